This is an optimization exercise on Yosys and OpenROAD, whose aim is small area, a short achievable clock period and few clock cycles per item, not a production implementation.
Where RTL was checked, it was by simulation tests only, not by an equivalence proof against the original.
The runs stand in the order in which they began. Some may have run side by side, so a run need not build on the results above it, and the first need not be the original design.
Not every run is shown, and edits may drop behaviour that the tests do not exercise.
Function not checked in runs 3, 4, 7 to 9, 13 and 15: the RTL went through the layout flow alone. The clock port is modelled as an ideal driver; clocking choices that lean on that would not hold on a real chip.

==> design.v <==
module mxq_block (
    input  wire         clk,
    input  wire         rst,         
    input  wire         in_valid,
    output wire         in_ready,
    input  wire [31:0]  in_data,     
    input  wire [2:0]   in_fmt,      
    input  wire         in_rmode,    
    output wire         out_valid,
    input  wire         out_ready,
    output wire [7:0]   out_scale,
    output wire [255:0] out_elems,
    output wire [5:0]   out_flush,
    output wire         out_nan
);
    localparam [2:0] FMT_FP4  = 3'd0,    
                     FMT_E2M3 = 3'd1,
                     FMT_E3M2 = 3'd2,
                     FMT_E4M3 = 3'd3,
                     FMT_E5M2 = 3'd4,
                     FMT_INT8 = 3'd5;
    localparam [1:0] S_LOAD  = 2'd0,
                     S_SCALE = 2'd1,
                     S_CONV  = 2'd2,
                     S_SEND  = 2'd3;
    reg  [1:0]  state;
    reg  [4:0]  idx;
    reg  [31:0] buf_q [0:31];
    reg  [2:0]  fmt;
    reg         rmode;
    reg  [7:0]  max_exp;        
    reg         any_nan;
    reg         any_inf;
    reg  [7:0]  scale;
    reg  [7:0]  code_q [0:31];
    reg  [5:0]  flush_cnt;
    reg         nan_out;
    function [3:0] fmt_emax(input [2:0] f);
        case (f)
            FMT_FP4:  fmt_emax = 4'd2;
            FMT_E2M3: fmt_emax = 4'd2;
            FMT_E3M2: fmt_emax = 4'd4;
            FMT_E4M3: fmt_emax = 4'd8;
            FMT_E5M2: fmt_emax = 4'd15;
            default:  fmt_emax = 4'd0;    
        endcase
    endfunction
    function [8:0] quantise(input [31:0] v, input [2:0] f, input rm,
                            input [7:0] sc);
        reg        sgn;
        reg [7:0]  ex;
        reg [23:0] sig;
        reg [2:0]  m;         
        reg [4:0]  bias;
        reg [7:0]  largest;   
        integer    te;        
        integer    shift;
        reg [24:0] q;
        reg [24:0] q_ext;
        reg        guard;
        reg        sticky;
        reg        up;
        integer    k;
        reg [8:0]  mag;
        reg [7:0]  code;
        reg        flushed;
        begin
            sgn = v[31];
            ex  = v[30:23];
            sig = {1'b1, v[22:0]};
            q_ext = {1'b0, sig};
            case (f)
                FMT_FP4:  begin m = 3'd1; bias = 5'd1;  largest = 8'h07; end
                FMT_E2M3: begin m = 3'd3; bias = 5'd1;  largest = 8'h1F; end
                FMT_E3M2: begin m = 3'd2; bias = 5'd3;  largest = 8'h1F; end
                FMT_E4M3: begin m = 3'd3; bias = 5'd7;  largest = 8'h7E; end
                FMT_E5M2: begin m = 3'd2; bias = 5'd15; largest = 8'h7B; end
                default:  begin m = 3'd6; bias = 5'd1;  largest = 8'h7F; end
            endcase
            flushed = 1'b0;
            if (ex == 8'd0) begin
                mag = 9'd0;
            end else begin
                te = ex - sc + bias;
                if (te >= 1)
                    shift = 23 - m;
                else
                    shift = 23 - m + (1 - te);
                if (shift > 25)
                    shift = 25;
                q = {1'b0, sig} >> shift;
                guard  = q_ext[shift-1];
                sticky = 1'b0;
                for (k = 0; k < 24; k = k + 1)
                    if (k < shift - 1 && sig[k])
                        sticky = 1'b1;
                up = !rm && guard && (sticky || q[0]);
                q = q + up;
                if (te >= 1)
                    mag = ((te - 1) << m) + q;
                else
                    mag = q[8:0];
                if (mag > {1'b0, largest})
                    mag = {1'b0, largest};
                if (mag == 9'd0)
                    flushed = 1'b1;
            end
            if (f == FMT_INT8) begin
                if (sgn)
                    code = 8'd0 - mag[7:0];
                else
                    code = mag[7:0];
            end else begin
                code = mag[7:0];
                case (f)
                    FMT_FP4:            code[3] = sgn;
                    FMT_E2M3, FMT_E3M2: code[5] = sgn;
                    default:            code[7] = sgn;
                endcase
            end
            quantise = {flushed, code};
        end
    endfunction
    wire [7:0]  in_ex   = in_data[30:23];
    wire [22:0] in_frac = in_data[22:0];
    wire [31:0] in_flushed = (in_ex == 8'd0) ? {in_data[31], 31'd0} : in_data;
    wire        in_is_sub  = (in_ex == 8'd0) && (in_frac != 23'd0);
    wire        in_is_inf  = (in_ex == 8'hFF) && (in_frac == 23'd0);
    wire        in_is_nan  = (in_ex == 8'hFF) && (in_frac != 23'd0);
    assign in_ready = (state == S_LOAD);
    wire in_fire = in_valid && in_ready;
    wire [3:0] emax     = fmt_emax(fmt);
    wire [7:0] scale_nx = (max_exp == 8'd0) ? 8'h7F :
                          (max_exp > {4'd0, emax}) ? (max_exp - {4'd0, emax}) :
                          8'd0;
    wire [8:0] conv = quantise(buf_q[idx], fmt, rmode, scale);
    integer i;
    always @(posedge clk) begin
        if (rst) begin
            state     <= S_LOAD;
            idx       <= 5'd0;
            max_exp   <= 8'd0;
            any_nan   <= 1'b0;
            any_inf   <= 1'b0;
            flush_cnt <= 6'd0;
            nan_out   <= 1'b0;
            scale     <= 8'd0;
            fmt       <= 3'd0;
            rmode     <= 1'b0;
        end else begin
            case (state)
                S_LOAD: if (in_fire) begin
                    buf_q[idx] <= in_flushed;
                    if (idx == 5'd0) begin
                        fmt       <= in_fmt;
                        rmode     <= in_rmode;
                        max_exp   <= (in_is_inf || in_is_nan) ? 8'd0 : in_ex;
                        any_nan   <= in_is_nan;
                        any_inf   <= in_is_inf;
                        flush_cnt <= {5'd0, in_is_sub};
                    end else begin
                        if (!in_is_inf && !in_is_nan && in_ex > max_exp)
                            max_exp <= in_ex;
                        any_nan   <= any_nan | in_is_nan;
                        any_inf   <= any_inf | in_is_inf;
                        flush_cnt <= flush_cnt + {5'd0, in_is_sub};
                    end
                    idx <= idx + 5'd1;
                    if (idx == 5'd31)
                        state <= S_SCALE;
                end
                S_SCALE: begin
                    idx <= 5'd0;
                    if (any_nan || any_inf) begin
                        scale   <= 8'hFF;
                        nan_out <= !any_nan;
                        for (i = 0; i < 32; i = i + 1)
                            code_q[i] <= 8'd0;
                        state <= S_SEND;
                    end else begin
                        scale   <= scale_nx;
                        nan_out <= 1'b0;
                        state   <= S_CONV;
                    end
                end
                S_CONV: begin
                    code_q[idx] <= conv[7:0];
                    flush_cnt   <= flush_cnt + {5'd0, conv[8]};
                    idx         <= idx + 5'd1;
                    if (idx == 5'd31)
                        state <= S_SEND;
                end
                S_SEND: if (out_ready) begin
                    state <= S_LOAD;
                    idx   <= 5'd0;
                end
                default: state <= S_LOAD;
            endcase
        end
    end
    reg [255:0] elems_pk;
    integer j;
    always @(*) begin
        elems_pk = 256'd0;
        for (j = 0; j < 32; j = j + 1) begin
            case (fmt)
                FMT_FP4:            elems_pk[4*j +: 4] = code_q[j][3:0];
                FMT_E2M3, FMT_E3M2: elems_pk[6*j +: 6] = code_q[j][5:0];
                default:            elems_pk[8*j +: 8] = code_q[j];
            endcase
        end
    end
    assign out_valid = (state == S_SEND);
    assign out_scale = scale;
    assign out_elems = elems_pk;
    assign out_flush = flush_cnt;
    assign out_nan   = nan_out;
endmodule
==> run.sh <==
#!/bin/bash
# synth_recipe.tcl (not shown) runs the flow's synth.tcl, then flattens the netlist and writes it again
# the make line also repeats each setting of config.mk as NAME=value (left out here)
make -C /OpenROAD-flow-scripts/flow DESIGN_CONFIG=/design/flow/config.mk WORK_HOME=/design/flow/orfs CLKGATE_MAP_FILE= SYNTH_SCRIPT=/design/flow/synth_recipe.tcl finish
==> config.mk <==
export PLATFORM = sky130hd
export DESIGN_NAME = mxq_block
export DESIGN_NICKNAME = mxq_block
export VERILOG_FILES = /design/flow/design.v
export SDC_FILE = /design/flow/constraint.sdc
export NUM_CORES = 4
export LEC_CHECK = 0
export CAP_MARGIN = 20
export CORE_MARGIN = 2
export CORE_UTILIZATION = 40
export SLEW_MARGIN = 20
==> constraint.sdc <==
create_clock -name core_clock -period 14.0 [get_ports {clk}]
set_input_delay 2.8000 -clock core_clock [delete_from_list [all_inputs] [get_ports {clk}]]
set_output_delay 2.8000 -clock core_clock [all_outputs]
set_load 0.01 [all_outputs]
==> flow_metrics.env, run 1 <==
export IMPL_synth_cells=4104
export IMPL_hpwl_mm=118
export IMPL_ys_warnings_count=1
export IMPL_fmax_mhz=74.6
export IMPL_setup_viol=0
export IMPL_cts_buffers=139
export IMPL_antenna_found_initial=9
export IMPL_crit_path_frequent_cell="nand2_1"
export IMPL_post_route_period_util=0.957
export IMPL_fp_row_count=143
export IMPL_syn_cell_area_mm2=0.0607
export IMPL_drt_iter0_drc=4536
export IMPL_drive_gt1_frac=0.201
export IMPL_post_dp_cell_area_mm2=0.0670
export IMPL_port_buffers=312
export IMPL_post_synth_num_cell_types=111
export IMPL_seq_area_mm2=0.0393
export IMPL_post_route_min_period_ps=13400
export IMPL_via_count=38800
export IMPL_synth_fp_nets=4224
export IMPL_grt_max_degree=249
export IMPL_synth_edff_count=1280
export IMPL_hold_path_class="register to register"
export IMPL_dieArea_mm2=0.155
export IMPL_fp_dieW_um=394
export IMPL_ant_nets=0
export IMPL_layout_commonest_cell="edfxtp_1"
export IMPL_initial_core_util=0.401
export IMPL_fin_skew_ps=65.9
export IMPL_cts_root_buf="clkbuf_16"
export IMPL_reg2reg_slack_ps=600
export IMPL_critPathKind="register to register"
export IMPL_rsz0062_at_grt="true"
export IMPL_r2r_end="code_q[23][4]"
export IMPL_wirelength_mm=191
export IMPL_maxCapViolCount=0
export IMPL_stdcell_area_mm2=0.0720
export IMPL_ys_seq_area_frac=0.646
export IMPL_status="no timing/DRC/antenna violations"
export IMPL_routed_via_density=5.85
export IMPL_crit_family="simple AND/OR/NAND/NOR gates"
export IMPL_hold_depth=2
export IMPL_min_to="max_exp[4]"
export IMPL_num_io_pins=313
export IMPL_cp_slowest_cell="or4_1"
export IMPL_holdCritStartpoint="max_exp[4]"
export IMPL_wl_per_cell_um=28.8
export IMPL_core_area_mm2=0.151
export IMPL_chipHeight_um=394
export IMPL_grt_pass1_vias=37500
export IMPL_grt_overflow=0
export IMPL_worst_slew_pin_slew_ps=1110
export IMPL_cts_sinks=1321
export IMPL_clock_latency_ps=770
export IMPL_start_kind="register"
export IMPL_synth_area_per_cell_um2=14.8
export IMPL_cts_max_path_buffers=3
export IMPL_syn_to_final_growth_pct=18.6
export IMPL_fillers=13200
export IMPL_gp_congestion=0.958
export IMPL_hold_viol=0
export IMPL_worst_setup_path_end_kind="register"
export IMPL_cts_hold_buf=0
export IMPL_cts_tree="done"
export IMPL_multi_input_area_mm2=0.0208
export IMPL_cpPeakStageDelay_ps=550
export IMPL_cp_max_fo=8
export IMPL_required_ps=14600
export IMPL_nNetsFinal=4606
export IMPL_gr_usage_all_layers=0.240
export IMPL_slew_viol_final=0
export IMPL_clk_transition_reported_paths_ps=60
export IMPL_r2r_cells=62
export IMPL_most_common_layout_cells="edfxtp_1, nand2_1, mux4_2"
export IMPL_ys_seq_elements=1321
export IMPL_slew_headroom=0.240
export IMPL_dr_pass1_iters=6
export IMPL_h_tree_depth=4
export IMPL_grt_pass1_wl_mm=272
export IMPL_async_flop_share=0
export IMPL_path_buf_inv=7
export IMPL_cp_arrival_ps=14000
export IMPL_synth_main_ff_cell="edfxtp_1"
export IMPL_drcViolationCount=0
-- area by class of cell --
type                       count  area share
clock buffer                 182      0.0511
timing repair buffer         502      0.0655
inverter                      72     0.00377
multi-input combinational   2450       0.288
clock inverter                70      0.0108
tap                         2030      0.0353
antenna                        1   0.0000347
sequential                  1321       0.545
-- per-stage QoR --
step / std cells / setup TNS, ps / setup slack (ps) / hold WS [ps] / util
final: 6628 / 0 / 596 / 470 / 0.476
after detailed placement: 6345 / -3950 / -128 / 460 / 0.443
after CTS: 6597 / 0 / 57.7 / 469 / 0.473
after floorplan: 4104 / 0 / 22.3 / 437 / -
after global routing: 6627 / -3730 / -104 / 492 / 0.476
after global placement: 6345 / -51.5 / -51.5 / 458 / 0.443
-- per-layer routing --
metal | vias to the layer above | global-route usage | part of all wire
met4 | 8 | 0.0794 | 0.034
met5 | - | 0 | 0.00025
met3 | 325 | 0.0362 | 0.073
li1 | 16600 | - | -
met2 | 1721 | 0.387 | 0.48
met1 | 20100 | 0.335 | 0.42
-- cell usage after synthesis (17+ instances only) --
library cell / count / area share
o211ai_1: 24 / 0.0030
nor2_2: 31 / 0.0032
clkbuf_1: 180 / 0.011
nand2_1: 439 / 0.027
xnor2_1: 33 / 0.0048
nor4_1: 17 / 0.0018
buf_1: 44 / 0.0027
nand3_1: 53 / 0.0044
edfxtp_1: 1280 / 0.63
and2_1: 100 / 0.010
inv_1: 70 / 0.0043
xor2_1: 17 / 0.0025
dfxtp_1: 41 / 0.014
buf_2: 21 / 0.0017
nand4_1: 17 / 0.0018
a21oi_1: 131 / 0.011
mux4_2: 323 / 0.12
mux2i_1: 164 / 0.027
mux2_2: 21 / 0.0039
ha_1: 75 / 0.015
nor2_1: 324 / 0.020
o21ai_0: 255 / 0.021
nor3_1: 91 / 0.0075
a21o_1: 32 / 0.0040
or2_2: 20 / 0.0021
-- tightest hold or removal path, cell delays in order (launching register included) --
cell and delay, ps:
dfxtp_1 320, nand2_1 50, a21oi_1 50
-- repair_timing --
item / in CTS / in global routing
pin swaps: 0 / 25
setup buffers: 0 / 27
cloned: 0 / 2
setup endpoints to repair: 67 / 262
gates resized for setup: 6 / 57
-- sequential cells by signal, indices dropped and copies added (netlist names), named ones only --
| register | cells |
|---|---|
| any_inf | 1 |
| any_nan | 1 |
| buf_q | 1024 |
| code_q | 256 |
| flush_cnt | 6 |
| fmt | 3 |
| idx | 5 |
| max_exp | 8 |
| nan_out | 1 |
| rmode | 1 |
| scale | 8 |
| state | 2 |
-- cells by family (layout without fill, tap and decap cells) --
group                      count (synthesis)  in the layout  share of synthesized area
adders and majority gates                 80             80                     0.0171
AOI/OAI and AO/OA                        602            602                     0.0621
muxes                                    510            510                      0.151
and+or+nand+nor                         1206           1206                     0.0928
buffers and inverters                    333            826                     0.0226
other                                      0              1                          0
xor gates and xnor gates                  52             52                    0.00785
DFF                                     1321           1321                      0.646
-- worst max path at each step --
stage / from / end / slack, ps / cells after the start
final: register / code_q[23][4] / 600 / 62
after global routing: register / code_q[13][4] / -100 / 65
after CTS: register / code_q[23][4] / 60 / 62
after detailed placement: register / flush_cnt[4] / -130 / 63
after global placement: register / flush_cnt[4] / -50 / 64
after floorplan: register / code_q[31][4] / 20 / 71
Testbench counts, summed over its fixed seeds: cycles 33,792, items 512.
Power of run 1 is not shown: the default activity estimate is doubtful for this run.
==> run 2: changes to the inputs <==
==> design.v (replaced) <==
module mxq_block (
    input  wire         clk,
    input  wire         rst,         
    input  wire         in_valid,
    output wire         in_ready,
    input  wire [31:0]  in_data,     
    input  wire [2:0]   in_fmt,      
    input  wire         in_rmode,    
    output wire         out_valid,
    input  wire         out_ready,
    output wire [7:0]   out_scale,
    output wire [255:0] out_elems,
    output wire [5:0]   out_flush,
    output wire         out_nan
);
    localparam [2:0] FMT_FP4  = 3'd0,    
                     FMT_E2M3 = 3'd1,
                     FMT_E3M2 = 3'd2,
                     FMT_E4M3 = 3'd3,
                     FMT_E5M2 = 3'd4,
                     FMT_INT8 = 3'd5;
    localparam integer NR = 34;          
    localparam [5:0]   NRM1 = NR - 1;
    function [3:0] fmt_emax(input [2:0] f);
        case (f)
            FMT_FP4:  fmt_emax = 4'd2;
            FMT_E2M3: fmt_emax = 4'd2;
            FMT_E3M2: fmt_emax = 4'd4;
            FMT_E4M3: fmt_emax = 4'd8;
            FMT_E5M2: fmt_emax = 4'd15;
            default:  fmt_emax = 4'd0;    
        endcase
    endfunction
    function [4:0] fmt_bias(input [2:0] f);
        case (f)
            FMT_FP4:  fmt_bias = 5'd1;
            FMT_E2M3: fmt_bias = 5'd1;
            FMT_E3M2: fmt_bias = 5'd3;
            FMT_E4M3: fmt_bias = 5'd7;
            FMT_E5M2: fmt_bias = 5'd15;
            default:  fmt_bias = 5'd1;
        endcase
    endfunction
    function [2:0] fmt_m(input [2:0] f);
        case (f)
            FMT_FP4:  fmt_m = 3'd1;
            FMT_E2M3: fmt_m = 3'd3;
            FMT_E3M2: fmt_m = 3'd2;
            FMT_E4M3: fmt_m = 3'd3;
            FMT_E5M2: fmt_m = 3'd2;
            default:  fmt_m = 3'd6;
        endcase
    endfunction
    function [7:0] fmt_largest(input [2:0] f);
        case (f)
            FMT_FP4:  fmt_largest = 8'h07;
            FMT_E2M3: fmt_largest = 8'h1F;
            FMT_E3M2: fmt_largest = 8'h1F;
            FMT_E4M3: fmt_largest = 8'h7E;
            FMT_E5M2: fmt_largest = 8'h7B;
            default:  fmt_largest = 8'h7F;
        endcase
    endfunction
    reg  [16:0] ring [0:NR-1];
    reg  [5:0]  lbl;         
    reg  [5:0]  wl;          
    reg  [5:0]  rlm;         
    reg  [5:0]  occ;         
    reg  [4:0]  w;           
    reg         ir;          
    wire        wr = in_valid && ir && !rst;
    wire [16:0] in_red = {in_data[31], in_data[30:23], in_data[22:16],
                          |in_data[15:0]};
    integer p;
    always @(posedge clk) begin
        ring[0] <= wr ? in_red : ring[NR-1];
        for (p = 1; p < NR; p = p + 1)
            ring[p] <= ring[p-1];
    end
    reg  [7:0]  e_ex;
    reg         e_fz;        
    reg         e_v, e_first, e_last;
    reg  [7:0]  r_max;
    reg         r_nan, r_inf;
    reg  [5:0]  r_fl;
    reg  [2:0]  r_fmt;
    reg         r_rm;
    wire        e_max  = (e_ex == 8'hFF);
    wire        e_isn  = e_max && !e_fz;
    wire        e_isi  = e_max && e_fz;
    wire        e_iss  = (e_ex == 8'd0) && !e_fz;
    wire [7:0]  e_nm   = e_max ? 8'd0 : e_ex;
    wire [7:0]  n_max  = (e_first || e_nm > r_max) ? e_nm : r_max;
    wire        n_nan  = e_isn || (!e_first && r_nan);
    wire        n_inf  = e_isi || (!e_first && r_inf);
    wire [5:0]  n_fl   = (e_first ? 6'd0 : r_fl) + {5'd0, e_iss};
    wire        fin    = e_v && e_last;      
    reg         q_v;
    reg  [7:0]  q_max;
    reg         q_nan, q_inf;
    reg  [5:0]  q_fl;
    reg  [2:0]  q_fmt;
    reg         q_rm;
    reg         c_act;
    reg  [4:0]  ci;          
    reg  [2:0]  c_fmt;
    reg         c_rm;
    reg  [8:0]  c_kb;        
    reg  [9:0]  c_k2;        
    reg  [7:0]  c_sc;
    reg         c_nanblk, c_nanout;
    reg  [5:0]  c_fl;
    wire [7:0]  l_max = q_v ? q_max : n_max;
    wire        l_nan = q_v ? q_nan : n_nan;
    wire        l_inf = q_v ? q_inf : n_inf;
    wire [5:0]  l_fl  = q_v ? q_fl  : n_fl;
    wire [2:0]  l_fmt = q_v ? q_fmt : r_fmt;
    wire        l_rm  = q_v ? q_rm  : r_rm;
    wire [3:0]  l_emax = fmt_emax(l_fmt);
    wire [4:0]  l_bias = fmt_bias(l_fmt);
    wire [2:0]  l_m    = fmt_m(l_fmt);
    wire        l_big  = l_max > {4'd0, l_emax};
    wire [8:0]  l_kb   = l_big ? ({1'b0, l_max} - {5'd0, l_emax} - {4'd0, l_bias})
                               : (9'd0 - {4'd0, l_bias});
    wire [9:0]  l_k2   = l_big ? ({2'b0, l_max} - {6'd0, l_emax} - {5'd0, l_bias}
                                  - {7'd0, l_m} + 10'd8)
                               : (10'd8 - {7'd0, l_m} - {5'd0, l_bias});
    wire [7:0]  l_sc   = (l_nan || l_inf) ? 8'hFF :
                         (l_max == 8'd0)  ? 8'h7F :
                         l_big ? (l_max - {4'd0, l_emax}) : 8'd0;
    wire [16:0] rd      = ring[NR-2];
    wire        rd_s    = rd[16];
    wire [7:0]  rd_ex   = rd[15:8];
    wire [7:0]  rd_sig  = {1'b1, rd[7:1]};
    wire        rd_st   = rd[0];
    wire [2:0]  s1_m    = fmt_m(c_fmt);
    wire        s1_zero = (rd_ex == 8'd0);
    wire [9:0]  s1_te   = {2'b0, rd_ex} - {c_kb[8], c_kb};
    wire [9:0]  s1_ss   = c_k2 - {2'b0, rd_ex};
    wire        s1_norm = !s1_te[9] && (s1_te != 10'd0);
    wire        s1_sat  = !s1_ss[9] && (s1_ss > 10'd8);
    wire [3:0]  s1_sh   = s1_norm ? (4'd7 - {1'b0, s1_m}) :
                          s1_sat  ? 4'd9 : s1_ss[3:0];
    reg  [6:0]  s1_q;
    reg         s1_g, s1_stk;
    reg  [6:0]  s1_mag;
    integer k;
    always @(*) begin
        s1_q   = rd_sig >> s1_sh;
        s1_g   = (s1_sh == 4'd0 || s1_sh > 4'd8) ? 1'b0 : rd_sig[s1_sh - 4'd1];
        s1_stk = rd_st;
        for (k = 0; k < 7; k = k + 1)
            if (k + 2 <= s1_sh && rd_sig[k])
                s1_stk = 1'b1;
        if (s1_zero) begin
            s1_mag = 7'd0;
            s1_g   = 1'b0;
        end else if (s1_norm) begin
            case (s1_m)
                3'd1:    s1_mag = {s1_te[5:0], rd_sig[6]};
                3'd2:    s1_mag = {s1_te[4:0], rd_sig[6:5]};
                3'd3:    s1_mag = {s1_te[3:0], rd_sig[6:4]};
                default: s1_mag = {s1_te[0],   rd_sig[6:1]};
            endcase
        end else begin
            s1_mag = s1_q;
        end
    end
    reg         s2_v;
    reg  [6:0]  s2_mag;
    reg         s2_g, s2_stk, s2_s, s2_zero, s2_last;
    reg  [2:0]  k_fmt;
    reg         k_rm, k_nanblk, k_nanout;
    reg  [7:0]  k_sc;
    reg  [5:0]  k_fl;
    reg         ov;
    reg  [255:0] oel;
    reg  [7:0]  osc;
    reg  [5:0]  ofl;
    reg         onan;
    wire        com     = s2_v && (!ov || out_ready);
    wire        s2_free = !s2_v || com;
    wire        iss     = c_act && (lbl == rlm) && s2_free;
    wire        s2_up   = !k_rm && s2_g && (s2_stk || s2_mag[0]);
    wire [7:0]  s2_lg   = fmt_largest(k_fmt);
    wire        s2_ovf  = ({1'b0, s2_mag} > s2_lg) ||
                          ({1'b0, s2_mag} == s2_lg && s2_up);
    wire        s2_int  = (k_fmt == FMT_INT8);
    wire        s2_neg  = s2_int && s2_s;
    wire [7:0]  s2_inc  = ({1'b0, s2_mag} ^ {8{s2_neg}}) + {7'd0, s2_up ^ s2_neg};
    reg  [7:0]  s2_code;
    always @(*) begin
        if (s2_ovf)
            s2_code = s2_neg ? (8'd0 - s2_lg) : s2_lg;
        else
            s2_code = s2_inc;
        if (!s2_int) begin
            case (k_fmt)
                FMT_FP4:            s2_code[3] = s2_s;
                FMT_E2M3, FMT_E3M2: s2_code[5] = s2_s;
                default:            s2_code[7] = s2_s;
            endcase
        end
        if (k_nanblk)
            s2_code = 8'd0;
    end
    wire        s2_fl   = !k_nanblk && !s2_zero && (s2_mag == 7'd0) && !s2_up;
    wire [5:0]  s2_flc  = k_fl + {5'd0, s2_fl};
    wire        c_done  = !c_act || (iss && ci == 5'd31);
    wire        c_load  = c_done && (q_v || fin);
    wire [5:0]  lbl_n   = (lbl == NRM1) ? 6'd0 : lbl + 6'd1;
    wire [5:0]  wl_n    = wr ? ((wl == NRM1) ? 6'd0 : wl + 6'd1) : wl;
    wire [5:0]  occ_n   = occ + {5'd0, wr} - {5'd0, iss};
    wire [4:0]  w_n     = w + {4'd0, wr};
    wire        q_v_n   = (q_v && !c_load) || (fin && q_v) || (fin && !c_load);
    always @(posedge clk) begin
        if (rst) begin
            lbl   <= 6'd0;
            wl    <= 6'd0;
            rlm   <= NRM1;
            occ   <= 6'd0;
            w     <= 5'd0;
            ir    <= 1'b1;
            e_v   <= 1'b0;
            q_v   <= 1'b0;
            c_act <= 1'b0;
            ci    <= 5'd0;
            s2_v  <= 1'b0;
            ov    <= 1'b0;
        end else begin
            lbl <= lbl_n;
            wl  <= wl_n;
            occ <= occ_n;
            w   <= w_n;
            ir  <= (lbl_n == wl_n) && (occ_n != NR[5:0]) &&
                   (w_n != 5'd31 || !q_v_n);
            e_v <= wr;
            q_v <= q_v_n;
            if (iss) begin
                rlm <= (rlm == NRM1) ? 6'd0 : rlm + 6'd1;
                ci  <= ci + 5'd1;
            end
            if (c_load) begin
                c_act <= 1'b1;
                ci    <= 5'd0;
            end else if (c_done) begin
                c_act <= 1'b0;
            end
            if (s2_free)
                s2_v <= iss;
            if (com && s2_last)
                ov <= 1'b1;
            else if (out_ready)
                ov <= 1'b0;
        end
    end
    always @(posedge clk) begin
        if (wr) begin
            e_ex    <= in_data[30:23];
            e_fz    <= (in_data[22:0] == 23'd0);
            e_first <= (w == 5'd0);
            e_last  <= (w == 5'd31);
        end
        if (wr && w == 5'd0) begin
            r_fmt <= in_fmt;
            r_rm  <= in_rmode;
        end
        if (e_v) begin
            r_max <= n_max;
            r_nan <= n_nan;
            r_inf <= n_inf;
            r_fl  <= n_fl;
        end
        if (fin && (q_v || !c_load)) begin
            q_max <= n_max;
            q_nan <= n_nan;
            q_inf <= n_inf;
            q_fl  <= n_fl;
            q_fmt <= r_fmt;
            q_rm  <= r_rm;
        end
        if (c_load) begin
            c_fmt    <= l_fmt;
            c_rm     <= l_rm;
            c_kb     <= l_kb;
            c_k2     <= l_k2;
            c_sc     <= l_sc;
            c_nanblk <= l_nan || l_inf;
            c_nanout <= l_inf && !l_nan;
            c_fl     <= l_fl;
        end
        if (iss && s2_free) begin
            s2_mag  <= s1_mag;
            s2_g    <= s1_g;
            s2_stk  <= s1_stk;
            s2_s    <= rd_s;
            s2_zero <= s1_zero;
            s2_last <= (ci == 5'd31);
        end
        if (iss && ci == 5'd0) begin
            k_fmt    <= c_fmt;
            k_rm     <= c_rm;
            k_nanblk <= c_nanblk;
            k_nanout <= c_nanout;
            k_sc     <= c_sc;
        end
        if (iss && ci == 5'd0)
            k_fl <= c_fl;
        else if (com)
            k_fl <= s2_flc;
        if (com) begin
            case (k_fmt)
                FMT_FP4:            oel <= {128'd0, s2_code[3:0], oel[127:4]};
                FMT_E2M3, FMT_E3M2: oel <= {64'd0, s2_code[5:0], oel[191:6]};
                default:            oel <= {s2_code, oel[255:8]};
            endcase
        end
        if (com && s2_last) begin
            osc  <= k_sc;
            ofl  <= s2_flc;
            onan <= k_nanout;
        end
    end
    assign in_ready  = ir;
    assign out_valid = ov;
    assign out_scale = osc;
    assign out_elems = oel;
    assign out_flush = ofl;
    assign out_nan   = onan;
endmodule
==> flow_metrics.env, run 2 <==
export IMPL_yosysMostFrequentCell="dfxtp_1"
export IMPL_yosysTopAreaCell="dfxtp_1"
export IMPL_synth_area_per_cell_um2=12.7
export IMPL_worst_setup_path_end_kind="register"
export IMPL_antenna_found_initial=8
export IMPL_synth_fp_nets=2946
export IMPL_ys_warnings_count=2
export IMPL_cpPeakStageDelay_ps=540
export IMPL_drcViolationCount=0
export IMPL_dieArea_mm2=0.0922
export IMPL_layout_commonest_cell="dfxtp_1"
export IMPL_post_route_min_period_ps=7000
export IMPL_ant_nets=0
export IMPL_chipHeight_um=304
export IMPL_start_kind="register"
export IMPL_port_buffers=312
export IMPL_cts_sinks=1011
export IMPL_core_area_mm2=0.0886
export IMPL_grt_pass1_vias=22100
export IMPL_post_route_period_util=0.500
export IMPL_gr_usage_all_layers=0.164
export IMPL_via_count=22600
export IMPL_largest_register_ffs=578
export IMPL_r2r_cells=29
export IMPL_biggestRegsByFlops="ring: 578 flops, oel: 256 flops, c_k2: 10 flops"
export IMPL_maxCapViolCount=0
export IMPL_post_cts_setup_buffers=0
export IMPL_routed_via_density=5.17
export IMPL_wirelength_mm=77.9
export IMPL_clk_transition_reported_paths_ps=60
export IMPL_async_flop_share=0
export IMPL_ys_seq_area_frac=0.673
export IMPL_cp_arrival_ps=7360
export IMPL_grt_overflow=0
export IMPL_drive_gt1_frac=0.0746
export IMPL_synth_top_area_share=0.345
export IMPL_clock_latency_ps=670
export IMPL_cts_tree="done"
export IMPL_hold_viol=0
export IMPL_status="no timing/DRC/antenna violations"
export IMPL_hold_depth=0
export IMPL_most_common_layout_cells="dfxtp_1, edfxtp_1, nand2_1"
export IMPL_crit_family="adder cells"
export IMPL_min_to="ring[25][7]"
export IMPL_synth_cells=2821
export IMPL_synth_edff_count=393
export IMPL_synth_main_ff_cell="dfxtp_1"
export IMPL_grt_pass1_wl_mm=124
export IMPL_drt_iter0_drc=1583
export IMPL_cts_repair_resized=0
export IMPL_fillers=7643
export IMPL_r2r_end="c_k2[8]"
export IMPL_critPathKind="register to register"
export IMPL_slew_headroom=0.279
export IMPL_setup_viol=0
export IMPL_wl_per_cell_um=17.8
export IMPL_rsz0062_at_grt="false"
export IMPL_reg2reg_slack_ps=7000
export IMPL_dr_pass1_iters=5
export IMPL_slew_viol_final=0
export IMPL_cts_root_buf="clkbuf_16"
export IMPL_grt_max_degree=170
export IMPL_cts_max_path_buffers=3
export IMPL_fp_dieW_um=304
export IMPL_synth_area_leaders="dfxtp_1, edfxtp_1, a22o_1, nand2_1, mux2i_1"
export IMPL_cp_max_fo=11
export IMPL_setup_tns_ps=0
export IMPL_num_io_pins=313
export IMPL_cts_buffers=101
export IMPL_holdCritStartpoint="ring[24][7]"
export IMPL_cts_hold_buf=0
export IMPL_ys_seq_elements=1011
export IMPL_fin_skew_ps=44.7
export IMPL_worst_slew_pin_slew_ps=1080
export IMPL_synthTopCellsByCount="dfxtp_1, edfxtp_1, nand2_1, a22o_1, mux2i_1"
export IMPL_hold_path_class="register to register"
export IMPL_path_buf_inv=2
export IMPL_h_tree_depth=3
export IMPL_cp_slowest_cell="fa_1"
export IMPL_required_ps=14370
export IMPL_post_synth_num_cell_types=75
export IMPL_largest_register="ring"
export IMPL_reg2reg_from="e_ex[4]"
export IMPL_initial_core_util=0.405
export IMPL_gp_congestion=0.802
export IMPL_syn_to_final_growth_pct=21.9
export IMPL_fmax_mhz=143
export IMPL_fp_row_count=109
export IMPL_syn_cell_area_mm2=0.0359
export IMPL_crit_path_frequent_cell="ha_1"
export IMPL_nNetsFinal=3242
export IMPL_hpwl_mm=50.2
-- run 2: cell count changes in the layout (fill, tap and decap cells not counted), moves of 68 or more --
cell / delta
dfxtp_1: +582
buf_4: -154
o21ai_0: -196
mux4_2: -321
a22o_1: +187
edfxtp_1: -887
nor2_1: -202
a21oi_1: -68
o211ai_1: +105
-- run 2: kinds of logic (layout without fill, tap and decap cells) --
kind of cell / Yosys count / count (layout) / synth area share
xor gates and xnor gates: 73 / 73 / 0.0178
and+or+nand+nor: 714 / 714 / 0.0907
other: 0 / 1 / 0
adders and majority gates: 85 / 85 / 0.0317
muxes: 160 / 160 / 0.0459
AOI/OAI and AO/OA: 557 / 557 / 0.117
DFF: 1011 / 1011 / 0.673
buffers and inverters: 221 / 602 / 0.0236
-- run 2: metal layers --
layer	vias up	part of all wire	track usage
met3	134	0.056	0.0335
met1	11100	0.45	0.221
met4	12	0.026	0.0509
li1	10800	-	-
met5	-	0.00094	0
met2	598	0.47	0.267
-- run 2: worst max-delay path by stage --
stage	startpoint	endpoint	slack, ps	depth (start not counted)
2_1_floorplan	out_ready	k_fl[0]	4190	3
3_3_place_gp	e_ex[7]	c_k2[8]	7270	29
3_5_place_dp	e_ex[7]	c_k2[8]	7090	29
4_1_cts	e_ex[4]	c_k2[8]	7040	29
5_1_grt	e_ex[4]	c_k2[8]	6430	29
6_report	e_ex[4]	c_k2[8]	7000	29
-- run 2: area by class of cell --
type / count / area, um2 / share of cell area
diodes: 1 / 2.50 / 0.0000572
clock inverters: 55 / 699 / 0.0160
well taps: 1165 / 1460 / 0.0333
flip-flops and latches: 1011 / 24200 / 0.552
clock buffers: 133 / 2850 / 0.0651
inverters: 81 / 312 / 0.00712
multi-input cells: 1589 / 10900 / 0.250
repair buffers: 333 / 3330 / 0.0761
-- run 2: metrics by stage --
step	hold slack, ps	setup slack [ps]	area (um2)	util	instances
floorplan	310	4190	35900	-	2821
global placement	310	7270	40100	0.453	4177
detailed placement	312	7090	40200	0.453	4177
CTS	301	7040	43700	0.493	4365
global route	305	6430	43800	0.494	4368
finish	307	7000	43800	0.494	4368
Testbench counts for the RTL of run 2, summed over its fixed seeds: cycles 16,664, items 512.
Power of run 2 is not shown: the default activity estimate is doubtful for this run.
==> run 3: changes to the inputs <==
==> design.v (replaced) <==
module mxq_block (
    input  wire         clk,
    input  wire         rst,         
    input  wire         in_valid,
    output wire         in_ready,
    input  wire [31:0]  in_data,     
    input  wire [2:0]   in_fmt,      
    input  wire         in_rmode,    
    output wire         out_valid,
    input  wire         out_ready,
    output wire [7:0]   out_scale,
    output wire [255:0] out_elems,
    output wire [5:0]   out_flush,
    output wire         out_nan
);
    localparam [2:0] FMT_FP4  = 3'd0,    
                     FMT_E2M3 = 3'd1,
                     FMT_E3M2 = 3'd2,
                     FMT_E4M3 = 3'd3,
                     FMT_E5M2 = 3'd4,
                     FMT_INT8 = 3'd5;
    localparam integer NR = 34;          
    localparam [5:0]   NRM1 = NR - 1;
    function [3:0] fmt_emax(input [2:0] f);
        case (f)
            FMT_FP4:  fmt_emax = 4'd2;
            FMT_E2M3: fmt_emax = 4'd2;
            FMT_E3M2: fmt_emax = 4'd4;
            FMT_E4M3: fmt_emax = 4'd8;
            FMT_E5M2: fmt_emax = 4'd15;
            default:  fmt_emax = 4'd0;    
        endcase
    endfunction
    function [4:0] fmt_bias(input [2:0] f);
        case (f)
            FMT_FP4:  fmt_bias = 5'd1;
            FMT_E2M3: fmt_bias = 5'd1;
            FMT_E3M2: fmt_bias = 5'd3;
            FMT_E4M3: fmt_bias = 5'd7;
            FMT_E5M2: fmt_bias = 5'd15;
            default:  fmt_bias = 5'd1;
        endcase
    endfunction
    function [2:0] fmt_m(input [2:0] f);
        case (f)
            FMT_FP4:  fmt_m = 3'd1;
            FMT_E2M3: fmt_m = 3'd3;
            FMT_E3M2: fmt_m = 3'd2;
            FMT_E4M3: fmt_m = 3'd3;
            FMT_E5M2: fmt_m = 3'd2;
            default:  fmt_m = 3'd6;
        endcase
    endfunction
    function [7:0] fmt_largest(input [2:0] f);
        case (f)
            FMT_FP4:  fmt_largest = 8'h07;
            FMT_E2M3: fmt_largest = 8'h1F;
            FMT_E3M2: fmt_largest = 8'h1F;
            FMT_E4M3: fmt_largest = 8'h7E;
            FMT_E5M2: fmt_largest = 8'h7B;
            default:  fmt_largest = 8'h7F;
        endcase
    endfunction
    function [19:0] conv_k(input [7:0] mx, input [2:0] f);
        reg [3:0] emax;
        reg [4:0] bias;
        reg [2:0] m;
        reg       big;
        reg [8:0] kb;
        reg [9:0] k2;
        begin
            emax = fmt_emax(f);
            bias = fmt_bias(f);
            m    = fmt_m(f);
            big  = mx > {4'd0, emax};
            if (big) begin
                kb = {1'b0, mx} - {5'd0, emax} - {4'd0, bias};
                k2 = {2'b0, mx} - {6'd0, emax} - {5'd0, bias} - {7'd0, m} + 10'd8;
            end else begin
                kb = 9'd0 - {4'd0, bias};
                k2 = 10'd8 - {7'd0, m} - {5'd0, bias};
            end
            conv_k = {big, kb, k2};
        end
    endfunction
    reg  [16:0] ring [0:NR-1];
    reg  [5:0]  lbl;         
    reg  [5:0]  wl;          
    reg  [5:0]  rlm;         
    reg  [5:0]  occ;         
    reg  [4:0]  w;           
    reg         ir;          
    wire        wr = in_valid && ir;
    wire [16:0] in_red = {in_data[31], in_data[30:23], in_data[22:16],
                          |in_data[15:0]};
    integer p;
    always @(posedge clk) begin
        ring[0] <= wr ? in_red : ring[NR-1];
        for (p = 1; p < NR; p = p + 1)
            ring[p] <= ring[p-1];
    end
    reg  [7:0]  e_ex;
    reg         e_fz;        
    reg         e_v, e_first, e_last;
    reg  [7:0]  r_max;
    reg         r_nan, r_inf;
    reg  [5:0]  r_fl;
    reg  [2:0]  r_fmt;
    reg         r_rm;
    reg         sp;          
    wire        e_max  = (e_ex == 8'hFF);
    wire        e_isn  = e_max && !e_fz;
    wire        e_isi  = e_max && e_fz;
    wire        e_iss  = (e_ex == 8'd0) && !e_fz;
    wire [7:0]  e_nm   = e_max ? 8'd0 : e_ex;
    wire        e_sel  = e_v && (e_first || e_nm > r_max);
    wire [7:0]  n_max  = e_sel ? e_nm : r_max;
    wire        n_nan  = e_v ? (e_isn || (!e_first && r_nan)) : r_nan;
    wire        n_inf  = e_v ? (e_isi || (!e_first && r_inf)) : r_inf;
    wire [5:0]  n_fl   = e_v ? ((e_first ? 6'd0 : r_fl) + {5'd0, e_iss}) : r_fl;
    wire        fin    = e_v && e_last;      
    wire        st_rdy = fin || sp;
    wire [19:0] k_e    = conv_k(e_nm, r_fmt);
    wire [19:0] k_r    = conv_k(r_max, r_fmt);
    wire [19:0] n_k    = e_sel ? k_e : k_r;
    reg         c_act;
    reg  [4:0]  ci;          
    reg  [2:0]  c_fmt;
    reg         c_rm;
    reg         c_big, c_zero;
    reg  [8:0]  c_kb;        
    reg  [9:0]  c_k2;        
    reg         c_nanblk, c_nanout;
    reg  [5:0]  c_fl;
    wire [16:0] rd      = ring[NR-2];
    wire        rd_s    = rd[16];
    wire [7:0]  rd_ex   = rd[15:8];
    wire [7:0]  rd_sig  = {1'b1, rd[7:1]};
    wire        rd_st   = rd[0];
    wire [2:0]  s1_m    = fmt_m(c_fmt);
    wire        s1_zero = (rd_ex == 8'd0);
    wire [9:0]  s1_d    = {c_kb[8], c_kb} - {2'b0, rd_ex};   
    wire [5:0]  s1_te   = rd_ex[5:0] - c_kb[5:0];
    wire [9:0]  s1_ss   = c_k2 - {2'b0, rd_ex};
    wire        s1_norm = s1_d[9];
    wire        s1_sat  = (s1_ss[8:4] != 5'd0) || (s1_ss[3:0] > 4'd8);
    reg  [6:0]  s1_mag;
    reg         s1_g, s1_stk;
    reg  [6:0]  sn_mag, ss_mag;
    reg         sn_g, sn_stk, ss_g, ss_stk;
    integer k;
    always @(*) begin
        case (s1_m)
            3'd1: begin
                sn_mag = {s1_te[5:0], rd_sig[6]};
                sn_g   = rd_sig[5];
                sn_stk = rd_st || (rd_sig[4:0] != 5'd0);
            end
            3'd2: begin
                sn_mag = {s1_te[4:0], rd_sig[6:5]};
                sn_g   = rd_sig[4];
                sn_stk = rd_st || (rd_sig[3:0] != 4'd0);
            end
            3'd3: begin
                sn_mag = {s1_te[3:0], rd_sig[6:4]};
                sn_g   = rd_sig[3];
                sn_stk = rd_st || (rd_sig[2:0] != 3'd0);
            end
            default: begin
                sn_mag = {s1_te[0], rd_sig[6:1]};
                sn_g   = rd_sig[0];
                sn_stk = rd_st;
            end
        endcase
        ss_mag = rd_sig >> s1_ss[3:0];
        ss_g   = (s1_ss[3:0] == 4'd0 || s1_sat) ? 1'b0 : rd_sig[s1_ss[3:0] - 4'd1];
        ss_stk = rd_st;
        for (k = 0; k < 7; k = k + 1)
            if (k + 2 <= s1_ss[3:0] && rd_sig[k])
                ss_stk = 1'b1;
        if (s1_sat)
            ss_mag = 7'd0;
        if (s1_zero) begin
            s1_mag = 7'd0;
            s1_g   = 1'b0;
            s1_stk = sn_stk;
        end else if (s1_norm) begin
            s1_mag = sn_mag;
            s1_g   = sn_g;
            s1_stk = sn_stk;
        end else begin
            s1_mag = ss_mag;
            s1_g   = ss_g;
            s1_stk = ss_stk;
        end
    end
    reg         s2_v;
    reg  [6:0]  s2_mag;
    reg         s2_g, s2_stk, s2_s, s2_zero;
    reg         s2_e0, s2_e1, s2_last;
    reg  [2:0]  k_fmt;
    reg         k_rm, k_nanblk, k_nanout;
    reg  [7:0]  k_sc;
    reg  [5:0]  k_fl;
    reg  [7:0]  xb;          
    reg         ov;
    reg  [255:8] oel;
    reg  [7:0]  xo;
    reg  [7:0]  osc;
    reg  [5:0]  ofl;
    reg         onan;
    wire        com     = s2_v && (s2_e0 || !ov);
    wire        com_r   = com && !s2_e0;
    wire        s2_free = !s2_v || com;
    wire        iss     = c_act && (lbl == rlm) && s2_free;
    wire        k_fp4   = (k_fmt == FMT_FP4);
    wire        k_fp6   = (k_fmt == FMT_E2M3) || (k_fmt == FMT_E3M2);
    wire        s2_up   = !k_rm && s2_g && (s2_stk || s2_mag[0]);
    wire [7:0]  s2_lg   = fmt_largest(k_fmt);
    wire        s2_ovf  = ({1'b0, s2_mag} > s2_lg) ||
                          ({1'b0, s2_mag} == s2_lg && s2_up);
    wire        s2_int  = (k_fmt == FMT_INT8);
    wire        s2_neg  = s2_int && s2_s;
    wire [7:0]  s2_inc  = ({1'b0, s2_mag} ^ {8{s2_neg}}) + {7'd0, s2_up ^ s2_neg};
    reg  [7:0]  s2_code;
    always @(*) begin
        if (s2_ovf)
            s2_code = s2_neg ? (8'd0 - s2_lg) : s2_lg;
        else
            s2_code = s2_inc;
        if (!s2_int) begin
            if (k_fp4)
                s2_code[3] = s2_s;
            else if (k_fp6)
                s2_code[5] = s2_s;
            else
                s2_code[7] = s2_s;
        end
        if (k_nanblk)
            s2_code = 8'd0;
    end
    wire        s2_fl   = !k_nanblk && !s2_zero && (s2_mag == 7'd0) && !s2_up;
    wire [5:0]  s2_flc  = k_fl + {5'd0, s2_fl};
    reg  [255:8] oel_n;
    integer b;
    always @(*) begin
        for (b = 8; b < 256; b = b + 1) begin
            if (k_fp4 && b < 128)
                oel_n[b] = (b < 124) ? oel[b+4] : s2_code[b-124];
            else if (k_fp6 && b < 192)
                oel_n[b] = (b < 186) ? oel[b+6] : s2_code[b-186];
            else if (b < 248)
                oel_n[b] = oel[b+8];
            else
                oel_n[b] = (!k_fp4 && !k_fp6) ? s2_code[b-248] : 1'b0;
        end
    end
    wire        c_done  = !c_act || (iss && ci == 5'd31);
    wire        c_load  = c_done && st_rdy;
    wire [5:0]  lbl_n   = (lbl == NRM1) ? 6'd0 : lbl + 6'd1;
    wire [5:0]  wl_n    = wr ? ((wl == NRM1) ? 6'd0 : wl + 6'd1) : wl;
    wire [5:0]  occ_n   = occ + {5'd0, wr} - {5'd0, iss};
    wire [4:0]  w_n     = w + {4'd0, wr};
    wire [5:0]  rlm_n   = iss ? ((rlm == NRM1) ? 6'd0 : rlm + 6'd1) : rlm;
    wire [4:0]  ci_n    = c_load ? 5'd0 : ci + {4'd0, iss};
    wire        c_act_n = c_load || (c_act && !c_done);
    wire        sp_n    = st_rdy && !c_load;
    wire        fin_n   = wr && (w == 5'd31);
    wire        s2_v_n  = s2_free ? iss : s2_v;
    wire        s2_e0_n = s2_free ? (ci == 5'd0) : s2_e0;
    wire        ov_n    = (com_r && s2_last) || (ov && !out_ready);
    wire        s2_free_nn = !s2_v_n || s2_e0_n || !ov_n;
    wire        iss_nn  = c_act_n && (lbl_n == rlm_n) && s2_free_nn;
    wire        c_done_nn = !c_act_n || (iss_nn && ci_n == 5'd31);
    wire        ir_n    = (lbl_n == wl_n) && (occ_n != NR[5:0]) &&
                          (w_n != 5'd0 || !(sp_n || fin_n) || c_done_nn);
    always @(posedge clk) begin
        if (rst) begin
            lbl   <= 6'd0;
            wl    <= 6'd0;
            rlm   <= NRM1;
            occ   <= 6'd0;
            w     <= 5'd0;
            ir    <= 1'b1;
            e_v   <= 1'b0;
            sp    <= 1'b0;
            c_act <= 1'b0;
            ci    <= 5'd0;
            s2_v  <= 1'b0;
            ov    <= 1'b0;
        end else begin
            lbl   <= lbl_n;
            wl    <= wl_n;
            occ   <= occ_n;
            w     <= w_n;
            ir    <= ir_n;
            e_v   <= wr;
            sp    <= sp_n;
            rlm   <= rlm_n;
            ci    <= ci_n;
            c_act <= c_act_n;
            s2_v  <= s2_v_n;
            ov    <= ov_n;
        end
    end
    always @(posedge clk) begin
        if (wr) begin
            e_ex    <= in_data[30:23];
            e_fz    <= (in_data[22:0] == 23'd0);
            e_first <= (w == 5'd0);
            e_last  <= (w == 5'd31);
        end
        if (wr && w == 5'd0) begin
            r_fmt <= in_fmt;
            r_rm  <= in_rmode;
        end
        if (e_v) begin
            r_max <= n_max;
            r_nan <= n_nan;
            r_inf <= n_inf;
            r_fl  <= n_fl;
        end
        if (c_load) begin
            c_fmt    <= r_fmt;
            c_rm     <= r_rm;
            c_big    <= n_k[19];
            c_kb     <= n_k[18:10];
            c_k2     <= n_k[9:0];
            c_zero   <= (n_max == 8'd0);
            c_nanblk <= n_nan || n_inf;
            c_nanout <= n_inf && !n_nan;
            c_fl     <= n_fl;
        end
        if (iss && s2_free) begin
            s2_mag  <= s1_mag;
            s2_g    <= s1_g;
            s2_stk  <= s1_stk;
            s2_s    <= rd_s;
            s2_zero <= s1_zero;
            s2_e0   <= (ci == 5'd0);
            s2_e1   <= (ci == 5'd1);
            s2_last <= (ci == 5'd31);
        end
        if (iss && ci == 5'd0) begin
            k_fmt    <= c_fmt;
            k_rm     <= c_rm;
            k_nanblk <= c_nanblk;
            k_nanout <= c_nanout;
            k_sc     <= c_nanblk ? 8'hFF :
                        c_zero   ? 8'h7F :
                        c_big    ? (c_kb[7:0] + {3'd0, fmt_bias(c_fmt)}) : 8'd0;
        end
        if (iss && ci == 5'd0)
            k_fl <= c_fl;
        else if (com)
            k_fl <= s2_flc;
        if (com && s2_e0) begin
            xb[3:0] <= s2_code[3:0];
            if (!k_fp4)
                xb[5:4] <= s2_code[5:4];
            if (!k_fp4 && !k_fp6)
                xb[7:6] <= s2_code[7:6];
        end
        if (com && s2_e1) begin
            if (k_fp4)
                xb[7:4] <= s2_code[3:0];
            if (k_fp6)
                xb[7:6] <= s2_code[1:0];
        end
        if (com_r)
            oel <= oel_n;
        if (com_r && s2_last) begin
            xo   <= xb;
            osc  <= k_sc;
            ofl  <= s2_flc;
            onan <= k_nanout;
        end
    end
    assign in_ready  = ir;
    assign out_valid = ov;
    assign out_scale = osc;
    assign out_elems = {oel, xo};
    assign out_flush = ofl;
    assign out_nan   = onan;
endmodule
==> flow_metrics.env, run 3 <==
export IMPL_status="no timing/DRC/antenna violations"
export IMPL_grt_pass1_vias=21700
export IMPL_syn_cell_area_mm2=0.0365
export IMPL_gp_congestion=0.832
export IMPL_cts_repair_resized=0
export IMPL_rsz0062_at_grt="false"
export IMPL_synth_main_ff_cell="dfxtp_1"
export IMPL_dr_pass1_iters=5
export IMPL_cts_buffers=98
export IMPL_synthTopCellsByCount="dfxtp_1, nand2_1, edfxtp_1, mux2i_1, o211ai_1"
export IMPL_post_cts_setup_buffers=0
export IMPL_hold_path_class="register to register"
export IMPL_post_synth_num_cell_types=75
export IMPL_drive_gt1_frac=0.0660
export IMPL_synth_edff_count=372
export IMPL_gr_usage_all_layers=0.164
export IMPL_use_met3=0.0335
export IMPL_worst_setup_path_end_kind="register"
export IMPL_setup_tns_ps=0
export IMPL_slew_viol_final=0
export IMPL_ant_nets=0
export IMPL_grt_pass1_wl_mm=123
export IMPL_post_route_period_util=0.379
export IMPL_port_buffers=312
export IMPL_syn_to_final_growth_pct=19.4
export IMPL_synth_area_leaders="dfxtp_1, edfxtp_1, nand2_1, mux2i_1, ha_1"
export IMPL_layout_commonest_cell="dfxtp_1"
export IMPL_critPathKind="input pin to register"
export IMPL_cts_root_buf="clkbuf_16"
export IMPL_synth_top_area_share=0.341
export IMPL_post_route_min_period_ps=5310
export IMPL_hold_viol=0
export IMPL_ys_warnings_count=188
export IMPL_grt_overflow=0
export IMPL_cts_sinks=994
export IMPL_setup_viol=0
export IMPL_synth_fp_nets=3170
export IMPL_core_area_mm2=0.0901
export IMPL_ys_seq_area_frac=0.648
export IMPL_largest_register="ring"
export IMPL_chipHeight_um=306
export IMPL_grtUsageMet2=0.262
export IMPL_clock_latency_ps=680
export IMPL_cp_arrival_ps=5840
export IMPL_wl_per_cell_um=17.4
export IMPL_synth_area_per_cell_um2=12.1
export IMPL_required_ps=14530
export IMPL_worst_slew_pin_slew_ps=1120
export IMPL_biggestRegsByFlops="ring: 578 flops, oel: 248 flops"
export IMPL_antenna_found_initial=2
export IMPL_routed_via_density=5.04
export IMPL_h_tree_depth=3
export IMPL_initial_core_util=0.405
export IMPL_most_common_layout_cells="dfxtp_1, nand2_1, edfxtp_1"
export IMPL_maxCapViolCount=0
export IMPL_final_util=0.483
export IMPL_start_kind="input pin"
export IMPL_yosysMostFrequentCell="dfxtp_1"
export IMPL_synth_cells=3011
export IMPL_cts_max_path_buffers=3
export IMPL_cts_hold_buf=0
export IMPL_fillers=8002
export IMPL_wirelength_mm=78.5
export IMPL_fp_row_count=110
export IMPL_yosysTopAreaCell="dfxtp_1"
export IMPL_fp_dieW_um=306
export IMPL_grt_max_degree=184
export IMPL_num_io_pins=313
export IMPL_cts_tree="done"
export IMPL_dieArea_mm2=0.0936
export IMPL_cp_max_fo=12
export IMPL_fin_skew_ps=25.5
export IMPL_drt_iter0_drc=1500
export IMPL_via_count=22700
export IMPL_fmax_mhz=188
export IMPL_slew_headroom=0.254
export IMPL_clk_transition_reported_paths_ps=60
export IMPL_drcViolationCount=0
export IMPL_stdcell_count=4507
export IMPL_nNetsFinal=3410
export IMPL_placed_cells=4326
export IMPL_num_antenna_cells=0
export IMPL_async_flop_share=0
export IMPL_met1_usage=0.226
export IMPL_hpwl_mm=51.6
export IMPL_largest_register_ffs=578
export IMPL_grt_busiest_layer="met2"
export IMPL_ys_seq_elements=994
## run 3: final timing paths
path / startpoint / end / slack [ps] / depth (start not counted)
worst max-delay path: in_valid / ir / 8690 / 15
worst min-delay path: ring[27][1] / ring[28][1] / 320 / 0
worst max register to register: r_fmt[1] / c_k2[8] / 9200 / 18
worst min register to register: ring[27][1] / ring[28][1] / 320 / 0
## run 3: final cells by class
type	instances	area, um2	share of cell area
tap	1176	1470	0.0338
inverter	116	435	0.0100
sequential	994	23600	0.542
multi-input combinational	1707	11500	0.263
clock inverter	42	429	0.00985
clock buffer	138	2810	0.0645
timing repair buffer	334	3310	0.0761
## run 3: cells by family (layout without fill, tap and decap cells)
kind of cell / Yosys count / count (layout) / synth area share
buffers and inverters: 310 / 630 / 0.0386
muxes: 165 / 165 / 0.0471
and+or+nand+nor: 807 / 807 / 0.0976
adders and majority gates: 119 / 119 / 0.0445
DFF: 994 / 994 / 0.648
xor gates and xnor gates: 91 / 91 / 0.0219
AOI/OAI and AO/OA: 525 / 525 / 0.103
## run 3: critical path, stage by stage
cell and delay (ps):
clkdlybuf4s50_1 460, nand2_1 260, ha_1 390, inv_1 60, ha_1 150, inv_1 50, fa_1 390, inv_1 70
a21oi_1 50, o21bai_1 140, xor2_1 80, or4_1 390, or3_1 320, a41oi_1 160, a31oi_1 50
## run 3: per-stage QoR
step | instance area [um2] | hold slack, ps | worst slack (ps)
after floorplan | 36500 | 310 | 2020
after global placement | 40300 | 310 | 8000
after detailed placement | 40300 | 312 | 8000
after CTS | 43500 | 317 | 8690
after global routing | 43600 | 318 | 8480
final | 43600 | 316 | 8690
## run 3: routing by layer
metal  vias up  part of all wire
met2       553              0.46
met5         -                 0
met3       117             0.054
li1      11100                 -
met1     11000              0.47
met4         0             0.022
Power of run 3 is not shown: the default activity estimate is doubtful for this run.
==> run 4: changes to the inputs <==
--- a/config.mk
+++ b/config.mk
@@ -5,6 +5,7 @@
 export SDC_FILE = /design/flow/constraint.sdc
 export NUM_CORES = 4
 export LEC_CHECK = 0
+export ABC_CLOCK_PERIOD_IN_PS = 4000
 export CAP_MARGIN = 20
 export CORE_MARGIN = 2
 export CORE_UTILIZATION = 40
==> flow_metrics.env, run 4 <==
export IMPL_antenna_found_initial=2
export IMPL_rsz0062_at_grt="false"
export IMPL_post_dp_cell_area_mm2=0.0403
export IMPL_grt_overflow=0
export IMPL_synth_edff_count=372
export IMPL_synth_top_area_share=0.341
export IMPL_crit_path_frequent_cell="inv_1"
export IMPL_r2r_cells=18
export IMPL_grt_max_degree=184
export IMPL_cts_tree="done"
export IMPL_cp_max_fo=12
export IMPL_seq_area_mm2=0.0236
export IMPL_slew_viol_final=0
export IMPL_syn_cell_area_mm2=0.0365
export IMPL_core_area_mm2=0.0901
export IMPL_routed_via_density=5.04
export IMPL_most_common_layout_cells="dfxtp_1, nand2_1, edfxtp_1"
export IMPL_yosysMostFrequentCell="dfxtp_1"
export IMPL_cts_root_buf="clkbuf_16"
export IMPL_fp_row_count=110
export IMPL_synth_fp_nets=3170
export IMPL_gr_usage_all_layers=0.164
export IMPL_cpPeakStageDelay_ps=460
export IMPL_cts_sinks=994
export IMPL_grt_pass1_wl_mm=123
export IMPL_reg2reg_slack_ps=9200
export IMPL_cts_hold_buf=0
export IMPL_gp_congestion=0.832
export IMPL_clock_latency_ps=680
export IMPL_post_route_min_period_ps=5310
export IMPL_final_util=0.483
export IMPL_ant_nets=0
export IMPL_hold_path_class="register to register"
export IMPL_initial_core_util=0.405
export IMPL_start_kind="input pin"
export IMPL_hold_viol=0
export IMPL_drive_gt1_frac=0.0660
export IMPL_setup_tns_ps=0
export IMPL_ys_seq_elements=994
export IMPL_dr_pass1_iters=5
export IMPL_grt_pass1_vias=21700
export IMPL_cp_arrival_ps=5840
export IMPL_post_synth_num_cell_types=75
export IMPL_fillers=8002
export IMPL_num_io_pins=313
export IMPL_dieArea_mm2=0.0936
export IMPL_drt_iter0_drc=1500
export IMPL_wl_per_cell_um=17.4
export IMPL_hold_depth=0
export IMPL_ys_seq_area_frac=0.648
export IMPL_cts_buffers=98
export IMPL_drcViolationCount=0
export IMPL_fmax_mhz=188
export IMPL_maxCapViolCount=0
export IMPL_synth_main_ff_cell="dfxtp_1"
export IMPL_port_buffers=312
export IMPL_timing_final_ws_setup_ps=8690
export IMPL_yosysTopAreaCell="dfxtp_1"
export IMPL_num_antenna_cells=0
export IMPL_reg2reg_from="r_fmt[1]"
export IMPL_h_tree_depth=3
export IMPL_required_ps=14530
export IMPL_stdcell_area_mm2=0.0436
export IMPL_slew_headroom=0.254
export IMPL_synth_cells=3011
export IMPL_synth_area_leaders="dfxtp_1, edfxtp_1, nand2_1, mux2i_1, ha_1"
export IMPL_path_cells="clkdlybuf4s50_1 -> nand2_1 -> ha_1 -> inv_1 -> ha_1 -> inv_1 -> fa_1 -> inv_1 -> a21oi_1 -> o21bai_1 -> xor2_1 -> or4_1 -> or3_1 -> a41oi_1 -> a31oi_1"
export IMPL_post_route_period_util=0.379
export IMPL_holdCritStartpoint="ring[27][1]"
export IMPL_fp_dieW_um=306
export IMPL_cp_slowest_cell="clkdlybuf4s50_1"
export IMPL_biggestRegsByFlops="ring: 578 flops, oel: 248 flops"
export IMPL_nNetsFinal=3410
export IMPL_cts_repair_resized=0
export IMPL_setup_viol=0
export IMPL_layout_commonest_cell="dfxtp_1"
export IMPL_largest_register_ffs=578
export IMPL_syn_to_final_growth_pct=19.4
export IMPL_multi_input_area_mm2=0.0115
export IMPL_hpwl_mm=51.6
export IMPL_cts_max_path_buffers=3
export IMPL_ys_warnings_count=188
export IMPL_post_cts_setup_buffers=0
export IMPL_status="no timing/DRC/antenna violations"
export IMPL_worst_setup_path_end_kind="register"
export IMPL_via_count=22700
export IMPL_async_flop_share=0
export IMPL_min_to="ring[28][1]"
export IMPL_clk_transition_reported_paths_ps=60
export IMPL_fin_skew_ps=25.5
export IMPL_r2r_end="c_k2[8]"
export IMPL_critPathKind="input pin to register"
export IMPL_chipHeight_um=306
export IMPL_synthTopCellsByCount="dfxtp_1, nand2_1, edfxtp_1, mux2i_1, o211ai_1"
export IMPL_wirelength_mm=78.5
export IMPL_largest_register="ring"
export IMPL_synth_area_per_cell_um2=12.1
export IMPL_worst_slew_pin_slew_ps=1120
export IMPL_dp_slack_ps=8000
==> run 4: cell counts after synthesis <==
No cell type changed its count.
==> run 4: layout make-up <==
type / instances / share of cell area
well taps: 1176 / 0.0338
flip-flops and latches: 994 / 0.542
clock buffers: 138 / 0.0645
repair buffers: 334 / 0.0761
multi-input cells: 1707 / 0.263
clock inverters: 42 / 0.00985
inverters: 116 / 0.0100
==> run 4: how the worst max path moves through the flow <==
stage	depth (start not counted)	start	to	slack (ps)
global placement	15	in_valid	ir	8000
floorplan	8	ov	ir	2020
CTS	15	in_valid	ir	8690
global route	15	in_valid	ir	8480
finish	15	in_valid	ir	8690
detailed placement	15	in_valid	ir	8000
==> run 4: routing by layer <==
layer  up-vias  global-route usage  routed length (um)
met2       553               0.262               36000
met5         -                   0                   0
met4         0              0.0471                1760
met3       117              0.0335                4220
li1      11100                   -                   -
met1     11000               0.226               36500
==> run 4: cell families (layout without fill, tap and decap cells) <==
kind of cell,Yosys count,after routing,synth area share
AOI/OAI and AO/OA,525,525,0.103
muxes,165,165,0.0471
adders and majority gates,119,119,0.0445
DFF,994,994,0.648
buffers and inverters,310,630,0.0386
xor gates and xnor gates,91,91,0.0219
and+or+nand+nor,807,807,0.0976
==> run 4: metrics by stage <==
step | hold WS, ps | std cells
finish | 316 | 4507
global route | 318 | 4507
CTS | 317 | 4506
detailed placement | 312 | 4326
global placement | 310 | 4326
floorplan | 310 | 3011
==> run 4: critical path: cells and delay by family <==
| family | cells | cell delay [ps] |
|---|---|---|
| AOI/OAI and AO/OA | 4 | 400 |
| xor gates and xnor gates | 1 | 80 |
| adders and majority gates | 3 | 930 |
| buffers and inverters | 4 | 640 |
| and+or+nand+nor | 3 | 970 |
Power of run 4 is not shown: the default activity estimate is doubtful for this run.
==> run 5: changes to the inputs <==
--- a/design.v
+++ b/design.v
@@ -87,7 +87,7 @@
     reg  [5:0]  lbl;         
     reg  [5:0]  wl;          
     reg  [5:0]  rlm;         
-    reg  [5:0]  occ;         
+    reg         full;        
     reg  [4:0]  w;           
     reg         ir;          
     wire        wr = in_valid && ir;
@@ -99,30 +99,16 @@
         for (p = 1; p < NR; p = p + 1)
             ring[p] <= ring[p-1];
     end
-    reg  [7:0]  e_ex;
-    reg         e_fz;        
-    reg         e_v, e_first, e_last;
     reg  [7:0]  r_max;
     reg         r_nan, r_inf;
-    reg  [5:0]  r_fl;
     reg  [2:0]  r_fmt;
     reg         r_rm;
+    reg         fin;         
     reg         sp;          
-    wire        e_max  = (e_ex == 8'hFF);
-    wire        e_isn  = e_max && !e_fz;
-    wire        e_isi  = e_max && e_fz;
-    wire        e_iss  = (e_ex == 8'd0) && !e_fz;
-    wire [7:0]  e_nm   = e_max ? 8'd0 : e_ex;
-    wire        e_sel  = e_v && (e_first || e_nm > r_max);
-    wire [7:0]  n_max  = e_sel ? e_nm : r_max;
-    wire        n_nan  = e_v ? (e_isn || (!e_first && r_nan)) : r_nan;
-    wire        n_inf  = e_v ? (e_isi || (!e_first && r_inf)) : r_inf;
-    wire [5:0]  n_fl   = e_v ? ((e_first ? 6'd0 : r_fl) + {5'd0, e_iss}) : r_fl;
-    wire        fin    = e_v && e_last;      
+    wire [7:0]  in_ex  = in_data[30:23];
+    wire        in_max = (in_ex == 8'hFF);
+    wire        in_fz  = (in_data[22:0] == 23'd0);
     wire        st_rdy = fin || sp;
-    wire [19:0] k_e    = conv_k(e_nm, r_fmt);
-    wire [19:0] k_r    = conv_k(r_max, r_fmt);
-    wire [19:0] n_k    = e_sel ? k_e : k_r;
     reg         c_act;
     reg  [4:0]  ci;          
     reg  [2:0]  c_fmt;
@@ -131,7 +117,7 @@
     reg  [8:0]  c_kb;        
     reg  [9:0]  c_k2;        
     reg         c_nanblk, c_nanout;
-    reg  [5:0]  c_fl;
+    wire [19:0] n_k = conv_k(r_max, r_fmt);
     wire [16:0] rd      = ring[NR-2];
     wire        rd_s    = rd[16];
     wire [7:0]  rd_ex   = rd[15:8];
@@ -139,6 +125,7 @@
     wire        rd_st   = rd[0];
     wire [2:0]  s1_m    = fmt_m(c_fmt);
     wire        s1_zero = (rd_ex == 8'd0);
+    wire        s1_sub  = s1_zero && ((rd[7:1] != 7'd0) || rd_st);
     wire [9:0]  s1_d    = {c_kb[8], c_kb} - {2'b0, rd_ex};   
     wire [5:0]  s1_te   = rd_ex[5:0] - c_kb[5:0];
     wire [9:0]  s1_ss   = c_k2 - {2'b0, rd_ex};
@@ -196,7 +183,7 @@
     end
     reg         s2_v;
     reg  [6:0]  s2_mag;
-    reg         s2_g, s2_stk, s2_s, s2_zero;
+    reg         s2_g, s2_stk, s2_s, s2_zero, s2_sub;
     reg         s2_e0, s2_e1, s2_last;
     reg  [2:0]  k_fmt;
     reg         k_rm, k_nanblk, k_nanout;
@@ -239,7 +226,8 @@
         if (k_nanblk)
             s2_code = 8'd0;
     end
-    wire        s2_fl   = !k_nanblk && !s2_zero && (s2_mag == 7'd0) && !s2_up;
+    wire        s2_fl   = s2_sub ||
+                          (!k_nanblk && !s2_zero && (s2_mag == 7'd0) && !s2_up);
     wire [5:0]  s2_flc  = k_fl + {5'd0, s2_fl};
     reg  [255:8] oel_n;
     integer b;
@@ -259,7 +247,7 @@
     wire        c_load  = c_done && st_rdy;
     wire [5:0]  lbl_n   = (lbl == NRM1) ? 6'd0 : lbl + 6'd1;
     wire [5:0]  wl_n    = wr ? ((wl == NRM1) ? 6'd0 : wl + 6'd1) : wl;
-    wire [5:0]  occ_n   = occ + {5'd0, wr} - {5'd0, iss};
+    wire        full_n  = (full || (wr && wl == rlm)) && !iss;
     wire [4:0]  w_n     = w + {4'd0, wr};
     wire [5:0]  rlm_n   = iss ? ((rlm == NRM1) ? 6'd0 : rlm + 6'd1) : rlm;
     wire [4:0]  ci_n    = c_load ? 5'd0 : ci + {4'd0, iss};
@@ -269,20 +257,29 @@
     wire        s2_v_n  = s2_free ? iss : s2_v;
     wire        s2_e0_n = s2_free ? (ci == 5'd0) : s2_e0;
     wire        ov_n    = (com_r && s2_last) || (ov && !out_ready);
-    wire        s2_free_nn = !s2_v_n || s2_e0_n || !ov_n;
-    wire        iss_nn  = c_act_n && (lbl_n == rlm_n) && s2_free_nn;
-    wire        c_done_nn = !c_act_n || (iss_nn && ci_n == 5'd31);
-    wire        ir_n    = (lbl_n == wl_n) && (occ_n != NR[5:0]) &&
-                          (w_n != 5'd0 || !(sp_n || fin_n) || c_done_nn);
+    wire        ov_c    = com_r && s2_last;
+    wire        cdn_pre = !c_act_n || ((lbl_n == rlm_n) && ci_n == 5'd31 &&
+                                       (!s2_v_n || s2_e0_n));
+    wire        cdn_a   = c_act_n && (lbl_n == rlm_n) && ci_n == 5'd31;
+    wire        cdn_r0  = cdn_pre || (cdn_a && !(ov_c || ov));
+    wire        cdn_r1  = cdn_pre || (cdn_a && !ov_c);
+    wire        cdn     = out_ready ? cdn_r1 : cdn_r0;
+    wire [5:0]  wl_p1   = (wl == NRM1) ? 6'd0 : wl + 6'd1;
+    wire        base1   = (lbl_n == wl_p1) && !((full || wl == rlm) && !iss);
+    wire        base0   = (lbl_n == wl) && !(full && !iss);
+    wire        need1   = (w == 5'd31);
+    wire        need0   = (w == 5'd0) && sp_n;
+    wire        ir_n    = wr ? (base1 && (!need1 || cdn))
+                             : (base0 && (!need0 || cdn));
     always @(posedge clk) begin
         if (rst) begin
             lbl   <= 6'd0;
             wl    <= 6'd0;
             rlm   <= NRM1;
-            occ   <= 6'd0;
+            full  <= 1'b0;
             w     <= 5'd0;
             ir    <= 1'b1;
-            e_v   <= 1'b0;
+            fin   <= 1'b0;
             sp    <= 1'b0;
             c_act <= 1'b0;
             ci    <= 5'd0;
@@ -291,10 +288,10 @@
         end else begin
             lbl   <= lbl_n;
             wl    <= wl_n;
-            occ   <= occ_n;
+            full  <= full_n;
             w     <= w_n;
             ir    <= ir_n;
-            e_v   <= wr;
+            fin   <= fin_n;
             sp    <= sp_n;
             rlm   <= rlm_n;
             ci    <= ci_n;
@@ -304,21 +301,17 @@
         end
     end
     always @(posedge clk) begin
-        if (wr) begin
-            e_ex    <= in_data[30:23];
-            e_fz    <= (in_data[22:0] == 23'd0);
-            e_first <= (w == 5'd0);
-            e_last  <= (w == 5'd31);
-        end
         if (wr && w == 5'd0) begin
             r_fmt <= in_fmt;
             r_rm  <= in_rmode;
-        end
-        if (e_v) begin
-            r_max <= n_max;
-            r_nan <= n_nan;
-            r_inf <= n_inf;
-            r_fl  <= n_fl;
+            r_max <= in_max ? 8'd0 : in_ex;
+            r_nan <= in_max && !in_fz;
+            r_inf <= in_max && in_fz;
+        end else if (wr) begin
+            if (!in_max && in_ex > r_max)
+                r_max <= in_ex;
+            r_nan <= r_nan || (in_max && !in_fz);
+            r_inf <= r_inf || (in_max && in_fz);
         end
         if (c_load) begin
             c_fmt    <= r_fmt;
@@ -326,10 +319,9 @@
             c_big    <= n_k[19];
             c_kb     <= n_k[18:10];
             c_k2     <= n_k[9:0];
-            c_zero   <= (n_max == 8'd0);
-            c_nanblk <= n_nan || n_inf;
-            c_nanout <= n_inf && !n_nan;
-            c_fl     <= n_fl;
+            c_zero   <= (r_max == 8'd0);
+            c_nanblk <= r_nan || r_inf;
+            c_nanout <= r_inf && !r_nan;
         end
         if (iss && s2_free) begin
             s2_mag  <= s1_mag;
@@ -337,6 +329,7 @@
             s2_stk  <= s1_stk;
             s2_s    <= rd_s;
             s2_zero <= s1_zero;
+            s2_sub  <= s1_sub;
             s2_e0   <= (ci == 5'd0);
             s2_e1   <= (ci == 5'd1);
             s2_last <= (ci == 5'd31);
@@ -351,7 +344,7 @@
                         c_big    ? (c_kb[7:0] + {3'd0, fmt_bias(c_fmt)}) : 8'd0;
         end
         if (iss && ci == 5'd0)
-            k_fl <= c_fl;
+            k_fl <= 6'd0;
         else if (com)
             k_fl <= s2_flc;
         if (com && s2_e0) begin
--- a/config.mk
+++ b/config.mk
@@ -5,7 +5,6 @@
 export SDC_FILE = /design/flow/constraint.sdc
 export NUM_CORES = 4
 export LEC_CHECK = 0
-export ABC_CLOCK_PERIOD_IN_PS = 4000
 export CAP_MARGIN = 20
 export CORE_MARGIN = 2
 export CORE_UTILIZATION = 40
==> flow_metrics.env, run 5 <==
export IMPL_fmax_mhz=214
export IMPL_stdcell_area_mm2=0.0417
export IMPL_routed_via_density=5.01
export IMPL_nNetsFinal=3210
export IMPL_rsz0062_at_grt="false"
export IMPL_min_to="ring[21][1]"
export IMPL_hold_depth=0
export IMPL_cp_max_fo=30
export IMPL_dieArea_mm2=0.0888
export IMPL_hold_path_class="register to register"
export IMPL_largest_register_ffs=578
export IMPL_cts_repair_resized=0
export IMPL_status="no timing/DRC/antenna violations"
export IMPL_cp_slowest_cell="inv_1"
export IMPL_worst_setup_path_end_kind="register"
export IMPL_cts_tree="done"
export IMPL_port_buffers=312
export IMPL_core_area_mm2=0.0854
export IMPL_synth_top_area_share=0.361
export IMPL_timing_hold_ws_ps=315
export IMPL_synth_fp_nets=2973
export IMPL_setup_viol=0
export IMPL_post_synth_num_cell_types=85
export IMPL_cts_root_buf="clkbuf_16"
export IMPL_ys_seq_elements=967
export IMPL_gp_congestion=0.875
export IMPL_fp_dieW_um=298
export IMPL_grt_max_degree=162
export IMPL_layout_commonest_cell="dfxtp_1"
export IMPL_reg2reg_slack_ps=9560
export IMPL_r2r_cells=15
export IMPL_post_route_period_util=0.335
export IMPL_cts_hold_buf=0
export IMPL_slew_headroom=0.268
export IMPL_reg2reg_from="r_fmt[2]"
export IMPL_largest_register="ring"
export IMPL_cp_arrival_ps=5090
export IMPL_ys_seq_area_frac=0.659
export IMPL_post_dp_cell_area_mm2=0.0384
export IMPL_drcViolationCount=0
export IMPL_gr_usage_all_layers=0.165
export IMPL_via_count=21600
export IMPL_hold_viol=0
export IMPL_ys_warnings_count=188
export IMPL_yosysMostFrequentCell="dfxtp_1"
export IMPL_r2r_end="c_k2[8]"
export IMPL_clock_latency_ps=660
export IMPL_synth_area_per_cell_um2=12.2
export IMPL_post_cts_setup_buffers=0
export IMPL_synth_cells=2842
export IMPL_syn_cell_area_mm2=0.0346
export IMPL_h_tree_depth=3
export IMPL_initial_core_util=0.405
export IMPL_yosysTopAreaCell="dfxtp_1"
export IMPL_synth_edff_count=344
export IMPL_path_buf_inv=4
export IMPL_wl_met3_mm=3.86
export IMPL_fp_row_count=107
export IMPL_synth_area_leaders="dfxtp_1, edfxtp_1, nand2_1, mux2i_1, a22o_1"
export IMPL_required_ps=14400
export IMPL_fin_skew_ps=35.6
export IMPL_num_antenna_cells=0
export IMPL_syn_to_final_growth_pct=20.6
export IMPL_setup_tns_ps=0
export IMPL_ant_nets=0
export IMPL_biggestRegsByFlops="ring: 578 flops, oel: 248 flops"
export IMPL_slew_viol_final=0
export IMPL_fillers=7566
export IMPL_synth_main_ff_cell="dfxtp_1"
export IMPL_cpPeakStageDelay_ps=680
export IMPL_path_cells="clkdlybuf4s50_1 -> nand2_1 -> buf_4 -> inv_1 -> nand2_1 -> inv_1 -> nand2_1 -> and2_1"
export IMPL_num_io_pins=313
export IMPL_drt_iter0_drc=1464
export IMPL_top_layer_used="met4"
export IMPL_grt_overflow=0
export IMPL_holdCritStartpoint="ring[20][1]"
export IMPL_chipHeight_um=298
export IMPL_start_kind="input pin"
export IMPL_crit_family="buffers and inverters"
export IMPL_worst_slew_pin_slew_ps=1100
export IMPL_clk_transition_reported_paths_ps=60
export IMPL_cts_max_path_buffers=3
export IMPL_critPathKind="input pin to register"
export IMPL_async_flop_share=0
export IMPL_cts_buffers=97
export IMPL_hpwl_mm=49.3
export IMPL_crit_path_frequent_cell="nand2_1"
export IMPL_grt_pass1_wl_mm=119
export IMPL_wl_per_cell_um=17.3
export IMPL_wirelength_mm=74.6
export IMPL_crit_path_start="in_valid"
export IMPL_grt_pass1_vias=21100
export IMPL_cts_sinks=967
export IMPL_synthTopCellsByCount="dfxtp_1, nand2_1, edfxtp_1, mux2i_1, o211ai_1"
export IMPL_most_common_layout_cells="dfxtp_1, nand2_1, edfxtp_1"
export IMPL_drive_gt1_frac=0.0718
export IMPL_dr_pass1_iters=7
export IMPL_antenna_found_initial=0
export IMPL_wl_met2_mm=34.4
export IMPL_maxCapViolCount=0
export IMPL_met1Wirelength_mm=34.5
export IMPL_post_route_min_period_ps=4680
[run 5: cell types whose count changed after synthesis, moves of 9 or more]
cell and delta:
mux2_2 -33, xnor2_1 -15, nor4_1 -9, nor2b_1 -12
clkbuf_1 -13, a21oi_1 -25, inv_1 -38, ha_1 -20
nand2_1 +42, a22oi_1 -11, o21ai_0 -13, edfxtp_1 -28
[run 5: area by class of cell]
type                    count  area (um2)  share of cell area
clock buffers             138        2830              0.0680
multi-input cells        1604       10600               0.253
clock inverters            43         465              0.0112
repair buffers            332        3320              0.0795
inverters                  77         289             0.00693
well taps                1144        1430              0.0343
flip-flops and latches    967       22800               0.547
[run 5: worst reg2reg max path, delay by kind of cell, from the launching register on]
| family | cells | cell delay [ps] |
|---|---|---|
| compound gates | 6 | 990 |
| flops | 1 | 530 |
| buf+inv | 2 | 160 |
| fa+ha+maj | 4 | 1620 |
| xor+xnor | 1 | 160 |
| simple gates | 2 | 680 |
[run 5: worst max-delay path by stage]
| stage | endpoint | cells after the start |
|---|---|---|
| finish | r_max[6] | 8 |
| global route | r_max[5] | 8 |
| CTS | r_max[6] | 8 |
| detailed placement | r_max[6] | 8 |
| global placement | r_max[6] | 8 |
| floorplan | oel[100] | 3 |
[run 5: cell families (layout without fill, tap and decap cells)]
family	Yosys count	in the layout	synth area share
xor gates and xnor gates	85	85	0.0246
muxes	138	138	0.0414
DFF	967	967	0.659
buffers and inverters	271	590	0.0373
and+or+nand+nor	833	833	0.105
adders and majority gates	92	92	0.0354
AOI/OAI and AO/OA	456	456	0.0966
[run 5: per-stage QoR]
step                      utilization  setup slack, ps  std cells
after floorplan                     -             6880       2842
final                           0.488             9320       4305
after detailed placement        0.449             8590       4123
after global routing            0.488             9090       4305
after global placement          0.449             8660       4123
after CTS                       0.488             9290       4304
[run 5: layer usage]
metal / global-route usage / vias to the layer above
met3: 0.0288 / 139
met4: 0.0477 / 0
met1: 0.231 / 10500
met2: 0.263 / 583
met5: 0 / -
li1: - / 10400
Testbench counts for the RTL of run 5, summed over its fixed seeds: cycles 16,664, items 512.
Power of run 5 is not shown: the default activity estimate is doubtful for this run.
==> run 6: changes to the inputs <==
--- a/config.mk
+++ b/config.mk
@@ -8,4 +8,5 @@
 export CAP_MARGIN = 20
 export CORE_MARGIN = 2
 export CORE_UTILIZATION = 40
+export CTS_BUF_LIST = sky130_fd_sc_hd__clkbuf_4
 export SLEW_MARGIN = 20
==> flow_metrics.env, run 6 <==
export IMPL_ant_nets=0
export IMPL_cts_root_buf="clkbuf_4"
export IMPL_synthTopCellsByCount="dfxtp_1, nand2_1, edfxtp_1, mux2i_1, o211ai_1"
export IMPL_async_flop_share=0
export IMPL_ys_seq_area_frac=0.659
export IMPL_chipHeight_um=298
export IMPL_synth_top_area_share=0.361
export IMPL_largest_register_ffs=578
export IMPL_yosysMostFrequentCell="dfxtp_1"
export IMPL_cts_buffers=235
export IMPL_fmax_mhz=200
export IMPL_rsz0062_at_grt="false"
export IMPL_status="no timing/DRC/antenna violations"
export IMPL_synth_fp_nets=2973
export IMPL_cp_arrival_ps=2210
export IMPL_syn_cell_area_mm2=0.0346
export IMPL_biggestRegsByFlops="ring: 578 flops, oel: 248 flops"
export IMPL_drive_gt1_frac=0.129
export IMPL_grt_pass1_vias=22500
export IMPL_grt_overflow=0
export IMPL_reg2reg_from="r_fmt[2]"
export IMPL_setup_viol=0
export IMPL_largest_register="ring"
export IMPL_hpwl_mm=49.3
export IMPL_wl_per_cell_um=16.5
export IMPL_gr_usage_all_layers=0.169
export IMPL_nNetsFinal=3348
export IMPL_cpPeakStageDelay_ps=640
export IMPL_reg2reg_slack_ps=9560
export IMPL_post_route_period_util=0.358
export IMPL_grt_pass1_wl_mm=121
export IMPL_start_kind="register"
export IMPL_dieArea_mm2=0.0888
export IMPL_clk_transition_reported_paths_ps=70
export IMPL_maxCapViolCount=0
export IMPL_drcViolationCount=0
export IMPL_drt_iter0_drc=1435
export IMPL_antenna_found_initial=2
export IMPL_path_cells="clkdlybuf4s50_1"
export IMPL_h_tree_depth=4
export IMPL_synth_edff_count=344
export IMPL_most_common_layout_cells="dfxtp_1, nand2_1, clkbuf_4"
export IMPL_fp_row_count=107
export IMPL_cp_slowest_cell="clkdlybuf4s50_1"
export IMPL_worst_setup_path_end_kind="output port"
export IMPL_fin_skew_ps=61.8
export IMPL_num_io_pins=313
export IMPL_synth_main_ff_cell="dfxtp_1"
export IMPL_dr_pass1_iters=6
export IMPL_initial_core_util=0.405
export IMPL_via_count=22600
export IMPL_port_buffers=312
export IMPL_cts_sinks=967
export IMPL_synth_cells=2842
export IMPL_ys_seq_elements=967
export IMPL_hold_depth=0
export IMPL_post_route_min_period_ps=5010
export IMPL_layout_commonest_cell="dfxtp_1"
export IMPL_critPathKind="register to output port"
export IMPL_syn_to_final_growth_pct=20.3
export IMPL_slew_headroom=0.268
export IMPL_r2r_cells=15
export IMPL_path_buf_inv=1
export IMPL_synth_area_leaders="dfxtp_1, edfxtp_1, nand2_1, mux2i_1, a22o_1"
export IMPL_yosysTopAreaCell="dfxtp_1"
export IMPL_slew_viol_final=0
export IMPL_grt_max_degree=162
export IMPL_cts_max_path_buffers=3
export IMPL_setup_tns_ps=0
export IMPL_holdCritStartpoint="ring[28][0]"
export IMPL_r2r_end="c_k2[8]"
export IMPL_gp_congestion=0.875
export IMPL_core_area_mm2=0.0854
export IMPL_worst_slew_pin_slew_ps=1100
export IMPL_cts_repair_resized=0
export IMPL_clock_latency_ps=1100
export IMPL_ys_warnings_count=188
export IMPL_routed_via_density=4.94
export IMPL_required_ps=11200
export IMPL_cts_hold_buf=0
export IMPL_synth_area_per_cell_um2=12.2
export IMPL_fillers=7706
export IMPL_cp_max_fo=6
export IMPL_fp_dieW_um=298
export IMPL_post_cts_setup_buffers=0
export IMPL_hold_path_class="register to register"
export IMPL_wirelength_mm=75.7
export IMPL_hold_viol=0
export IMPL_min_to="ring[29][0]"
export IMPL_cts_tree="done"
export IMPL_post_synth_num_cell_types=85
export IMPL_crit_family="buffers and inverters"
-- run 6: logic make-up after synthesis --
family | share of synthesized area
AOI/OAI and AO/OA | 0.0966
xor gates and xnor gates | 0.0246
adders and majority gates | 0.0354
buffers and inverters | 0.0373
DFF | 0.659
muxes | 0.0414
and+or+nand+nor | 0.105
-- run 6: routing by layer --
metal,vias up,part of all wire,GRT usage
met2,729,0.46,0.262
met3,149,0.059,0.0402
met4,0,0.028,0.0731
met5,-,0,0
li1,10900,-,-
met1,10900,0.46,0.227
-- run 6: metrics by stage --
stage / area [um2] / utilization / std cells / hold WS, ps / setup slack, ps
global route: 41600 / 0.487 / 4571 / 267 / 8830
floorplan: 34600 / - / 2842 / 310 / 6880
detailed placement: 38400 / 0.449 / 4123 / 312 / 8590
CTS: 41500 / 0.486 / 4566 / 259 / 8830
global placement: 38400 / 0.449 / 4123 / 310 / 8660
finish: 41600 / 0.487 / 4574 / 282 / 8990
-- run 6: cell type report --
type,count,area [um2],area share
sequential,967,22800,0.548
multi-input combinational,1604,10600,0.254
timing repair buffer,332,3320,0.0797
clock buffer,354,2660,0.0639
tap,1144,1430,0.0344
clock inverter,89,533,0.0128
inverter,77,289,0.00695
antenna,7,17.5,0.000421
-- run 6: worst max-delay path by stage --
stage	startpoint	slack, ps	to	cells after the start
2_1_floorplan	s2_e0	6880	oel[100]	3
4_1_cts	oel[28]	8830	out_elems[28]	1
3_5_place_dp	in_valid	8590	r_max[6]	8
3_3_place_gp	in_valid	8660	r_max[6]	8
6_report	oel[126]	8990	out_elems[126]	1
5_1_grt	oel[126]	8830	out_elems[126]	1
Power of run 6 is not shown: the default activity estimate is doubtful for this run.
==> run 7: changes to the inputs <==
--- a/design.v
+++ b/design.v
@@ -185,6 +185,7 @@
     reg  [6:0]  s2_mag;
     reg         s2_g, s2_stk, s2_s, s2_zero, s2_sub;
     reg         s2_e0, s2_e1, s2_last;
+    reg  [1:0]  s2_i;        
     reg  [2:0]  k_fmt;
     reg         k_rm, k_nanblk, k_nanout;
     reg  [7:0]  k_sc;
@@ -197,7 +198,6 @@
     reg  [5:0]  ofl;
     reg         onan;
     wire        com     = s2_v && (s2_e0 || !ov);
-    wire        com_r   = com && !s2_e0;
     wire        s2_free = !s2_v || com;
     wire        iss     = c_act && (lbl == rlm) && s2_free;
     wire        k_fp4   = (k_fmt == FMT_FP4);
@@ -229,20 +229,50 @@
     wire        s2_fl   = s2_sub ||
                           (!k_nanblk && !s2_zero && (s2_mag == 7'd0) && !s2_up);
     wire [5:0]  s2_flc  = k_fl + {5'd0, s2_fl};
-    reg  [255:8] oel_n;
-    integer b;
+    reg  [5:0]  pk;          
+    reg         pk_emit;
+    reg  [7:0]  pk_byte;
+    reg  [5:0]  pk_n;
     always @(*) begin
-        for (b = 8; b < 256; b = b + 1) begin
-            if (k_fp4 && b < 128)
-                oel_n[b] = (b < 124) ? oel[b+4] : s2_code[b-124];
-            else if (k_fp6 && b < 192)
-                oel_n[b] = (b < 186) ? oel[b+6] : s2_code[b-186];
-            else if (b < 248)
-                oel_n[b] = oel[b+8];
-            else
-                oel_n[b] = (!k_fp4 && !k_fp6) ? s2_code[b-248] : 1'b0;
+        pk_emit = 1'b1;
+        pk_byte = s2_code;
+        pk_n    = pk;
+        if (k_fp4) begin
+            pk_emit = s2_i[0];
+            pk_byte = {s2_code[3:0], pk[3:0]};
+            pk_n    = {2'b00, s2_code[3:0]};
+        end else if (k_fp6) begin
+            case (s2_i)
+                2'd0: begin
+                    pk_emit = 1'b0;
+                    pk_n    = s2_code[5:0];
+                end
+                2'd1: begin
+                    pk_byte = {s2_code[1:0], pk[5:0]};
+                    pk_n    = {2'b00, s2_code[5:2]};
+                end
+                2'd2: begin
+                    pk_byte = {s2_code[3:0], pk[3:0]};
+                    pk_n    = {4'd0, s2_code[5:4]};
+                end
+                default: begin
+                    pk_byte = {s2_code[5:0], pk[1:0]};
+                end
+            endcase
         end
     end
+    wire        pk_first = (k_fp4 || k_fp6) ? s2_e1 : s2_e0;
+    wire        sh_r     = com && pk_emit && !pk_first;
+    wire [255:8] oel_n;
+    assign oel_n[247:8]   = oel[255:16];
+    assign oel_n[255:248] = (!k_fp4 && !k_fp6) ? pk_byte : 8'd0;
+    wire [255:8] oel_d;
+    assign oel_d[255:192] = oel_n[255:192];
+    assign oel_d[191:184] = k_fp6 ? pk_byte : oel_n[191:184];
+    assign oel_d[183:136] = oel_n[183:136];
+    assign oel_d[135:128] = k_fp4 ? 8'd0 : oel_n[135:128];
+    assign oel_d[127:120] = k_fp4 ? pk_byte : oel_n[127:120];
+    assign oel_d[119:8]   = oel_n[119:8];
     wire        c_done  = !c_act || (iss && ci == 5'd31);
     wire        c_load  = c_done && st_rdy;
     wire [5:0]  lbl_n   = (lbl == NRM1) ? 6'd0 : lbl + 6'd1;
@@ -256,8 +286,8 @@
     wire        fin_n   = wr && (w == 5'd31);
     wire        s2_v_n  = s2_free ? iss : s2_v;
     wire        s2_e0_n = s2_free ? (ci == 5'd0) : s2_e0;
-    wire        ov_n    = (com_r && s2_last) || (ov && !out_ready);
-    wire        ov_c    = com_r && s2_last;
+    wire        ov_n    = (com && s2_last) || (ov && !out_ready);
+    wire        ov_c    = com && s2_last;
     wire        cdn_pre = !c_act_n || ((lbl_n == rlm_n) && ci_n == 5'd31 &&
                                        (!s2_v_n || s2_e0_n));
     wire        cdn_a   = c_act_n && (lbl_n == rlm_n) && ci_n == 5'd31;
@@ -332,6 +362,7 @@
             s2_sub  <= s1_sub;
             s2_e0   <= (ci == 5'd0);
             s2_e1   <= (ci == 5'd1);
+            s2_i    <= ci[1:0];
             s2_last <= (ci == 5'd31);
         end
         if (iss && ci == 5'd0) begin
@@ -347,22 +378,13 @@
             k_fl <= 6'd0;
         else if (com)
             k_fl <= s2_flc;
-        if (com && s2_e0) begin
-            xb[3:0] <= s2_code[3:0];
-            if (!k_fp4)
-                xb[5:4] <= s2_code[5:4];
-            if (!k_fp4 && !k_fp6)
-                xb[7:6] <= s2_code[7:6];
-        end
-        if (com && s2_e1) begin
-            if (k_fp4)
-                xb[7:4] <= s2_code[3:0];
-            if (k_fp6)
-                xb[7:6] <= s2_code[1:0];
-        end
-        if (com_r)
-            oel <= oel_n;
-        if (com_r && s2_last) begin
+        if (com)
+            pk <= pk_n;
+        if (com && pk_emit && pk_first)
+            xb <= pk_byte;
+        if (sh_r)
+            oel <= oel_d;
+        if (com && s2_last) begin
             xo   <= xb;
             osc  <= k_sc;
             ofl  <= s2_flc;
--- a/config.mk
+++ b/config.mk
@@ -8,5 +8,4 @@
 export CAP_MARGIN = 20
 export CORE_MARGIN = 2
 export CORE_UTILIZATION = 40
-export CTS_BUF_LIST = sky130_fd_sc_hd__clkbuf_4
 export SLEW_MARGIN = 20
==> flow_metrics.env, run 7 <==
export IMPL_r2r_cells=5
export IMPL_post_synth_num_cell_types=81
export IMPL_hold_path_class="register to register"
export IMPL_syn_to_final_growth_pct=19.5
export IMPL_reg2reg_from="k_fmt[1]"
export IMPL_post_route_period_util=0.343
export IMPL_ys_seq_area_frac=0.734
export IMPL_h_tree_depth=3
export IMPL_core_area_mm2=0.0776
export IMPL_synth_main_ff_cell="dfxtp_1"
export IMPL_clock_latency_ps=650
export IMPL_grt_pass1_vias=16200
export IMPL_grt_max_degree=80
export IMPL_hold_depth=0
export IMPL_biggestRegsByFlops="ring: 578 flops, oel: 248 flops"
export IMPL_cts_sinks=975
export IMPL_largest_register="ring"
export IMPL_antenna_found_initial=0
export IMPL_ys_warnings_count=2
export IMPL_layout_commonest_cell="dfxtp_1"
export IMPL_dr_pass1_iters=8
export IMPL_required_ps=14270
export IMPL_largest_register_ffs=578
export IMPL_worst_slew_pin_slew_ps=1120
export IMPL_grt_overflow=0
export IMPL_synth_cells=2249
export IMPL_grt_pass1_wl_mm=94.4
export IMPL_cp_arrival_ps=5080
export IMPL_maxCapViolCount=0
export IMPL_gp_congestion=0.886
export IMPL_fin_skew_ps=24.8
export IMPL_via_count=16400
export IMPL_critPathKind="input pin to register"
export IMPL_slew_headroom=0.251
export IMPL_cpPeakStageDelay_ps=720
export IMPL_clk_transition_reported_paths_ps=60
export IMPL_cts_max_path_buffers=3
export IMPL_synth_edff_count=356
export IMPL_setup_tns_ps=0
export IMPL_yosysTopAreaCell="dfxtp_1"
export IMPL_drcViolationCount=0
export IMPL_setup_viol=0
export IMPL_crit_path_start="in_data[24]"
export IMPL_synthTopCellsByCount="dfxtp_1, edfxtp_1, buf_4, nand2_1, nor2_1"
export IMPL_async_flop_share=0
export IMPL_r2r_end="oel[237]"
export IMPL_ys_seq_elements=975
export IMPL_port_buffers=312
export IMPL_synth_fp_nets=2385
export IMPL_syn_cell_area_mm2=0.0314
export IMPL_drive_gt1_frac=0.0805
export IMPL_multi_input_area_mm2=0.00620
export IMPL_fmax_mhz=208
export IMPL_worst_setup_path_end_kind="register"
export IMPL_cts_hold_buf=0
export IMPL_cp_slowest_cell="a21oi_1"
export IMPL_fillers=6690
export IMPL_min_to="ring[2][0]"
export IMPL_yosysMostFrequentCell="dfxtp_1"
export IMPL_chipHeight_um=284
export IMPL_num_antenna_cells=0
export IMPL_cts_tree="done"
export IMPL_fp_row_count=102
export IMPL_synth_top_area_share=0.394
export IMPL_cts_buffers=99
export IMPL_synth_area_per_cell_um2=14.0
export IMPL_routed_via_density=4.64
export IMPL_post_route_min_period_ps=4810
export IMPL_seq_area_mm2=0.0231
export IMPL_cts_repair_resized=0
export IMPL_most_common_layout_cells="dfxtp_1, edfxtp_1, clkdlybuf4s50_1"
export IMPL_path_cells="clkdlybuf4s50_1 -> ha_1 -> nor2b_1 -> o21a_1 -> o21ai_0 -> nand2b_1 -> a21oi_1 -> o21ai_0 -> o311ai_0 -> a21oi_1"
export IMPL_slew_viol_final=0
export IMPL_start_kind="input pin"
export IMPL_dieArea_mm2=0.0808
export IMPL_cts_root_buf="clkbuf_16"
export IMPL_wl_per_cell_um=17.3
export IMPL_holdCritStartpoint="ring[1][0]"
export IMPL_cp_max_fo=8
export IMPL_reg2reg_slack_ps=9450
export IMPL_status="no timing/DRC/antenna violations"
export IMPL_rsz0062_at_grt="false"
export IMPL_drt_iter0_drc=958
export IMPL_post_cts_setup_buffers=0
export IMPL_hold_viol=0
export IMPL_wirelength_mm=61.3
export IMPL_fp_dieW_um=284
export IMPL_gr_usage_all_layers=0.150
export IMPL_hpwl_mm=43.0
export IMPL_nNetsFinal=2546
export IMPL_synth_area_leaders="dfxtp_1, edfxtp_1, buf_4, ha_1, nand2_1"
export IMPL_ant_nets=0
export IMPL_num_io_pins=313
export IMPL_initial_core_util=0.405
[run 7: worst max-delay path by stage]
stage / slack, ps / to / cells past startpoint
after floorplan: 6390 / oel[100] / 6
after global placement: 8540 / r_max[5] / 10
after detailed placement: 8550 / r_max[4] / 10
after CTS: 9210 / r_max[1] / 10
after global routing: 9010 / oel[68] / 5
final: 9190 / r_max[1] / 10
[run 7: per-layer routing]
| layer | vias up | part of all wire | wire, um | global-route usage |
|---|---|---|---|---|
| li1 | 7876 | - | - | - |
| met1 | 7902 | 0.42 | 26000 | 0.187 |
| met2 | 522 | 0.48 | 29600 | 0.251 |
| met3 | 114 | 0.060 | 3680 | 0.0346 |
| met4 | 0 | 0.033 | 2030 | 0.0600 |
| met5 | - | 0 | 0 | 0 |
[run 7: cells by family after synthesis]
logic type | count (synthesis) | synth area share
AO/OA/AOI/OAI | 266 | 0.0556
XOR/XNOR | 84 | 0.0239
adder cells (fa/ha/maj) | 97 | 0.0409
buffers and inverters | 355 | 0.0686
flip-flops | 975 | 0.734
multiplexers | 18 | 0.00780
AND/OR/NAND/NOR | 454 | 0.0688
[run 7: final cells by class]
type	instances	area share
well taps	1040	0.0346
multi-input cells	919	0.165
clock inverters	55	0.0157
inverters	93	0.00929
repair buffers	322	0.0851
flip-flops and latches	975	0.614
clock buffers	132	0.0759
[run 7: critical path, delay by kind of cell]
family | cells | cell delay (ps)
adder cells (fa/ha/maj) | 1 | 330
AO/OA/AOI/OAI | 6 | 1260
AND/OR/NAND/NOR | 2 | 220
buffers and inverters | 1 | 480
[run 7: stage by stage]
step                      instances  area [um2]  hold slack, ps  worst slack, ps  utilization
final                          3536       37600             318             9190        0.484
after global routing           3536       37600             320             9010        0.484
after CTS                      3536       37600             318             9210        0.484
after detailed placement       3349       34100             312             8550        0.440
after global placement         3349       34100             310             8540        0.440
after floorplan                2249       31400             310             6390            -
Power of run 7 is not shown: the default activity estimate is doubtful for this run.
==> run 8: changes to the inputs <==
==> flow/run.sh (new file) <==
#!/bin/bash
# Layout flow: the standard layout (standard synthesis, floorplan,
# placement, CTS, routing) with one change: the input and output ports are
# buffered with sky130_fd_sc_hd__buf_2 instead of the delay buffer that
# buffer_ports picks by default. Every port still gets its own buffer.
set -euo pipefail
export BUFFER_PORTS_ARGS="-buffer_cell sky130_fd_sc_hd__buf_2"
bash standard.sh "BUFFER_PORTS_ARGS=$BUFFER_PORTS_ARGS" finish > standard_flow.log 2>&1
test -f out/final.def
==> standard.sh (new file) <==
#!/bin/bash
# synth_recipe.tcl (not shown) runs the flow's synth.tcl, then flattens the netlist and writes it again
# the make line also repeats each setting of config.mk as NAME=value (left out here)
make -C /OpenROAD-flow-scripts/flow DESIGN_CONFIG=/design/flow/config.mk WORK_HOME=/design/flow/orfs CLKGATE_MAP_FILE= SYNTH_SCRIPT=/design/flow/synth_recipe.tcl "${@:-finish}"
removed: run.sh
==> flow_metrics.env, run 8 <==
export IMPL_grt_overflow=0
export IMPL_fp_row_count=102
export IMPL_rsz0062_at_grt="false"
export IMPL_gr_usage_all_layers=0.148
export IMPL_hold_path_class="register to register"
export IMPL_hpwl_mm=42.4
export IMPL_gp_congestion=0.894
export IMPL_start_kind="input pin"
export IMPL_fmax_mhz=229
export IMPL_status="no timing/DRC/antenna violations"
export IMPL_required_ps=14270
export IMPL_synth_cells=2249
export IMPL_clk_transition_reported_paths_ps=70
export IMPL_grt_max_degree=198
export IMPL_post_synth_num_cell_types=81
export IMPL_cts_sinks=975
export IMPL_ys_seq_area_frac=0.734
export IMPL_drcViolationCount=0
export IMPL_cpPeakStageDelay_ps=690
export IMPL_nNetsFinal=2543
export IMPL_routed_via_density=4.64
export IMPL_post_route_period_util=0.312
export IMPL_yosysMostFrequentCell="dfxtp_1"
export IMPL_synth_fp_nets=2385
export IMPL_async_flop_share=0
export IMPL_largest_register="ring"
export IMPL_ys_warnings_count=2
export IMPL_path_cells="buf_2 -> ha_1 -> nor2b_1 -> o21a_1 -> o21ai_0 -> nand2b_1 -> a21oi_1 -> o21ai_0 -> o311ai_0 -> a21oi_1"
export IMPL_synth_main_ff_cell="dfxtp_1"
export IMPL_yosysTopAreaCell="dfxtp_1"
export IMPL_maxCapViolCount=0
export IMPL_via_count=16400
export IMPL_crit_family="compound AO/OA/AOI/OAI gates"
export IMPL_worst_setup_path_end_kind="register"
export IMPL_ys_seq_elements=975
export IMPL_clock_latency_ps=650
export IMPL_initial_core_util=0.405
export IMPL_grt_pass1_vias=16200
export IMPL_reg2reg_slack_ps=9680
export IMPL_multi_input_area_mm2=0.00621
export IMPL_cts_root_buf="clkbuf_16"
export IMPL_path_buf_inv=1
export IMPL_core_area_mm2=0.0776
export IMPL_hold_viol=0
export IMPL_cp_max_fo=8
export IMPL_seq_area_mm2=0.0231
export IMPL_chipHeight_um=284
export IMPL_timing_final_ws_setup_ps=9630
export IMPL_final_util=0.464
export IMPL_setup_tns_ps=0
export IMPL_synth_edff_count=356
export IMPL_drive_gt1_frac=0.207
export IMPL_antenna_found_initial=3
export IMPL_drt_iter0_drc=856
export IMPL_cts_tree="done"
export IMPL_post_route_min_period_ps=4370
export IMPL_h_tree_depth=3
export IMPL_cts_max_path_buffers=3
export IMPL_post_cts_setup_buffers=0
export IMPL_grt_pass1_wl_mm=94.0
export IMPL_num_io_pins=313
export IMPL_worst_slew_pin_slew_ps=1060
export IMPL_fillers=6891
export IMPL_largest_register_ffs=578
export IMPL_synthTopCellsByCount="dfxtp_1, edfxtp_1, buf_4, nand2_1, nor2_1"
export IMPL_critPathKind="input pin to register"
export IMPL_slew_headroom=0.292
export IMPL_syn_to_final_growth_pct=14.4
export IMPL_cp_arrival_ps=4630
export IMPL_synth_area_per_cell_um2=14.0
export IMPL_port_buffers=312
export IMPL_syn_cell_area_mm2=0.0314
export IMPL_most_common_layout_cells="dfxtp_1, edfxtp_1, buf_2"
export IMPL_synth_area_leaders="dfxtp_1, edfxtp_1, buf_4, ha_1, nand2_1"
export IMPL_dieArea_mm2=0.0808
export IMPL_cts_buffers=96
export IMPL_wl_per_cell_um=17.3
export IMPL_dp_slack_ps=8980
export IMPL_fp_dieW_um=284
export IMPL_setup_viol=0
export IMPL_wirelength_mm=61.0
export IMPL_slew_viol_final=0
export IMPL_ant_nets=0
export IMPL_cts_hold_buf=0
export IMPL_dr_pass1_iters=6
export IMPL_synth_top_area_share=0.394
export IMPL_layout_commonest_cell="dfxtp_1"
export IMPL_cts_repair_resized=0
export IMPL_cp_slowest_cell="a21oi_1"
export IMPL_biggestRegsByFlops="ring: 578 flops, oel: 248 flops"
export IMPL_fin_skew_ps=26.3
run 8: per-stage QoR:
step                      instance area (um2)  hold slack, ps  instances
after detailed placement                32600             312       3347
after CTS                               35900             311       3525
after floorplan                         31400             310       2249
after global placement                  32600             310       3347
after global routing                    36000             311       3527
final                                   36000             312       3528
run 8: per-layer routing:
layer  part of all wire  GRT usage  wire [um]
met1               0.42      0.186      25800
met2               0.49      0.251      29700
met3              0.065     0.0368       3940
met4              0.025     0.0497       1550
met5            0.00054          0         33
run 8: final timing paths:
check / from / to / cells past startpoint
min: ring[25][11] / ring[26][11] / 0
min reg2reg: ring[25][11] / ring[26][11] / 0
max reg2reg: r_fmt[1] / c_k2[8] / 16
max: in_data[24] / r_max[2] / 10
run 8: area by class of cell:
class / count / area share
inverters: 93 / 0.00971
clock inverters: 47 / 0.0159
clock buffers: 131 / 0.0774
flip-flops and latches: 975 / 0.642
repair buffers: 322 / 0.0463
multi-input cells: 919 / 0.173
diodes: 1 / 0.0000696
well taps: 1040 / 0.0362
run 8: logic make-up after synthesis:
group,Yosys count,share of synthesized area
AOI/OAI and AO/OA,266,0.0556
xor gates and xnor gates,84,0.0239
and+or+nand+nor,454,0.0688
muxes,18,0.00780
DFF,975,0.734
adders and majority gates,97,0.0409
buffers and inverters,355,0.0686
Power of run 8 is not shown: the default activity estimate is doubtful for this run.
==> run 9: changes to the inputs <==
--- a/design.v
+++ b/design.v
@@ -62,25 +62,26 @@
         endcase
     endfunction
     function [19:0] conv_k(input [7:0] mx, input [2:0] f);
-        reg [3:0] emax;
-        reg [4:0] bias;
-        reg [2:0] m;
+        reg [9:0] c1;        
+        reg [9:0] c2;        
+        reg [9:0] kb0;       
+        reg [9:0] k20;       
         reg       big;
-        reg [8:0] kb;
+        reg [9:0] kb;
         reg [9:0] k2;
         begin
-            emax = fmt_emax(f);
-            bias = fmt_bias(f);
-            m    = fmt_m(f);
-            big  = mx > {4'd0, emax};
-            if (big) begin
-                kb = {1'b0, mx} - {5'd0, emax} - {4'd0, bias};
-                k2 = {2'b0, mx} - {6'd0, emax} - {5'd0, bias} - {7'd0, m} + 10'd8;
-            end else begin
-                kb = 9'd0 - {4'd0, bias};
-                k2 = 10'd8 - {7'd0, m} - {5'd0, bias};
-            end
-            conv_k = {big, kb, k2};
+            case (f)
+                FMT_FP4:  begin c1 = 10'd3;  c2 = -10'd4; kb0 = -10'd1;  k20 = 10'd6;  end
+                FMT_E2M3: begin c1 = 10'd3;  c2 = -10'd2; kb0 = -10'd1;  k20 = 10'd4;  end
+                FMT_E3M2: begin c1 = 10'd7;  c2 = 10'd1;  kb0 = -10'd3;  k20 = 10'd3;  end
+                FMT_E4M3: begin c1 = 10'd15; c2 = 10'd10; kb0 = -10'd7;  k20 = -10'd2; end
+                FMT_E5M2: begin c1 = 10'd30; c2 = 10'd24; kb0 = -10'd15; k20 = -10'd9; end
+                default:  begin c1 = 10'd1;  c2 = -10'd1; kb0 = -10'd1;  k20 = 10'd1;  end
+            endcase
+            big = mx > {4'd0, fmt_emax(f)};
+            kb  = big ? ({2'b0, mx} - c1) : kb0;
+            k2  = big ? ({2'b0, mx} - c2) : k20;
+            conv_k = {big, kb[8:0], k2};
         end
     endfunction
     reg  [16:0] ring [0:NR-1];
@@ -109,6 +110,9 @@
     wire        in_max = (in_ex == 8'hFF);
     wire        in_fz  = (in_data[22:0] == 23'd0);
     wire        st_rdy = fin || sp;
+    wire        in_gt  = in_ex > r_max;
+    wire [7:0]  in_mx_n = in_max ? ((w == 5'd0) ? 8'd0 : r_max) :
+                          (in_gt || w == 5'd0) ? in_ex : r_max;
     reg         c_act;
     reg  [4:0]  ci;          
     reg  [2:0]  c_fmt;
@@ -186,6 +190,8 @@
     reg         s2_g, s2_stk, s2_s, s2_zero, s2_sub;
     reg         s2_e0, s2_e1, s2_last;
     reg  [1:0]  s2_i;        
+    reg         s2_shr;      
+    reg         sh_q;        
     reg  [2:0]  k_fmt;
     reg         k_rm, k_nanblk, k_nanout;
     reg  [7:0]  k_sc;
@@ -262,7 +268,6 @@
         end
     end
     wire        pk_first = (k_fp4 || k_fp6) ? s2_e1 : s2_e0;
-    wire        sh_r     = com && pk_emit && !pk_first;
     wire [255:8] oel_n;
     assign oel_n[247:8]   = oel[255:16];
     assign oel_n[255:248] = (!k_fp4 && !k_fp6) ? pk_byte : 8'd0;
@@ -287,6 +292,13 @@
     wire        s2_v_n  = s2_free ? iss : s2_v;
     wire        s2_e0_n = s2_free ? (ci == 5'd0) : s2_e0;
     wire        ov_n    = (com && s2_last) || (ov && !out_ready);
+    wire        c_fp4   = (c_fmt == FMT_FP4);
+    wire        c_fp6   = (c_fmt == FMT_E2M3) || (c_fmt == FMT_E3M2);
+    wire        is_shr  = c_fp4 ? (ci[0] && ci != 5'd1) :
+                          c_fp6 ? (ci[1:0] != 2'd0 && ci != 5'd1) :
+                          (ci != 5'd0);
+    wire        s2_shr_n = s2_free ? is_shr : s2_shr;
+    wire        sh_n    = s2_v_n && s2_shr_n && !ov_n;
     wire        ov_c    = com && s2_last;
     wire        cdn_pre = !c_act_n || ((lbl_n == rlm_n) && ci_n == 5'd31 &&
                                        (!s2_v_n || s2_e0_n));
@@ -315,6 +327,7 @@
             ci    <= 5'd0;
             s2_v  <= 1'b0;
             ov    <= 1'b0;
+            sh_q  <= 1'b0;
         end else begin
             lbl   <= lbl_n;
             wl    <= wl_n;
@@ -328,20 +341,18 @@
             c_act <= c_act_n;
             s2_v  <= s2_v_n;
             ov    <= ov_n;
+            sh_q  <= sh_n;
         end
     end
     always @(posedge clk) begin
         if (wr && w == 5'd0) begin
             r_fmt <= in_fmt;
             r_rm  <= in_rmode;
-            r_max <= in_max ? 8'd0 : in_ex;
-            r_nan <= in_max && !in_fz;
-            r_inf <= in_max && in_fz;
-        end else if (wr) begin
-            if (!in_max && in_ex > r_max)
-                r_max <= in_ex;
-            r_nan <= r_nan || (in_max && !in_fz);
-            r_inf <= r_inf || (in_max && in_fz);
+        end
+        if (wr) begin
+            r_max <= in_mx_n;
+            r_nan <= (r_nan && w != 5'd0) || (in_max && !in_fz);
+            r_inf <= (r_inf && w != 5'd0) || (in_max && in_fz);
         end
         if (c_load) begin
             c_fmt    <= r_fmt;
@@ -363,6 +374,7 @@
             s2_e0   <= (ci == 5'd0);
             s2_e1   <= (ci == 5'd1);
             s2_i    <= ci[1:0];
+            s2_shr  <= is_shr;
             s2_last <= (ci == 5'd31);
         end
         if (iss && ci == 5'd0) begin
@@ -382,7 +394,7 @@
             pk <= pk_n;
         if (com && pk_emit && pk_first)
             xb <= pk_byte;
-        if (sh_r)
+        if (sh_q)
             oel <= oel_d;
         if (com && s2_last) begin
             xo   <= xb;
==> run.sh (new file) <==
#!/bin/bash
# synth_recipe.tcl (not shown) runs the flow's synth.tcl, then flattens the netlist and writes it again
# the make line also repeats each setting of config.mk as NAME=value (left out here)
make -C /OpenROAD-flow-scripts/flow DESIGN_CONFIG=/design/flow/config.mk WORK_HOME=/design/flow/orfs CLKGATE_MAP_FILE= SYNTH_SCRIPT=/design/flow/synth_recipe.tcl finish
removed: flow/run.sh
removed: standard.sh
==> flow_metrics.env, run 9 <==
export IMPL_chipHeight_um=284
export IMPL_cts_repair_resized=0
export IMPL_num_io_pins=313
export IMPL_post_route_period_util=0.322
export IMPL_maxCapViolCount=0
export IMPL_synth_area_per_cell_um2=14.0
export IMPL_rsz0062_at_grt="false"
export IMPL_ys_warnings_count=2
export IMPL_crit_family="buffers and inverters"
export IMPL_yosysTopAreaCell="dfxtp_1"
export IMPL_synth_main_ff_cell="dfxtp_1"
export IMPL_port_buffers=312
export IMPL_path_buf_inv=1
export IMPL_slew_headroom=0.292
export IMPL_ys_seq_elements=977
export IMPL_cp_slowest_cell="clkdlybuf4s50_1"
export IMPL_synth_area_leaders="dfxtp_1, edfxtp_1, buf_4, ha_1, nand2_1"
export IMPL_via_count=16400
export IMPL_cts_sinks=977
export IMPL_gp_congestion=0.862
export IMPL_antenna_found_initial=1
export IMPL_hold_path_class="register to register"
export IMPL_multi_input_area_mm2=0.00614
export IMPL_initial_core_util=0.405
export IMPL_cp_arrival_ps=1710
export IMPL_grt_max_degree=88
export IMPL_cts_buffers=99
export IMPL_setup_tns_ps=0
export IMPL_clock_latency_ps=660
export IMPL_syn_to_final_growth_pct=19.8
export IMPL_dieArea_mm2=0.0808
export IMPL_hpwl_mm=41.2
export IMPL_setup_viol=0
export IMPL_synth_fp_nets=2367
export IMPL_slew_viol_final=0
export IMPL_largest_register="ring"
export IMPL_critPathKind="register to output port"
export IMPL_path_cells="clkdlybuf4s50_1"
export IMPL_cts_root_buf="clkbuf_16"
export IMPL_wirelength_mm=59.7
export IMPL_post_route_min_period_ps=4510
export IMPL_core_area_mm2=0.0776
export IMPL_grt_pass1_vias=16300
export IMPL_worst_setup_path_end_kind="output port"
export IMPL_fillers=6777
export IMPL_status="no timing/DRC/antenna violations"
export IMPL_fin_skew_ps=37.8
export IMPL_routed_via_density=4.63
export IMPL_seq_area_mm2=0.0231
export IMPL_yosysMostFrequentCell="dfxtp_1"
export IMPL_cpPeakStageDelay_ps=640
export IMPL_largest_register_ffs=578
export IMPL_synth_edff_count=357
export IMPL_start_kind="register"
export IMPL_post_cts_setup_buffers=0
export IMPL_most_common_layout_cells="dfxtp_1, edfxtp_1, clkdlybuf4s50_1"
export IMPL_fp_row_count=102
export IMPL_hold_viol=0
export IMPL_h_tree_depth=3
export IMPL_drt_iter0_drc=927
export IMPL_cts_max_path_buffers=3
export IMPL_layout_commonest_cell="dfxtp_1"
export IMPL_post_synth_num_cell_types=92
export IMPL_drive_gt1_frac=0.0880
export IMPL_gr_usage_all_layers=0.146
export IMPL_syn_cell_area_mm2=0.0314
export IMPL_clk_transition_reported_paths_ps=60
export IMPL_dr_pass1_iters=5
export IMPL_cts_hold_buf=0
export IMPL_fp_dieW_um=284
export IMPL_grt_pass1_wl_mm=93.1
export IMPL_synth_cells=2248
export IMPL_ys_seq_area_frac=0.737
export IMPL_async_flop_share=0
export IMPL_fmax_mhz=222
export IMPL_biggestRegsByFlops="ring: 578 flops, oel: 248 flops"
export IMPL_required_ps=11200
export IMPL_nNetsFinal=2523
export IMPL_wl_per_cell_um=16.9
export IMPL_worst_slew_pin_slew_ps=1060
export IMPL_drcViolationCount=0
export IMPL_synth_top_area_share=0.395
export IMPL_cp_max_fo=2
export IMPL_synthTopCellsByCount="dfxtp_1, edfxtp_1, buf_4, nand2_1, nor2_1"
export IMPL_cts_tree="done"
export IMPL_ant_nets=0
export IMPL_grt_overflow=0
[run 9: worst reg2reg max path, stage by stage, from the launching register on]
cell and delay [ps]:
edfxtp_1 560, a21oi_2 710, ha_1 380, nand2_1 200
a311o_1 330, or2_4 210, nand2_1 50, o221ai_1 660
nor2_1 120, a21oi_1 410, o21ai_0 140
[run 9: metrics by stage]
stage / setup slack, ps / cell area (um2) / instances / utilization / hold slack [ps]
6_report: 9490 / 37600 / 3531 / 0.485 / 297
5_1_grt: 9370 / 37600 / 3531 / 0.485 / 300
4_1_cts: 9430 / 37600 / 3530 / 0.485 / 292
3_5_place_dp: 8840 / 34100 / 3343 / 0.439 / 312
3_3_place_gp: 8870 / 34100 / 3343 / 0.439 / 310
2_1_floorplan: 7660 / 31400 / 2248 / - / 310
[run 9: worst paths after layout]
path                     start             end  slack (ps)  cells past startpoint
setup / recovery      oel[196]  out_elems[196]        9490                      1
hold / removal    ring[28][10]    ring[29][10]         300                      0
setup reg to reg      k_fmt[1]        oel[185]        9980                     10
hold reg to reg   ring[28][10]    ring[29][10]         300                      0
[run 9: area by class of cell]
class                   count  area share
diodes                      1   0.0000665
clock buffers             123      0.0741
clock inverters            64      0.0196
inverters                  80     0.00798
multi-input cells         921       0.163
flip-flops and latches    977       0.615
well taps                1040      0.0346
repair buffers            325      0.0855
[run 9: cell families after synthesis]
group	Yosys count	share of synthesized area
flops	977	0.737
buf+inv	350	0.0684
fa+ha+maj	80	0.0330
simple gates	444	0.0685
xor+xnor	80	0.0226
compound gates	299	0.0637
mux	18	0.00729
[run 9: metal layers]
layer / GRT usage / wire length [um] / vias to the layer above
met2: 0.246 / 28800 / 494
met4: 0.0529 / 1470 / 0
met3: 0.0327 / 3770 / 101
met5: 0 / 0 / -
li1: - / - / 7927
met1: 0.183 / 25600 / 7829
Power of run 9 is not shown: the default activity estimate is doubtful for this run.
==> run 10: changes to the inputs <==
--- a/design.v
+++ b/design.v
@@ -19,7 +19,7 @@
                      FMT_E4M3 = 3'd3,
                      FMT_E5M2 = 3'd4,
                      FMT_INT8 = 3'd5;
-    localparam integer NR = 34;          
+    localparam integer NR = 33;          
     localparam [5:0]   NRM1 = NR - 1;
     function [3:0] fmt_emax(input [2:0] f);
         case (f)
@@ -87,7 +87,7 @@
     reg  [16:0] ring [0:NR-1];
     reg  [5:0]  lbl;         
     reg  [5:0]  wl;          
-    reg  [5:0]  rlm;         
+    reg  [5:0]  rl;          
     reg         full;        
     reg  [4:0]  w;           
     reg         ir;          
@@ -122,7 +122,7 @@
     reg  [9:0]  c_k2;        
     reg         c_nanblk, c_nanout;
     wire [19:0] n_k = conv_k(r_max, r_fmt);
-    wire [16:0] rd      = ring[NR-2];
+    wire [16:0] rd      = ring[NR-1];
     wire        rd_s    = rd[16];
     wire [7:0]  rd_ex   = rd[15:8];
     wire [7:0]  rd_sig  = {1'b1, rd[7:1]};
@@ -205,7 +205,7 @@
     reg         onan;
     wire        com     = s2_v && (s2_e0 || !ov);
     wire        s2_free = !s2_v || com;
-    wire        iss     = c_act && (lbl == rlm) && s2_free;
+    wire        iss     = c_act && (lbl == rl) && s2_free;
     wire        k_fp4   = (k_fmt == FMT_FP4);
     wire        k_fp6   = (k_fmt == FMT_E2M3) || (k_fmt == FMT_E3M2);
     wire        s2_up   = !k_rm && s2_g && (s2_stk || s2_mag[0]);
@@ -282,9 +282,12 @@
     wire        c_load  = c_done && st_rdy;
     wire [5:0]  lbl_n   = (lbl == NRM1) ? 6'd0 : lbl + 6'd1;
     wire [5:0]  wl_n    = wr ? ((wl == NRM1) ? 6'd0 : wl + 6'd1) : wl;
-    wire        full_n  = (full || (wr && wl == rlm)) && !iss;
+    wire [5:0]  wl_p1   = (wl == NRM1) ? 6'd0 : wl + 6'd1;
+    wire        full_n1 = full || (!iss && wl_p1 == rl);
+    wire        full_n0 = full && !iss;
+    wire        full_n  = wr ? full_n1 : full_n0;
     wire [4:0]  w_n     = w + {4'd0, wr};
-    wire [5:0]  rlm_n   = iss ? ((rlm == NRM1) ? 6'd0 : rlm + 6'd1) : rlm;
+    wire [5:0]  rl_n    = iss ? ((rl == NRM1) ? 6'd0 : rl + 6'd1) : rl;
     wire [4:0]  ci_n    = c_load ? 5'd0 : ci + {4'd0, iss};
     wire        c_act_n = c_load || (c_act && !c_done);
     wire        sp_n    = st_rdy && !c_load;
@@ -300,15 +303,14 @@
     wire        s2_shr_n = s2_free ? is_shr : s2_shr;
     wire        sh_n    = s2_v_n && s2_shr_n && !ov_n;
     wire        ov_c    = com && s2_last;
-    wire        cdn_pre = !c_act_n || ((lbl_n == rlm_n) && ci_n == 5'd31 &&
-                                       (!s2_v_n || s2_e0_n));
-    wire        cdn_a   = c_act_n && (lbl_n == rlm_n) && ci_n == 5'd31;
-    wire        cdn_r0  = cdn_pre || (cdn_a && !(ov_c || ov));
-    wire        cdn_r1  = cdn_pre || (cdn_a && !ov_c);
-    wire        cdn     = out_ready ? cdn_r1 : cdn_r0;
-    wire [5:0]  wl_p1   = (wl == NRM1) ? 6'd0 : wl + 6'd1;
-    wire        base1   = (lbl_n == wl_p1) && !((full || wl == rlm) && !iss);
-    wire        base0   = (lbl_n == wl) && !(full && !iss);
+    wire        ip      = c_act_n && (lbl_n == rl_n);
+    wire        ip_pre  = !s2_v_n || s2_e0_n;
+    wire        iss_r0  = ip && (ip_pre || !(ov_c || ov));
+    wire        iss_r1  = ip && (ip_pre || !ov_c);
+    wire        iss_nx  = out_ready ? iss_r1 : iss_r0;
+    wire        cdn     = !c_act_n || (iss_nx && ci_n == 5'd31);
+    wire        base1   = (lbl_n == wl_p1) && (!full_n1 || iss_nx);
+    wire        base0   = (lbl_n == wl) && (!full_n0 || iss_nx);
     wire        need1   = (w == 5'd31);
     wire        need0   = (w == 5'd0) && sp_n;
     wire        ir_n    = wr ? (base1 && (!need1 || cdn))
@@ -317,7 +319,7 @@
         if (rst) begin
             lbl   <= 6'd0;
             wl    <= 6'd0;
-            rlm   <= NRM1;
+            rl    <= 6'd0;
             full  <= 1'b0;
             w     <= 5'd0;
             ir    <= 1'b1;
@@ -336,7 +338,7 @@
             ir    <= ir_n;
             fin   <= fin_n;
             sp    <= sp_n;
-            rlm   <= rlm_n;
+            rl    <= rl_n;
             ci    <= ci_n;
             c_act <= c_act_n;
             s2_v  <= s2_v_n;
==> flow/run.sh (new file) <==
#!/bin/bash
# Layout flow: the standard layout (standard synthesis, floorplan,
# placement, CTS, routing) with one change: the input and output ports are
# buffered with sky130_fd_sc_hd__buf_2 instead of the delay buffer that
# buffer_ports picks by default. Every port still gets its own buffer.
set -euo pipefail
export BUFFER_PORTS_ARGS="-buffer_cell sky130_fd_sc_hd__buf_2"
bash standard.sh "BUFFER_PORTS_ARGS=$BUFFER_PORTS_ARGS" finish > standard_flow.log 2>&1
test -f out/final.def
==> standard.sh (new file) <==
#!/bin/bash
# synth_recipe.tcl (not shown) runs the flow's synth.tcl, then flattens the netlist and writes it again
# the make line also repeats each setting of config.mk as NAME=value (left out here)
make -C /OpenROAD-flow-scripts/flow DESIGN_CONFIG=/design/flow/config.mk WORK_HOME=/design/flow/orfs CLKGATE_MAP_FILE= SYNTH_SCRIPT=/design/flow/synth_recipe.tcl "${@:-finish}"
removed: run.sh
==> flow_metrics.env, run 10 <==
export IMPL_num_antenna_cells=0
export IMPL_cts_hold_buf=0
export IMPL_chipHeight_um=281
export IMPL_hold_path_class="register to register"
export IMPL_post_route_period_util=0.336
export IMPL_cts_sinks=960
export IMPL_slew_viol_final=0
export IMPL_synth_edff_count=357
export IMPL_antenna_found_initial=1
export IMPL_grt_max_degree=87
export IMPL_cts_repair_resized=0
export IMPL_fp_dieW_um=281
export IMPL_cpPeakStageDelay_ps=730
export IMPL_most_common_layout_cells="dfxtp_1, edfxtp_1, buf_2"
export IMPL_cts_buffers=93
export IMPL_clk_transition_reported_paths_ps=60
export IMPL_wirelength_mm=57.8
export IMPL_cts_max_path_buffers=3
export IMPL_maxCapViolCount=0
export IMPL_setup_tns_ps=0
export IMPL_reg2reg_from="k_fmt[0]"
export IMPL_synth_main_ff_cell="dfxtp_1"
export IMPL_syn_to_final_growth_pct=14.4
export IMPL_post_route_min_period_ps=4700
export IMPL_yosysTopAreaCell="dfxtp_1"
export IMPL_gr_usage_all_layers=0.144
export IMPL_hpwl_mm=40.4
export IMPL_r2r_cells=12
export IMPL_largest_register_ffs=561
export IMPL_reg2reg_slack_ps=9300
export IMPL_wl_per_cell_um=16.8
export IMPL_r2r_end="oel[186]"
export IMPL_nNetsFinal=2458
export IMPL_grt_overflow=0
export IMPL_dr_pass1_iters=5
export IMPL_biggestRegsByFlops="ring: 561 flops, oel: 248 flops"
export IMPL_crit_family="simple AND/OR/NAND/NOR gates"
export IMPL_ys_seq_area_frac=0.741
export IMPL_synth_area_per_cell_um2=14.1
export IMPL_drive_gt1_frac=0.210
export IMPL_synth_top_area_share=0.392
export IMPL_cts_root_buf="clkbuf_16"
export IMPL_path_cells="nor2_1 -> nand2_1 -> inv_1 -> ha_1 -> nor2_1 -> nor2_1 -> a221o_1 -> nand2_2 -> mux2i_1 -> nor2_1 -> a221o_1 -> mux2_2"
export IMPL_port_buffers=312
export IMPL_clock_latency_ps=640
export IMPL_hold_depth=0
export IMPL_via_count=16000
export IMPL_synth_fp_nets=2306
export IMPL_slew_headroom=0.293
export IMPL_h_tree_depth=3
export IMPL_rsz0062_at_grt="false"
export IMPL_setup_viol=0
export IMPL_cp_slowest_cell="inv_1"
export IMPL_ant_nets=0
export IMPL_synth_cells=2186
export IMPL_required_ps=14400
export IMPL_core_area_mm2=0.0761
export IMPL_seq_area_mm2=0.0228
export IMPL_initial_core_util=0.405
export IMPL_num_io_pins=313
export IMPL_gp_congestion=0.819
export IMPL_async_flop_share=0
export IMPL_worst_setup_path_end_kind="register"
export IMPL_routed_via_density=4.63
export IMPL_cts_tree="done"
export IMPL_ys_warnings_count=2
export IMPL_start_kind="register"
export IMPL_fmax_mhz=213
export IMPL_post_synth_num_cell_types=84
export IMPL_grt_pass1_wl_mm=88.3
export IMPL_largest_register="ring"
export IMPL_path_buf_inv=1
export IMPL_critPathKind="register to register"
export IMPL_drt_iter0_drc=1048
export IMPL_dieArea_mm2=0.0792
export IMPL_layout_commonest_cell="dfxtp_1"
export IMPL_worst_slew_pin_slew_ps=1060
export IMPL_yosysMostFrequentCell="dfxtp_1"
export IMPL_status="no timing/DRC/antenna violations"
export IMPL_synthTopCellsByCount="dfxtp_1, edfxtp_1, buf_4, nand2_1, nor2_1"
export IMPL_fp_row_count=101
export IMPL_drcViolationCount=0
export IMPL_hold_viol=0
export IMPL_cp_arrival_ps=5100
export IMPL_holdCritStartpoint="ring[19][10]"
export IMPL_fin_skew_ps=26.5
export IMPL_ys_seq_elements=960
export IMPL_synth_area_leaders="dfxtp_1, edfxtp_1, buf_4, ha_1, nand2_1"
export IMPL_fillers=6801
export IMPL_min_to="ring[20][10]"
export IMPL_grt_pass1_vias=15600
export IMPL_syn_cell_area_mm2=0.0308
export IMPL_multi_input_area_mm2=0.00587
export IMPL_cp_max_fo=22
export IMPL_crit_path_frequent_cell="nor2_1"
export IMPL_post_cts_setup_buffers=0
==> run 10: cell count changes in the layout (fill, tap and decap cells not counted), moves of 8 or more <==
cell / before / now
buf_2: 1 / 312
clkbuf_1: 10 / 22
clkbuf_16: 106 / 97
clkdlybuf4s50_1: 311 / 0
clkinv_4: 9 / 1
dfxtp_1: 619 / 602
nand2_1: 151 / 122
nand3_1: 24 / 37
nor2b_1: 28 / 36
==> run 10: worst max path at each step <==
stage | startpoint | to | cells after the start
3_5_place_dp | in_valid | r_max[5] | 6
4_1_cts | in_valid | r_max[5] | 6
6_report | k_fmt[0] | oel[186] | 12
5_1_grt | k_fmt[0] | oel[186] | 12
2_1_floorplan | sh_q | oel[100] | 0
3_3_place_gp | in_valid | r_max[5] | 6
==> run 10: kinds of logic (layout without fill, tap and decap cells) <==
kind of cell               after synthesis  after routing  synth area share
and+or+nand+nor                        413            413            0.0668
muxes                                   15             15           0.00549
xor gates and xnor gates                82             82            0.0236
buffers and inverters                  349            581            0.0692
AOI/OAI and AO/OA                      287            287            0.0607
adders and majority gates               80             80            0.0337
DFF                                    960            960             0.741
==> run 10: final cells by class <==
class,instances,area share
Clock buffer,133,0.0768
Clock inverter,42,0.0168
Inverter,85,0.00906
Multi-Input combinational cell,877,0.167
Sequential cell,960,0.648
Tap cell,1030,0.0366
Timing Repair Buffer,321,0.0463
==> run 10: routing by layer <==
layer | GRT usage | vias to the layer above | part of all wire
met5 | 0 | - | 0
met4 | 0.0481 | 0 | 0.024
met3 | 0.0339 | 91 | 0.065
met2 | 0.241 | 508 | 0.48
met1 | 0.183 | 7696 | 0.43
li1 | - | 7679 | -
==> run 10: per-stage QoR <==
| stage | area, um2 | hold slack, ps | worst slack (ps) | util | std cells |
|---|---|---|---|---|---|
| 2_1_floorplan | 30800 | 310 | 7660 | - | 2186 |
| 3_3_place_gp | 31900 | 310 | 8580 | 0.419 | 3273 |
| 3_5_place_dp | 31900 | 312 | 8530 | 0.419 | 3273 |
| 4_1_cts | 35200 | 308 | 9250 | 0.463 | 3448 |
| 5_1_grt | 35200 | 324 | 9000 | 0.463 | 3448 |
| 6_report | 35200 | 311 | 9300 | 0.463 | 3448 |
Testbench counts for the RTL of run 10, summed over its fixed seeds: cycles 16,664, items 512.
Power of run 10 is not shown: the default activity estimate is doubtful for this run.
==> run 11: changes to the inputs <==
==> flow/run.sh (replaced) <==
#!/bin/bash
# Layout flow: the standard layout (standard synthesis, floorplan,
# placement, CTS, routing) with two changes:
#  * the input and output ports are buffered with sky130_fd_sc_hd__buf_2
#    instead of the delay buffer that buffer_ports picks by default (every
#    port still gets its own buffer);
#  * timing repair aims for more setup slack than the default, so that it
#    works on the paths that set the achieved period. The clock period and
#    the I/O constraints are the design's, unchanged.
set -euo pipefail
export BUFFER_PORTS_ARGS="-buffer_cell sky130_fd_sc_hd__buf_2"
export SETUP_SLACK_MARGIN=9.7
bash standard.sh "BUFFER_PORTS_ARGS=$BUFFER_PORTS_ARGS" "SETUP_SLACK_MARGIN=$SETUP_SLACK_MARGIN" finish > standard_flow.log 2>&1
test -f out/final.def
==> flow_metrics.env, run 11 <==
export IMPL_synth_xor_area_share=0.0236
export IMPL_hold_path_class="register to register"
export IMPL_cts_max_path_buffers=3
export IMPL_gp_congestion=0.822
export IMPL_fillers=6737
export IMPL_slew_headroom=0.326
export IMPL_dr_pass1_iters=5
export IMPL_wirelength_mm=57.9
export IMPL_cts_sinks=960
export IMPL_grt_overflow=0
export IMPL_synth_simple_gate_area_frac=0.0668
export IMPL_path_cells="buf_2"
export IMPL_async_flop_share=0
export IMPL_post_synth_num_cell_types=84
export IMPL_grt_pass1_vias=15800
export IMPL_ys_seq_elements=960
export IMPL_grt_max_degree=99
export IMPL_maxCapViolCount=0
export IMPL_synth_fp_nets=2306
export IMPL_drcViolationCount=0
export IMPL_syn_to_final_growth_pct=14.4
export IMPL_synth_area_leaders="dfxtp_1, edfxtp_1, buf_4, ha_1, nand2_1"
export IMPL_post_route_period_util=0.295
export IMPL_syn_cell_area_mm2=0.0308
export IMPL_nNetsFinal=2462
export IMPL_cp_arrival_ps=1330
export IMPL_required_ps=11200
export IMPL_synth_top_area_share=0.392
export IMPL_layout_commonest_cell="dfxtp_1"
export IMPL_yosysTopAreaCell="dfxtp_1"
export IMPL_drt_iter0_drc=1092
export IMPL_synth_cells=2186
export IMPL_slew_viol_final=0
export IMPL_worst_slew_pin_slew_ps=1010
export IMPL_setup_tns_ps=0
export IMPL_status="no timing/DRC/antenna violations"
export IMPL_core_area_mm2=0.0761
export IMPL_chipHeight_um=281
export IMPL_routed_via_density=4.60
export IMPL_wl_per_cell_um=16.8
export IMPL_dieArea_mm2=0.0792
export IMPL_initial_core_util=0.405
export IMPL_synthMuxAreaShare=0.00549
export IMPL_antenna_found_initial=1
export IMPL_cts_buffers=95
export IMPL_drive_gt1_frac=0.216
export IMPL_cts_root_buf="clkbuf_16"
export IMPL_port_buffers=312
export IMPL_biggestRegsByFlops="ring: 561 flops, oel: 248 flops"
export IMPL_setup_viol=0
export IMPL_grt_pass1_wl_mm=88.6
export IMPL_num_io_pins=313
export IMPL_most_common_layout_cells="dfxtp_1, edfxtp_1, buf_2"
export IMPL_start_kind="register"
export IMPL_largest_register_ffs=561
export IMPL_post_route_min_period_ps=4130
export IMPL_synth_compound_area_frac=0.0607
export IMPL_cp_slowest_cell="edfxtp_1"
export IMPL_ys_warnings_count=2
export IMPL_synth_fa_ha_area_frac=0.0337
export IMPL_fin_skew_ps=28.6
export IMPL_crit_family="flip-flops"
export IMPL_fmax_mhz=242
export IMPL_synth_edff_count=357
export IMPL_hpwl_mm=40.4
export IMPL_final_util=0.463
export IMPL_ys_seq_area_frac=0.741
export IMPL_path_buf_inv=1
export IMPL_synth_main_ff_cell="dfxtp_1"
export IMPL_gr_usage_all_layers=0.144
export IMPL_critPathKind="register to output port"
export IMPL_hold_viol=0
export IMPL_largest_register="ring"
export IMPL_ant_nets=0
export IMPL_yosysMostFrequentCell="dfxtp_1"
export IMPL_synth_comb_area_leader="buffers and inverters"
export IMPL_cpPeakStageDelay_ps=510
export IMPL_cp_max_fo=2
export IMPL_clock_latency_ps=650
export IMPL_fp_row_count=101
export IMPL_synthTopCellsByCount="dfxtp_1, edfxtp_1, buf_4, nand2_1, nor2_1"
export IMPL_cts_tree="done"
export IMPL_via_count=15900
export IMPL_worst_setup_path_end_kind="output port"
export IMPL_rsz0062_at_grt="false"
export IMPL_cts_hold_buf=0
export IMPL_synth_area_per_cell_um2=14.1
export IMPL_clk_transition_reported_paths_ps=60
export IMPL_fp_dieW_um=281
export IMPL_h_tree_depth=3
[run 11: cell counts after synthesis]
Identical to the previous run, type by type.
[run 11: final timing paths]
kind	start	end	slack [ps]	cells after the start
worst max-delay path	oel[199]	out_elems[199]	9870	1
worst min register to register	ring[3][0]	ring[4][0]	310	0
worst min-delay path	ring[3][0]	ring[4][0]	310	0
worst max register to register	k_fmt[0]	oel[186]	10080	12
[run 11: per-stage QoR]
step	cell area [um2]	hold WS, ps	cells	worst slack, ps
floorplan	30800	310	2186	9550
global placement	31900	309	3274	9130
detailed placement	31900	312	3274	9160
CTS	35200	320	3454	9810
global route	35200	325	3454	9710
finish	35200	314	3455	9870
[run 11: layout make-up]
type,instances,area [um2],share of cell area
multi-input combinational,877,5900,0.167
timing repair buffer,323,1650,0.0469
clock buffer,123,2630,0.0746
antenna,1,2.50,0.0000711
tap,1030,1290,0.0366
inverter,85,323,0.00917
clock inverter,56,632,0.0179
sequential,960,22800,0.647
[run 11: per-layer routing]
metal / track usage / wire length, um / share of wire / up-vias
li1: - / - / - / 7693
met1: 0.184 / 25100 / 0.43 / 7629
met2: 0.239 / 27400 / 0.47 / 470
met3: 0.0319 / 3670 / 0.063 / 116
met4: 0.0588 / 1760 / 0.030 / 0
met5: 0 / 0 / 0 / -
[run 11: cell families (layout without fill, tap and decap cells)]
| family | Yosys count | count (layout) |
|---|---|---|
| flip-flops | 960 | 960 |
| buffers and inverters | 349 | 587 |
| multiplexers | 15 | 15 |
| other | 0 | 1 |
| XOR/XNOR | 82 | 82 |
| AO/OA/AOI/OAI | 287 | 287 |
| AND/OR/NAND/NOR | 413 | 413 |
| adder cells (fa/ha/maj) | 80 | 80 |
[run 11: what timing repair did]
action | in CTS | in global routing
hold endpoints to repair | 0 | 0
setup buffers | 1 | 0
pin swaps | 0 | 0
resized for setup | 1 | 1
endpoints found under the setup margin | 1 | 1
Power of run 11 is not shown: the default activity estimate is doubtful for this run.
==> run 12: changes to the inputs <==
--- a/flow/run.sh
+++ b/flow/run.sh
@@ -6,9 +6,11 @@
 #    port still gets its own buffer);
 #  * timing repair aims for more setup slack than the default, so that it
 #    works on the paths that set the achieved period. The clock period and
-#    the I/O constraints are the design's, unchanged.
+#    the I/O constraints are the design's, unchanged;
+#  * clock tree: larger sink clusters and no dummy loads.
 set -euo pipefail
 export BUFFER_PORTS_ARGS="-buffer_cell sky130_fd_sc_hd__buf_2"
 export SETUP_SLACK_MARGIN=9.7
-bash standard.sh "BUFFER_PORTS_ARGS=$BUFFER_PORTS_ARGS" "SETUP_SLACK_MARGIN=$SETUP_SLACK_MARGIN" finish > standard_flow.log 2>&1
+export CTS_ARGS="-sink_clustering_enable -repair_clock_nets -sink_clustering_size 30 -sink_clustering_max_diameter 120 -dont_use_dummy_load"
+bash standard.sh "BUFFER_PORTS_ARGS=$BUFFER_PORTS_ARGS" "SETUP_SLACK_MARGIN=$SETUP_SLACK_MARGIN" "CTS_ARGS=$CTS_ARGS" finish > standard_flow.log 2>&1
 test -f out/final.def
==> flow_metrics.env, run 12 <==
export IMPL_ys_seq_area_frac=0.741
export IMPL_top_layer_used="met4"
export IMPL_synth_area_leaders="dfxtp_1, edfxtp_1, buf_4, ha_1, nand2_1"
export IMPL_synth_main_ff_cell="dfxtp_1"
export IMPL_cts_buffers=38
export IMPL_required_ps=14540
export IMPL_cts_sinks=960
export IMPL_synth_area_per_cell_um2=14.1
export IMPL_largest_register_ffs=561
export IMPL_wl_met2_mm=26.9
export IMPL_cp_arrival_ps=4670
export IMPL_chipHeight_um=281
export IMPL_synth_edff_count=357
export IMPL_biggestRegsByFlops="ring: 561 flops, oel: 248 flops"
export IMPL_num_io_pins=313
export IMPL_drt_iter0_drc=1017
export IMPL_most_common_layout_cells="dfxtp_1, edfxtp_1, buf_2"
export IMPL_post_dp_cell_area_mm2=0.0319
export IMPL_gp_congestion=0.822
export IMPL_final_util=0.433
export IMPL_synth_cells=2186
export IMPL_post_synth_num_cell_types=84
export IMPL_wirelength_mm=56.5
export IMPL_hold_path_class="register to register"
export IMPL_post_route_min_period_ps=4130
export IMPL_clk_transition_reported_paths_ps=110
export IMPL_dr_pass1_iters=6
export IMPL_status="no timing/DRC/antenna violations"
export IMPL_syn_to_final_growth_pct=6.98
export IMPL_syn_cell_area_mm2=0.0308
export IMPL_dieArea_mm2=0.0792
export IMPL_drive_gt1_frac=0.176
export IMPL_ys_warnings_count=2
export IMPL_yosysTopAreaCell="dfxtp_1"
export IMPL_grt_pass1_vias=15000
export IMPL_drcViolationCount=0
export IMPL_layout_commonest_cell="dfxtp_1"
export IMPL_ys_seq_elements=960
export IMPL_cts_root_buf="clkbuf_16"
export IMPL_yosysMostFrequentCell="dfxtp_1"
export IMPL_grt_pass1_wl_mm=85.6
export IMPL_reg2reg_slack_ps=10050
export IMPL_clock_latency_ps=610
export IMPL_h_tree_depth=2
export IMPL_synth_top_area_share=0.392
export IMPL_post_route_period_util=0.295
export IMPL_slew_headroom=0.319
export IMPL_fmax_mhz=242
export IMPL_routed_via_density=4.66
export IMPL_slew_viol_final=0
export IMPL_synthTopCellsByCount="dfxtp_1, edfxtp_1, buf_4, nand2_1, nor2_1"
export IMPL_worst_slew_pin_slew_ps=1020
export IMPL_core_area_mm2=0.0761
export IMPL_async_flop_share=0
export IMPL_nNetsFinal=2405
export IMPL_port_buffers=312
export IMPL_grt_overflow=0
export IMPL_antenna_found_initial=1
export IMPL_stdcell_area_mm2=0.0329
export IMPL_synth_fp_nets=2306
export IMPL_setup_tns_ps=0
export IMPL_initial_core_util=0.405
export IMPL_fin_skew_ps=47.5
export IMPL_fp_dieW_um=281
export IMPL_wl_met3_mm=3.26
export IMPL_rsz0062_at_grt="false"
export IMPL_met1Wirelength_mm=25.2
export IMPL_cts_max_path_buffers=3
export IMPL_hold_viol=0
export IMPL_start_kind="input pin"
export IMPL_hpwl_mm=40.4
export IMPL_gr_usage_all_layers=0.139
export IMPL_via_count=15500
export IMPL_setup_viol=0
export IMPL_maxCapViolCount=0
export IMPL_critPathKind="input pin to register"
export IMPL_fp_row_count=101
export IMPL_cts_tree="done"
export IMPL_worst_setup_path_end_kind="register"
export IMPL_ant_nets=0
export IMPL_largest_register="ring"
export IMPL_grt_max_degree=99
export IMPL_wl_per_cell_um=17.1
export IMPL_cp_max_fo=37
[run 12: stage by stage]
stage | hold slack (ps) | cells | setup WS [ps]
after floorplan | 310 | 2186 | 9550
after global placement | 309 | 3274 | 9130
after detailed placement | 312 | 3274 | 9160
after CTS | 307 | 3313 | 9800
after global routing | 309 | 3313 | 9710
final | 304 | 3314 | 9870
[run 12: critical path, stage by stage]
cell      delay (ps)
buf_2            110
nand2_1           90
buf_8            200
clkinv_1          80
buf_4            260
or4_1            610
nor4_4           170
nand2_1           80
o211ai_1         160
a31o_1           110
[run 12: path summary, 6_finish.rpt]
| check | from | endpoint | depth (start not counted) |
|---|---|---|---|
| worst min-delay path | ring[4][16] | ring[5][16] | 0 |
| worst min register to register | ring[4][16] | ring[5][16] | 0 |
| worst max register to register | k_fmt[0] | oel[186] | 12 |
| worst max-delay path | in_valid | ir | 10 |
[run 12: layout make-up]
| cell class | count | area (um2) |
|---|---|---|
| fill | 6908 | 43200 |
| sequential | 960 | 22800 |
| multi-input combinational | 877 | 5910 |
| timing repair buffer | 323 | 1660 |
| tap | 1030 | 1290 |
| clock buffer | 38 | 951 |
| inverter | 85 | 323 |
| antenna | 1 | 2.50 |
[run 12: cell families after synthesis]
logic type,after synthesis,synth area share
flip-flops,960,0.741
AND/OR/NAND/NOR,413,0.0668
buffers and inverters,349,0.0692
AO/OA/AOI/OAI,287,0.0607
XOR/XNOR,82,0.0236
adder cells (fa/ha/maj),80,0.0337
multiplexers,15,0.00549
[run 12: routing by layer]
| metal | up-vias | GRT usage |
|---|---|---|
| met1 | 7454 | 0.184 |
| met4 | 0 | 0.0398 |
| met5 | - | 0 |
| met3 | 76 | 0.0241 |
| li1 | 7491 | - |
| met2 | 433 | 0.234 |
[run 12: repair_timing]
| item | in CTS | in global routing |
|---|---|---|
| setup buffers | 1 | 0 |
| hold buffers | 0 | 0 |
| endpoints found under the setup margin | 1 | 1 |
| cloned | 0 | 0 |
| resized for setup | 1 | 3 |
Power of run 12 is not shown: the default activity estimate is doubtful for this run.
==> run 13: changes to the inputs <==
--- a/design.v
+++ b/design.v
@@ -61,27 +61,23 @@
             default:  fmt_largest = 8'h7F;
         endcase
     endfunction
-    function [19:0] conv_k(input [7:0] mx, input [2:0] f);
+    function [9:0] conv_k(input [7:0] mx, input [2:0] f);
         reg [9:0] c1;        
-        reg [9:0] c2;        
         reg [9:0] kb0;       
-        reg [9:0] k20;       
         reg       big;
         reg [9:0] kb;
-        reg [9:0] k2;
         begin
             case (f)
-                FMT_FP4:  begin c1 = 10'd3;  c2 = -10'd4; kb0 = -10'd1;  k20 = 10'd6;  end
-                FMT_E2M3: begin c1 = 10'd3;  c2 = -10'd2; kb0 = -10'd1;  k20 = 10'd4;  end
-                FMT_E3M2: begin c1 = 10'd7;  c2 = 10'd1;  kb0 = -10'd3;  k20 = 10'd3;  end
-                FMT_E4M3: begin c1 = 10'd15; c2 = 10'd10; kb0 = -10'd7;  k20 = -10'd2; end
-                FMT_E5M2: begin c1 = 10'd30; c2 = 10'd24; kb0 = -10'd15; k20 = -10'd9; end
-                default:  begin c1 = 10'd1;  c2 = -10'd1; kb0 = -10'd1;  k20 = 10'd1;  end
+                FMT_FP4:  begin c1 = 10'd3;  kb0 = -10'd1;  end
+                FMT_E2M3: begin c1 = 10'd3;  kb0 = -10'd1;  end
+                FMT_E3M2: begin c1 = 10'd7;  kb0 = -10'd3;  end
+                FMT_E4M3: begin c1 = 10'd15; kb0 = -10'd7;  end
+                FMT_E5M2: begin c1 = 10'd30; kb0 = -10'd15; end
+                default:  begin c1 = 10'd1;  kb0 = -10'd1;  end
             endcase
             big = mx > {4'd0, fmt_emax(f)};
             kb  = big ? ({2'b0, mx} - c1) : kb0;
-            k2  = big ? ({2'b0, mx} - c2) : k20;
-            conv_k = {big, kb[8:0], k2};
+            conv_k = {big, kb[8:0]};
         end
     endfunction
     reg  [16:0] ring [0:NR-1];
@@ -119,9 +115,8 @@
     reg         c_rm;
     reg         c_big, c_zero;
     reg  [8:0]  c_kb;        
-    reg  [9:0]  c_k2;        
     reg         c_nanblk, c_nanout;
-    wire [19:0] n_k = conv_k(r_max, r_fmt);
+    wire [9:0]  n_k = conv_k(r_max, r_fmt);
     wire [16:0] rd      = ring[NR-1];
     wire        rd_s    = rd[16];
     wire [7:0]  rd_ex   = rd[15:8];
@@ -132,9 +127,9 @@
     wire        s1_sub  = s1_zero && ((rd[7:1] != 7'd0) || rd_st);
     wire [9:0]  s1_d    = {c_kb[8], c_kb} - {2'b0, rd_ex};   
     wire [5:0]  s1_te   = rd_ex[5:0] - c_kb[5:0];
-    wire [9:0]  s1_ss   = c_k2 - {2'b0, rd_ex};
+    wire [3:0]  s1_ss   = s1_d[3:0] + (4'd8 - {1'b0, s1_m});
     wire        s1_norm = s1_d[9];
-    wire        s1_sat  = (s1_ss[8:4] != 5'd0) || (s1_ss[3:0] > 4'd8);
+    wire        s1_sat  = (s1_d[8:4] != 5'd0) || (s1_d[3:0] > {1'b0, s1_m});
     reg  [6:0]  s1_mag;
     reg         s1_g, s1_stk;
     reg  [6:0]  sn_mag, ss_mag;
@@ -193,8 +188,7 @@
     reg         s2_shr;      
     reg         sh_q;        
     reg  [2:0]  k_fmt;
-    reg         k_rm, k_nanblk, k_nanout;
-    reg  [7:0]  k_sc;
+    reg         k_rm, k_nanblk;
     reg  [5:0]  k_fl;
     reg  [7:0]  xb;          
     reg         ov;
@@ -359,9 +353,8 @@
         if (c_load) begin
             c_fmt    <= r_fmt;
             c_rm     <= r_rm;
-            c_big    <= n_k[19];
-            c_kb     <= n_k[18:10];
-            c_k2     <= n_k[9:0];
+            c_big    <= n_k[9];
+            c_kb     <= n_k[8:0];
             c_zero   <= (r_max == 8'd0);
             c_nanblk <= r_nan || r_inf;
             c_nanout <= r_inf && !r_nan;
@@ -383,10 +376,12 @@
             k_fmt    <= c_fmt;
             k_rm     <= c_rm;
             k_nanblk <= c_nanblk;
-            k_nanout <= c_nanout;
-            k_sc     <= c_nanblk ? 8'hFF :
-                        c_zero   ? 8'h7F :
-                        c_big    ? (c_kb[7:0] + {3'd0, fmt_bias(c_fmt)}) : 8'd0;
+        end
+        if (iss && ci == 5'd31) begin
+            osc  <= c_nanblk ? 8'hFF :
+                    c_zero   ? 8'h7F :
+                    c_big    ? (c_kb[7:0] + {3'd0, fmt_bias(c_fmt)}) : 8'd0;
+            onan <= c_nanout;
         end
         if (iss && ci == 5'd0)
             k_fl <= 6'd0;
@@ -400,9 +395,7 @@
             oel <= oel_d;
         if (com && s2_last) begin
             xo   <= xb;
-            osc  <= k_sc;
             ofl  <= s2_flc;
-            onan <= k_nanout;
         end
     end
     assign in_ready  = ir;
--- a/flow/run.sh
+++ b/flow/run.sh
@@ -10,7 +10,7 @@
 #  * clock tree: larger sink clusters and no dummy loads.
 set -euo pipefail
 export BUFFER_PORTS_ARGS="-buffer_cell sky130_fd_sc_hd__buf_2"
-export SETUP_SLACK_MARGIN=9.7
-export CTS_ARGS="-sink_clustering_enable -repair_clock_nets -sink_clustering_size 30 -sink_clustering_max_diameter 120 -dont_use_dummy_load"
+export SETUP_SLACK_MARGIN=9.9
+export CTS_ARGS="-sink_clustering_enable -repair_clock_nets -sink_clustering_size 24 -sink_clustering_max_diameter 100 -dont_use_dummy_load"
 bash standard.sh "BUFFER_PORTS_ARGS=$BUFFER_PORTS_ARGS" "SETUP_SLACK_MARGIN=$SETUP_SLACK_MARGIN" "CTS_ARGS=$CTS_ARGS" finish > standard_flow.log 2>&1
 test -f out/final.def
==> flow_metrics.env, run 13 <==
export IMPL_largest_register_ffs=561
export IMPL_cts_max_path_buffers=3
export IMPL_port_buffers=312
export IMPL_setup_viol=0
export IMPL_fillers=6724
export IMPL_synth_area_per_cell_um2=14.2
export IMPL_synth_top_area_share=0.400
export IMPL_routed_via_density=4.77
export IMPL_start_kind="register"
export IMPL_post_route_min_period_ps=4060
export IMPL_critPathKind="register to output port"
export IMPL_crit_path_start="oel[249]"
export IMPL_async_flop_share=0
export IMPL_grt_max_degree=84
export IMPL_gr_usage_all_layers=0.142
export IMPL_syn_to_final_growth_pct=7.97
export IMPL_syn_cell_area_mm2=0.0302
export IMPL_reg2reg_from="c_kb[0]"
export IMPL_cts_buffers=46
export IMPL_via_count=15300
export IMPL_wirelength_mm=57.6
export IMPL_gp_congestion=0.840
export IMPL_ys_warnings_count=2
export IMPL_post_synth_num_cell_types=83
export IMPL_cp_slowest_cell="edfxtp_1"
export IMPL_synth_area_leaders="dfxtp_1, edfxtp_1, buf_4, ha_1, nor2_1"
export IMPL_initial_core_util=0.405
export IMPL_yosysMostFrequentCell="dfxtp_1"
export IMPL_synth_cells=2125
export IMPL_fin_skew_ps=46.5
export IMPL_clock_latency_ps=610
export IMPL_largest_register="ring"
export IMPL_worst_setup_path_end_kind="output port"
export IMPL_r2r_cells=14
export IMPL_cp_arrival_ps=1260
export IMPL_r2r_end="s2_g"
export IMPL_num_antenna_cells=0
export IMPL_grt_pass1_wl_mm=86.3
export IMPL_maxCapViolCount=0
export IMPL_yosysTopAreaCell="dfxtp_1"
export IMPL_fp_row_count=100
export IMPL_worst_slew_pin_slew_ps=1010
export IMPL_clk_transition_reported_paths_ps=100
export IMPL_reg2reg_slack_ps=9960
export IMPL_rsz0062_at_grt="true"
export IMPL_path_cells="buf_2"
export IMPL_layout_commonest_cell="dfxtp_1"
export IMPL_cp_max_fo=2
export IMPL_status="no timing/DRC/antenna violations"
export IMPL_required_ps=11200
export IMPL_ys_seq_elements=942
export IMPL_antenna_found_initial=4
export IMPL_dieArea_mm2=0.0777
export IMPL_cts_tree="done"
export IMPL_synthTopCellsByCount="dfxtp_1, edfxtp_1, buf_4, nor2_1, nand2_1"
export IMPL_post_route_period_util=0.290
export IMPL_hpwl_mm=40.2
export IMPL_final_util=0.437
export IMPL_hold_viol=0
export IMPL_ant_nets=0
export IMPL_ys_seq_area_frac=0.737
export IMPL_crit_family="flip-flops"
export IMPL_biggestRegsByFlops="ring: 561 flops, oel: 248 flops, c_kb: 9 flops"
export IMPL_fp_dieW_um=279
export IMPL_drcViolationCount=0
export IMPL_drt_iter0_drc=1137
export IMPL_hold_path_class="register to register"
export IMPL_wl_per_cell_um=17.9
export IMPL_slew_headroom=0.328
export IMPL_grt_overflow=0
export IMPL_chipHeight_um=279
export IMPL_slew_viol_final=0
export IMPL_synth_fp_nets=2237
export IMPL_fmax_mhz=246
export IMPL_nNetsFinal=2362
export IMPL_h_tree_depth=2
export IMPL_synth_main_ff_cell="dfxtp_1"
export IMPL_cts_sinks=942
export IMPL_holdCritStartpoint="ring[1][2]"
export IMPL_worstSetupEndpoint="out_elems[249]"
export IMPL_grt_pass1_vias=14700
export IMPL_core_area_mm2=0.0746
export IMPL_drive_gt1_frac=0.200
export IMPL_num_io_pins=313
export IMPL_path_buf_inv=1
export IMPL_most_common_layout_cells="dfxtp_1, edfxtp_1, buf_2"
export IMPL_cp_depth=1
export IMPL_setup_tns_ps=0
export IMPL_cts_root_buf="clkbuf_16"
export IMPL_cpPeakStageDelay_ps=500
export IMPL_synth_edff_count=339
export IMPL_dr_pass1_iters=6
-- run 13: cell types whose count changed after synthesis, moves of 10 or more --
cell	before	now
edfxtp_1	357	339
nand2_1	122	88
a21oi_1	76	58
o21ai_1	2	16
o21ai_0	73	63
inv_1	83	71
xnor2_1	46	35
nor2b_1	36	22
or3_1	7	17
-- run 13: worst min-delay path by stage --
stage / to / slack (ps) / depth (start not counted)
4_1_cts: ring[4][0] / 300 / 0
2_1_floorplan: ring[10][0] / 310 / 0
3_3_place_gp: ring[12][5] / 310 / 0
6_report: ring[2][2] / 310 / 0
5_1_grt: ring[2][2] / 300 / 0
3_5_place_dp: ring[12][12] / 310 / 0
-- run 13: area by class of cell --
class                           instances  area [um2]  share of cell area
Tap cell                              969        1210              0.0372
Clock buffer                           46        1150              0.0353
Timing Repair Buffer                  344        1820              0.0558
Timing Repair inverter                  1        7.51            0.000230
Inverter                               74         288             0.00883
Sequential cell                       942       22300               0.683
Multi-Input combinational cell        841        5870               0.180
-- run 13: logic make-up after synthesis --
family | count (synthesis) | share of synthesized area
adder cells (fa/ha/maj) | 72 | 0.0313
multiplexers | 28 | 0.0115
flip-flops | 942 | 0.737
AO/OA/AOI/OAI | 270 | 0.0573
buffers and inverters | 343 | 0.0712
XOR/XNOR | 74 | 0.0246
AND/OR/NAND/NOR | 396 | 0.0671
-- run 13: what timing repair did --
action / 4_1_cts / 5_1_grt
hold buffers: 0 / 0
pin swaps: 0 / 1
resized for setup: 10 / 8
setup buffers: 16 / 9
endpoints found under the setup margin: 57 / 40
gates cloned: 1 / 1
-- run 13: layer usage --
metal | routed length, um | track usage
met5 | 13 | 0
met4 | 1230 | 0.0389
met3 | 3330 | 0.0274
met2 | 27700 | 0.243
met1 | 25300 | 0.184
-- run 13: stage by stage --
stage / hold slack [ps] / worst slack, ps / cells / cell area, um2
final: 307 / 9940 / 3217 / 32600
after global routing: 298 / 9600 / 3217 / 32600
after CTS: 303 / 9760 / 3207 / 32500
after detailed placement: 312 / 8810 / 3144 / 31200
after global placement: 309 / 8880 / 3144 / 31200
after floorplan: 310 / 9910 / 2125 / 30200
Power of run 13 is not shown: the default activity estimate is doubtful for this run.
==> run 14: changes to the inputs <==
--- a/design.v
+++ b/design.v
@@ -188,7 +188,8 @@
     reg         s2_shr;      
     reg         sh_q;        
     reg  [2:0]  k_fmt;
-    reg         k_rm, k_nanblk;
+    reg         k_rm, k_nanblk, k_nanout;
+    reg  [7:0]  k_sc;
     reg  [5:0]  k_fl;
     reg  [7:0]  xb;          
     reg         ov;
@@ -376,12 +377,10 @@
             k_fmt    <= c_fmt;
             k_rm     <= c_rm;
             k_nanblk <= c_nanblk;
-        end
-        if (iss && ci == 5'd31) begin
-            osc  <= c_nanblk ? 8'hFF :
-                    c_zero   ? 8'h7F :
-                    c_big    ? (c_kb[7:0] + {3'd0, fmt_bias(c_fmt)}) : 8'd0;
-            onan <= c_nanout;
+            k_nanout <= c_nanout;
+            k_sc     <= c_nanblk ? 8'hFF :
+                        c_zero   ? 8'h7F :
+                        c_big    ? (c_kb[7:0] + {3'd0, fmt_bias(c_fmt)}) : 8'd0;
         end
         if (iss && ci == 5'd0)
             k_fl <= 6'd0;
@@ -395,7 +394,9 @@
             oel <= oel_d;
         if (com && s2_last) begin
             xo   <= xb;
+            osc  <= k_sc;
             ofl  <= s2_flc;
+            onan <= k_nanout;
         end
     end
     assign in_ready  = ir;
==> flow_metrics.env, run 14 <==
export IMPL_cts_sinks=951
export IMPL_drt_iter0_drc=1045
export IMPL_synthTopCellsByCount="dfxtp_1, edfxtp_1, buf_4, nand2_1, nor2_1"
export IMPL_required_ps=11200
export IMPL_worst_slew_pin_slew_ps=1100
export IMPL_clk_transition_reported_paths_ps=90
export IMPL_layout_commonest_cell="dfxtp_1"
export IMPL_start_kind="register"
export IMPL_setup_viol=0
export IMPL_crit_family="flip-flops"
export IMPL_cp_slowest_cell="edfxtp_1"
export IMPL_rsz0062_at_grt="true"
export IMPL_most_common_layout_cells="dfxtp_1, edfxtp_1, buf_2"
export IMPL_synth_fp_nets=2250
export IMPL_wirelength_mm=57.7
export IMPL_h_tree_depth=2
export IMPL_dp_slack_ps=8930
export IMPL_syn_to_final_growth_pct=7.71
export IMPL_drcViolationCount=0
export IMPL_wl_per_cell_um=18.0
export IMPL_gr_usage_all_layers=0.144
export IMPL_dieArea_mm2=0.0780
export IMPL_synth_top_area_share=0.398
export IMPL_nNetsFinal=2360
export IMPL_largest_register_ffs=561
export IMPL_ys_seq_area_frac=0.743
export IMPL_grt_pass1_wl_mm=88.2
export IMPL_status="no timing/DRC/antenna violations"
export IMPL_cpPeakStageDelay_ps=480
export IMPL_dr_pass1_iters=4
export IMPL_final_util=0.437
export IMPL_ys_warnings_count=2
export IMPL_async_flop_share=0
export IMPL_cts_max_path_buffers=3
export IMPL_cts_tree="done"
export IMPL_synth_cells=2138
export IMPL_hpwl_mm=40.7
export IMPL_post_route_min_period_ps=4060
export IMPL_grt_max_degree=184
export IMPL_reg2reg_from="k_fmt[2]"
export IMPL_cp_arrival_ps=1260
export IMPL_port_buffers=312
export IMPL_ant_nets=0
export IMPL_post_route_period_util=0.290
export IMPL_cts_root_buf="clkbuf_16"
export IMPL_routed_via_density=4.74
export IMPL_path_buf_inv=1
export IMPL_post_synth_num_cell_types=75
export IMPL_setup_tns_ps=0
export IMPL_min_to="ring[20][7]"
export IMPL_cts_hold_buf=0
export IMPL_initial_core_util=0.406
export IMPL_fp_dieW_um=279
export IMPL_synth_edff_count=348
export IMPL_drive_gt1_frac=0.187
export IMPL_fin_skew_ps=80.3
export IMPL_hold_viol=0
export IMPL_core_area_mm2=0.0747
export IMPL_hold_path_class="register to register"
export IMPL_ys_seq_elements=951
export IMPL_grt_pass1_vias=15000
export IMPL_synth_area_per_cell_um2=14.2
export IMPL_yosysTopAreaCell="dfxtp_1"
export IMPL_gp_congestion=0.835
export IMPL_fmax_mhz=247
export IMPL_num_io_pins=313
export IMPL_path_cells="buf_2"
export IMPL_cts_buffers=46
export IMPL_synth_area_leaders="dfxtp_1, edfxtp_1, buf_4, ha_1, xnor2_1"
export IMPL_reg2reg_slack_ps=10170
export IMPL_timing_hold_ws_ps=290
export IMPL_holdCritStartpoint="ring[19][7]"
export IMPL_yosysMostFrequentCell="dfxtp_1"
export IMPL_slew_headroom=0.270
export IMPL_cp_max_fo=2
export IMPL_fillers=6763
export IMPL_synth_main_ff_cell="dfxtp_1"
export IMPL_largest_register="ring"
export IMPL_biggestRegsByFlops="ring: 561 flops, oel: 248 flops, c_kb: 9 flops"
export IMPL_r2r_end="oel[191]"
export IMPL_syn_cell_area_mm2=0.0303
export IMPL_slew_viol_final=0
export IMPL_critPathKind="register to output port"
export IMPL_timing_final_ws_setup_ps=9940
export IMPL_worst_setup_path_end_kind="output port"
export IMPL_chipHeight_um=279
export IMPL_grt_overflow=0
export IMPL_via_count=15300
export IMPL_antenna_found_initial=3
export IMPL_clock_latency_ps=600
export IMPL_hold_depth=0
export IMPL_r2r_cells=12
export IMPL_fp_row_count=100
export IMPL_maxCapViolCount=0
==> run 14: cells by family after synthesis <==
kind of cell / Yosys count / synth area share
AOI/OAI and AO/OA: 273 / 0.0575
xor gates and xnor gates: 71 / 0.0205
adders and majority gates: 73 / 0.0315
buffers and inverters: 342 / 0.0700
DFF: 951 / 0.743
muxes: 33 / 0.0122
and+or+nand+nor: 395 / 0.0657
==> run 14: stage by stage <==
stage               area, um2  cells
finish                  32700   3216
global route            32700   3215
CTS                     32600   3214
detailed placement      31400   3159
global placement        31400   3159
floorplan               30400   2138
==> run 14: final cells by class <==
cell class	count	area [um2]	share of cell area
Sequential cell	951	22500	0.690
Tap cell	969	1210	0.0371
Antenna cell	1	2.50	0.0000766
Timing Repair Buffer	332	1750	0.0536
Multi-Input combinational cell	845	5750	0.176
Clock buffer	46	1150	0.0352
Inverter	72	275	0.00843
==> run 14: how the worst max path moves through the flow <==
| stage | start | endpoint | slack, ps | cells past startpoint |
|---|---|---|---|---|
| after floorplan | in_data[24] | r_max[0] | 9920 | 8 |
| after global placement | in_valid | ir | 8990 | 10 |
| after detailed placement | in_valid | ir | 8930 | 10 |
| after CTS | oel[253] | out_elems[253] | 9870 | 1 |
| after global routing | oel[255] | out_elems[255] | 9880 | 2 |
| final | oel[211] | out_elems[211] | 9940 | 1 |
==> run 14: metal layers <==
metal,track usage,up-vias,routed length (um)
met5,0,-,0
met4,0.0429,0,1500
li1,-,7361,-
met1,0.188,7424,25300
met3,0.0253,83,3130
met2,0.246,389,27800
==> run 14: repair_timing <==
action / in CTS / in global routing
setup endpoints to repair: 31 / 22
resized for setup: 8 / 6
cloned: 0 / 0
setup buffers: 9 / 1
Testbench counts for the RTL of run 14, summed over its fixed seeds: cycles 16,664, items 512.
Power of run 14 is not shown: the default activity estimate is doubtful for this run.
==> run 15: changes to the inputs <==
--- a/design.v
+++ b/design.v
@@ -188,8 +188,7 @@
     reg         s2_shr;      
     reg         sh_q;        
     reg  [2:0]  k_fmt;
-    reg         k_rm, k_nanblk, k_nanout;
-    reg  [7:0]  k_sc;
+    reg         k_rm, k_nanblk;
     reg  [5:0]  k_fl;
     reg  [7:0]  xb;          
     reg         ov;
@@ -377,10 +376,12 @@
             k_fmt    <= c_fmt;
             k_rm     <= c_rm;
             k_nanblk <= c_nanblk;
-            k_nanout <= c_nanout;
-            k_sc     <= c_nanblk ? 8'hFF :
-                        c_zero   ? 8'h7F :
-                        c_big    ? (c_kb[7:0] + {3'd0, fmt_bias(c_fmt)}) : 8'd0;
+        end
+        if (iss && ci == 5'd31) begin
+            osc  <= c_nanblk ? 8'hFF :
+                    c_zero   ? 8'h7F :
+                    c_big    ? (c_kb[7:0] + {3'd0, fmt_bias(c_fmt)}) : 8'd0;
+            onan <= c_nanout;
         end
         if (iss && ci == 5'd0)
             k_fl <= 6'd0;
@@ -394,9 +395,7 @@
             oel <= oel_d;
         if (com && s2_last) begin
             xo   <= xb;
-            osc  <= k_sc;
             ofl  <= s2_flc;
-            onan <= k_nanout;
         end
     end
     assign in_ready  = ir;
--- a/config.mk
+++ b/config.mk
@@ -7,5 +7,6 @@
 export LEC_CHECK = 0
 export CAP_MARGIN = 20
 export CORE_MARGIN = 2
-export CORE_UTILIZATION = 40
+export CORE_UTILIZATION = 65
+export PLACE_DENSITY = 0.75
 export SLEW_MARGIN = 20
==> flow_metrics.env, run 15 <==
export IMPL_slew_headroom=0.257
export IMPL_r2r_end="oel[187]"
export IMPL_synth_xor_area_share=0.0246
export IMPL_nNetsFinal=2346
export IMPL_synth_simple_gate_area_frac=0.0671
export IMPL_critPathKind="register to output port"
export IMPL_rsz0062_at_grt="true"
export IMPL_synth_main_ff_cell="dfxtp_1"
export IMPL_async_flop_share=0
export IMPL_synth_fp_nets=2237
export IMPL_wl_per_cell_um=19.3
export IMPL_path_cells="buf_2"
export IMPL_grt_busiest_layer="met2"
export IMPL_ant_nets=0
export IMPL_ys_warnings_count=2
export IMPL_synthTopCellsByCount="dfxtp_1, edfxtp_1, buf_4, nor2_1, nand2_1"
export IMPL_required_ps=11200
export IMPL_dr_pass1_iters=5
export IMPL_layout_commonest_cell="dfxtp_1"
export IMPL_cp_arrival_ps=1240
export IMPL_ys_seq_area_frac=0.737
export IMPL_multi_input_area_mm2=0.00587
export IMPL_core_area_mm2=0.0456
export IMPL_dieArea_mm2=0.0482
export IMPL_reg2reg_from="k_fmt[1]"
export IMPL_synth_compound_area_frac=0.0573
export IMPL_gr_usage_all_layers=0.222
export IMPL_antenna_found_initial=2
export IMPL_hold_path_class="register to register"
export IMPL_fmax_mhz=247
export IMPL_wirelength_mm=54.7
export IMPL_reg2reg_slack_ps=10150
export IMPL_synth_cells=2125
export IMPL_synth_edff_count=339
export IMPL_synth_top_area_share=0.400
export IMPL_hpwl_mm=37.9
export IMPL_cts_buffers=45
export IMPL_fin_skew_ps=32.1
export IMPL_num_io_pins=313
export IMPL_r2r_cells=13
export IMPL_synth_comb_area_leader="buffers and inverters"
export IMPL_yosysTopAreaCell="dfxtp_1"
export IMPL_worst_slew_pin_slew_ps=1110
export IMPL_seq_area_mm2=0.0223
export IMPL_cts_root_buf="clkbuf_16"
export IMPL_synth_area_per_cell_um2=14.2
export IMPL_cts_hold_buf=0
export IMPL_drcViolationCount=0
export IMPL_hold_depth=0
export IMPL_post_synth_num_cell_types=83
export IMPL_syn_cell_area_mm2=0.0302
export IMPL_start_kind="register"
export IMPL_grt_overflow=0
export IMPL_cp_slowest_cell="edfxtp_1"
export IMPL_cts_sinks=942
export IMPL_gp_congestion=0.886
export IMPL_met1_usage=0.308
export IMPL_min_to="ring[8][16]"
export IMPL_drt_iter0_drc=1047
export IMPL_fp_dieW_um=220
export IMPL_biggestRegsByFlops="ring: 561 flops, oel: 248 flops, c_kb: 9 flops"
export IMPL_status="no timing/DRC/antenna violations"
export IMPL_worst_setup_path_end_kind="output port"
export IMPL_port_buffers=312
export IMPL_grtUsageMet2=0.366
export IMPL_synth_fa_ha_area_frac=0.0313
export IMPL_clock_latency_ps=600
export IMPL_post_route_period_util=0.289
export IMPL_holdCritStartpoint="ring[7][16]"
export IMPL_setup_viol=0
export IMPL_path_buf_inv=1
export IMPL_synthMuxAreaShare=0.0115
export IMPL_routed_via_density=5.43
export IMPL_post_route_min_period_ps=4040
export IMPL_largest_register="ring"
export IMPL_via_count=15400
export IMPL_h_tree_depth=2
export IMPL_crit_family="flip-flops"
export IMPL_use_met3=0.0346
export IMPL_drive_gt1_frac=0.196
export IMPL_grt_max_degree=194
export IMPL_clk_transition_reported_paths_ps=90
export IMPL_largest_register_ffs=561
export IMPL_setup_tns_ps=0
export IMPL_fp_row_count=78
export IMPL_ys_seq_elements=942
export IMPL_cpPeakStageDelay_ps=470
export IMPL_hold_viol=0
export IMPL_grt_pass1_wl_mm=82.2
export IMPL_grt_pass1_vias=14600
export IMPL_cts_tree="done"
export IMPL_num_antenna_cells=0
export IMPL_maxCapViolCount=0
export IMPL_slew_viol_final=0
export IMPL_cts_max_path_buffers=3
export IMPL_cp_max_fo=2
export IMPL_yosysMostFrequentCell="dfxtp_1"
export IMPL_syn_to_final_growth_pct=6.01
export IMPL_chipHeight_um=220
export IMPL_fillers=3071
export IMPL_synth_area_leaders="dfxtp_1, edfxtp_1, buf_4, ha_1, nor2_1"
export IMPL_most_common_layout_cells="dfxtp_1, edfxtp_1, buf_2"
export IMPL_initial_core_util=0.663
==> run 15: changes by cell type after synthesis, sizes merged, moves of 5 or more <==
cell	change
nor2b	-7
edfxtp	-9
or2	+8
nand2b	+5
xor2	+6
mux2i	-6
nand2	-13
nor3b	-5
==> run 15: layout make-up <==
cell class                 count  share of cell area
timing repair buffer         330              0.0536
tap                          600              0.0235
sequential                   942               0.695
clock buffer                  45              0.0352
multi-input combinational    840               0.183
timing repair inverter         1            0.000235
inverter                      74             0.00899
==> run 15: kinds of logic after synthesis <==
family	after synthesis
buffers and inverters	343
AO/OA/AOI/OAI	270
flip-flops	942
XOR/XNOR	74
AND/OR/NAND/NOR	396
adder cells (fa/ha/maj)	72
multiplexers	28
==> run 15: how the worst max path moves through the flow <==
stage                  start             end  slack (ps)  depth (start not counted)
floorplan           in_valid            w[4]        9910                          9
global placement    in_valid            w[4]        8870                          8
detailed placement  in_valid            w[4]        8830                          8
CTS                 in_valid     ring[0][14]        9880                          4
global route        c_fmt[1]            s2_g        9780                         13
finish              oel[192]  out_elems[192]        9960                          1
==> run 15: layer usage <==
layer	share of wire	up-vias
met2	0.47	542
met3	0.072	96
met4	0.024	2
li1	-	7309
met5	0.00029	-
met1	0.44	7440
==> run 15: through the flow <==
step | hold slack (ps) | instances | cell area, um2 | worst slack [ps] | util
global placement | 310 | 2774 | 30700 | 8870 | 0.674
detailed placement | 312 | 2774 | 30700 | 8830 | 0.674
finish | 300 | 2832 | 32000 | 9960 | 0.702
CTS | 292 | 2825 | 31900 | 9880 | 0.701
global route | 304 | 2832 | 32000 | 9780 | 0.702
floorplan | 310 | 2125 | 30200 | 9910 | -
==> run 15: what timing repair did <==
action | in CTS | in global routing
setup endpoints to repair | 36 | 29
cloned | 1 | 0
resized for setup | 9 | 7
setup buffers | 5 | 7
Power of run 15 is not shown: the default activity estimate is doubtful for this run.
==> run 16: changes to the inputs <==
--- a/design.v
+++ b/design.v
@@ -189,8 +189,7 @@
     reg         sh_q;        
     reg  [2:0]  k_fmt;
     reg         k_rm, k_nanblk;
-    reg  [5:0]  k_fl;
-    reg  [7:0]  xb;          
+    reg         f0;          
     reg         ov;
     reg  [255:8] oel;
     reg  [7:0]  xo;
@@ -228,40 +227,41 @@
     end
     wire        s2_fl   = s2_sub ||
                           (!k_nanblk && !s2_zero && (s2_mag == 7'd0) && !s2_up);
-    wire [5:0]  s2_flc  = k_fl + {5'd0, s2_fl};
-    reg  [5:0]  pk;          
+    wire [5:0]  s2_flc  = (s2_e1 ? {5'd0, f0} : ofl) + {5'd0, s2_fl};
+    reg  [7:0]  pk;          
     reg         pk_emit;
     reg  [7:0]  pk_byte;
-    reg  [5:0]  pk_n;
+    reg  [7:0]  pk_n;
     always @(*) begin
         pk_emit = 1'b1;
         pk_byte = s2_code;
-        pk_n    = pk;
+        pk_n    = s2_code;       
         if (k_fp4) begin
             pk_emit = s2_i[0];
             pk_byte = {s2_code[3:0], pk[3:0]};
-            pk_n    = {2'b00, s2_code[3:0]};
+            pk_n    = {4'd0, s2_code[3:0]};
         end else if (k_fp6) begin
             case (s2_i)
                 2'd0: begin
                     pk_emit = 1'b0;
-                    pk_n    = s2_code[5:0];
+                    pk_n    = {2'b00, s2_code[5:0]};
                 end
                 2'd1: begin
                     pk_byte = {s2_code[1:0], pk[5:0]};
-                    pk_n    = {2'b00, s2_code[5:2]};
+                    pk_n    = {4'd0, s2_code[5:2]};
                 end
                 2'd2: begin
                     pk_byte = {s2_code[3:0], pk[3:0]};
-                    pk_n    = {4'd0, s2_code[5:4]};
+                    pk_n    = {6'd0, s2_code[5:4]};
                 end
                 default: begin
                     pk_byte = {s2_code[5:0], pk[1:0]};
+                    pk_n    = pk;
                 end
             endcase
         end
     end
-    wire        pk_first = (k_fp4 || k_fp6) ? s2_e1 : s2_e0;
+    wire [7:0]  byte0    = (k_fp4 || k_fp6) ? pk_byte : pk;
     wire [255:8] oel_n;
     assign oel_n[247:8]   = oel[255:16];
     assign oel_n[255:248] = (!k_fp4 && !k_fp6) ? pk_byte : 8'd0;
@@ -383,20 +383,16 @@
                     c_big    ? (c_kb[7:0] + {3'd0, fmt_bias(c_fmt)}) : 8'd0;
             onan <= c_nanout;
         end
-        if (iss && ci == 5'd0)
-            k_fl <= 6'd0;
-        else if (com)
-            k_fl <= s2_flc;
+        if (com && s2_e0)
+            f0 <= s2_fl;
+        if (com && !s2_e0)
+            ofl <= s2_flc;
         if (com)
             pk <= pk_n;
-        if (com && pk_emit && pk_first)
-            xb <= pk_byte;
+        if (com && s2_e1)
+            xo <= byte0;
         if (sh_q)
             oel <= oel_d;
-        if (com && s2_last) begin
-            xo   <= xb;
-            ofl  <= s2_flc;
-        end
     end
     assign in_ready  = ir;
     assign out_valid = ov;
--- a/config.mk
+++ b/config.mk
@@ -7,6 +7,6 @@
 export LEC_CHECK = 0
 export CAP_MARGIN = 20
 export CORE_MARGIN = 2
-export CORE_UTILIZATION = 65
-export PLACE_DENSITY = 0.75
+export CORE_UTILIZATION = 75
+export PLACE_DENSITY = 0.85
 export SLEW_MARGIN = 20
==> flow_metrics.env, run 16 <==
export IMPL_num_antenna_cells=0
export IMPL_start_kind="register"
export IMPL_cts_max_path_buffers=3
export IMPL_yosysTopAreaCell="dfxtp_1"
export IMPL_via_count=15700
export IMPL_antenna_found_initial=0
export IMPL_holdCritStartpoint="ring[4][1]"
export IMPL_core_area_mm2=0.0388
export IMPL_async_flop_share=0
export IMPL_post_route_period_util=0.291
export IMPL_reg2reg_from="c_kb[0]"
export IMPL_fp_dieW_um=203
export IMPL_path_buf_inv=1
export IMPL_initial_core_util=0.763
export IMPL_reg2reg_slack_ps=10050
export IMPL_setup_viol=0
export IMPL_hold_path_class="register to register"
export IMPL_clock_latency_ps=590
export IMPL_synth_top_area_share=0.404
export IMPL_clk_transition_reported_paths_ps=100
export IMPL_cp_max_fo=2
export IMPL_min_to="ring[5][1]"
export IMPL_dieArea_mm2=0.0411
export IMPL_chipHeight_um=203
export IMPL_drive_gt1_frac=0.191
export IMPL_slew_viol_final=0
export IMPL_worst_slew_pin_slew_ps=1070
export IMPL_synth_main_ff_cell="dfxtp_1"
export IMPL_cts_sinks=931
export IMPL_cts_hold_buf=0
export IMPL_biggestRegsByFlops="ring: 561 flops, oel: 248 flops, c_kb: 9 flops"
export IMPL_synth_area_per_cell_um2=14.1
export IMPL_post_route_min_period_ps=4080
export IMPL_cp_slowest_cell="edfxtp_1"
export IMPL_largest_register="ring"
export IMPL_seq_area_mm2=0.0220
export IMPL_ant_nets=0
export IMPL_synthTopCellsByCount="dfxtp_1, edfxtp_1, buf_4, nand2_1, nor2_1"
export IMPL_multi_input_area_mm2=0.00563
export IMPL_cp_arrival_ps=1280
export IMPL_grt_max_degree=97
export IMPL_met1_usage=0.359
export IMPL_most_common_layout_cells="dfxtp_1, edfxtp_1, buf_2"
export IMPL_dr_pass1_iters=6
export IMPL_grtUsageMet2=0.481
export IMPL_num_io_pins=313
export IMPL_yosysMostFrequentCell="dfxtp_1"
export IMPL_hold_depth=0
export IMPL_wirelength_mm=57.9
export IMPL_fmax_mhz=245
export IMPL_layout_commonest_cell="dfxtp_1"
export IMPL_critPathKind="register to output port"
export IMPL_grt_overflow=0
export IMPL_setup_tns_ps=0
export IMPL_crit_family="flip-flops"
export IMPL_hpwl_mm=38.1
export IMPL_grt_pass1_wl_mm=88.1
export IMPL_grt_pass1_vias=15200
export IMPL_ys_seq_elements=931
export IMPL_syn_to_final_growth_pct=6.05
export IMPL_cpPeakStageDelay_ps=500
export IMPL_r2r_end="s2_g"
export IMPL_synth_fp_nets=2208
export IMPL_ys_warnings_count=2
export IMPL_ys_seq_area_frac=0.742
export IMPL_syn_cell_area_mm2=0.0296
export IMPL_drcViolationCount=0
export IMPL_maxCapViolCount=0
export IMPL_cts_root_buf="clkbuf_16"
export IMPL_synth_cells=2096
export IMPL_synth_area_leaders="dfxtp_1, edfxtp_1, buf_4, ha_1, nand2_1"
export IMPL_fillers=2052
export IMPL_hold_viol=0
export IMPL_status="no timing/DRC/antenna violations"
export IMPL_use_met3=0.0462
export IMPL_gr_usage_all_layers=0.279
export IMPL_path_cells="buf_2"
export IMPL_worst_setup_path_end_kind="output port"
export IMPL_r2r_cells=13
export IMPL_rsz0062_at_grt="true"
export IMPL_synth_edff_count=334
export IMPL_post_synth_num_cell_types=75
export IMPL_largest_register_ffs=561
export IMPL_slew_headroom=0.282
export IMPL_port_buffers=312
export IMPL_wl_per_cell_um=21.2
export IMPL_h_tree_depth=2
export IMPL_nNetsFinal=2327
export IMPL_gp_congestion=0.860
export IMPL_fp_row_count=72
export IMPL_cts_buffers=44
export IMPL_cts_tree="done"
export IMPL_required_ps=11200
export IMPL_fin_skew_ps=33.6
export IMPL_grt_busiest_layer="met2"
export IMPL_drt_iter0_drc=1407
export IMPL_routed_via_density=5.76
## run 16: worst max-delay path by stage
stage                     start        endpoint  depth (start not counted)
global placement       in_valid            w[4]                          8
finish                 oel[168]  out_elems[168]                          1
global route            c_kb[0]            s2_g                         13
CTS                    k_fmt[0]           xo[4]                         12
detailed placement     in_valid            w[4]                          8
floorplan           in_data[24]        r_max[0]                          9
## run 16: metal layers
metal / vias up / share of wire
met5: - / 0
met4: 0 / 0.034
met3: 147 / 0.075
met2: 787 / 0.50
met1: 7584 / 0.39
li1: 7223 / -
## run 16: repair_timing
item	CTS	global route
gates cloned	1	1
pin swaps	0	2
setup buffers	3	15
endpoints found under the setup margin	47	22
gates resized for setup	10	11
## run 16: layout make-up
cell class	count	area share
Timing Repair Buffer	335	0.0556
Timing Repair inverter	1	0.000159
Tap cell	518	0.0206
Inverter	73	0.00897
Clock buffer	44	0.0351
Sequential cell	931	0.700
Multi-Input combinational cell	829	0.179
## run 16: per-stage QoR
step	setup slack (ps)	util	std cells	hold WS, ps	cell area, um2
after floorplan	9820	-	2096	310	29700
after detailed placement	8750	0.774	2667	312	30100
after CTS	9810	0.804	2715	318	31200
after global placement	8880	0.774	2667	310	30100
final	9920	0.809	2731	313	31400
after global routing	9820	0.809	2731	327	31400
## run 16: kinds of logic (layout without fill, tap and decap cells)
| logic type | after synthesis | in the layout | synth area share |
|---|---|---|---|
| AO/OA/AOI/OAI | 255 | 255 | 0.0568 |
| XOR/XNOR | 69 | 69 | 0.0204 |
| adder cells (fa/ha/maj) | 72 | 72 | 0.0319 |
| buffers and inverters | 337 | 453 | 0.0707 |
| flip-flops | 931 | 931 | 0.742 |
| multiplexers | 24 | 24 | 0.00925 |
| AND/OR/NAND/NOR | 408 | 409 | 0.0685 |
Testbench counts for the RTL of run 16, summed over its fixed seeds: cycles 16,664, items 512.
Power of run 16 is not shown: the default activity estimate is doubtful for this run.
==> run 17: changes to the inputs <==
--- a/config.mk
+++ b/config.mk
@@ -7,6 +7,6 @@
 export LEC_CHECK = 0
 export CAP_MARGIN = 20
 export CORE_MARGIN = 2
-export CORE_UTILIZATION = 75
-export PLACE_DENSITY = 0.85
+export CORE_UTILIZATION = 65
+export PLACE_DENSITY = 0.75
 export SLEW_MARGIN = 20
==> flow_metrics.env, run 17 <==
export IMPL_yosysMostFrequentCell="dfxtp_1"
export IMPL_cpPeakStageDelay_ps=490
export IMPL_drt_iter0_drc=1101
export IMPL_r2r_end="s2_g"
export IMPL_grt_max_degree=92
export IMPL_slew_viol_final=0
export IMPL_fp_dieW_um=217
export IMPL_crit_family="flip-flops"
export IMPL_clk_transition_reported_paths_ps=90
export IMPL_via_count=15100
export IMPL_layout_commonest_cell="dfxtp_1"
export IMPL_setup_viol=0
export IMPL_hold_viol=0
export IMPL_drive_gt1_frac=0.188
export IMPL_syn_cell_area_mm2=0.0296
export IMPL_cts_root_buf="clkbuf_16"
export IMPL_start_kind="register"
export IMPL_critPathKind="register to output port"
export IMPL_path_buf_inv=1
export IMPL_biggestRegsByFlops="ring: 561 flops, oel: 248 flops, c_kb: 9 flops"
export IMPL_synth_area_per_cell_um2=14.1
export IMPL_crit_path_start="oel[124]"
export IMPL_cts_max_path_buffers=3
export IMPL_ys_seq_area_frac=0.742
export IMPL_cts_tree="done"
export IMPL_wl_per_cell_um=18.5
export IMPL_wirelength_mm=52.0
export IMPL_rsz0062_at_grt="true"
export IMPL_setup_tns_ps=0
export IMPL_largest_register_ffs=561
export IMPL_reg2reg_slack_ps=10080
export IMPL_worst_slew_pin_slew_ps=1080
export IMPL_met1_usage=0.300
export IMPL_worst_setup_path_end_kind="output port"
export IMPL_synth_area_leaders="dfxtp_1, edfxtp_1, buf_4, ha_1, nand2_1"
export IMPL_synthTopCellsByCount="dfxtp_1, edfxtp_1, buf_4, nand2_1, nor2_1"
export IMPL_core_area_mm2=0.0452
export IMPL_hpwl_mm=35.7
export IMPL_synth_main_ff_cell="dfxtp_1"
export IMPL_status="no timing/DRC/antenna violations"
export IMPL_gr_usage_all_layers=0.214
export IMPL_grtUsageMet2=0.355
export IMPL_gp_congestion=0.871
export IMPL_cp_max_fo=2
export IMPL_post_synth_num_cell_types=75
export IMPL_cts_hold_buf=0
export IMPL_syn_to_final_growth_pct=6.21
export IMPL_dieArea_mm2=0.0473
export IMPL_grt_pass1_wl_mm=79.3
export IMPL_fmax_mhz=246
export IMPL_maxCapViolCount=0
export IMPL_num_antenna_cells=0
export IMPL_fin_skew_ps=16.7
export IMPL_antenna_found_initial=0
export IMPL_port_buffers=312
export IMPL_ys_seq_elements=931
export IMPL_post_route_min_period_ps=4060
export IMPL_nNetsFinal=2323
export IMPL_largest_register="ring"
export IMPL_fp_row_count=78
export IMPL_grt_pass1_vias=14300
export IMPL_required_ps=11200
export IMPL_clock_latency_ps=580
export IMPL_cts_sinks=931
export IMPL_slew_headroom=0.277
export IMPL_routed_via_density=5.38
export IMPL_grt_busiest_layer="met2"
export IMPL_synth_cells=2096
export IMPL_synth_edff_count=334
export IMPL_async_flop_share=0
export IMPL_yosysTopAreaCell="dfxtp_1"
export IMPL_cp_arrival_ps=1260
export IMPL_cts_buffers=44
export IMPL_use_met3=0.0377
export IMPL_reg2reg_from="c_kb[0]"
export IMPL_dr_pass1_iters=5
export IMPL_ys_warnings_count=2
export IMPL_initial_core_util=0.655
export IMPL_cp_slowest_cell="edfxtp_1"
export IMPL_grt_overflow=0
export IMPL_synth_top_area_share=0.404
export IMPL_chipHeight_um=217
export IMPL_drcViolationCount=0
export IMPL_path_cells="buf_2"
export IMPL_h_tree_depth=2
export IMPL_num_io_pins=313
export IMPL_r2r_cells=13
export IMPL_synth_fp_nets=2208
export IMPL_post_route_period_util=0.290
export IMPL_hold_path_class="register to register"
export IMPL_worstSetupEndpoint="out_elems[124]"
export IMPL_most_common_layout_cells="dfxtp_1, edfxtp_1, buf_2"
export IMPL_ant_nets=0
export IMPL_cp_depth=1
==> run 17: metrics by stage <==
step	cell area (um2)	setup WS (ps)	hold slack [ps]	instances	utilization
after floorplan	29700	9820	310	2096	-
after global placement	30200	8840	310	2747	0.667
after detailed placement	30200	8710	312	2747	0.667
after CTS	31300	9880	321	2797	0.694
after global routing	31400	9860	327	2809	0.696
final	31400	9940	315	2809	0.696
==> run 17: worst register-to-register path, delay by kind of cell (launching register included) <==
| family | cells | cell delay [ps] |
|---|---|---|
| muxes | 1 | 280 |
| DFF | 1 | 420 |
| adders and majority gates | 4 | 2060 |
| AOI/OAI and AO/OA | 4 | 620 |
| buffers and inverters | 2 | 200 |
| and+or+nand+nor | 2 | 110 |
==> run 17: cell type report <==
class / instances / area, um2
multi-input cells: 829 / 5620
repair inverters: 2 / 10.0
repair buffers: 330 / 1700
flip-flops and latches: 931 / 22000
clock buffers: 44 / 1100
inverters: 73 / 285
fillers: 3096 / 13700
well taps: 600 / 751
==> run 17: what timing repair did <==
action | CTS | global route
pin swaps | 0 | 1
setup buffers | 5 | 10
resized for setup | 10 | 6
cloned | 1 | 2
setup endpoints to repair | 47 | 19
==> run 17: kinds of logic after synthesis <==
| logic type | count (synthesis) | synth area share |
|---|---|---|
| xor+xnor | 69 | 0.0204 |
| simple gates | 408 | 0.0685 |
| mux | 24 | 0.00925 |
| buf+inv | 337 | 0.0707 |
| flops | 931 | 0.742 |
| compound gates | 255 | 0.0568 |
| fa+ha+maj | 72 | 0.0319 |
==> run 17: worst min path at each step <==
stage / startpoint / slack [ps] / cells after the start / end
floorplan: ring[9][0] / 310 / 0 / ring[10][0]
global placement: ring[16][9] / 310 / 0 / ring[17][9]
detailed placement: ring[27][3] / 310 / 0 / ring[28][3]
CTS: ring[18][14] / 320 / 0 / ring[19][14]
global route: ring[12][11] / 330 / 0 / ring[13][11]
finish: ring[7][13] / 320 / 0 / ring[8][13]
==> run 17: metal layers <==
layer  vias up  wire length (um)
met4         0               794
li1       7231                 -
met5         -                 0
met3        58              3340
met2       477             24800
met1      7354             23000
Power of run 17 is not shown: the default activity estimate is doubtful for this run.
==> run 18: changes to the inputs <==
==> flow/run.sh (replaced) <==
#!/bin/bash
# Layout flow: the standard layout (standard synthesis, floorplan,
# placement, CTS, routing) with two changes:
#  * the input and output ports are buffered with sky130_fd_sc_hd__buf_1
#    instead of the delay buffer that buffer_ports picks by default (every
#    port still gets its own buffer);
#  * timing repair aims for more setup slack than the default, so that it
#    works on the paths that set the achieved period. The clock period and
#    the I/O constraints are the design's, unchanged;
#  * clock tree: larger sink clusters and no dummy loads.
set -euo pipefail
export BUFFER_PORTS_ARGS="-buffer_cell sky130_fd_sc_hd__buf_1"
export SETUP_SLACK_MARGIN=9.9
export CTS_ARGS="-sink_clustering_enable -repair_clock_nets -sink_clustering_size 24 -sink_clustering_max_diameter 100 -dont_use_dummy_load"
bash standard.sh "BUFFER_PORTS_ARGS=$BUFFER_PORTS_ARGS" "SETUP_SLACK_MARGIN=$SETUP_SLACK_MARGIN" "CTS_ARGS=$CTS_ARGS" finish > standard_flow.log 2>&1
test -f out/final.def
==> flow_metrics.env, run 18 <==
export IMPL_syn_cell_area_mm2=0.0296
export IMPL_slew_viol_final=0
export IMPL_synth_main_ff_cell="dfxtp_1"
export IMPL_post_route_period_util=0.290
export IMPL_synthTopCellsByCount="dfxtp_1, edfxtp_1, buf_4, nand2_1, nor2_1"
export IMPL_synth_area_per_cell_um2=14.1
export IMPL_path_cells="clkbuf_2"
export IMPL_worst_setup_path_end_kind="output port"
export IMPL_cp_max_fo=2
export IMPL_synth_cells=2096
export IMPL_placed_cells=2749
export IMPL_synth_top_area_share=0.404
export IMPL_core_area_mm2=0.0452
export IMPL_cts_tree="done"
export IMPL_yosysTopAreaCell="dfxtp_1"
export IMPL_grt_overflow=0
export IMPL_clock_latency_ps=590
export IMPL_hold_path_class="register to register"
export IMPL_setup_tns_ps=0
export IMPL_drcViolationCount=0
export IMPL_slew_headroom=0.328
export IMPL_post_route_min_period_ps=4060
export IMPL_most_common_layout_cells="dfxtp_1, edfxtp_1, buf_1"
export IMPL_crit_family="flip-flops"
export IMPL_ys_warnings_count=2
export IMPL_cpPeakStageDelay_ps=500
export IMPL_required_ps=11200
export IMPL_fp_row_count=78
export IMPL_worst_slew_pin_slew_ps=1010
export IMPL_wl_per_cell_um=18.5
export IMPL_largest_register_ffs=561
export IMPL_num_antenna_cells=0
export IMPL_path_buf_inv=1
export IMPL_reg2reg_slack_ps=10140
export IMPL_start_kind="register"
export IMPL_fin_skew_ps=19.5
export IMPL_antenna_found_initial=0
export IMPL_ant_nets=0
export IMPL_rsz0062_at_grt="true"
export IMPL_chipHeight_um=217
export IMPL_cp_arrival_ps=1260
export IMPL_synth_area_leaders="dfxtp_1, edfxtp_1, buf_4, ha_1, nand2_1"
export IMPL_gp_congestion=0.869
export IMPL_layout_commonest_cell="dfxtp_1"
export IMPL_largest_register="ring"
export IMPL_cts_sinks=931
export IMPL_cp_slowest_cell="edfxtp_1"
export IMPL_cts_buffers=44
export IMPL_cts_root_buf="clkbuf_16"
export IMPL_initial_core_util=0.655
export IMPL_post_synth_num_cell_types=75
export IMPL_biggestRegsByFlops="ring: 561 flops, oel: 248 flops, c_kb: 9 flops"
export IMPL_critPathKind="register to output port"
export IMPL_via_count=15100
export IMPL_dr_pass1_iters=5
export IMPL_maxCapViolCount=0
export IMPL_yosysMostFrequentCell="dfxtp_1"
export IMPL_drt_iter0_drc=1045
export IMPL_fmax_mhz=246
export IMPL_synth_edff_count=334
export IMPL_hpwl_mm=35.6
export IMPL_grt_pass1_vias=14200
export IMPL_port_buffers=312
export IMPL_synth_fp_nets=2208
export IMPL_num_io_pins=313
export IMPL_fp_dieW_um=217
export IMPL_syn_to_final_growth_pct=5.07
export IMPL_hold_viol=0
export IMPL_gr_usage_all_layers=0.214
export IMPL_dieArea_mm2=0.0473
export IMPL_clk_transition_reported_paths_ps=90
export IMPL_grt_max_degree=92
export IMPL_routed_via_density=5.37
export IMPL_dp_slack_ps=8690
export IMPL_timing_final_ws_setup_ps=9940
export IMPL_ys_seq_elements=931
export IMPL_h_tree_depth=2
export IMPL_drive_gt1_frac=0.0498
export IMPL_setup_viol=0
export IMPL_status="no timing/DRC/antenna violations"
export IMPL_stdcell_count=2809
export IMPL_cts_max_path_buffers=3
export IMPL_async_flop_share=0
export IMPL_nNetsFinal=2323
export IMPL_ys_seq_area_frac=0.742
export IMPL_grt_pass1_wl_mm=78.7
export IMPL_wirelength_mm=51.9
-- run 18: cell counts after synthesis --
Identical to the previous run, type by type.
-- run 18: cell families after synthesis --
family          synth area share
flops                      0.742
simple gates              0.0685
buf+inv                   0.0707
compound gates            0.0568
fa+ha+maj                 0.0319
xor+xnor                  0.0204
mux                      0.00925
-- run 18: per-layer routing --
metal	global-route usage	routed length, um
met1	0.297	22900
met2	0.354	24600
met3	0.0427	3650
met4	0.0454	736
met5	0	0
-- run 18: final timing paths --
| check | to | from | depth (start not counted) |
|---|---|---|---|
| worst max register to register | xo[6] | k_fmt[0] | 12 |
| worst min register to register | ring[23][11] | ring[22][11] | 0 |
| worst min-delay path | ring[23][11] | ring[22][11] | 0 |
| worst max-delay path | out_elems[124] | oel[124] | 1 |
-- run 18: cell type report --
class	count	area [um2]
inverters	73	285
multi-input cells	829	5650
clock buffers	44	1100
well taps	600	751
fillers	3165	14100
repair buffers	330	1330
flip-flops and latches	931	22000
repair inverters	2	10.0
-- run 18: per-stage QoR --
stage	cell area [um2]	util	hold WS, ps
5_1_grt	31100	0.688	330
2_1_floorplan	29700	-	310
3_3_place_gp	29800	0.659	310
3_5_place_dp	29800	0.659	312
6_report	31100	0.688	323
4_1_cts	30900	0.685	323
-- run 18: what timing repair did --
action	CTS	global route
pin swaps	0	1
hold buffers	0	0
gates cloned	1	2
setup endpoints to repair	45	21
setup buffers	3	9
resized for setup	10	12
Power of run 18 is not shown: the default activity estimate is doubtful for this run.
==> run 19: changes to the inputs <==
--- a/flow/run.sh
+++ b/flow/run.sh
@@ -11,6 +11,6 @@
 set -euo pipefail
 export BUFFER_PORTS_ARGS="-buffer_cell sky130_fd_sc_hd__buf_1"
 export SETUP_SLACK_MARGIN=9.9
-export CTS_ARGS="-sink_clustering_enable -repair_clock_nets -sink_clustering_size 24 -sink_clustering_max_diameter 100 -dont_use_dummy_load"
+export CTS_ARGS="-sink_clustering_enable -repair_clock_nets -sink_clustering_size 32 -sink_clustering_max_diameter 100 -dont_use_dummy_load"
 bash standard.sh "BUFFER_PORTS_ARGS=$BUFFER_PORTS_ARGS" "SETUP_SLACK_MARGIN=$SETUP_SLACK_MARGIN" "CTS_ARGS=$CTS_ARGS" finish > standard_flow.log 2>&1
 test -f out/final.def
==> flow_metrics.env, run 19 <==
export IMPL_grt_pass1_vias=14000
export IMPL_cp_slowest_cell="edfxtp_1"
export IMPL_grt_pass1_wl_mm=77.9
export IMPL_worst_slew_pin_slew_ps=1020
export IMPL_most_common_layout_cells="dfxtp_1, edfxtp_1, buf_1"
export IMPL_required_ps=11200
export IMPL_ys_warnings_count=2
export IMPL_gp_congestion=0.869
export IMPL_h_tree_depth=2
export IMPL_ys_seq_area_frac=0.742
export IMPL_wl_per_cell_um=18.3
export IMPL_cts_hold_buf=0
export IMPL_grt_max_degree=92
export IMPL_post_route_min_period_ps=4070
export IMPL_crit_family="flip-flops"
export IMPL_dr_pass1_iters=5
export IMPL_via_count=15000
export IMPL_maxCapViolCount=0
export IMPL_cts_buffers=35
export IMPL_cts_sinks=931
export IMPL_synth_top_area_share=0.404
export IMPL_wirelength_mm=51.2
export IMPL_num_antenna_cells=0
export IMPL_slew_headroom=0.319
export IMPL_post_route_period_util=0.290
export IMPL_hold_viol=0
export IMPL_synth_area_leaders="dfxtp_1, edfxtp_1, buf_4, ha_1, nand2_1"
export IMPL_synthTopCellsByCount="dfxtp_1, edfxtp_1, buf_4, nand2_1, nor2_1"
export IMPL_synth_main_ff_cell="dfxtp_1"
export IMPL_grt_overflow=0
export IMPL_yosysMostFrequentCell="dfxtp_1"
export IMPL_cpPeakStageDelay_ps=510
export IMPL_fillers=3182
export IMPL_initial_core_util=0.655
export IMPL_rsz0062_at_grt="false"
export IMPL_chipHeight_um=217
export IMPL_routed_via_density=5.34
export IMPL_fp_row_count=78
export IMPL_start_kind="register"
export IMPL_largest_register="ring"
export IMPL_cts_max_path_buffers=3
export IMPL_slew_viol_final=0
export IMPL_synth_area_per_cell_um2=14.1
export IMPL_reg2reg_slack_ps=10110
export IMPL_num_io_pins=313
export IMPL_ys_seq_elements=931
export IMPL_cts_tree="done"
export IMPL_nNetsFinal=2314
export IMPL_yosysTopAreaCell="dfxtp_1"
export IMPL_antenna_found_initial=0
export IMPL_clk_transition_reported_paths_ps=110
export IMPL_path_buf_inv=1
export IMPL_gr_usage_all_layers=0.211
export IMPL_drt_iter0_drc=1034
export IMPL_fin_skew_ps=40.0
export IMPL_cp_arrival_ps=1270
export IMPL_core_area_mm2=0.0452
export IMPL_hpwl_mm=35.6
export IMPL_hold_depth=0
export IMPL_ant_nets=0
export IMPL_r2r_end="s2_stk"
export IMPL_setup_viol=0
export IMPL_cts_root_buf="clkbuf_16"
export IMPL_status="no timing/DRC/antenna violations"
export IMPL_port_buffers=312
export IMPL_synth_edff_count=334
export IMPL_fmax_mhz=246
export IMPL_fp_dieW_um=217
export IMPL_synth_cells=2096
export IMPL_dp_slack_ps=8690
export IMPL_critPathKind="register to output port"
export IMPL_clock_latency_ps=580
export IMPL_r2r_cells=12
export IMPL_async_flop_share=0
export IMPL_largest_register_ffs=561
export IMPL_worst_setup_path_end_kind="output port"
export IMPL_reg2reg_from="c_kb[0]"
export IMPL_syn_to_final_growth_pct=4.33
export IMPL_timing_final_ws_setup_ps=9930
export IMPL_drcViolationCount=0
export IMPL_path_cells="clkbuf_2"
export IMPL_holdCritStartpoint="ring[22][14]"
export IMPL_synth_fp_nets=2208
export IMPL_min_to="ring[23][14]"
export IMPL_setup_tns_ps=0
export IMPL_drive_gt1_frac=0.0455
export IMPL_hold_path_class="register to register"
export IMPL_cp_max_fo=2
export IMPL_syn_cell_area_mm2=0.0296
export IMPL_post_synth_num_cell_types=75
export IMPL_biggestRegsByFlops="ring: 561 flops, oel: 248 flops, c_kb: 9 flops"
export IMPL_dieArea_mm2=0.0473
export IMPL_layout_commonest_cell="dfxtp_1"
run 19: metrics by stage:
step	hold slack, ps	instances	instance area (um2)	utilization
2_1_floorplan	310	2096	29700	-
3_3_place_gp	310	2749	29800	0.659
3_5_place_dp	312	2749	29800	0.659
4_1_cts	308	2788	30700	0.680
5_1_grt	305	2800	30900	0.684
6_report	305	2800	30900	0.684
run 19: metal layers:
metal  vias up  wire (um)  global-route usage
met2       483      23900               0.346
li1       7200          -                   -
met5         -          0                   0
met4         0        896              0.0484
met3        60       3310              0.0361
met1      7207      23100               0.299
run 19: area by class of cell:
type / count / area, um2 / area share
flip-flops and latches: 931 / 22000 / 0.712
inverters: 73 / 285 / 0.00924
clock buffers: 35 / 876 / 0.0284
well taps: 600 / 751 / 0.0243
multi-input cells: 829 / 5650 / 0.183
repair inverters: 2 / 10.0 / 0.000324
repair buffers: 330 / 1330 / 0.0432
run 19: timing repair:
item                       4_1_cts  5_1_grt
gates resized for setup         10       11
cloned                           1        2
pin swaps                        0        1
setup endpoints to repair       45       20
setup buffers                    3        9
run 19: kinds of logic (layout without fill, tap and decap cells):
family / Yosys count / count (layout) / share of synthesized area
adders and majority gates: 72 / 72 / 0.0319
AOI/OAI and AO/OA: 255 / 255 / 0.0568
muxes: 24 / 24 / 0.00925
and+or+nand+nor: 408 / 409 / 0.0685
xor gates and xnor gates: 69 / 69 / 0.0204
buffers and inverters: 337 / 440 / 0.0707
DFF: 931 / 931 / 0.742
run 19: worst max path at each step:
stage                      startpoint        endpoint  cells after the start
final                        oel[124]  out_elems[124]                      1
after global routing         oel[124]  out_elems[124]                      1
after CTS                    oel[124]  out_elems[124]                      1
after detailed placement     k_fmt[0]           xo[6]                     12
after global placement       k_fmt[0]           xo[6]                     12
after floorplan           in_data[24]        r_max[0]                      9
Power of run 19 is not shown: the default activity estimate is doubtful for this run.
==> run 20: changes to the inputs <==
--- a/flow/run.sh
+++ b/flow/run.sh
@@ -11,6 +11,6 @@
 set -euo pipefail
 export BUFFER_PORTS_ARGS="-buffer_cell sky130_fd_sc_hd__buf_1"
 export SETUP_SLACK_MARGIN=9.9
-export CTS_ARGS="-sink_clustering_enable -repair_clock_nets -sink_clustering_size 32 -sink_clustering_max_diameter 100 -dont_use_dummy_load"
+export CTS_ARGS="-sink_clustering_enable -repair_clock_nets -sink_clustering_size 28 -sink_clustering_max_diameter 90 -dont_use_dummy_load"
 bash standard.sh "BUFFER_PORTS_ARGS=$BUFFER_PORTS_ARGS" "SETUP_SLACK_MARGIN=$SETUP_SLACK_MARGIN" "CTS_ARGS=$CTS_ARGS" finish > standard_flow.log 2>&1
 test -f out/final.def
==> flow_metrics.env, run 20 <==
export IMPL_status="no timing/DRC/antenna violations"
export IMPL_layout_commonest_cell="dfxtp_1"
export IMPL_fp_dieW_um=217
export IMPL_wirelength_mm=51.6
export IMPL_grt_max_degree=92
export IMPL_setup_tns_ps=0
export IMPL_cts_root_buf="clkbuf_16"
export IMPL_grt_pass1_wl_mm=78.2
export IMPL_largest_register_ffs=561
export IMPL_fp_row_count=78
export IMPL_clk_transition_reported_paths_ps=100
export IMPL_post_synth_num_cell_types=75
export IMPL_cts_buffers=40
export IMPL_clock_latency_ps=580
export IMPL_port_buffers=312
export IMPL_path_cells="clkbuf_2"
export IMPL_drcViolationCount=0
export IMPL_cts_tree="done"
export IMPL_gp_congestion=0.869
export IMPL_crit_family="flip-flops"
export IMPL_syn_cell_area_mm2=0.0296
export IMPL_synth_edff_count=334
export IMPL_worst_slew_pin_slew_ps=1030
export IMPL_reg2reg_slack_ps=10120
export IMPL_drive_gt1_frac=0.0476
export IMPL_slew_viol_final=0
export IMPL_wl_per_cell_um=18.4
export IMPL_nNetsFinal=2319
export IMPL_largest_register="ring"
export IMPL_synth_fp_nets=2208
export IMPL_cp_arrival_ps=1260
export IMPL_multi_input_area_mm2=0.00564
export IMPL_dr_pass1_iters=8
export IMPL_cp_slowest_cell="edfxtp_1"
export IMPL_critPathKind="register to output port"
export IMPL_gr_usage_all_layers=0.213
export IMPL_drt_iter0_drc=1131
export IMPL_num_io_pins=313
export IMPL_yosysMostFrequentCell="dfxtp_1"
export IMPL_antenna_found_initial=0
export IMPL_post_route_period_util=0.290
export IMPL_grt_pass1_vias=14100
export IMPL_ys_seq_area_frac=0.742
export IMPL_yosysTopAreaCell="dfxtp_1"
export IMPL_hold_viol=0
export IMPL_ys_seq_elements=931
export IMPL_cpPeakStageDelay_ps=500
export IMPL_ys_warnings_count=2
export IMPL_synth_area_per_cell_um2=14.1
export IMPL_core_area_mm2=0.0452
export IMPL_grt_overflow=0
export IMPL_required_ps=11200
export IMPL_synth_cells=2096
export IMPL_num_antenna_cells=0
export IMPL_hpwl_mm=35.6
export IMPL_start_kind="register"
export IMPL_setup_viol=0
export IMPL_worst_setup_path_end_kind="output port"
export IMPL_fin_skew_ps=39.4
export IMPL_synthTopCellsByCount="dfxtp_1, edfxtp_1, buf_4, nand2_1, nor2_1"
export IMPL_cts_max_path_buffers=3
export IMPL_slew_headroom=0.316
export IMPL_h_tree_depth=2
export IMPL_maxCapViolCount=0
export IMPL_routed_via_density=5.39
export IMPL_synth_main_ff_cell="dfxtp_1"
export IMPL_dieArea_mm2=0.0473
export IMPL_async_flop_share=0
export IMPL_cp_max_fo=2
export IMPL_syn_to_final_growth_pct=4.72
export IMPL_via_count=15100
export IMPL_initial_core_util=0.655
export IMPL_seq_area_mm2=0.0220
export IMPL_chipHeight_um=217
export IMPL_post_route_min_period_ps=4060
export IMPL_synth_area_leaders="dfxtp_1, edfxtp_1, buf_4, ha_1, nand2_1"
export IMPL_synth_top_area_share=0.404
export IMPL_biggestRegsByFlops="ring: 561 flops, oel: 248 flops, c_kb: 9 flops"
export IMPL_path_buf_inv=1
export IMPL_cts_sinks=931
export IMPL_hold_path_class="register to register"
export IMPL_ant_nets=0
export IMPL_rsz0062_at_grt="true"
export IMPL_fillers=3191
export IMPL_fmax_mhz=246
export IMPL_most_common_layout_cells="dfxtp_1, edfxtp_1, buf_1"
-- run 20: worst paths after layout --
kind               start        endpoint  cells after the start
max             oel[124]  out_elems[124]                      1
min          ring[15][4]     ring[16][4]                      0
max reg2reg     k_fmt[0]           xo[6]                     12
min reg2reg  ring[15][4]     ring[16][4]                      0
-- run 20: cell type report --
class                   count  area share
clock buffers              40      0.0323
inverters                  73     0.00920
multi-input cells         829       0.182
flip-flops and latches    931       0.709
well taps                 600      0.0242
repair buffers            330      0.0431
repair inverters            2    0.000323
-- run 20: per-layer routing --
| metal | routed length (um) | GRT usage | up-vias | part of all wire |
|---|---|---|---|---|
| met5 | 0 | 0 | - | 0 |
| met4 | 832 | 0.0475 | 0 | 0.016 |
| met3 | 3620 | 0.0407 | 65 | 0.070 |
| met2 | 24300 | 0.349 | 522 | 0.47 |
| met1 | 22800 | 0.297 | 7301 | 0.44 |
| li1 | - | - | 7218 | - |
-- run 20: stage by stage --
| stage | area, um2 | hold WS (ps) | util | setup WS [ps] | instances |
|---|---|---|---|---|---|
| after global routing | 31000 | 309 | 0.686 | 9870 | 2805 |
| after global placement | 29800 | 310 | 0.659 | 8820 | 2749 |
| after CTS | 30800 | 307 | 0.683 | 9800 | 2793 |
| final | 31000 | 306 | 0.686 | 9940 | 2805 |
| after floorplan | 29700 | 310 | - | 9820 | 2096 |
| after detailed placement | 29800 | 312 | 0.659 | 8690 | 2749 |
-- run 20: repair_timing --
action	in CTS	in global routing
gates resized for setup	9	11
hold buffers	0	0
pin swaps	0	1
cloned	1	2
endpoints found under the setup margin	45	24
hold endpoints to repair	0	0
setup buffers	3	9
-- run 20: cells by family (layout without fill, tap and decap cells) --
logic type               count (synthesis)  in the layout  synth area share
AO/OA/AOI/OAI                          255            255            0.0568
buffers and inverters                  337            445            0.0707
AND/OR/NAND/NOR                        408            409            0.0685
XOR/XNOR                                69             69            0.0204
flip-flops                             931            931             0.742
adder cells (fa/ha/maj)                 72             72            0.0319
multiplexers                            24             24           0.00925
Power of run 20 is not shown: the default activity estimate is doubtful for this run.
==> run 21: changes to the inputs <==
--- a/flow/run.sh
+++ b/flow/run.sh
@@ -11,6 +11,6 @@
 set -euo pipefail
 export BUFFER_PORTS_ARGS="-buffer_cell sky130_fd_sc_hd__buf_1"
 export SETUP_SLACK_MARGIN=9.9
-export CTS_ARGS="-sink_clustering_enable -repair_clock_nets -sink_clustering_size 28 -sink_clustering_max_diameter 90 -dont_use_dummy_load"
+export CTS_ARGS="-sink_clustering_enable -repair_clock_nets -sink_clustering_size 16 -sink_clustering_max_diameter 80 -sink_clustering_buffer sky130_fd_sc_hd__clkbuf_8 -dont_use_dummy_load"
 bash standard.sh "BUFFER_PORTS_ARGS=$BUFFER_PORTS_ARGS" "SETUP_SLACK_MARGIN=$SETUP_SLACK_MARGIN" "CTS_ARGS=$CTS_ARGS" finish > standard_flow.log 2>&1
 test -f out/final.def
==> flow_metrics.env, run 21 <==
export IMPL_gr_usage_all_layers=0.214
export IMPL_grt_overflow=0
export IMPL_wirelength_mm=51.3
export IMPL_num_antenna_cells=0
export IMPL_cts_hold_buf=0
export IMPL_setup_tns_ps=0
export IMPL_clock_latency_ps=580
export IMPL_slew_viol_final=0
export IMPL_path_buf_inv=1
export IMPL_grt_pass1_vias=14300
export IMPL_synthTopCellsByCount="dfxtp_1, edfxtp_1, buf_4, nand2_1, nor2_1"
export IMPL_post_route_period_util=0.290
export IMPL_synth_fp_nets=2208
export IMPL_cts_max_path_buffers=3
export IMPL_ys_warnings_count=2
export IMPL_syn_to_final_growth_pct=4.73
export IMPL_synth_top_area_share=0.404
export IMPL_fillers=3180
export IMPL_drive_gt1_frac=0.0583
export IMPL_hold_path_class="register to register"
export IMPL_setup_viol=0
export IMPL_synth_cells=2096
export IMPL_multi_input_area_mm2=0.00564
export IMPL_port_buffers=312
export IMPL_hold_viol=0
export IMPL_fp_dieW_um=217
export IMPL_dieArea_mm2=0.0473
export IMPL_maxCapViolCount=0
export IMPL_cts_buffers=69
export IMPL_ys_seq_area_frac=0.742
export IMPL_grt_max_degree=92
export IMPL_gp_congestion=0.869
export IMPL_drcViolationCount=0
export IMPL_stdcell_area_mm2=0.0310
export IMPL_start_kind="register"
export IMPL_hpwl_mm=35.6
export IMPL_cts_root_buf="clkbuf_16"
export IMPL_largest_register_ffs=561
export IMPL_routed_via_density=5.35
export IMPL_dr_pass1_iters=5
export IMPL_status="no timing/DRC/antenna violations"
export IMPL_chipHeight_um=217
export IMPL_post_dp_cell_area_mm2=0.0298
export IMPL_fp_row_count=78
export IMPL_ant_nets=0
export IMPL_antenna_found_initial=0
export IMPL_core_area_mm2=0.0452
export IMPL_required_ps=11200
export IMPL_cpPeakStageDelay_ps=500
export IMPL_synth_main_ff_cell="dfxtp_1"
export IMPL_worst_setup_path_end_kind="output port"
export IMPL_synth_area_per_cell_um2=14.1
export IMPL_synth_area_leaders="dfxtp_1, edfxtp_1, buf_4, ha_1, nand2_1"
export IMPL_path_cells="buf_1"
export IMPL_yosysTopAreaCell="dfxtp_1"
export IMPL_post_route_min_period_ps=4050
export IMPL_yosysMostFrequentCell="dfxtp_1"
export IMPL_cp_max_fo=2
export IMPL_layout_commonest_cell="dfxtp_1"
export IMPL_fmax_mhz=247
export IMPL_rsz0062_at_grt="false"
export IMPL_initial_core_util=0.655
export IMPL_most_common_layout_cells="dfxtp_1, edfxtp_1, buf_1"
export IMPL_wl_per_cell_um=18.1
export IMPL_crit_family="flip-flops"
export IMPL_slew_headroom=0.242
export IMPL_async_flop_share=0
export IMPL_via_count=15200
export IMPL_h_tree_depth=3
export IMPL_num_io_pins=313
export IMPL_worst_slew_pin_slew_ps=1140
export IMPL_biggestRegsByFlops="ring: 561 flops, oel: 248 flops, c_kb: 9 flops"
export IMPL_critPathKind="register to output port"
export IMPL_cp_arrival_ps=1250
export IMPL_seq_area_mm2=0.0220
export IMPL_cts_sinks=931
export IMPL_ys_seq_elements=931
export IMPL_post_synth_num_cell_types=75
export IMPL_cts_tree="done"
export IMPL_nNetsFinal=2345
export IMPL_drt_iter0_drc=1115
export IMPL_fin_skew_ps=62.4
export IMPL_cp_slowest_cell="edfxtp_1"
export IMPL_largest_register="ring"
export IMPL_grt_pass1_wl_mm=78.4
export IMPL_syn_cell_area_mm2=0.0296
export IMPL_clk_transition_reported_paths_ps=90
export IMPL_synth_edff_count=334
[run 21: cell counts after synthesis]
No cell type changed its count.
[run 21: path summary, 6_finish.rpt]
check         startpoint             end  slack (ps)  depth (start not counted)
max             oel[124]  out_elems[124]        9950                          1
min          ring[11][5]     ring[12][5]         270                          0
min reg2reg  ring[11][5]     ring[12][5]         270                          0
max reg2reg      c_kb[0]          s2_stk       10160                         12
[run 21: layer usage]
layer | vias up | GRT usage | part of all wire
met5 | - | 0 | 0
met4 | 0 | 0.0564 | 0.019
met3 | 69 | 0.0469 | 0.072
met2 | 515 | 0.347 | 0.47
met1 | 7324 | 0.294 | 0.44
li1 | 7252 | - | -
[run 21: final cells by class]
class	count	share of cell area
multi-input combinational	829	0.182
inverter	73	0.00920
sequential	931	0.709
timing repair buffer	327	0.0416
timing repair inverter	2	0.000323
clock buffer	69	0.0339
tap	600	0.0242
[run 21: repair_timing]
| item | in CTS | in global routing |
|---|---|---|
| pin swaps | 0 | 1 |
| setup endpoints to repair | 44 | 22 |
| setup buffers | 3 | 7 |
| resized for setup | 10 | 9 |
| cloned | 1 | 2 |
[run 21: logic make-up after synthesis]
group / share of synthesized area
flip-flops: 0.742
adder cells (fa/ha/maj): 0.0319
buffers and inverters: 0.0707
AO/OA/AOI/OAI: 0.0568
multiplexers: 0.00925
AND/OR/NAND/NOR: 0.0685
XOR/XNOR: 0.0204
[run 21: per-stage QoR]
stage           util  hold WS (ps)  cells  setup slack [ps]
3_5_place_dp   0.659           312   2749              8690
5_1_grt        0.686           270   2831              9910
3_3_place_gp   0.659           310   2749              8820
4_1_cts        0.684           266   2822              9910
6_report       0.686           274   2831              9950
2_1_floorplan      -           310   2096              9820
Power of run 21 is not shown: the default activity estimate is doubtful for this run.

[re-timing with driven ports]
No port has a modelled driver above. Below, the same layouts with a new extraction and two added sets of constraints. Step 1 assumes that a clkbuf_16 drives the clock port and a buf_2 every other input. Step 2 also shifts input and output timing later by t, the mid clock arrival at the registers, as if the neighbouring blocks saw the same clock. a / b / c = ideal / step 1 / step 2; a / b = the first two.
run | shift t [ns] | setup slack, ns | worst setup path after step 2 | worst data-port slew with drivers (ns) | pins driven straight from the clock port
run 1 | 0.826 | 0.596 / 0.596 / 0.596 | register to register | 0.11 | 1
run 2 | 0.714 | 7.002 / 7.002 / 7.002 | register to register | 0.08 | 1
run 3 | 0.730 | 8.691 / 8.730 / 8.000 | input to register | 0.05 | 1
run 4 | 0.730 | 8.691 / 8.730 / 8.000 | input to register | 0.05 | 1
run 5 | 0.702 | 9.317 / 9.350 / 8.648 | input to register | 0.05 | 1
run 6 | 1.124 | 8.992 / 8.936 / 8.607 | input to register | 0.04 | 1
run 7 | 0.700 | 9.192 / 9.232 / 8.531 | input to register | 0.06 | 1
run 8 | 0.702 | 9.633 / 9.675 / 8.975 | input to register | 0.07 | 1
run 9 | 0.702 | 9.487 / 9.423 / 8.849 | input to register | 0.07 | 1
run 10 | 0.695 | 9.301 / 9.301 / 8.854 | input to register | 0.06 | 1
run 11 | 0.704 | 9.871 / 9.809 / 9.255 | input to register | 0.06 | 1
run 12 | 0.634 | 9.873 / 9.871 / 9.275 | input to register | 0.06 | 1
run 13 | 0.641 | 9.936 / 9.877 / 9.546 | input to register | 0.08 | 1
run 14 | 0.625 | 9.944 / 9.885 / 9.443 | input to register | 0.08 | 1
run 15 | 0.633 | 9.956 / 9.899 / 9.584 | input to register | 0.07 | 1
run 16 | 0.633 | 9.923 / 9.867 / 9.389 | input to register | 0.04 | 1
run 17 | 0.625 | 9.941 / 9.890 / 9.496 | input to register | 0.03 | 1
run 18 | 0.636 | 9.935 / 9.880 / 9.445 | input to register | 0.03 | 1
run 19 | 0.613 | 9.933 / 9.879 / 9.487 | input to register | 0.03 | 1
run 20 | 0.621 | 9.938 / 9.884 / 9.463 | input to register | 0.03 | 1
run 21 | 0.604 | 9.946 / 9.892 / 9.487 | input to register | 0.03 | 1
After both steps every run listed still meets setup and hold.
